Background: an optimization exercise with open tools, aiming at small area, a short achievable clock period and few clock cycles. Do not read the settings as production practice.
At most, simulation tests tie the RTL to the original design; equivalence was not proved.
The runs stand in the order in which they began. Some may have run side by side, so a run need not build on the results above it, and the first need not be the original design.
Not every run is shown, and edits may drop behaviour that the tests do not exercise.
Function not checked in run 1: the RTL went through the layout flow alone.
Power and IR drop assume default switching activity.

## flow/config.mk

```make
export PLATFORM = sky130hd
export DESIGN_NAME = lens_intu
export DESIGN_NICKNAME = lens_intu
export VERILOG_FILES = /design/flow/design.v
export SDC_FILE = /design/flow/constraint.sdc
export NUM_CORES = 4
export LEC_CHECK = 0
export CAP_MARGIN = 20
export CORE_MARGIN = 2
export CORE_UTILIZATION = 35
export SLEW_MARGIN = 20
```

## flow/constraint.sdc

```tcl
create_clock -name core_clock -period 11.0 [get_ports {clk}]
set_input_delay 2.2000 -clock core_clock [delete_from_list [all_inputs] [get_ports {clk}]]
set_output_delay 2.2000 -clock core_clock [all_outputs]
set_load 0.01 [all_outputs]
```

## flow/run.sh

```bash
#!/bin/bash
# synth_recipe.tcl (not shown) runs the flow's synth.tcl, then flattens the netlist and writes it again
# the make line also repeats each setting of config.mk as NAME=value (left out here)
make -C /OpenROAD-flow-scripts/flow DESIGN_CONFIG=/design/flow/config.mk WORK_HOME=/design/flow/orfs CLKGATE_MAP_FILE= SYNTH_SCRIPT=/design/flow/synth_recipe.tcl finish
```

## flow/design.v

```verilog
module lens_alu (
    input             clk,
    input             rst,
    input             mv,
    input      [3:0]  port,
    input      [31:0] data,
    output reg [31:0] out,
    output reg        bwe,
    output reg [7:0]  bidx,
    output reg        bval
);
    reg [31:0] b;
    reg [31:0] kd;
    wire [31:0] a        = data;
    wire        big      = |b[31:5];
    wire [4:0]  sh       = b[4:0];
    wire        lt_s     = $signed(a) < $signed(b);
    wire        lt_u     = a < b;
    wire [63:0] rot2     = {a, a} << sh;
    wire [31:0] sar      = $signed(a) >>> sh;
    reg [31:0] res;
    always @(*) begin
        case (port)
            4'd3:  res = a + b;
            4'd4:  res = a - b;
            4'd5:  res = a & b;
            4'd6:  res = a | b;
            4'd7:  res = a ^ b;
            4'd8:  res = a & ~b;
            4'd9:  res = big ? 32'd0 : (a << sh);
            4'd10: res = big ? 32'd0 : (a >> sh);
            4'd11: res = big ? {32{a[31]}} : sar;
            4'd12: res = rot2[63:32];
            4'd13: res = {31'd0, a == b};
            4'd14: res = {31'd0, lt_s};
            4'd15: res = {31'd0, lt_u};
            default: res = 32'd0;
        endcase
    end
    wire trig = mv && (port >= 4'd3);
    wire cmp  = mv && (port >= 4'd13);
    always @(posedge clk) begin
        if (rst) begin
            b    <= 32'd0;
            kd   <= 32'd0;
            out  <= 32'd0;
            bwe  <= 1'b0;
            bidx <= 8'd0;
            bval <= 1'b0;
        end else begin
            if (mv && port == 4'd0) b  <= data;
            if (mv && port == 4'd1) kd <= data;
            if (trig) out <= res;
            bwe <= cmp && (kd[7:0] != 8'd0);
            if (cmp) begin
                bidx <= kd[7:0];
                bval <= res[0];
            end
        end
    end
endmodule
module lens_mul (
    input             clk,
    input             rst,
    input             mv,
    input      [3:0]  port,
    input      [31:0] data,
    output reg [31:0] mlo,
    output reg [31:0] mhi
);
    reg [31:0] b;
    reg        v1;
    reg [32:0] x1;
    reg [32:0] y1;
    reg        v2;
    reg [63:0] p2;
    wire trig = mv && (port == 4'd1 || port == 4'd2 || port == 4'd3);
    wire a_sg = (port == 4'd2) || (port == 4'd3);
    wire b_sg = (port == 4'd2);
    wire [65:0] prod = $signed(x1) * $signed(y1);
    always @(posedge clk) begin
        if (rst) begin
            b   <= 32'd0;
            v1  <= 1'b0;
            v2  <= 1'b0;
            x1  <= 33'd0;
            y1  <= 33'd0;
            p2  <= 64'd0;
            mlo <= 32'd0;
            mhi <= 32'd0;
        end else begin
            if (mv && port == 4'd0) b <= data;
            v1 <= trig;
            if (trig) begin
                x1 <= {a_sg & data[31], data};
                y1 <= {b_sg & b[31], b};
            end
            v2 <= v1;
            if (v1) p2 <= prod[63:0];
            if (v2) begin
                mlo <= p2[31:0];
                mhi <= p2[63:32];
            end
        end
    end
endmodule
module lens_div (
    input             clk,
    input             rst,
    input             mv,
    input      [3:0]  port,
    input      [31:0] data,
    output reg [31:0] out,
    output reg [31:0] rem,
    output            busy,
    output reg        done,
    output reg        set16,
    output reg        set17
);
    localparam IDLE = 2'd0, RUN = 2'd1, FIN = 2'd2;
    reg [31:0] dvsr;            
    reg [1:0]  state;
    reg [3:0]  cnt;
    reg [31:0] d;               
    reg [31:0] q;               
    reg [32:0] r;               
    reg        neg_q;
    reg        neg_r;
    reg        dz;
    reg        ovf;
    reg [31:0] dividend;
    wire trig = mv && (port == 4'd1 || port == 4'd2) && (state == IDLE);
    wire sgn  = (port == 4'd2);
    wire [31:0] abs_a = (sgn && data[31]) ? -data : data;
    wire [31:0] abs_b = (sgn && dvsr[31]) ? -dvsr : dvsr;
    wire [32:0] r1  = {r[31:0], q[31]};
    wire [32:0] t1  = r1 - {1'b0, d};
    wire        q1  = ~t1[32];
    wire [32:0] r1n = q1 ? t1 : r1;
    wire [32:0] r2  = {r1n[31:0], q[30]};
    wire [32:0] t2  = r2 - {1'b0, d};
    wire        q2  = ~t2[32];
    wire [32:0] r2n = q2 ? t2 : r2;
    assign busy = (state != IDLE);
    always @(posedge clk) begin
        if (rst) begin
            dvsr     <= 32'd0;
            state    <= IDLE;
            cnt      <= 4'd0;
            d        <= 32'd0;
            q        <= 32'd0;
            r        <= 33'd0;
            neg_q    <= 1'b0;
            neg_r    <= 1'b0;
            dz       <= 1'b0;
            ovf      <= 1'b0;
            dividend <= 32'd0;
            out      <= 32'd0;
            rem      <= 32'd0;
            done     <= 1'b0;
            set16    <= 1'b0;
            set17    <= 1'b0;
        end else begin
            if (mv && port == 4'd0) dvsr <= data;
            done  <= 1'b0;
            set16 <= 1'b0;
            set17 <= 1'b0;
            case (state)
                IDLE: if (trig) begin
                    state    <= RUN;
                    cnt      <= 4'd0;
                    d        <= abs_b;
                    q        <= abs_a;
                    r        <= 33'd0;
                    neg_q    <= sgn && (data[31] ^ dvsr[31]);
                    neg_r    <= sgn && data[31];
                    dz       <= (dvsr == 32'd0);
                    ovf      <= sgn && (data == 32'h8000_0000) && (dvsr == 32'hFFFF_FFFF);
                    dividend <= data;
                end
                RUN: begin
                    r   <= r2n;
                    q   <= {q[29:0], q1, q2};
                    cnt <= cnt + 4'd1;
                    if (cnt == 4'd15) state <= FIN;
                end
                FIN: begin
                    state <= IDLE;
                    done  <= 1'b1;
                    if (dz) begin
                        out   <= 32'hFFFF_FFFF;
                        rem   <= dividend;
                        set16 <= 1'b1;
                    end else begin
                        out   <= neg_q ? -q : q;
                        rem   <= neg_r ? -r[31:0] : r[31:0];
                        set17 <= ovf;
                    end
                end
                default: state <= IDLE;
            endcase
        end
    end
endmodule
module lens_intu (
    input         clk,
    input         rst,
    input         a0_mv,
    input  [3:0]  a0_port,
    input  [31:0] a0_data,
    input         a1_mv,
    input  [3:0]  a1_port,
    input  [31:0] a1_data,
    input         m_mv,
    input  [3:0]  m_port,
    input  [31:0] m_data,
    input         d_mv,
    input  [3:0]  d_port,
    input  [31:0] d_data,
    output [31:0] a0_out,
    output        a0_bwe,
    output [7:0]  a0_bidx,
    output        a0_bval,
    output [31:0] a1_out,
    output        a1_bwe,
    output [7:0]  a1_bidx,
    output        a1_bval,
    output [31:0] mlo,
    output [31:0] mhi,
    output [31:0] d_out,
    output [31:0] d_rem,
    output        d_busy,
    output        d_done,
    output        d_set16,
    output        d_set17
);
    lens_alu u_alu0 (.clk(clk), .rst(rst), .mv(a0_mv), .port(a0_port), .data(a0_data),
                     .out(a0_out), .bwe(a0_bwe), .bidx(a0_bidx), .bval(a0_bval));
    lens_alu u_alu1 (.clk(clk), .rst(rst), .mv(a1_mv), .port(a1_port), .data(a1_data),
                     .out(a1_out), .bwe(a1_bwe), .bidx(a1_bidx), .bval(a1_bval));
    lens_mul u_mul  (.clk(clk), .rst(rst), .mv(m_mv), .port(m_port), .data(m_data),
                     .mlo(mlo), .mhi(mhi));
    lens_div u_div  (.clk(clk), .rst(rst), .mv(d_mv), .port(d_port), .data(d_data),
                     .out(d_out), .rem(d_rem), .busy(d_busy), .done(d_done),
                     .set16(d_set16), .set17(d_set17));
endmodule
```

==> impl_metrics.toml, run 1 <==
[run_status]
outcome = "finished clean"

[sta]
hold_viol = 0
fin_skew_ps = 47.0
period_share_pct = 91.2
tightest_slew_ps = 1260
setup_viol = 0
finalMaxSlewViolations = 0
min_period_ps = 10030
rsz0062_at_grt = "false"
fmax_mhz = 99.7
tns_ps = 0
slew_headroom_pct = 15.9

[synthesis]
syn_area_um2 = 85200
ys_top_cells_by_area = "fa_1 27%, dfxtp_1 15%, ha_1 7.0%, nand2_1 6.8%, inv_1 5.9%"
synth_top_area_share_pct = 26.6
netlist.top_cell.by_area = "fa_1"
synth_fp_nets = 12231
yosysSeqAreaShare_pct = 14.8
synth_edf_count = 0
synthCells = 10476
ys_types = 90
yosysMostFrequentCell = "nand2_1"
synth_top_flop_cell = "dfxtp_1"
ys_seq_elements = 629
synth_area_per_cell_um2 = 8.13
yosysWarnings = 3
ys_async_sr_fraction_pct = 0
synth_common_cells = "1,542 x nand2_1, 1,338 x inv_1, 1,131 x fa_1"

[die]
die_area_um2 = 247000
die_y_um = 497
die_x_um = 497
coreArea_um2 = 243000
floorplan.initialDensity_pct = 35.1
ios = 366
rows = 181

[final_layout]
instances_no_fill = 13711
fill_cells = 24740
syn_to_final_growth_pct = 11.3
multi_input_area_um2 = 65100
regArea_um2 = 12600
drive_above_1_share_pct = 5.72
nets = 12183
final_cell_area_um2 = 94900
final_util_pct = 39.1

[detailed_routing]
vias_per_cell = 5.62
antenna_left = 0
drc = 0
vias = 77015
wl_per_cell_um = 25.3
dr.pass1.iters = 7
wirelength_mm = 346
drt_iter0_drc = 7766

[run]
cap_violations = 0

[power_and_ir_drop]
max-vdd-ir-drop_mv = 0.211
power_switching_mw = 4.52
swShare_pct = 42.0
clkPwrFrac_pct = 27.3
cellInternalPower_mw = 6.26
power_mw = 10.8
power_density_nw_per_um2 = 114
power.share.sequential_pct = 22.7
p_leak_nw = 41.2
combPwrFrac_pct = 50.0

[critical_path]
slowest_delay_ps = 1040
cp-end-kind = "register"
reg2reg_slack_ps = 970
cp-startpoint = "u_mul.x1[12]$_SDFFE_PP0P_"
start_kind = "register"
r2r-start = "u_mul.x1[12]$_SDFFE_PP0P_"
worstSetupPathType = "reg -> reg"
r2r_cells = 28
crit_slowest_cell = "dfxtp_1"
path_common_cell = "fa_1"
reg2reg_to = "u_mul.p2[63]$_SDFFE_PP0P_"
worstPathRequired_ps = 11670
worstPathArrival_ps = 10700
crit_end = "u_mul.p2[63]$_SDFFE_PP0P_"
cp_max_fo = 23

[global_routing]
grt.total_usage_pct = 27.6
met3_usage_pct = 4.15
overflow = 0
grt_pass1_wl_mm = 518
grt_max_degree = 139
grt_pass1_vias = 77625
gr-usage-met2_pct = 43.4
antenna_found_initial = 17
top_usage_layer = "met2"
gr-usage-met1_pct = 36.3

[placement]
io_buffers = 365
place_inst = 13544
placedInstanceArea_um2 = 91900
gp_congestion = 0.998
detailedPlacementHpwl_mm = 272

[cts]
cts_inserted_buffers = 83
path_clk_slew_ps = 60
cts-root-buf = "clkbuf_16"
insertion_delay_ps = 770
tritoncts = "built"
cts_setup_buffers = 0
cts.sinks = 629
cts_max_level = 3
ctsHoldBuffers = 0
cts_buffer_depth = 3
post_cts_resized = 0

[hold_path]
min_path_type = "reg -> reg"
==> sequential cells by signal, summed over array words and instances, names as in the netlist, 2 cells and up <==
register / cells
u_div.d: 32
u_alu1.b: 32
u_div.state: 2
u_alu1.kd: 8
u_div.dvsr: 32
u_div.cnt: 4
u_div.rem: 32
u_alu1.out: 32
u_mul.b: 32
u_mul.mhi: 32
u_alu1.bidx: 8
u_alu0.bidx: 8
u_alu0.b: 32
u_div.r: 32
u_alu0.out: 32
u_mul.y1: 33
u_mul.x1: 33
u_div.dividend: 32
u_div.q: 32
u_mul.p2: 64
u_alu0.kd: 8
u_mul.mlo: 32
u_div.out: 32
==> critical path: cells and delay by family (launching register included) <==
family	cells	cell delay, ps
compound gates	6	2360
fa+ha+maj	9	4340
buf+inv	7	840
flops	1	1040
mux	1	130
simple gates	5	1230
==> metal layers <==
metal  part of all wire [%]  wire length (um)  up-vias
met1                     41            142000    38549
met2                     45            156000     3529
met4                    6.4             22300       10
met3                    7.5             26000      769
met5                  0.019                65        -
li1                       -                 -    34158
==> cells by family after synthesis <==
logic type,synth area share [%]
AOI/OAI and AO/OA,15.1
xor gates and xnor gates,2.70
adders and majority gates,33.5
buffers and inverters,9.05
DFF,14.8
muxes,6.15
and+or+nand+nor,18.7
==> power by group through the flow <==
stage               logic [mW]  registers (mW)  clock network (mW)
global placement          5.23            2.49                   0
CTS                       5.31            2.44                3.00
floorplan                 2.90            2.43                   0
detailed placement        5.27            2.49                   0
finish                    5.39            2.45                2.94
global route              5.73            2.45                3.08
==> final cells by class <==
cell class | instances | share of cell area [%]
multi-input cells | 7804 | 68.6
flip-flops and latches | 629 | 13.3
repair buffers | 566 | 5.48
inverters | 1344 | 5.32
well taps | 3202 | 4.22
clock buffers | 102 | 2.40
clock inverters | 52 | 0.641
diodes | 12 | 0.0317
==> worst min-delay path by stage <==
stage | start | to | slack, ps | depth (start not counted)
after global placement | u_mul.b[27]$_SDFFE_PP0P_ | u_mul.y1[27]$_SDFFE_PP0P_ | 430 | 2
after floorplan | u_mul.p2[35]$_SDFFE_PP0P_ | u_mul.p2[35]$_SDFFE_PP0P_ | 420 | 2
final | u_div.dividend[31]$_SDFFE_PP0P_ | u_div.dividend[31]$_SDFFE_PP0P_ | 450 | 2
after CTS | u_mul.b[27]$_SDFFE_PP0P_ | u_mul.y1[27]$_SDFFE_PP0P_ | 450 | 2
after global routing | u_mul.b[6]$_SDFFE_PP0P_ | u_mul.b[6]$_SDFFE_PP0P_ | 470 | 2
after detailed placement | u_mul.b[27]$_SDFFE_PP0P_ | u_mul.y1[27]$_SDFFE_PP0P_ | 440 | 2
==> cells in the final DEF (no fill, tap or decap), types with 52 or more instances in the layout <==
cell / count
a211oi_1: 113
a21o_1: 109
a21oi_1: 723
a221oi_1: 67
a31oi_1: 54
and2_1: 574
buf_4: 199
clkbuf_16: 84
clkdlybuf4s50_1: 364
dfxtp_1: 610
fa_1: 1131
ha_1: 474
inv_1: 1338
mux2i_1: 239
mux4_2: 104
nand2_1: 1539
nand2b_1: 65
nand3_1: 104
nor2_1: 819
nor2b_1: 62
nor3_1: 105
o211ai_1: 61
o21ai_0: 382
o22ai_1: 67
o31ai_1: 52
xnor2_1: 164
xor2_1: 99
==> stage by stage <==
stage | setup WS [ps] | hold WS, ps
6_report | 970 | 451
5_1_grt | 653 | 469
4_1_cts | 1090 | 450
3_5_place_dp | 1080 | 441
3_3_place_gp | 1180 | 433
2_1_floorplan | 2930 | 425
## Run 2: large edit since run 1, in outline
flow/design.v: 246 -> 2088 lines; modules unchanged: 1
  lens_alu: edited, 61 -> 78 lines
  lens_div: edited, 98 -> 139 lines
  lens_mul: edited, 45 -> 1829 lines, shown in part
==> module lens_alu as of run 2 <==
module lens_alu (
    input             clk,
    input             rst,
    input             mv,
    input      [3:0]  port,
    input      [31:0] data,
    output reg [31:0] out,
    output reg        bwe,
    output     [7:0]  bidx,
    output            bval
);
    reg [31:0] b;
    reg [7:0]  kd;              
    wire [31:0] a = data;
    wire        inv  = (port == 4'd4) || (port == 4'd14) || (port == 4'd15);
    wire [32:0] sum  = {1'b0, a} + {1'b0, b ^ {32{inv}}} + {32'd0, inv};
    wire        lt_u = ~sum[32];
    wire        lt_s = (a[31] ^ b[31]) ? a[31] : sum[31];
    wire [31:0] x    = a ^ b;
    wire        eq   = ~|x;
    wire [4:0]  s    = b[4:0];
    wire [4:0]  ns   = 5'd0 - s;
    wire        big  = |b[31:5];
    wire        right = (port == 4'd10) || (port == 4'd11);
    wire [4:0]  k    = right ? ns : s;
    wire [31:0] r0   = k[0] ? {a[30:0], a[31]}     : a;
    wire [31:0] r1   = k[1] ? {r0[29:0], r0[31:30]} : r0;
    wire [31:0] r2   = k[2] ? {r1[27:0], r1[31:28]} : r1;
    wire [31:0] r3   = k[3] ? {r2[23:0], r2[31:24]} : r2;
    wire [31:0] rot  = k[4] ? {r3[15:0], r3[31:16]} : r3;
    reg  [31:0] mask_l, mask_r;
    integer i;
    always @(*) begin
        for (i = 0; i < 32; i = i + 1) begin
            mask_l[i] = ~big && (i >= s);
            mask_r[i] = ~big && (i + s < 32);
        end
    end
    wire [31:0] shl = rot & mask_l;
    wire [31:0] srl = rot & mask_r;
    wire [31:0] sra = srl | (~mask_r & {32{a[31]}});
    reg [31:0] res;
    always @(*) begin
        case (port)
            4'd3:  res = sum[31:0];
            4'd4:  res = sum[31:0];
            4'd5:  res = a & b;
            4'd6:  res = a | b;
            4'd7:  res = x;
            4'd8:  res = a & ~b;
            4'd9:  res = shl;
            4'd10: res = srl;
            4'd11: res = sra;
            4'd12: res = rot;
            4'd13: res = {31'd0, eq};
            4'd14: res = {31'd0, lt_s};
            4'd15: res = {31'd0, lt_u};
            default: res = 32'd0;
        endcase
    end
    wire trig = mv && (port >= 4'd3);
    wire cmp  = mv && (port >= 4'd13);
    assign bidx = kd;
    assign bval = out[0];
    always @(posedge clk) begin
        if (rst) begin
            b   <= 32'd0;
            kd  <= 8'd0;
            out <= 32'd0;
            bwe <= 1'b0;
        end else begin
            if (mv && port == 4'd0) b  <= data;
            if (mv && port == 4'd1) kd <= data[7:0];
            if (trig) out <= res;
            bwe <= cmp && (kd != 8'd0);
        end
    end
endmodule
==> module lens_div as of run 2 <==
module lens_div (
    input             clk,
    input             rst,
    input             mv,
    input      [3:0]  port,
    input      [31:0] data,
    output reg [31:0] out,
    output reg [31:0] rem,
    output            busy,
    output reg        done,
    output reg        set16,
    output reg        set17
);
    localparam PRE = 2'd0, ITER = 2'd1, FIX = 2'd2;
    reg [31:0] dvsr;            
    reg        busy_r;
    reg [1:0]  ph;
    reg [31:0] d;               
    reg [4:0]  clz_d;           
    reg [5:0]  clz_n;           
    reg [3:0]  cnt;             
    reg        neg_q;
    reg        neg_r;
    reg        ovf;
    function [5:0] clz32(input [31:0] v);
        integer j;
        begin
            clz32 = 6'd32;
            for (j = 0; j < 32; j = j + 1)
                if (v[j]) clz32 = 6'd31 - j[5:0];
        end
    endfunction
    wire trig = mv && (port == 4'd1 || port == 4'd2) && !busy_r;
    wire sgn  = (port == 4'd2);
    wire dz   = (dvsr == 32'd0);
    wire aneg = sgn && data[31];
    wire dneg = sgn && dvsr[31];
    wire [31:0] abs_a = aneg ? -data : data;
    wire [31:0] abs_d = dneg ? -dvsr : dvsr;
    wire [31:0] a_lz  = aneg ? {~data[30:0], 1'b1} : data;
    wire [6:0]  u     = {2'b0, clz_d} - {1'b0, clz_n} + 7'd1;    
    wire        qz    = u[6] || (u == 7'd0);
    wire [6:0]  m     = u + {6'd0, u[0]};                         
    wire [4:0]  sh    = 5'd0 - m[4:0];                            
    wire [31:0] n0    = sh[1] ? {out[29:0], out[31:30]} : out;
    wire [31:0] n1    = sh[2] ? {n0[27:0], n0[31:28]} : n0;
    wire [31:0] n2    = sh[3] ? {n1[23:0], n1[31:24]} : n1;
    wire [31:0] nrot  = sh[4] ? {n2[15:0], n2[31:16]} : n2;
    reg  [31:0] qmask;
    integer i;
    always @(*)
        for (i = 0; i < 32; i = i + 1) qmask[i] = (i >= sh);
    wire [32:0] t1  = {rem, out[31]} - {1'b0, d};
    wire        q1  = ~t1[32];
    wire [31:0] r1  = q1 ? t1[31:0] : {rem[30:0], out[31]};
    wire [32:0] t2  = {r1, out[30]} - {1'b0, d};
    wire        q2  = ~t2[32];
    wire [31:0] r2  = q2 ? t2[31:0] : {r1[30:0], out[30]};
    assign busy = busy_r;
    always @(posedge clk) begin
        if (rst) begin
            dvsr   <= 32'd0;
            busy_r <= 1'b0;
            out    <= 32'd0;
            rem    <= 32'd0;
            done   <= 1'b0;
            set16  <= 1'b0;
            set17  <= 1'b0;
        end else begin
            if (mv && port == 4'd0) dvsr <= data;
            done  <= 1'b0;
            set16 <= 1'b0;
            set17 <= 1'b0;
            if (!busy_r) begin
                if (trig) begin
                    rem <= data;
                    if (dz) begin
                        out   <= 32'hFFFF_FFFF;
                        done  <= 1'b1;
                        set16 <= 1'b1;
                    end else begin
                        out    <= abs_a;
                        busy_r <= 1'b1;
                    end
                end
            end else begin
                case (ph)
                    PRE: if (qz) begin
                        out    <= 32'd0;
                        done   <= 1'b1;
                        busy_r <= 1'b0;
                    end else begin
                        rem <= nrot & ~qmask;
                        out <= nrot & qmask;
                    end
                    ITER: begin
                        rem <= r2;
                        out <= {out[29:0], q1, q2};
                        if (cnt == 4'd0 && !(neg_q || neg_r)) begin
                            done   <= 1'b1;
                            set17  <= ovf;
                            busy_r <= 1'b0;
                        end
                    end
                    default: begin
                        if (neg_q) out <= -out;
                        if (neg_r) rem <= -rem;
                        done   <= 1'b1;
                        set17  <= ovf;
                        busy_r <= 1'b0;
                    end
                endcase
            end
        end
    end
    always @(posedge clk) begin
        if (!busy_r) begin
            ph    <= PRE;
            d     <= abs_d;
            clz_d <= clz32(abs_d);
            clz_n <= clz32(a_lz);
            neg_q <= sgn && (data[31] ^ dvsr[31]);
            neg_r <= aneg;
            ovf   <= sgn && (data == 32'h8000_0000) && (dvsr == 32'hFFFF_FFFF);
        end else begin
            case (ph)
                PRE: begin
                    ph  <= ITER;
                    cnt <= m[4:1] - 4'd1;
                end
                ITER: begin
                    cnt <= cnt - 4'd1;
                    if (cnt == 4'd0) ph <= FIX;
                end
                default: ;
            endcase
        end
    end
endmodule
==> module lens_mul, changes in run 2, first 42 of 1839 lines <==
@@ -8,38 +8,1822 @@
     output reg [31:0] mhi
 );
     reg [31:0] b;
-    reg        v1;
-    reg [32:0] x1;
-    reg [32:0] y1;
-    reg        v2;
-    reg [63:0] p2;
     wire trig = mv && (port == 4'd1 || port == 4'd2 || port == 4'd3);
     wire a_sg = (port == 4'd2) || (port == 4'd3);
     wire b_sg = (port == 4'd2);
-    wire [65:0] prod = $signed(x1) * $signed(y1);
+    wire [34:0] bx = {{2{b_sg & b[31]}}, b, 1'b0};
+    reg  [16:0] one0, two0, neg0;
+    integer i;
+    always @(*) begin
+        for (i = 0; i < 17; i = i + 1) begin
+            one0[i] = bx[2*i+1] ^ bx[2*i];
+            two0[i] = (bx[2*i+2] & ~bx[2*i+1] & ~bx[2*i]) | (~bx[2*i+2] & bx[2*i+1] & bx[2*i]);
+            neg0[i] = bx[2*i+2] & ~(bx[2*i+1] & bx[2*i]);
+        end
+    end
+    reg        v1, v2;
+    reg [32:0] x1;
+    reg [16:0] one1, two1, neg1;
+    reg [126:0] cs2;
+    wire pp1 = (((one1[0] & x1[0]) | (two1[0] & 1'b0)) ^ neg1[0]);
+    wire pp2 = neg1[0];
+    wire pp3 = (((one1[0] & x1[1]) | (two1[0] & x1[0])) ^ neg1[0]);
+    wire pp4 = (((one1[0] & x1[2]) | (two1[0] & x1[1])) ^ neg1[0]);
+    wire pp5 = (((one1[1] & x1[0]) | (two1[1] & 1'b0)) ^ neg1[1]);
+    wire pp6 = neg1[1];
+    wire pp7 = (((one1[0] & x1[3]) | (two1[0] & x1[2])) ^ neg1[0]);
+    wire pp8 = (((one1[1] & x1[1]) | (two1[1] & x1[0])) ^ neg1[1]);
+    wire pp9 = (((one1[0] & x1[4]) | (two1[0] & x1[3])) ^ neg1[0]);
+    wire pp10 = (((one1[1] & x1[2]) | (two1[1] & x1[1])) ^ neg1[1]);
+    wire pp11 = (((one1[2] & x1[0]) | (two1[2] & 1'b0)) ^ neg1[2]);
+    wire pp12 = neg1[2];
+    wire pp13 = (((one1[0] & x1[5]) | (two1[0] & x1[4])) ^ neg1[0]);
+    wire pp14 = (((one1[1] & x1[3]) | (two1[1] & x1[2])) ^ neg1[1]);
+    wire pp15 = (((one1[2] & x1[1]) | (two1[2] & x1[0])) ^ neg1[2]);
--- a/flow/config.mk
+++ b/flow/config.mk
@@ -8,4 +8,5 @@
 export CAP_MARGIN = 20
 export CORE_MARGIN = 2
 export CORE_UTILIZATION = 35
+export SETUP_SLACK_MARGIN = 5
 export SLEW_MARGIN = 20
==> run 2 against run 1 <==
  * Critical endpoint is now u_div.rem[10]$_SDFFE_PP0P_
  * Synthesized cell count down 19%
  * Critical path type unchanged
  * Sequential power up 11%
  * Synthesized area is 17% lower
  * Final cell count decreased by 18%
  * Via count down 14%
  * Largest power group unchanged
  * Wire length down 16%
  * Clock power fell by 6%
  * Largest cell class unchanged
  * Global-route usage is 0.13 points lower
==> impl_metrics.toml, run 2 <==
[synthesis]
yosysSeqAreaShare_pct = 20.9
yosysWarnings = 3
synth_common_cells = "746 x nand2_1, 714 x inv_1, 656 x a21oi_1"
synth_fp_nets = 9442
synthCells = 8479
synth_top_area_share_pct = 13.2
ys_top_cells_by_area = "fa_1 13%, edfxtp_1 11%, dfxtp_1 9.8%, xnor2_1 6.3%, ha_1 6.2%"
syn_area_um2 = 70300
ys_async_sr_fraction_pct = 0
synth_edf_count = 259
synth_area_per_cell_um2 = 8.30
ys_seq_elements = 605
yosysMostFrequentCell = "nand2_1"
ys_types = 99
synth_top_flop_cell = "dfxtp_1"
netlist.top_cell.by_area = "fa_1"

[cts]
cts.sinks = 605
path_clk_slew_ps = 60
ctsHoldBuffers = 0
cts_buffer_depth = 3
cts_max_level = 3
tritoncts = "built"
insertion_delay_ps = 740
cts-root-buf = "clkbuf_16"
cts_inserted_buffers = 80

[final_layout]
syn_to_final_growth_pct = 13.9
fill_cells = 20055
final_util_pct = 40.1
top_regs = "u_mul.cs2 (127), u_mul.x1 (33)"
final_common_cell = "nand2_1"
drive_above_1_share_pct = 7.06
nets = 9409
top_register = "u_mul.cs2"
largest_register_ffs = 127
final_cell_mix = "744 x nand2_1, 708 x inv_1, 637 x a21oi_1"

[global_routing]
overflow = 0
grt_max_degree = 83
grt_pass1_wl_mm = 427
antenna_found_initial = 25
grt.total_usage_pct = 27.5
grt_pass1_vias = 64618

[power_and_ir_drop]
max-vdd-ir-drop_mv = 0.295
power_density_nw_per_um2 = 163
p_leak_nw = 32.5

[critical_path]
worstSetupPathType = "reg -> reg"
cp_max_fo = 11
start_kind = "register"
worstPathArrival_ps = 6510
crit_slowest_cell = "dfxtp_4"
cp-startpoint = "u_div.out[31]$_SDFFE_PP0P_"
slowest_delay_ps = 380
path_common_cell = "a21o_1"
cp-end-kind = "register"
r2r-start = "u_div.out[31]$_SDFFE_PP0P_"
worstPathRequired_ps = 11570

[die]
ios = 366
rows = 164
die_y_um = 452
coreArea_um2 = 200000
die_x_um = 452
floorplan.initialDensity_pct = 35.2
die_area_um2 = 205000

[detailed_routing]
wl_per_cell_um = 26.1
drc = 0
vias_per_cell = 5.92
drt_iter0_drc = 7014
wirelength_mm = 292
dr.pass1.iters = 9
antenna_left = 0
vias = 66269

[run]
cap_violations = 0

[placement]
detailedPlacementHpwl_mm = 208
gp_congestion = 1.00
io_buffers = 365

[sta]
setup_viol = 0
fin_skew_ps = 45.1
period_share_pct = 54.0
tns_ps = 0
finalMaxSlewViolations = 0
rsz0062_at_grt = "true"
hold_viol = 0
tightest_slew_ps = 1100
fmax_mhz = 168
min_period_ps = 5940
slew_headroom_pct = 26.3

[hold_path]
min_from = "u_alu0.b[2]$_SDFFE_PP0P_"
min_path_type = "reg -> reg"

[run_status]
outcome = "finished clean"
run 2: cell types whose count changed after synthesis, moves of 347 or more:
cell | previous run | this run
and2_1 | 574 | 46
a22oi_1 | 44 | 521
xor2_1 | 99 | 446
inv_1 | 1338 | 714
nand2_1 | 1542 | 746
fa_1 | 1131 | 464
run 2: kinds of logic (layout without fill, tap and decap cells):
group           after synthesis  after routing  synth area share (%)
fa+ha+maj                   813            813                  19.4
other cells                   0             20                     0
xor+xnor                    958            958                  12.0
compound gates             2313           2313                  21.5
mux                         388            388                  5.88
simple gates               1964           1965                  12.6
buf+inv                    1438           1470                  7.78
flops                       605            605                  20.9
run 2: per-layer routing:
layer  vias to the layer above  track usage (%)  part of all wire (%)
met5                         -                0                 0.023
met4                        10             15.6                   6.0
met3                       822             5.03                   8.8
met2                      3654             44.9                    47
met1                     32242             34.0                    39
li1                      29541                -                     -
run 2: worst max-delay path: cells and delay by family (launching register included):
kind                     cells  cell delay, ps
multiplexers                 1             340
flip-flops                   1             380
XOR/XNOR                     1             130
adder cells (fa/ha/maj)      3             700
AO/OA/AOI/OAI               17            3080
buffers and inverters        9            1140
run 2: path summary, 6_finish.rpt:
path | to | slack, ps | depth (start not counted)
worst max-delay path | u_div.rem[10]$_SDFFE_PP0P_ | 5060 | 31
worst min-delay path | u_alu0.b[2]$_SDFFE_PP0P_ | 460 | 2
worst max register to register | u_div.rem[10]$_SDFFE_PP0P_ | 5060 | 31
worst min register to register | u_alu0.b[2]$_SDFFE_PP0P_ | 460 | 2
run 2: final cells by class:
type | count | area, um^2 | area share (%)
repair buffers | 601 | 5660 | 7.06
diodes | 20 | 50.0 | 0.0625
well taps | 2656 | 3320 | 4.15
flip-flops and latches | 605 | 14700 | 18.4
multi-input cells | 6437 | 50900 | 63.6
inverters | 721 | 2710 | 3.38
clock buffers | 105 | 2220 | 2.77
clock inverters | 43 | 498 | 0.622
run 2: report_power, final:
part	total [mW]	internal (mW)	switching [mW]
sequential	2.73	2.63	0.0986
clock	2.76	1.62	1.13
combinational	7.53	3.04	4.49
run 2: per-stage QoR:
step / total power [mW] / hold WS (ps) / instances / area, um^2 / setup slack, ps
floorplan: 7.41 / 424 / 8479 / 70400 / 5010
global placement: 9.41 / 442 / 10966 / 76200 / 3170
detailed placement: 9.49 / 450 / 10966 / 76200 / 3100
CTS: 12.7 / 458 / 11140 / 79500 / 4980
global route: 13.8 / 480 / 11183 / 80100 / 4890
finish: 13.0 / 458 / 11188 / 80100 / 5060
run 2: repair_timing:
action,4_1_cts,5_1_grt
cloned,5,2
endpoints found under the setup margin,65,53
resized for setup,53,86
setup buffers,21,26
pin swaps,18,44
Testbench counts for the RTL of run 2, summed over its fixed seeds: cycles 37,904.
==> run 3: changes to the inputs <==
--- a/flow/design.v
+++ b/flow/design.v
@@ -12,22 +12,18 @@
     reg [31:0] b;
     reg [7:0]  kd;              
     wire [31:0] a = data;
-    wire        inv  = (port == 4'd4) || (port == 4'd14) || (port == 4'd15);
-    wire [32:0] sum  = {1'b0, a} + {1'b0, b ^ {32{inv}}} + {32'd0, inv};
-    wire        lt_u = ~sum[32];
-    wire        lt_s = (a[31] ^ b[31]) ? a[31] : sum[31];
-    wire [31:0] x    = a ^ b;
-    wire        eq   = ~|x;
+    wire [31:0] add  = a + b;
+    wire [32:0] sub  = {1'b0, a} + {1'b0, ~b} + 33'd1;
+    wire        lt_u = ~sub[32];
+    wire        lt_s = lt_u ^ a[31] ^ b[31];
+    wire        eq   = (a == b);
     wire [4:0]  s    = b[4:0];
     wire [4:0]  ns   = 5'd0 - s;
     wire        big  = |b[31:5];
-    wire        right = (port == 4'd10) || (port == 4'd11);
-    wire [4:0]  k    = right ? ns : s;
-    wire [31:0] r0   = k[0] ? {a[30:0], a[31]}     : a;
-    wire [31:0] r1   = k[1] ? {r0[29:0], r0[31:30]} : r0;
-    wire [31:0] r2   = k[2] ? {r1[27:0], r1[31:28]} : r1;
-    wire [31:0] r3   = k[3] ? {r2[23:0], r2[31:24]} : r2;
-    wire [31:0] rot  = k[4] ? {r3[15:0], r3[31:16]} : r3;
+    wire [63:0] l2   = {a, a} << s;
+    wire [63:0] r2   = {a, a} << ns;
+    wire [31:0] rl   = l2[63:32];
+    wire [31:0] rr   = r2[63:32];
     reg  [31:0] mask_l, mask_r;
     integer i;
     always @(*) begin
@@ -36,43 +32,44 @@
             mask_r[i] = ~big && (i + s < 32);
         end
     end
-    wire [31:0] shl = rot & mask_l;
-    wire [31:0] srl = rot & mask_r;
-    wire [31:0] sra = srl | (~mask_r & {32{a[31]}});
-    reg [31:0] res;
-    always @(*) begin
-        case (port)
-            4'd3:  res = sum[31:0];
-            4'd4:  res = sum[31:0];
-            4'd5:  res = a & b;
-            4'd6:  res = a | b;
-            4'd7:  res = x;
-            4'd8:  res = a & ~b;
-            4'd9:  res = shl;
-            4'd10: res = srl;
-            4'd11: res = sra;
-            4'd12: res = rot;
-            4'd13: res = {31'd0, eq};
-            4'd14: res = {31'd0, lt_s};
-            4'd15: res = {31'd0, lt_u};
-            default: res = 32'd0;
-        endcase
-    end
-    wire trig = mv && (port >= 4'd3);
-    wire cmp  = mv && (port >= 4'd13);
+    wire        go   = mv && !rst;
+    wire        e3   = go && port == 4'd3;
+    wire        e4   = go && port == 4'd4;
+    wire        e5   = go && port == 4'd5;
+    wire        e6   = go && port == 4'd6;
+    wire        e7   = go && port == 4'd7;
+    wire        e8   = go && port == 4'd8;
+    wire        e9   = go && port == 4'd9;
+    wire        e10  = go && port == 4'd10;
+    wire        e11  = go && port == 4'd11;
+    wire        e12  = go && port == 4'd12;
+    wire        e13  = go && port == 4'd13;
+    wire        e14  = go && port == 4'd14;
+    wire        e15  = go && port == 4'd15;
+    wire        hold = !rst && !(mv && port >= 4'd3);
+    wire [31:0] nxt = ({32{hold}} & out)
+                    | ({32{e3}} & add)
+                    | ({32{e4}} & sub[31:0])
+                    | ({32{e5}} & (a & b))
+                    | ({32{e6}} & (a | b))
+                    | ({32{e7}} & (a ^ b))
+                    | ({32{e8}} & (a & ~b))
+                    | ({32{e9}} & mask_l & rl)
+                    | ({32{e12}} & rl)
+                    | ({32{e10 | e11}} & mask_r & rr)
+                    | ({32{e11 & a[31]}} & ~mask_r)
+                    | {31'd0, (e13 & eq) | (e14 & lt_s) | (e15 & lt_u)};
     assign bidx = kd;
     assign bval = out[0];
     always @(posedge clk) begin
+        out <= nxt;
+        bwe <= go && (port >= 4'd13) && (kd != 8'd0);
         if (rst) begin
-            b   <= 32'd0;
-            kd  <= 8'd0;
-            out <= 32'd0;
-            bwe <= 1'b0;
+            b  <= 32'd0;
+            kd <= 8'd0;
         end else begin
             if (mv && port == 4'd0) b  <= data;
             if (mv && port == 4'd1) kd <= data[7:0];
-            if (trig) out <= res;
-            bwe <= cmp && (kd != 8'd0);
         end
     end
 endmodule
@@ -94,6 +91,7 @@
     reg        busy_r;
     reg [1:0]  ph;
     reg [31:0] d;               
+    reg [33:0] d3;              
     reg [4:0]  clz_d;           
     reg [5:0]  clz_n;           
     reg [3:0]  cnt;             
@@ -128,12 +126,15 @@
     integer i;
     always @(*)
         for (i = 0; i < 32; i = i + 1) qmask[i] = (i >= sh);
-    wire [32:0] t1  = {rem, out[31]} - {1'b0, d};
-    wire        q1  = ~t1[32];
-    wire [31:0] r1  = q1 ? t1[31:0] : {rem[30:0], out[31]};
-    wire [32:0] t2  = {r1, out[30]} - {1'b0, d};
-    wire        q2  = ~t2[32];
-    wire [31:0] r2  = q2 ? t2[31:0] : {r1[30:0], out[30]};
+    wire [33:0] x   = {rem, out[31:30]};
+    wire [34:0] t1  = {1'b0, x} - {3'b0, d};
+    wire [34:0] t2  = {1'b0, x} - {2'b0, d, 1'b0};
+    wire [34:0] t3  = {1'b0, x} - {1'b0, d3};
+    wire        q3  = ~t3[34];
+    wire        q2  = ~t2[34];
+    wire        q1  = ~t1[34];
+    wire [31:0] rn  = q3 ? t3[31:0] : q2 ? t2[31:0] : q1 ? t1[31:0] : x[31:0];
+    wire [1:0]  qd  = {q2, q3 | (q1 & ~q2)};
     assign busy = busy_r;
     always @(posedge clk) begin
         if (rst) begin
@@ -172,8 +173,8 @@
                         out <= nrot & qmask;
                     end
                     ITER: begin
-                        rem <= r2;
-                        out <= {out[29:0], q1, q2};
+                        rem <= rn;
+                        out <= {out[29:0], qd};
                         if (cnt == 4'd0 && !(neg_q || neg_r)) begin
                             done   <= 1'b1;
                             set17  <= ovf;
@@ -192,6 +193,7 @@
         end
     end
     always @(posedge clk) begin
+        d3 <= {2'b0, d} + {1'b0, d, 1'b0};    
         if (!busy_r) begin
             ph    <= PRE;
             d     <= abs_d;
@@ -1907,141 +1909,137 @@
         end
     end
     always @(posedge clk) begin
-        if (trig) begin
-            x1   <= {a_sg & data[31], data};
-            one1 <= one0;
-            two1 <= two0;
-            neg1 <= neg0;
-        end
-        if (v1) begin
-            cs2[0] <= pp1;
-            cs2[1] <= pp2;
-            cs2[2] <= pp3;
-            cs2[3] <= s1521;
-            cs2[4] <= pp4;
-            cs2[5] <= c1522;
-            cs2[6] <= s1523;
-            cs2[7] <= c1524;
-            cs2[8] <= s1525;
-            cs2[9] <= c1526;
-            cs2[10] <= s1527;
-            cs2[11] <= c1528;
-            cs2[12] <= s1529;
-            cs2[13] <= c1530;
-            cs2[14] <= s1531;
-            cs2[15] <= c1532;
-            cs2[16] <= s1533;
-            cs2[17] <= c1534;
-            cs2[18] <= s1535;
-            cs2[19] <= c1536;
-            cs2[20] <= s1537;
-            cs2[21] <= c1538;
-            cs2[22] <= s1539;
-            cs2[23] <= c1540;
-            cs2[24] <= s1541;
-            cs2[25] <= c1542;
-            cs2[26] <= s1543;
-            cs2[27] <= c1544;
-            cs2[28] <= s1545;
-            cs2[29] <= c1546;
-            cs2[30] <= s1547;
-            cs2[31] <= c1548;
-            cs2[32] <= s1549;
-            cs2[33] <= c1550;
-            cs2[34] <= s1551;
-            cs2[35] <= c1552;
-            cs2[36] <= s1553;
-            cs2[37] <= c1554;
-            cs2[38] <= s1555;
-            cs2[39] <= c1556;
-            cs2[40] <= s1557;
-            cs2[41] <= c1558;
-            cs2[42] <= s1559;
-            cs2[43] <= c1560;
-            cs2[44] <= s1561;
-            cs2[45] <= c1562;
-            cs2[46] <= s1563;
-            cs2[47] <= c1564;
-            cs2[48] <= s1565;
-            cs2[49] <= c1566;
-            cs2[50] <= s1567;
-            cs2[51] <= c1568;
-            cs2[52] <= s1569;
-            cs2[53] <= c1570;
-            cs2[54] <= s1571;
-            cs2[55] <= c1572;
-            cs2[56] <= s1573;
-            cs2[57] <= c1574;
-            cs2[58] <= s1575;
-            cs2[59] <= c1576;
-            cs2[60] <= s1577;
-            cs2[61] <= c1578;
-            cs2[62] <= s1579;
-            cs2[63] <= c1580;
-            cs2[64] <= s1581;
-            cs2[65] <= c1582;
-            cs2[66] <= s1583;
-            cs2[67] <= c1584;
-            cs2[68] <= s1585;
-            cs2[69] <= c1586;
-            cs2[70] <= s1587;
-            cs2[71] <= c1588;
-            cs2[72] <= s1589;
-            cs2[73] <= c1590;
-            cs2[74] <= s1591;
-            cs2[75] <= c1592;
-            cs2[76] <= s1593;
-            cs2[77] <= c1594;
-            cs2[78] <= s1595;
-            cs2[79] <= c1596;
-            cs2[80] <= s1597;
-            cs2[81] <= c1598;
-            cs2[82] <= s1599;
-            cs2[83] <= c1600;
-            cs2[84] <= s1601;
-            cs2[85] <= c1602;
-            cs2[86] <= s1603;
-            cs2[87] <= c1604;
-            cs2[88] <= s1605;
-            cs2[89] <= c1606;
-            cs2[90] <= s1607;
-            cs2[91] <= c1608;
-            cs2[92] <= s1609;
-            cs2[93] <= c1610;
-            cs2[94] <= s1611;
-            cs2[95] <= c1612;
-            cs2[96] <= s1613;
-            cs2[97] <= c1614;
-            cs2[98] <= s1615;
-            cs2[99] <= c1616;
-            cs2[100] <= s1617;
-            cs2[101] <= c1618;
-            cs2[102] <= s1619;
-            cs2[103] <= c1620;
-            cs2[104] <= s1621;
-            cs2[105] <= c1622;
-            cs2[106] <= s1623;
-            cs2[107] <= c1624;
-            cs2[108] <= s1625;
-            cs2[109] <= c1626;
-            cs2[110] <= s1627;
-            cs2[111] <= c1628;
-            cs2[112] <= s1629;
-            cs2[113] <= c1630;
-            cs2[114] <= s1631;
-            cs2[115] <= c1632;
-            cs2[116] <= s1633;
-            cs2[117] <= c1634;
-            cs2[118] <= s1635;
-            cs2[119] <= c1636;
-            cs2[120] <= s1637;
-            cs2[121] <= c1638;
-            cs2[122] <= s1639;
-            cs2[123] <= c1640;
-            cs2[124] <= s1641;
-            cs2[125] <= c1642;
-            cs2[126] <= s1643;
-        end
+        x1   <= {a_sg & data[31], data};
+        one1 <= one0;
+        two1 <= two0;
+        neg1 <= neg0;
+        cs2[0] <= pp1;
+        cs2[1] <= pp2;
+        cs2[2] <= pp3;
+        cs2[3] <= s1521;
+        cs2[4] <= pp4;
+        cs2[5] <= c1522;
+        cs2[6] <= s1523;
+        cs2[7] <= c1524;
+        cs2[8] <= s1525;
+        cs2[9] <= c1526;
+        cs2[10] <= s1527;
+        cs2[11] <= c1528;
+        cs2[12] <= s1529;
+        cs2[13] <= c1530;
+        cs2[14] <= s1531;
+        cs2[15] <= c1532;
+        cs2[16] <= s1533;
+        cs2[17] <= c1534;
+        cs2[18] <= s1535;
+        cs2[19] <= c1536;
+        cs2[20] <= s1537;
+        cs2[21] <= c1538;
+        cs2[22] <= s1539;
+        cs2[23] <= c1540;
+        cs2[24] <= s1541;
+        cs2[25] <= c1542;
+        cs2[26] <= s1543;
+        cs2[27] <= c1544;
+        cs2[28] <= s1545;
+        cs2[29] <= c1546;
+        cs2[30] <= s1547;
+        cs2[31] <= c1548;
+        cs2[32] <= s1549;
+        cs2[33] <= c1550;
+        cs2[34] <= s1551;
+        cs2[35] <= c1552;
+        cs2[36] <= s1553;
+        cs2[37] <= c1554;
+        cs2[38] <= s1555;
+        cs2[39] <= c1556;
+        cs2[40] <= s1557;
+        cs2[41] <= c1558;
+        cs2[42] <= s1559;
+        cs2[43] <= c1560;
+        cs2[44] <= s1561;
+        cs2[45] <= c1562;
+        cs2[46] <= s1563;
+        cs2[47] <= c1564;
+        cs2[48] <= s1565;
+        cs2[49] <= c1566;
+        cs2[50] <= s1567;
+        cs2[51] <= c1568;
+        cs2[52] <= s1569;
+        cs2[53] <= c1570;
+        cs2[54] <= s1571;
+        cs2[55] <= c1572;
+        cs2[56] <= s1573;
+        cs2[57] <= c1574;
+        cs2[58] <= s1575;
+        cs2[59] <= c1576;
+        cs2[60] <= s1577;
+        cs2[61] <= c1578;
+        cs2[62] <= s1579;
+        cs2[63] <= c1580;
+        cs2[64] <= s1581;
+        cs2[65] <= c1582;
+        cs2[66] <= s1583;
+        cs2[67] <= c1584;
+        cs2[68] <= s1585;
+        cs2[69] <= c1586;
+        cs2[70] <= s1587;
+        cs2[71] <= c1588;
+        cs2[72] <= s1589;
+        cs2[73] <= c1590;
+        cs2[74] <= s1591;
+        cs2[75] <= c1592;
+        cs2[76] <= s1593;
+        cs2[77] <= c1594;
+        cs2[78] <= s1595;
+        cs2[79] <= c1596;
+        cs2[80] <= s1597;
+        cs2[81] <= c1598;
+        cs2[82] <= s1599;
+        cs2[83] <= c1600;
+        cs2[84] <= s1601;
+        cs2[85] <= c1602;
+        cs2[86] <= s1603;
+        cs2[87] <= c1604;
+        cs2[88] <= s1605;
+        cs2[89] <= c1606;
+        cs2[90] <= s1607;
+        cs2[91] <= c1608;
+        cs2[92] <= s1609;
+        cs2[93] <= c1610;
+        cs2[94] <= s1611;
+        cs2[95] <= c1612;
+        cs2[96] <= s1613;
+        cs2[97] <= c1614;
+        cs2[98] <= s1615;
+        cs2[99] <= c1616;
+        cs2[100] <= s1617;
+        cs2[101] <= c1618;
+        cs2[102] <= s1619;
+        cs2[103] <= c1620;
+        cs2[104] <= s1621;
+        cs2[105] <= c1622;
+        cs2[106] <= s1623;
+        cs2[107] <= c1624;
+        cs2[108] <= s1625;
+        cs2[109] <= c1626;
+        cs2[110] <= s1627;
+        cs2[111] <= c1628;
+        cs2[112] <= s1629;
+        cs2[113] <= c1630;
+        cs2[114] <= s1631;
+        cs2[115] <= c1632;
+        cs2[116] <= s1633;
+        cs2[117] <= c1634;
+        cs2[118] <= s1635;
+        cs2[119] <= c1636;
+        cs2[120] <= s1637;
+        cs2[121] <= c1638;
+        cs2[122] <= s1639;
+        cs2[123] <= c1640;
+        cs2[124] <= s1641;
+        cs2[125] <= c1642;
+        cs2[126] <= s1643;
     end
 endmodule
 module lens_intu (
==> flow/flow/run.sh (new file) <==
#!/bin/bash
set -euo pipefail
M=${MARGIN:-6.5}
sed -e "s/SETUP_SLACK_MARGIN=[0-9.]*/SETUP_SLACK_MARGIN=$M/" standard.sh > standard_margin.sh
grep -q "SETUP_SLACK_MARGIN=$M" standard_margin.sh
bash standard_margin.sh > standard.log 2>&1
==> flow/standard.sh (new file) <==
#!/bin/bash
# synth_recipe.tcl (not shown) runs the flow's synth.tcl, then flattens the netlist and writes it again
# the make line also repeats each setting of config.mk as NAME=value (left out here)
make -C /OpenROAD-flow-scripts/flow DESIGN_CONFIG=/design/flow/config.mk WORK_HOME=/design/flow/orfs CLKGATE_MAP_FILE= SYNTH_SCRIPT=/design/flow/synth_recipe.tcl "${@:-finish}"
--- a/flow/config.mk
+++ b/flow/config.mk
@@ -7,6 +7,6 @@
 export LEC_CHECK = 0
 export CAP_MARGIN = 20
 export CORE_MARGIN = 2
-export CORE_UTILIZATION = 35
+export CORE_UTILIZATION = 50
 export SETUP_SLACK_MARGIN = 5
 export SLEW_MARGIN = 20
removed: flow/run.sh
==> run 3 against run 2 <==
  * Via count is 21% higher
  * Flip-flop and latch count is 34 higher
  * First-iteration DRC count is 59% higher
  * Largest cell class unchanged
==> impl_metrics.toml, run 3 <==
[sta]
setup_viol = 0
tightest_slew_ps = 1160
min_period_ps = 4840
period_share_pct = 44.0
tns_ps = 0
fmax_mhz = 207
fin_skew_ps = 42.2
rsz0062_at_grt = "true"
hold_viol = 0
finalMaxSlewViolations = 0
slew_headroom_pct = 22.0

[synthesis]
synth_compound_area_share_pct = 23.2
ys_async_sr_fraction_pct = 0
synthMuxAreaShare_pct = 8.29
yosysWarnings = 3
yosysSeqAreaShare_pct = 17.2
ys_seq_elements = 639
synth_fp_nets = 10757
synth_area_per_cell_um2 = 8.03
yosysMostFrequentCell = "nand2_1"
ys_types = 97
synth_common_cells = "1,005 x nand2_1, 825 x inv_1, 706 x a21oi_1"
synth_top_flop_cell = "dfxtp_1"
synthCells = 9655
syn_area_um2 = 77500
netlist.top_cell.by_area = "dfxtp_1"
synth_comb_area_leader = "compound AO/OA/AOI/OAI gates"
synth_top_area_share_pct = 15.2
synth_xor_area_share_pct = 9.44
synth-simple-area-share_pct = 14.1
ys_top_cells_by_area = "dfxtp_1 15%, fa_1 12%, ha_1 7.8%, a22oi_1 5.4%, xor2_1 5.1%"
yosys.area_share.adder_pct = 19.9
synth_edf_count = 50

[die]
ios = 366
die_y_um = 398
coreArea_um2 = 154000
rows = 144
floorplan.initialDensity_pct = 50.3
die_area_um2 = 158000
die_x_um = 398

[run_status]
outcome = "finished clean"

[final_layout]
regArea_um2 = 13400
final_cell_mix = "991 x nand2_1, 795 x inv_1, 671 x a21oi_1"
drive_above_1_share_pct = 14.1
final_common_cell = "nand2_1"
syn_to_final_growth_pct = 18.2
final_util_pct = 59.5
largest_register_ffs = 127
multi_input_area_um2 = 60600
top_register = "u_mul.cs2"
top_regs = "u_mul.cs2 (127), u_div.d3 (34), u_mul.x1 (33)"
nets = 10856
fill_cells = 13924

[detailed_routing]
dr.pass1.iters = 9
wirelength_mm = 357
wl_per_cell_um = 30.0
drt_iter0_drc = 11160
antenna_left = 0
drc = 0
vias_per_cell = 6.74
vias = 80069

[power_and_ir_drop]
power_density_nw_per_um2 = 128
p_leak_nw = 36.6
power_mw = 11.7
max-vdd-ir-drop_mv = 0.227

[global_routing]
grt_pass1_vias = 74821
grt_pass1_wl_mm = 502
grt.total_usage_pct = 41.9
grt_max_degree = 68
overflow = 0
antenna_found_initial = 21

[critical_path]
cp_max_fo = 3
start_kind = "primary input"
worstSetupPathType = "in -> reg"
cp-end-kind = "register"
worstPathArrival_ps = 5380
worstPathRequired_ps = 11540

[placement]
detailedPlacementHpwl_mm = 240
io_buffers = 365
gp_congestion = 1.06

[cts]
cts.sinks = 639
cts_buffer_depth = 3
ctsHoldBuffers = 0
cts_inserted_buffers = 81
path_clk_slew_ps = 60
cts_max_level = 3
tritoncts = "built"
insertion_delay_ps = 710
cts-root-buf = "clkbuf_16"

[run]
cap_violations = 0

[hold_path]
min_path_type = "reg -> reg"
run 3: cell count changes after synthesis, sizes merged, moves of 104 or more:
cell,previous run,this run
nand2,746,1005
edfxtp,259,50
inv,716,828
dfxtp,346,589
nor2,555,659
mux4,16,151
xnor2,511,380
ha,349,484
run 3: final cells by class:
class                   instances  share of cell area [%]
diodes                         10                  0.0273
inverters                     831                    3.52
clock inverters                42                   0.604
repair inverters                3                  0.0164
multi-input cells            7389                    66.2
repair buffers                809                    9.68
clock buffers                 107                    2.51
flip-flops and latches        639                    14.7
well taps                    2044                    2.79
run 3: cell families after synthesis:
group / count (synthesis)
and+or+nand+nor: 2434
xor gates and xnor gates: 835
adders and majority gates: 952
muxes: 446
DFF: 639
buffers and inverters: 1627
AOI/OAI and AO/OA: 2722
run 3: timing repair:
| item | 4_1_cts | 5_1_grt |
|---|---|---|
| setup buffers | 81 | 115 |
| cloned | 5 | 41 |
| resized for setup | 630 | 453 |
| pin swaps | 99 | 120 |
| endpoints found under the setup margin | 173 | 137 |
run 3: final timing paths:
check | end | depth (start not counted) | start | slack (ps)
setup / recovery | u_alu1.out[24]$_DFF_P_ | 16 | a1_data[0] | 6160
hold reg to reg | u_mul.one1[0]$_DFF_P_ | 0 | u_mul.b[0]$_SDFFE_PP0P_ | 380
setup reg to reg | u_mul.cs2[68]$_DFF_P_ | 13 | u_mul.x1[16]$_DFF_P_ | 6480
hold / removal | u_mul.one1[0]$_DFF_P_ | 0 | u_mul.b[0]$_SDFFE_PP0P_ | 380
run 3: through the flow:
step | cell area, um^2 | cells | hold WS, ps | setup WS, ps
global route | 91600 | 11867 | 383 | 6120
detailed placement | 83000 | 11473 | 364 | 4210
floorplan | 78200 | 9655 | 329 | 5700
CTS | 88200 | 11708 | 372 | 6200
global placement | 83000 | 11473 | 360 | 4180
finish | 91600 | 11874 | 378 | 6160
run 3: power breakdown:
part / total (mW) / internal (mW) / switching [mW]
logic: 6.04 / 2.24 / 3.80
clock network: 2.92 / 1.70 / 1.22
registers: 2.77 / 2.56 / 0.207
total: 11.7 / 6.50 / 5.23
run 3: metal layers:
layer / track usage [%] / routed length [um] / part of all wire, %
met5: 0.212 / 272 / 0.076
met4: 19.4 / 24200 / 6.8
met3: 13.2 / 50300 / 14
met1: 56.1 / 137000 / 38
met2: 61.3 / 145000 / 41
run 3: worst max-delay path, cell delays in order:
cell	delay [ps]
buf_6	90
buf_6	120
ha_4	160
fa_2	360
a21o_1	200
nand2_1	90
o21bai_2	80
a221o_2	420
o21a_4	260
a221o_1	380
buf_4	180
a21oi_1	150
o21bai_1	100
mux2i_1	170
a2111oi_2	260
o211ai_1	140
Testbench counts for the RTL of run 3, summed over its fixed seeds: cycles 37,904.
==> run 4: changes to the inputs <==
--- a/flow/design.v
+++ b/flow/design.v
@@ -12,8 +12,11 @@
     reg [31:0] b;
     reg [7:0]  kd;              
     wire [31:0] a = data;
-    wire [31:0] add  = a + b;
-    wire [32:0] sub  = {1'b0, a} + {1'b0, ~b} + 33'd1;
+    wire [31:0] add;
+    wire [32:0] sub;
+    wire        add_co;
+    pfx_add #(.W(32), .KS(1)) u_add (.a(a), .b(b),  .cin(1'b0), .s(add),       .cout(add_co));
+    pfx_add #(.W(32), .KS(1)) u_sub (.a(a), .b(~b), .cin(1'b1), .s(sub[31:0]), .cout(sub[32]));
     wire        lt_u = ~sub[32];
     wire        lt_s = lt_u ^ a[31] ^ b[31];
     wire        eq   = (a == b);
@@ -97,7 +100,7 @@
     reg [3:0]  cnt;             
     reg        neg_q;
     reg        neg_r;
-    reg        ovf;
+    reg        sgn_r;
     function [5:0] clz32(input [31:0] v);
         integer j;
         begin
@@ -111,8 +114,10 @@
     wire dz   = (dvsr == 32'd0);
     wire aneg = sgn && data[31];
     wire dneg = sgn && dvsr[31];
-    wire [31:0] abs_a = aneg ? -data : data;
-    wire [31:0] abs_d = dneg ? -dvsr : dvsr;
+    wire [31:0] neg_x = -(busy_r ? out : data);
+    wire [31:0] neg_y = -(busy_r ? rem : dvsr);
+    wire [31:0] abs_a = aneg ? neg_x : data;
+    wire [31:0] abs_d = dneg ? neg_y : dvsr;
     wire [31:0] a_lz  = aneg ? {~data[30:0], 1'b1} : data;
     wire [6:0]  u     = {2'b0, clz_d} - {1'b0, clz_n} + 7'd1;    
     wire        qz    = u[6] || (u == 7'd0);
@@ -127,9 +132,10 @@
     always @(*)
         for (i = 0; i < 32; i = i + 1) qmask[i] = (i >= sh);
     wire [33:0] x   = {rem, out[31:30]};
-    wire [34:0] t1  = {1'b0, x} - {3'b0, d};
-    wire [34:0] t2  = {1'b0, x} - {2'b0, d, 1'b0};
-    wire [34:0] t3  = {1'b0, x} - {1'b0, d3};
+    wire [34:0] t1, t2, t3;
+    pfx_add #(.W(35)) u_t1 (.a({1'b0, x}), .b(~{3'b0, d}),       .cin(1'b1), .s(t1), .cout());
+    pfx_add #(.W(35)) u_t2 (.a({1'b0, x}), .b(~{2'b0, d, 1'b0}), .cin(1'b1), .s(t2), .cout());
+    pfx_add #(.W(35)) u_t3 (.a({1'b0, x}), .b(~{1'b0, d3}),      .cin(1'b1), .s(t3), .cout());
     wire        q3  = ~t3[34];
     wire        q2  = ~t2[34];
     wire        q1  = ~t1[34];
@@ -177,15 +183,14 @@
                         out <= {out[29:0], qd};
                         if (cnt == 4'd0 && !(neg_q || neg_r)) begin
                             done   <= 1'b1;
-                            set17  <= ovf;
                             busy_r <= 1'b0;
                         end
                     end
                     default: begin
-                        if (neg_q) out <= -out;
-                        if (neg_r) rem <= -rem;
+                        if (neg_q) out <= neg_x;
+                        if (neg_r) rem <= neg_y;
                         done   <= 1'b1;
-                        set17  <= ovf;
+                        set17  <= sgn_r && neg_r && !neg_q && out[31];
                         busy_r <= 1'b0;
                     end
                 endcase
@@ -201,7 +206,7 @@
             clz_n <= clz32(a_lz);
             neg_q <= sgn && (data[31] ^ dvsr[31]);
             neg_r <= aneg;
-            ovf   <= sgn && (data == 32'h8000_0000) && (dvsr == 32'hFFFF_FFFF);
+            sgn_r <= sgn;
         end else begin
             case (ph)
                 PRE: begin
@@ -1890,7 +1895,8 @@
     wire c1644 = (pp592 & pp591) | (pp592 & c1520) | (pp591 & c1520);
     wire [63:0] ra = {cs2[125], cs2[123], cs2[121], cs2[119], cs2[117], cs2[115], cs2[113], cs2[111], cs2[109], cs2[107], cs2[105], cs2[103], cs2[101], cs2[99], cs2[97], cs2[95], cs2[93], cs2[91], cs2[89], cs2[87], cs2[85], cs2[83], cs2[81], cs2[79], cs2[77], cs2[75], cs2[73], cs2[71], cs2[69], cs2[67], cs2[65], cs2[63], cs2[61], cs2[59], cs2[57], cs2[55], cs2[53], cs2[51], cs2[49], cs2[47], cs2[45], cs2[43], cs2[41], cs2[39], cs2[37], cs2[35], cs2[33], cs2[31], cs2[29], cs2[27], cs2[25], cs2[23], cs2[21], cs2[19], cs2[17], cs2[15], cs2[13], cs2[11], cs2[9], cs2[7], cs2[5], cs2[3], cs2[2], cs2[0]};
     wire [63:0] rb = {cs2[126], cs2[124], cs2[122], cs2[120], cs2[118], cs2[116], cs2[114], cs2[112], cs2[110], cs2[108], cs2[106], cs2[104], cs2[102], cs2[100], cs2[98], cs2[96], cs2[94], cs2[92], cs2[90], cs2[88], cs2[86], cs2[84], cs2[82], cs2[80], cs2[78], cs2[76], cs2[74], cs2[72], cs2[70], cs2[68], cs2[66], cs2[64], cs2[62], cs2[60], cs2[58], cs2[56], cs2[54], cs2[52], cs2[50], cs2[48], cs2[46], cs2[44], cs2[42], cs2[40], cs2[38], cs2[36], cs2[34], cs2[32], cs2[30], cs2[28], cs2[26], cs2[24], cs2[22], cs2[20], cs2[18], cs2[16], cs2[14], cs2[12], cs2[10], cs2[8], cs2[6], cs2[4], 1'b0, cs2[1]};
-    wire [63:0] prod = ra + rb;
+    wire [63:0] prod;
+    pfx_add #(.W(64)) u_cpa (.a(ra), .b(rb), .cin(1'b0), .s(prod), .cout());
     always @(posedge clk) begin
         if (rst) begin
             b   <= 32'd0;
@@ -2084,3 +2090,43 @@
                      .out(d_out), .rem(d_rem), .busy(d_busy), .done(d_done),
                      .set16(d_set16), .set17(d_set17));
 endmodule
+module pfx_add #(parameter W = 32, parameter KS = 0) (
+    input  [W-1:0] a,
+    input  [W-1:0] b,
+    input          cin,
+    output [W-1:0] s,
+    output         cout
+);
+    function integer lg2(input integer n);
+        integer k;
+        begin
+            lg2 = 0;
+            for (k = 1; k < n; k = k * 2) lg2 = lg2 + 1;
+        end
+    endfunction
+    localparam L = lg2(W);
+    wire [W-1:0] p0 = a ^ b;
+    wire [W-1:0] g0 = a & b;
+    reg  [W*(L+1)-1:0] G, P;
+    integer l, i, j;
+    always @(*) begin
+        G[W-1:0] = g0;
+        P[W-1:0] = p0;
+        G[0] = g0[0] | (p0[0] & cin);
+        for (l = 0; l < L; l = l + 1)
+            for (i = 0; i < W; i = i + 1) begin
+                if (KS) j = i - (1 << l);
+                else    j = ((i >> l) & 1) ? (((i >> l) << l) - 1) : -1;
+                if (j >= 0) begin
+                    G[(l+1)*W + i] = G[l*W + i] | (P[l*W + i] & G[l*W + j]);
+                    P[(l+1)*W + i] = P[l*W + i] & P[l*W + j];
+                end else begin
+                    G[(l+1)*W + i] = G[l*W + i];
+                    P[(l+1)*W + i] = P[l*W + i];
+                end
+            end
+    end
+    wire [W-1:0] gl = G[L*W +: W];
+    assign s    = p0 ^ {gl[W-2:0], cin};
+    assign cout = gl[W-1];
+endmodule
==> flow/flow/run.sh (replaced) <==
#!/bin/bash
set -euo pipefail
M=6.5
sed -e "s/SETUP_SLACK_MARGIN=[0-9.]*/SETUP_SLACK_MARGIN=$M \"BUFFER_PORTS_ARGS=-buffer_cell sky130_fd_sc_hd__buf_1\"/" standard.sh > standard_tuned.sh
grep -q "SETUP_SLACK_MARGIN=$M" standard_tuned.sh
bash standard_tuned.sh > standard.log 2>&1
==> run 4 against run 3 <==
  * Critical path type unchanged
  * Synthesized area fell by 0.83%
  * Die area down 0.82%
  * Flip-flop and latch count did not move
  * Setup slack got worse by 160 ps
  * Global-route usage is 1.2 points lower
  * Non-clock buffer count is 76 lower
  * First-iteration DRC count down 6.6%
  * Register-to-register slack lost 50 ps
  * Combinational power is 2% lower
  * Synthesized cell count fell by 2.0%
==> impl_metrics.toml, run 4 <==
[critical_path]
reg2reg_to = "u_alu1.out[31]$_DFF_P_"
worstSetupPathType = "in -> reg"
cp-end-kind = "register"
r2r-start = "u_alu1.b[0]$_SDFFE_PP0P_"
worstPathRequired_ps = 11600
cp_max_fo = 3
worstPathArrival_ps = 5610
r2r_cells = 12
crit_end = "u_alu1.out[26]$_DFF_P_"
start_kind = "primary input"
cp-startpoint = "a1_data[0]"
reg2reg_slack_ps = 6430

[final_layout]
top_regs = "u_mul.cs2 (127), u_div.d3 (34), u_mul.x1 (33)"
largest_register_ffs = 127
final_common_cell = "nand2_1"
top_register = "u_mul.cs2"
drive_above_1_share_pct = 12.4
nets = 10609
multi_input_area_um2 = 59300
final_cell_area_um2 = 86500
instances_no_fill = 11605
fill_cells = 14202
regArea_um2 = 13400
final_cell_mix = "944 x nand2_1, 789 x inv_1, 624 x a21oi_1"
syn_to_final_growth_pct = 12.6

[detailed_routing]
vias_per_cell = 6.66
drc = 0
vias = 77237
wirelength_mm = 337
wl_per_cell_um = 29.0
drt_iter0_drc = 10426
dr.pass1.iters = 6
antenna_left = 0

[cts]
cts.sinks = 639
tritoncts = "built"
cts-root-buf = "clkbuf_16"
ctsHoldBuffers = 0
cts_inserted_buffers = 82
cts_buffer_depth = 3
path_clk_slew_ps = 60
insertion_delay_ps = 740
cts_max_level = 3

[global_routing]
antenna_found_initial = 24
grt_pass1_wl_mm = 485
overflow = 0
grt.total_usage_pct = 40.7
grt_max_degree = 112
grt_pass1_vias = 72862

[power_and_ir_drop]
p_leak_nw = 34.1
max-vdd-ir-drop_mv = 0.290
power_density_nw_per_um2 = 134
power_mw = 11.6

[die]
die_area_um2 = 157000
die_x_um = 396
rows = 143
ios = 366
coreArea_um2 = 152000
die_y_um = 396
floorplan.initialDensity_pct = 50.5

[placement]
gp_congestion = 1.04
placedInstanceArea_um2 = 80400
dpl_worst_slack_ps = 4880
place_inst = 11313
detailedPlacementHpwl_mm = 234
io_buffers = 365

[sta]
fmax_mhz = 200
tns_ps = 0
finalMaxSlewViolations = 0
period_share_pct = 45.5
fin_skew_ps = 49.8
rsz0062_at_grt = "true"
min_period_ps = 5000
layout_setup_ws_ps = 6000
hold_viol = 0
slew_headroom_pct = 19.6
setup_viol = 0
tightest_slew_ps = 1190

[synthesis]
ys_types = 109
ys_seq_elements = 639
synth_edf_count = 50
syn_area_um2 = 76800
synth_common_cells = "949 x nand2_1, 807 x inv_1, 655 x a21oi_1"
yosysMostFrequentCell = "nand2_1"
synth_fp_nets = 10579
yosysSeqAreaShare_pct = 17.3
ys_top_cells_by_area = "dfxtp_1 15%, fa_1 13%, ha_1 7.8%, a22oi_1 5.6%, xor2_1 5.2%"
synth_area_per_cell_um2 = 8.12
synth_top_flop_cell = "dfxtp_1"
yosysWarnings = 6
ys_async_sr_fraction_pct = 0
synthCells = 9466
synth_top_area_share_pct = 15.3
netlist.top_cell.by_area = "dfxtp_1"

[run_status]
outcome = "finished clean"

[hold_path]
min_path_type = "reg -> reg"

[run]
cap_violations = 0
## run 4: cell count changes after synthesis, moves of 17 or more
| cell | change |
|---|---|
| xnor2_1 | -58 |
| nand2_1 | -56 |
| a21oi_1 | -51 |
| clkbuf_1 | -39 |
| a21o_1 | -34 |
| nor2_1 | -32 |
| o21ai_0 | -31 |
| buf_1 | +23 |
| mux2_2 | +19 |
| o21a_1 | +19 |
| inv_1 | -18 |
| mux2i_1 | +18 |
| nor3_1 | +17 |
## run 4: cell type report
type                       instances  share of cell area (%)
tap                             2030                    2.94
antenna                           13                  0.0376
inverter                         816                    3.63
sequential                       639                    15.5
clock buffer                     114                    2.78
timing repair buffer             733                    6.18
clock inverter                    36                   0.463
timing repair inverter             1                 0.00578
multi-input combinational       7223                    68.5
## run 4: through the flow
step                hold slack (ps)  util, %
floorplan                       329        -
global placement                360     52.8
detailed placement              361     52.8
CTS                             370     55.4
global route                    382     56.8
finish                          371     56.8
## run 4: where the power goes
part	leakage (nW)	internal (mW)	switching [mW]	total, mW
Sequential	5.43	2.57	0.197	2.76
Combinational	27.3	2.08	3.84	5.92
Clock	1.37	1.64	1.24	2.87
## run 4: worst min-delay path by stage
stage,end,startpoint,cells after the start,slack (ps)
floorplan,u_mul.cs2[1]$_DFF_P_,u_mul.neg1[0]$_DFF_P_,0,330
global placement,u_mul.one1[0]$_DFF_P_,u_mul.b[0]$_SDFFE_PP0P_,0,360
detailed placement,u_mul.one1[0]$_DFF_P_,u_mul.b[0]$_SDFFE_PP0P_,0,360
CTS,u_mul.one1[0]$_DFF_P_,u_mul.b[0]$_SDFFE_PP0P_,0,370
global route,u_mul.one1[0]$_DFF_P_,u_mul.b[0]$_SDFFE_PP0P_,0,380
finish,u_mul.one1[0]$_DFF_P_,u_mul.b[0]$_SDFFE_PP0P_,0,370
## run 4: critical path, stage by stage
cell and delay [ps]:
buf_6 100, buf_8 130, ha_4 170, fa_2 360
a211o_1 330, a2111oi_4 450, nor3_2 110, or4_4 490
a21oi_4 210, nor2_4 40, or3_4 380, buf_6 140
a31oi_4 170, o221a_2 210, o2111ai_2 100
## run 4: what timing repair did
item / 4_1_cts / 5_1_grt
pin swaps: 52 / 78
cloned: 1 / 20
setup buffers: 42 / 66
gates resized for setup: 210 / 329
hold endpoints to repair: 0 / 0
endpoints found under the setup margin: 142 / 112
## run 4: logic make-up after synthesis
family / after synthesis / share of synthesized area, %
xor gates and xnor gates: 782 / 8.93
and+or+nand+nor: 2364 / 13.9
AOI/OAI and AO/OA: 2628 / 22.6
buffers and inverters: 1606 / 7.98
muxes: 484 / 8.87
adders and majority gates: 963 / 20.4
DFF: 639 / 17.3
## run 4: routing by layer
metal	vias to the layer above	track usage [%]	wire length (um)
met5	-	0	104
met4	16	21.0	21100
met3	1051	9.85	41800
met2	5224	59.4	141000
met1	37578	55.6	133000
li1	33368	-	-
Testbench counts for the RTL of run 4, summed over its fixed seeds: cycles 37,904.
==> run 5: changes to the inputs <==
==> flow/flow/run.sh (replaced) <==
#!/bin/bash
set -euo pipefail
M=7
sed -e "s/SETUP_SLACK_MARGIN=[0-9.]*/SETUP_SLACK_MARGIN=$M \"BUFFER_PORTS_ARGS=-buffer_cell sky130_fd_sc_hd__buf_1\"/" standard.sh > standard_tuned.sh
grep -q "SETUP_SLACK_MARGIN=$M" standard_tuned.sh
bash standard_tuned.sh > standard.log 2>&1
==> run 5 against run 4 <==
  * Still clean on timing, DRC and antenna
  * Count of clock-buffer cells in the layout shrank 3
  * Synthesized cell count unchanged
  * Non-clock buffer count rose by 470
  * Maximum frequency grew 0.84%
  * Via count grew 5.9%
==> impl_metrics.toml, run 5 <==
[cts]
ctsHoldBuffers = 0
insertion_delay_ps = 770
path_clk_slew_ps = 60
cts-root-buf = "clkbuf_16"
cts_inserted_buffers = 83
cts.sinks = 639
cts_buffer_depth = 3
tritoncts = "built"
cts_max_level = 3

[synthesis]
ys_seq_elements = 639
synthCells = 9466
ys_async_sr_fraction_pct = 0
synth_fp_nets = 10579
synth_area_per_cell_um2 = 8.12
synth_edf_count = 50
ys_types = 109
synth_common_cells = "949 x nand2_1, 807 x inv_1, 655 x a21oi_1"
synth_top_flop_cell = "dfxtp_1"
netlist.top_cell.by_area = "dfxtp_1"
synth_top_area_share_pct = 15.3
yosysWarnings = 6
yosysMostFrequentCell = "nand2_1"
ys_top_cells_by_area = "dfxtp_1 15%, fa_1 13%, ha_1 7.8%, a22oi_1 5.6%, xor2_1 5.2%"
syn_area_um2 = 76800
yosysSeqAreaShare_pct = 17.3

[detailed_routing]
vias = 81800
dr.pass1.iters = 13
wirelength_mm = 371
vias_per_cell = 6.77
drc = 0
antenna_left = 0
drt_iter0_drc = 12106
wl_per_cell_um = 30.7

[power_and_ir_drop]
power_density_nw_per_um2 = 151
max-vdd-ir-drop_mv = 0.306
p_leak_nw = 38.4

[die]
floorplan.initialDensity_pct = 50.5
ios = 366
die_y_um = 396
die_x_um = 396
rows = 143
die_area_um2 = 157000
coreArea_um2 = 152000

[final_layout]
final_cell_area_um2 = 97100
final_cell_mix = "918 x nand2_1, 724 x inv_1, 578 x a21oi_1"
final_common_cell = "nand2_1"
drive_above_1_share_pct = 23.6
nets = 11083
top_regs = "u_mul.cs2 (127), u_div.d3 (34), u_mul.x1 (33)"
top_register = "u_mul.cs2"
syn_to_final_growth_pct = 26.3
largest_register_ffs = 127

[sta]
min_period_ps = 4960
fmax_mhz = 202
finalMaxSlewViolations = 0
hold_viol = 0
slew_headroom_pct = 19.7
timing.hold.ws_ps = 387
tns_ps = 0
tightest_slew_ps = 1190
fin_skew_ps = 82.3
period_share_pct = 45.1
setup_viol = 0
rsz0062_at_grt = "true"

[global_routing]
grt_pass1_vias = 77329
grt_pass1_wl_mm = 526
antenna_found_initial = 16
overflow = 0
grt.total_usage_pct = 44.7
grt_max_degree = 134

[critical_path]
worstPathRequired_ps = 11570
worstSetupPathType = "in -> reg"
path_cells = "buf_6 -> buf_8 -> ha_4 -> fa_2 -> a211o_1 -> a2111oi_4 -> nor3_4 -> or4_4 -> a21oi_4 -> nor2_4 -> or3_4 -> a2111oi_4 -> nor3_2 -> o311ai_1 -> o211ai_1"
start_kind = "primary input"
crit_slowest_cell = "a2111oi_4"
worst-path-buf-inv = 2
r2r_cells = 12
reg2reg_slack_ps = 6430
path_common_cell = "a2111oi_4"
worstPathArrival_ps = 5530
cp-end-kind = "register"
reg2reg_to = "u_mul.cs2[78]$_DFF_P_"
cp_max_fo = 3
crit_family = "compound AO/OA/AOI/OAI gates"
slowest_delay_ps = 460
r2r-start = "u_mul.one1[13]$_DFF_P_"

[placement]
detailedPlacementHpwl_mm = 233
gp_congestion = 1.04
io_buffers = 365
placedInstanceArea_um2 = 81000

[hold_path]
holdPathStages = 0
hold_end = "u_mul.one1[0]$_DFF_P_"
min_path_type = "reg -> reg"
min_from = "u_mul.b[0]$_SDFFE_PP0P_"

[run_status]
outcome = "finished clean"

[run]
cap_violations = 0
## run 5: cell counts after synthesis
Identical to the previous run, type by type.
## run 5: kinds of logic after synthesis
family	count (synthesis)	share of synthesized area, %
flops	639	17.3
fa+ha+maj	963	20.4
simple gates	2364	13.9
buf+inv	1606	7.98
mux	484	8.87
xor+xnor	782	8.93
compound gates	2628	22.6
## run 5: layout make-up
cell class / instances / area, um^2
repair inverters: 2 / 17.5
repair buffers: 1203 / 11600
clock buffers: 111 / 2350
diodes: 11 / 27.5
multi-input cells: 7225 / 63300
clock inverters: 42 / 589
inverters: 816 / 3190
fillers: 12819 / 55200
flip-flops and latches: 639 / 13500
well taps: 2030 / 2540
## run 5: routing by layer
metal / wire (um) / track usage (%)
met5: 404 / 0.585
met4: 29100 / 26.8
met3: 50300 / 14.6
met2: 153000 / 64.6
met1: 138000 / 57.6
## run 5: stage by stage
| step | setup slack (ps) | utilization [%] | instances | power (mW) |
|---|---|---|---|---|
| after floorplan | 5770 | - | 9466 | 6.34 |
| after global placement | 4900 | 53.2 | 11295 | 8.09 |
| after detailed placement | 4810 | 53.2 | 11295 | 8.14 |
| after CTS | 6150 | 60.7 | 11861 | 12.9 |
| after global routing | 5970 | 63.7 | 12071 | 15.1 |
| final | 6040 | 63.8 | 12079 | 14.6 |
## run 5: what timing repair did
action | in CTS | in global routing
cloned | 77 | 13
setup buffers | 336 | 194
setup endpoints to repair | 236 | 205
resized for setup | 907 | 692
pin swaps | 291 | 402
## run 5: worst max-delay path by stage
stage	start	end	slack, ps	cells after the start
floorplan	a1_data[0]	u_alu1.out[30]$_DFF_P_	5770	13
global placement	a1_data[1]	u_alu1.out[24]$_DFF_P_	4900	13
detailed placement	a1_data[2]	u_alu1.out[24]$_DFF_P_	4810	14
CTS	a1_data[0]	u_alu1.out[30]$_DFF_P_	6150	15
global route	a1_data[0]	u_alu1.out[30]$_DFF_P_	5970	15
finish	a1_data[0]	u_alu1.out[30]$_DFF_P_	6040	15
## run 5: power breakdown
part	leakage (nW)	internal, mW	switching (mW)	total, mW
logic	31.5	3.78	5.11	8.88
registers	5.45	2.56	0.196	2.76
clock network	1.42	1.73	1.26	2.99
==> run 6: changes to the inputs <==
--- a/flow/design.v
+++ b/flow/design.v
@@ -4,21 +4,29 @@
     input             mv,
     input      [3:0]  port,
     input      [31:0] data,
-    output reg [31:0] out,
+    output     [31:0] out,
     output reg        bwe,
     output     [7:0]  bidx,
     output            bval
 );
     reg [31:0] b;
     reg [7:0]  kd;              
+    reg [15:0] s_lo;
+    reg [15:0] s_h0;
+    reg [15:0] s_h1;
+    reg        s_c;
+    reg        k0, k1, k_c;
+    reg [31:0] oth_r;
     wire [31:0] a = data;
-    wire [31:0] add;
-    wire [32:0] sub;
-    wire        add_co;
-    pfx_add #(.W(32), .KS(1)) u_add (.a(a), .b(b),  .cin(1'b0), .s(add),       .cout(add_co));
-    pfx_add #(.W(32), .KS(1)) u_sub (.a(a), .b(~b), .cin(1'b1), .s(sub[31:0]), .cout(sub[32]));
-    wire        lt_u = ~sub[32];
-    wire        lt_s = lt_u ^ a[31] ^ b[31];
+    wire [15:0] al_s, ah0_s, ah1_s, sl_s, sh0_s, sh1_s;
+    wire        al_c, ah0_c, ah1_c, sl_c, sh0_c, sh1_c;
+    csel16 u_al (.a(a[15:0]),  .b(b[15:0]),   .s0(al_s),  .s1(),      .c0(al_c),  .c1());
+    csel16 u_ah (.a(a[31:16]), .b(b[31:16]),  .s0(ah0_s), .s1(ah1_s), .c0(ah0_c), .c1(ah1_c));
+    csel16 u_sl (.a(a[15:0]),  .b(~b[15:0]),  .s0(),      .s1(sl_s),  .c0(),      .c1(sl_c));
+    csel16 u_sh (.a(a[31:16]), .b(~b[31:16]), .s0(sh0_s), .s1(sh1_s), .c0(sh0_c), .c1(sh1_c));
+    wire        x    = a[31] ^ b[31];
+    wire        ltu0 = ~sh0_c;
+    wire        ltu1 = ~sh1_c;
     wire        eq   = (a == b);
     wire [4:0]  s    = b[4:0];
     wire [4:0]  ns   = 5'd0 - s;
@@ -50,23 +58,31 @@
     wire        e14  = go && port == 4'd14;
     wire        e15  = go && port == 4'd15;
     wire        hold = !rst && !(mv && port >= 4'd3);
-    wire [31:0] nxt = ({32{hold}} & out)
-                    | ({32{e3}} & add)
-                    | ({32{e4}} & sub[31:0])
-                    | ({32{e5}} & (a & b))
-                    | ({32{e6}} & (a | b))
-                    | ({32{e7}} & (a ^ b))
-                    | ({32{e8}} & (a & ~b))
-                    | ({32{e9}} & mask_l & rl)
-                    | ({32{e12}} & rl)
-                    | ({32{e10 | e11}} & mask_r & rr)
-                    | ({32{e11 & a[31]}} & ~mask_r)
-                    | {31'd0, (e13 & eq) | (e14 & lt_s) | (e15 & lt_u)};
+    wire [31:0] oth_nxt = ({32{hold}} & oth_r)
+                        | ({32{e5}} & (a & b))
+                        | ({32{e6}} & (a | b))
+                        | ({32{e7}} & (a ^ b))
+                        | ({32{e8}} & (a & ~b))
+                        | ({32{e9}} & mask_l & rl)
+                        | ({32{e12}} & rl)
+                        | ({32{e10 | e11}} & mask_r & rr)
+                        | ({32{e11 & a[31]}} & ~mask_r)
+                        | {31'd0, e13 & eq};
+    wire [15:0] s_hi = s_c ? s_h1 : s_h0;
+    wire        kbit = k_c ? k1 : k0;
+    assign out = {s_hi, s_lo} | oth_r | {31'd0, kbit};
     assign bidx = kd;
     assign bval = out[0];
     always @(posedge clk) begin
-        out <= nxt;
-        bwe <= go && (port >= 4'd13) && (kd != 8'd0);
+        s_lo  <= ({16{hold}} & s_lo) | ({16{e3}} & al_s)  | ({16{e4}} & sl_s);
+        s_h0  <= ({16{hold}} & s_h0) | ({16{e3}} & ah0_s) | ({16{e4}} & sh0_s);
+        s_h1  <= ({16{hold}} & s_h1) | ({16{e3}} & ah1_s) | ({16{e4}} & sh1_s);
+        s_c   <= (hold & s_c) | (e3 & al_c) | (e4 & sl_c);
+        k0    <= (hold & k0) | (e15 & ltu0) | (e14 & (ltu0 ^ x));
+        k1    <= (hold & k1) | (e15 & ltu1) | (e14 & (ltu1 ^ x));
+        k_c   <= (hold & k_c) | ((e14 | e15) & sl_c);
+        oth_r <= oth_nxt;
+        bwe   <= go && (port >= 4'd13) && (kd != 8'd0);
         if (rst) begin
             b  <= 32'd0;
             kd <= 8'd0;
@@ -76,6 +92,41 @@
         end
     end
 endmodule
+module csel16 (
+    input  [15:0] a,
+    input  [15:0] b,
+    output [15:0] s0,
+    output [15:0] s1,
+    output        c0,
+    output        c1
+);
+    wire [15:0] p0 = a ^ b;
+    wire [15:0] g0 = a & b;
+    reg  [16*5-1:0] G, P;
+    integer l, i, j;
+    always @(*) begin
+        G[15:0] = g0;
+        P[15:0] = p0;
+        for (l = 0; l < 4; l = l + 1)
+            for (i = 0; i < 16; i = i + 1) begin
+                j = ((i >> l) & 1) ? (((i >> l) << l) - 1) : -1;
+                if (j >= 0) begin
+                    G[(l+1)*16 + i] = G[l*16 + i] | (P[l*16 + i] & G[l*16 + j]);
+                    P[(l+1)*16 + i] = P[l*16 + i] & P[l*16 + j];
+                end else begin
+                    G[(l+1)*16 + i] = G[l*16 + i];
+                    P[(l+1)*16 + i] = P[l*16 + i];
+                end
+            end
+    end
+    wire [15:0] gg = G[64 +: 16];       
+    wire [15:0] pp = P[64 +: 16];       
+    wire [15:0] cc1 = gg | pp;          
+    assign s0 = p0 ^ {gg[14:0], 1'b0};
+    assign s1 = p0 ^ {cc1[14:0], 1'b1};
+    assign c0 = gg[15];
+    assign c1 = cc1[15];
+endmodule
 module lens_div (
     input             clk,
     input             rst,
@@ -114,16 +165,16 @@
     wire dz   = (dvsr == 32'd0);
     wire aneg = sgn && data[31];
     wire dneg = sgn && dvsr[31];
-    wire [31:0] neg_x = -(busy_r ? out : data);
+    wire [31:0] neg_x = -out;
     wire [31:0] neg_y = -(busy_r ? rem : dvsr);
-    wire [31:0] abs_a = aneg ? neg_x : data;
     wire [31:0] abs_d = dneg ? neg_y : dvsr;
+    wire [31:0] abs_a = neg_r ? neg_x : out;     
     wire [31:0] a_lz  = aneg ? {~data[30:0], 1'b1} : data;
     wire [6:0]  u     = {2'b0, clz_d} - {1'b0, clz_n} + 7'd1;    
     wire        qz    = u[6] || (u == 7'd0);
     wire [6:0]  m     = u + {6'd0, u[0]};                         
     wire [4:0]  sh    = 5'd0 - m[4:0];                            
-    wire [31:0] n0    = sh[1] ? {out[29:0], out[31:30]} : out;
+    wire [31:0] n0    = sh[1] ? {abs_a[29:0], abs_a[31:30]} : abs_a;
     wire [31:0] n1    = sh[2] ? {n0[27:0], n0[31:28]} : n0;
     wire [31:0] n2    = sh[3] ? {n1[23:0], n1[31:24]} : n1;
     wire [31:0] nrot  = sh[4] ? {n2[15:0], n2[31:16]} : n2;
@@ -164,7 +215,7 @@
                         done  <= 1'b1;
                         set16 <= 1'b1;
                     end else begin
-                        out    <= abs_a;
+                        out    <= data;
                         busy_r <= 1'b1;
                     end
                 end
==> flow/flow/run.sh (replaced) <==
#!/bin/bash
set -euo pipefail
M=6.5
sed -e "s/SETUP_SLACK_MARGIN=[0-9.]*/SETUP_SLACK_MARGIN=$M \"BUFFER_PORTS_ARGS=-buffer_cell sky130_fd_sc_hd__buf_1\"/" standard.sh > standard_tuned.sh
grep -q "SETUP_SLACK_MARGIN=$M" standard_tuned.sh
bash standard_tuned.sh > standard.log 2>&1
==> run 6 against run 5 <==
  * Count of clock-buffer cells in the layout up 12
  * Global-route usage fell by 5.0 points
  * Hold slack gained 22 ps
  * Synthesized area rose by 5.1%
  * Wire length shrank 8.0%
  * Die area grew 5.1%
  * Via count is 4.3% lower
  * Design area fell by 7.6%
==> impl_metrics.toml, run 6 <==
[synthesis]
synth_area_per_cell_um2 = 8.38
ys_seq_elements = 743
yosysSeqAreaShare_pct = 19.0
synthCells = 9643
ys_top_cells_by_area = "dfxtp_1 17%, fa_1 12%, ha_1 7.5%, a22oi_1 5.2%, xor2_1 4.7%"
ys_async_sr_fraction_pct = 0
synth_common_cells = "862 x nand2_1, 836 x inv_1, 693 x dfxtp_1"
synth_top_flop_cell = "dfxtp_1"
yosysMostFrequentCell = "nand2_1"
yosysWarnings = 6
synth_fp_nets = 10781
synth_edf_count = 50
synth_top_area_share_pct = 17.2
netlist.top_cell.by_area = "dfxtp_1"
ys_types = 106
syn_area_um2 = 80800

[final_layout]
largest_register_ffs = 127
top_register = "u_mul.cs2"
nets = 10752
syn_to_final_growth_pct = 11.1
final_cell_mix = "854 x nand2_1, 829 x inv_1, 647 x dfxtp_1"
top_regs = "u_mul.cs2 (127), u_div.d3 (34), u_mul.x1 (33)"
final_common_cell = "nand2_1"
final_cell_area_um2 = 89700
drive_above_1_share_pct = 11.2

[detailed_routing]
drc = 0
wl_per_cell_um = 28.8
vias = 78287
antenna_left = 0
drt_iter0_drc = 10026
dr.pass1.iters = 8
wirelength_mm = 341
vias_per_cell = 6.60

[critical_path]
cp-startpoint = "d_port[2]"
r2r-start = "u_div.rem[12]$_SDFFE_PP0P_"
crit_family = "compound AO/OA/AOI/OAI gates"
worstSetupPathType = "in -> reg"
cp_max_fo = 8
slowest_delay_ps = 860
cp-end-kind = "register"
crit_slowest_cell = "a221oi_1"
path_common_cell = "buf_12"
start_kind = "primary input"
worstPathRequired_ps = 11600
path_cells = "buf_1 -> nor4b_4 -> buf_6 -> buf_4 -> and2_4 -> buf_12 -> buf_12 -> o21ai_0 -> a221oi_1 -> o311ai_1 -> a21oi_1 -> o31ai_1 -> a21boi_1"
worstPathArrival_ps = 5070
worst-path-buf-inv = 5

[cts]
insertion_delay_ps = 780
cts_max_level = 3
cts.sinks = 743
cts_inserted_buffers = 94
cts-root-buf = "clkbuf_16"
cts_buffer_depth = 3
tritoncts = "built"
path_clk_slew_ps = 60

[sta]
tns_ps = 0
setup_viol = 0
rsz0062_at_grt = "true"
fmax_mhz = 224
slew_headroom_pct = 19.4
min_period_ps = 4460
fin_skew_ps = 30.6
hold_viol = 0
finalMaxSlewViolations = 0
tightest_slew_ps = 1210
layout_setup_ws_ps = 6540
period_share_pct = 40.6

[placement]
io_buffers = 365
dpl_worst_slack_ps = 5000
detailedPlacementHpwl_mm = 234
gp_congestion = 0.997
placedInstanceArea_um2 = 84300

[run_status]
outcome = "finished clean"

[die]
die_x_um = 406
ios = 366
floorplan.initialDensity_pct = 50.3
die_y_um = 406
rows = 147
die_area_um2 = 165000
coreArea_um2 = 161000

[global_routing]
antenna_found_initial = 9
grt_pass1_wl_mm = 493
grt_pass1_vias = 74498
grt.total_usage_pct = 39.7
grt_max_degree = 124
overflow = 0

[power_and_ir_drop]
power_density_nw_per_um2 = 140
power_mw = 12.5
max-vdd-ir-drop_mv = 0.350
p_leak_nw = 35.5

[hold_path]
min_from = "u_mul.b[0]$_SDFFE_PP0P_"
min_path_type = "reg -> reg"

[run]
cap_violations = 0
==> run 6: cell count changes after synthesis, sizes merged, moves of 26 or more <==
cell    previous run  this run
dfxtp            589       693
nand2            950       862
a21oi            655       576
mux2i            259       218
inv              812       839
a221o             43        71
a222oi             2        30
a22o              13        53
a211o             24        50
xnor2            322       410
o21ai            492       432
clkbuf           644       687
o221ai            24        73
==> run 6: stage by stage <==
stage	hold slack [ps]	cells	utilization, %
after floorplan	329	9643	-
after global placement	368	11607	52.5
after detailed placement	379	11607	52.5
after CTS	391	11790	54.8
after global routing	400	11851	55.9
final	409	11855	55.9
==> run 6: worst reg2reg max path: stages (launching register included) <==
cell	delay (ps)
dfxtp_1	730
ha_1	330
nand3_1	170
or2_2	340
nor3_1	430
o211ai_1	160
buf_4	210
a21oi_1	420
a41o_1	240
buf_4	280
nand2_1	300
o22ai_1	270
nor4_1	70
a2111oi_0	360
==> run 6: what timing repair did <==
action                                  in CTS  in global routing
pin swaps                                    8                 30
setup buffers                               10                 41
endpoints found under the setup margin     159                131
hold buffers                                 0                  0
cloned                                       0                 20
gates resized for setup                    129                283
==> run 6: area by class of cell <==
class                   count  area [um^2]
clock buffers             123         2600
fillers                 14906        70800
inverters                 845         3190
repair inverters            1         5.00
clock inverters            50          583
repair buffers            685         4960
well taps                2160         2700
multi-input cells        7244        60200
diodes                      4         10.0
flip-flops and latches    743        15500
==> run 6: path summary, 6_finish.rpt <==
path                                        to  slack (ps)  depth (start not counted)
hold reg to reg          u_mul.one1[0]$_DFF_P_         410                          0
setup / recovery  u_div.clz_d[1]$_SDFFCE_PP0N_        6540                         13
setup reg to reg     u_div.rem[9]$_SDFFE_PP0P_        6550                         13
hold / removal           u_mul.one1[0]$_DFF_P_         410                          0
==> run 6: cell families after synthesis <==
| kind of cell | count (synthesis) | share of synthesized area, % |
|---|---|---|
| flip-flops | 743 | 19.0 |
| multiplexers | 477 | 8.60 |
| buffers and inverters | 1657 | 7.77 |
| adder cells (fa/ha/maj) | 988 | 20.0 |
| XOR/XNOR | 848 | 9.19 |
| AND/OR/NAND/NOR | 2294 | 13.0 |
| AO/OA/AOI/OAI | 2636 | 22.4 |
==> run 6: where the power goes <==
group	internal, mW	switching (mW)
Clock	1.88	1.43
Combinational	2.13	3.97
Sequential	2.95	0.172
==> run 6: metal layers <==
| layer | GRT usage, % | vias up | share of wire (%) |
|---|---|---|---|
| li1 | - | 34040 | - |
| met1 | 54.3 | 38098 | 40 |
| met2 | 58.4 | 5118 | 42 |
| met3 | 10.7 | 1025 | 13 |
| met4 | 17.6 | 6 | 5.1 |
| met5 | 0 | - | 0.011 |
Testbench counts for the RTL of run 6, summed over its fixed seeds: cycles 37,904.
==> run 7: changes to the inputs <==
--- a/flow/design.v
+++ b/flow/design.v
@@ -16,7 +16,6 @@
     reg [15:0] s_h1;
     reg        s_c;
     reg        k0, k1, k_c;
-    reg [31:0] oth_r;
     wire [31:0] a = data;
     wire [15:0] al_s, ah0_s, ah1_s, sl_s, sh0_s, sh1_s;
     wire        al_c, ah0_c, ah1_c, sl_c, sh0_c, sh1_c;
@@ -58,8 +57,7 @@
     wire        e14  = go && port == 4'd14;
     wire        e15  = go && port == 4'd15;
     wire        hold = !rst && !(mv && port >= 4'd3);
-    wire [31:0] oth_nxt = ({32{hold}} & oth_r)
-                        | ({32{e5}} & (a & b))
+    wire [31:0] oth_nxt = ({32{e5}} & (a & b))
                         | ({32{e6}} & (a | b))
                         | ({32{e7}} & (a ^ b))
                         | ({32{e8}} & (a & ~b))
@@ -70,18 +68,17 @@
                         | {31'd0, e13 & eq};
     wire [15:0] s_hi = s_c ? s_h1 : s_h0;
     wire        kbit = k_c ? k1 : k0;
-    assign out = {s_hi, s_lo} | oth_r | {31'd0, kbit};
+    assign out = {s_hi, s_lo} | {31'd0, kbit};
     assign bidx = kd;
     assign bval = out[0];
     always @(posedge clk) begin
-        s_lo  <= ({16{hold}} & s_lo) | ({16{e3}} & al_s)  | ({16{e4}} & sl_s);
-        s_h0  <= ({16{hold}} & s_h0) | ({16{e3}} & ah0_s) | ({16{e4}} & sh0_s);
+        s_lo  <= ({16{hold}} & s_lo) | ({16{e3}} & al_s)  | ({16{e4}} & sl_s)  | oth_nxt[15:0];
+        s_h0  <= ({16{hold}} & s_h0) | ({16{e3}} & ah0_s) | ({16{e4}} & sh0_s) | oth_nxt[31:16];
         s_h1  <= ({16{hold}} & s_h1) | ({16{e3}} & ah1_s) | ({16{e4}} & sh1_s);
         s_c   <= (hold & s_c) | (e3 & al_c) | (e4 & sl_c);
         k0    <= (hold & k0) | (e15 & ltu0) | (e14 & (ltu0 ^ x));
         k1    <= (hold & k1) | (e15 & ltu1) | (e14 & (ltu1 ^ x));
         k_c   <= (hold & k_c) | ((e14 | e15) & sl_c);
-        oth_r <= oth_nxt;
         bwe   <= go && (port >= 4'd13) && (kd != 8'd0);
         if (rst) begin
             b  <= 32'd0;
@@ -170,6 +167,9 @@
     wire [31:0] abs_d = dneg ? neg_y : dvsr;
     wire [31:0] abs_a = neg_r ? neg_x : out;     
     wire [31:0] a_lz  = aneg ? {~data[30:0], 1'b1} : data;
+    wire [5:0]  lz_p  = clz32(dvsr);
+    wire [5:0]  lz_n  = clz32(~dvsr);
+    wire [4:0]  clz_d_est = dneg ? (lz_n[5] ? 5'd31 : lz_n[4:0]) : lz_p[4:0];
     wire [6:0]  u     = {2'b0, clz_d} - {1'b0, clz_n} + 7'd1;    
     wire        qz    = u[6] || (u == 7'd0);
     wire [6:0]  m     = u + {6'd0, u[0]};                         
@@ -253,7 +253,7 @@
         if (!busy_r) begin
             ph    <= PRE;
             d     <= abs_d;
-            clz_d <= clz32(abs_d);
+            clz_d <= clz_d_est;
             clz_n <= clz32(a_lz);
             neg_q <= sgn && (data[31] ^ dvsr[31]);
             neg_r <= aneg;
==> run 7 against run 6 <==
  * Count of clock-buffer cells in the layout is 1 lower
  * Via count grew 1.9%
  * Die area fell by 1.9%
  * Critical path type unchanged
  * Clock power fell by 5%
  * Design area shrank 1.2%
  * Still clean
  * Register-to-register slack got worse by 50 ps
  * Combinational power rose by 4.1%
  * Largest power group unchanged
  * Sequential power down 7.1%
  * Largest cell class unchanged
  * Synthesized area shrank 1.9%
  * First-iteration DRC count grew 9.3%
==> impl_metrics.toml, run 7 <==
[final_layout]
regArea_um2 = 14200
top_register = "u_mul.cs2"
largest_register_ffs = 127
final_common_cell = "nand2_1"
nets = 10793
drive_above_1_share_pct = 12.0
multi_input_area_um2 = 60000
final_util_pct = 56.2
final_cell_mix = "900 x nand2_1, 807 x inv_1, 607 x nor2_1"
top_regs = "u_mul.cs2 (127), u_div.d3 (34), u_mul.x1 (33)"
fill_cells = 14543
syn_to_final_growth_pct = 11.9

[run_status]
outcome = "finished clean"

[critical_path]
worstSetupPathType = "in -> reg"
worstPathArrival_ps = 5160
reg2reg_to = "u_div.rem[22]$_SDFFE_PP0P_"
start_kind = "primary input"
worstPathRequired_ps = 11590
r2r-start = "u_div.clz_n[1]$_SDFFCE_PP0N_"
cp_max_fo = 4
cp-end-kind = "register"
reg2reg_slack_ps = 6500
cp-startpoint = "a0_data[0]"
r2r_cells = 14

[sta]
period_share_pct = 41.5
hold_viol = 0
rsz0062_at_grt = "true"
timing.hold.ws_ps = 370
fin_skew_ps = 47.2
layout_setup_ws_ps = 6430
fmax_mhz = 219
tns_ps = 0
finalMaxSlewViolations = 0
tightest_slew_ps = 1230
slew_headroom_pct = 16.9
min_period_ps = 4570
setup_viol = 0

[power_and_ir_drop]
power.share.sequential_pct = 23.4
combPwrFrac_pct = 51.3
p_leak_nw = 34.8
max-vdd-ir-drop_mv = 0.188
power_switching_mw = 5.75
clkPwrFrac_pct = 25.4
swShare_pct = 46.4
power_density_nw_per_um2 = 140
cellInternalPower_mw = 6.64
power_mw = 12.4

[detailed_routing]
antenna_left = 0
wl_per_cell_um = 30.3
dr.pass1.iters = 10
drt_iter0_drc = 10961
wirelength_mm = 358
drc = 0
vias_per_cell = 6.75
vias = 79762

[synthesis]
ys_top_cells_by_area = "dfxtp_1 16%, fa_1 13%, ha_1 7.6%, a22oi_1 5.5%, xor2_1 5.0%"
synth_edf_count = 50
synth_area_per_cell_um2 = 8.18
synth_common_cells = "909 x nand2_1, 819 x inv_1, 705 x clkbuf_1"
synthCells = 9684
yosysWarnings = 6
synth_top_area_share_pct = 15.9
synth_fp_nets = 10822
yosysMostFrequentCell = "nand2_1"
yosysSeqAreaShare_pct = 17.8
synth_top_flop_cell = "dfxtp_1"
netlist.top_cell.by_area = "dfxtp_1"
syn_area_um2 = 79300
ys_seq_elements = 679
ys_async_sr_fraction_pct = 0
ys_types = 104

[run]
cap_violations = 0

[hold_path]
min_path_type = "reg -> reg"
hold_end = "u_mul.one1[0]$_DFF_P_"
holdPathStages = 0
min_from = "u_mul.b[0]$_SDFFE_PP0P_"

[placement]
gp_congestion = 1.02
io_buffers = 365
detailedPlacementHpwl_mm = 241
dpl_worst_slack_ps = 4940

[cts]
cts_inserted_buffers = 87
cts-root-buf = "clkbuf_16"
path_clk_slew_ps = 60
cts_buffer_depth = 3
cts.sinks = 679
cts_max_level = 3
insertion_delay_ps = 750
tritoncts = "built"

[global_routing]
top_usage_layer = "met2"
grt_pass1_vias = 75627
grt.total_usage_pct = 41.4
overflow = 0
gr-usage-met2_pct = 60.0
grt_max_degree = 102
gr-usage-met1_pct = 57.1
antenna_found_initial = 12
grt_pass1_wl_mm = 507
met3_usage_pct = 10.4

[die]
die_y_um = 402
die_x_um = 402
floorplan.initialDensity_pct = 50.2
ios = 366
die_area_um2 = 162000
rows = 146
coreArea_um2 = 158000
==> run 7: cell count changes after synthesis, moves of 22 or more <==
cell / before / now
xnor2_1: 410 / 384
o221ai_1: 73 / 50
buf_4: 3 / 33
a21oi_1: 575 / 600
dfxtp_1: 693 / 629
a221o_1: 71 / 49
nor2b_1: 83 / 52
mux2i_1: 218 / 189
mux4_2: 164 / 136
o21ai_0: 414 / 502
nand2_1: 862 / 909
a22o_1: 53 / 21
==> run 7: area by class of cell <==
type	instances	share of cell area, %
Multi-Input combinational cell	7317	67.7
Sequential cell	679	16.0
Timing Repair Buffer	739	6.32
Inverter	829	3.56
Tap cell	2072	2.92
Clock buffer	122	2.81
Clock inverter	40	0.648
Antenna cell	13	0.0367
Timing Repair inverter	2	0.0113
==> run 7: power groups by stage <==
stage | sequential [mW] | clock (mW) | combinational [mW]
final | 2.90 | 3.15 | 6.35
after global routing | 2.91 | 3.26 | 6.66
after CTS | 2.88 | 3.18 | 5.89
after detailed placement | 2.93 | 0 | 5.62
after global placement | 2.93 | 0 | 5.61
after floorplan | 2.84 | 0 | 3.59
==> run 7: cell families after synthesis <==
| family | after synthesis | synth area share (%) |
|---|---|---|
| DFF | 679 | 17.8 |
| adders and majority gates | 988 | 20.4 |
| and+or+nand+nor | 2315 | 13.2 |
| xor gates and xnor gates | 840 | 9.29 |
| muxes | 434 | 7.80 |
| buffers and inverters | 1689 | 8.26 |
| AOI/OAI and AO/OA | 2739 | 23.3 |
==> run 7: worst max path at each step <==
stage,slack (ps),endpoint
floorplan,5970,u_alu0.s_h0[8]$_DFF_P_
global placement,4820,u_div.out[31]$_SDFFE_PP0P_
detailed placement,4940,u_div.out[31]$_SDFFE_PP0P_
CTS,6460,u_alu0.s_lo[8]$_DFF_P_
global route,6340,u_alu0.s_lo[8]$_DFF_P_
finish,6430,u_alu0.s_lo[8]$_DFF_P_
==> run 7: timing repair <==
item	in CTS	in global routing
cloned	1	28
setup endpoints to repair	194	125
resized for setup	250	275
pin swaps	28	51
setup buffers	33	73
hold buffers	0	0
==> run 7: through the flow <==
stage	cells	instance area [um^2]
floorplan	9684	79600
global placement	11503	82100
global route	11804	88600
finish	11813	88700
CTS	11699	86400
detailed placement	11503	82100
==> run 7: critical path, cell delays in order <==
cell	delay (ps)
buf_1	80
buf_6	140
ha_4	160
fa_2	340
a21o_1	210
a21o_1	190
a21o_1	200
o31ai_4	200
inv_1	80
a21o_1	170
fa_2	420
a22oi_2	150
o2111ai_2	190
a311oi_2	290
o211ai_1	130
==> run 7: per-layer routing <==
metal | vias up | part of all wire (%)
li1 | 34083 | -
met1 | 38760 | 39
met2 | 5759 | 41
met3 | 1154 | 13
met4 | 6 | 6.3
met5 | - | 0.037
Testbench counts for the RTL of run 7, summed over its fixed seeds: cycles 37,904.
==> run 8: changes to the inputs <==
--- a/flow/config.mk
+++ b/flow/config.mk
@@ -5,8 +5,9 @@
 export SDC_FILE = /design/flow/constraint.sdc
 export NUM_CORES = 4
 export LEC_CHECK = 0
+export ABC_AREA = 1
 export CAP_MARGIN = 20
 export CORE_MARGIN = 2
-export CORE_UTILIZATION = 50
+export CORE_UTILIZATION = 60
 export SETUP_SLACK_MARGIN = 5
 export SLEW_MARGIN = 20
==> run 8 against run 7 <==
  * The flow now stops in 5_1_grt
  * Synthesized area is 3.6% lower
  * Synthesized cell count is 14% higher
==> impl_metrics.toml, run 8 <==
[cts]
cts_inserted_buffers = 83
cts-root-buf = "clkbuf_16"
cts_buffer_depth = 3
ctsHoldBuffers = 0
cts.sinks = 679
cts_max_level = 3

[synthesis]
synth_top_area_share_pct = 16.5
synth_edf_count = 50
ys_top_cells_by_area = "dfxtp_1 16%, fa_1 13%, nand2_1 9.5%, inv_1 8.0%, ha_1 7.9%"
ys_async_sr_fraction_pct = 0
synth_fp_nets = 12133
synth_area_per_cell_um2 = 6.95
syn_area_um2 = 76400
synth_top_flop_cell = "dfxtp_1"
synthCells = 10995
yosysSeqAreaShare_pct = 18.4
netlist.top_cell.by_area = "dfxtp_1"
yosysWarnings = 6
yosysMostFrequentCell = "nand2_1"
ys_seq_elements = 679
synth_common_cells = "1,944 x nand2_1, 1,637 x inv_1, 1,029 x o21ai_0"
ys_types = 79

[run_status]
haltStage = "5_1_grt"
outcome = "did not finish"
firstError = "[ERROR GRT-0116] Global routing finished with congestion. Check the congestion regions in the DRC Viewer."

[die]
die_y_um = 361
rows = 130
die_x_um = 361
floorplan.initialDensity_pct = 60.6
ios = 366

[global_routing]
grt_max_degree = 83
grt.total_usage_pct = 58.8
grt_pass1_vias = 91483
overflow = 66
grt_pass1_wl_mm = 578

[placement]
gp_congestion = 1.10
io_buffers = 365
place_inst = 12536
detailedPlacementHpwl_mm = 245
run 8: cell families after synthesis:
group                    count (synthesis)  share of synthesized area (%)
AO/OA/AOI/OAI                         2704                           20.5
adder cells (fa/ha/maj)                988                           21.1
AND/OR/NAND/NOR                       3500                           19.1
buffers and inverters                 2337                           11.7
XOR/XNOR                               731                           8.38
multiplexers                            56                          0.778
flip-flops                             679                           18.4
run 8: worst max-delay path by stage:
stage,cells after the start,slack (ps),from,endpoint
4_1_cts,15,6440,u_mul.one1[6]$_DFF_P_,u_mul.cs2[66]$_DFF_P_
2_1_floorplan,23,6100,a0_data[16],u_alu0.s_h1[13]$_DFF_P_
3_5_place_dp,15,4870,rst,u_alu0.s_lo[12]$_DFF_P_
3_3_place_gp,15,4900,rst,u_alu0.s_lo[12]$_DFF_P_
run 8: stage by stage:
stage | setup slack, ps | utilization, % | cell area (um^2) | power (mW)
2_1_floorplan | 6100 | - | 76700 | 8.22
3_3_place_gp | 4900 | 62.6 | 78900 | 10.9
3_5_place_dp | 4870 | 62.6 | 78900 | 11.1
4_1_cts | 6440 | 65.9 | 83100 | 14.2
run 8: what timing repair did:
| item | 4_1_cts |
|---|---|
| gates cloned | 6 |
| setup buffers | 34 |
| resized for setup | 274 |
| setup endpoints to repair | 207 |
| pin swaps | 12 |
run 8: power groups by stage:
stage	clock network (mW)	registers (mW)	logic, mW
after detailed placement	0	3.01	8.07
after floorplan	0	2.94	5.29
after global placement	0	2.99	7.88
after CTS	2.95	2.96	8.30
run 8: metal layers:
metal / global-route usage, % / overflow
met1: 65.5 / 9
met2: 81.1 / 26
met3: 32.6 / 6
met4: 45.8 / 25
met5: 15.1 / 0
==> run 9: changes to the inputs <==
--- a/flow/config.mk
+++ b/flow/config.mk
@@ -8,6 +8,6 @@
 export ABC_AREA = 1
 export CAP_MARGIN = 20
 export CORE_MARGIN = 2
-export CORE_UTILIZATION = 60
+export CORE_UTILIZATION = 50
 export SETUP_SLACK_MARGIN = 5
 export SLEW_MARGIN = 20
==> run 9 against run 8 <==
  * The run now finishes clean
  * Synthesized area unchanged
  * Synthesized cell count unchanged
==> impl_metrics.toml, run 9 <==
[cts]
cts_max_level = 3
cts.sinks = 679
ctsHoldBuffers = 0
path_clk_slew_ps = 60
cts_buffer_depth = 3
cts_inserted_buffers = 87
insertion_delay_ps = 740
cts-root-buf = "clkbuf_16"
tritoncts = "built"

[synthesis]
ys_seq_elements = 679
synth_common_cells = "1,944 x nand2_1, 1,637 x inv_1, 1,029 x o21ai_0"
synth_top_area_share_pct = 16.5
synth_top_flop_cell = "dfxtp_1"
ys_top_cells_by_area = "dfxtp_1 16%, fa_1 13%, nand2_1 9.5%, inv_1 8.0%, ha_1 7.9%"
netlist.top_cell.by_area = "dfxtp_1"
synthCells = 10995
ys_async_sr_fraction_pct = 0
synth_edf_count = 50
yosysMostFrequentCell = "nand2_1"
yosysWarnings = 6
syn_area_um2 = 76400
synth_fp_nets = 12133
yosysSeqAreaShare_pct = 18.4
synth_area_per_cell_um2 = 6.95
ys_types = 79

[placement]
detailedPlacementHpwl_mm = 244
io_buffers = 365
placedInstanceArea_um2 = 79400
dpl_worst_slack_ps = 4900
gp_congestion = 1.09

[die]
rows = 143
coreArea_um2 = 152000
floorplan.initialDensity_pct = 50.3
die_area_um2 = 156000
die_x_um = 395
ios = 366
die_y_um = 395

[final_layout]
final_cell_area_um2 = 85800
nets = 12235
largest_register_ffs = 127
final_cell_mix = "1,919 x nand2_1, 1,580 x inv_1, 976 x o21ai_0"
final_util_pct = 56.5
fill_cells = 14538
top_register = "u_mul.cs2"
top_regs = "u_mul.cs2 (127), u_div.d3 (34), u_mul.x1 (33)"
drive_above_1_share_pct = 8.61
final_common_cell = "nand2_1"
syn_to_final_growth_pct = 12.3

[sta]
slew_headroom_pct = 12.8
fin_skew_ps = 34.4
setup_viol = 0
fmax_mhz = 222
rsz0062_at_grt = "true"
layout_setup_ws_ps = 6500
hold_viol = 0
period_share_pct = 40.9
tns_ps = 0
tightest_slew_ps = 1310
min_period_ps = 4500
finalMaxSlewViolations = 0

[critical_path]
cp-startpoint = "u_mul.one1[10]$_DFF_P_"
cp_max_fo = 15
worstPathArrival_ps = 5100
cp-end-kind = "register"
worstSetupPathType = "reg -> reg"
worstPathRequired_ps = 11590
r2r-start = "u_mul.one1[10]$_DFF_P_"
start_kind = "register"

[global_routing]
overflow = 0
grt_pass1_wl_mm = 487
grt.total_usage_pct = 40.7
antenna_found_initial = 13
gr-usage-met1_pct = 52.5
grt_max_degree = 155
gr-usage-met2_pct = 62.7
top_usage_layer = "met2"
grt_pass1_vias = 76824
met3_usage_pct = 10.1

[hold_path]
min_path_type = "reg -> reg"
min_from = "u_mul.b[0]$_SDFFE_PP0P_"

[power_and_ir_drop]
clkPwrFrac_pct = 20.5
power.share.sequential_pct = 20.3
power_mw = 14.6
max-vdd-ir-drop_mv = 0.242
swShare_pct = 51.7
combPwrFrac_pct = 59.3
power_density_nw_per_um2 = 170
p_leak_nw = 39.0
cellInternalPower_mw = 7.06
power_switching_mw = 7.54

[detailed_routing]
wirelength_mm = 336
vias = 81082
dr.pass1.iters = 7
antenna_left = 0
vias_per_cell = 6.14
drc = 0
wl_per_cell_um = 25.4
drt_iter0_drc = 10029

[run]
cap_violations = 0

[run_status]
outcome = "finished clean"
## run 9: worst paths after layout
kind	endpoint	slack, ps	depth (start not counted)
max	u_mul.cs2[92]$_DFF_P_	6500	12
min reg2reg	u_mul.one1[0]$_DFF_P_	370	0
min	u_mul.one1[0]$_DFF_P_	370	0
max reg2reg	u_mul.cs2[92]$_DFF_P_	6500	12
## run 9: power groups by stage
| stage | clock network (mW) | registers [mW] | logic, mW |
|---|---|---|---|
| 2_1_floorplan | 0 | 2.94 | 5.29 |
| 3_3_place_gp | 0 | 3.00 | 8.04 |
| 3_5_place_dp | 0 | 3.00 | 8.08 |
| 4_1_cts | 3.03 | 2.95 | 8.21 |
| 5_1_grt | 3.12 | 2.98 | 9.43 |
| 6_report | 2.99 | 2.96 | 8.65 |
## run 9: metal layers
metal	part of all wire (%)	vias to the layer above
met4	7.2	12
met2	43	4986
met5	0.064	-
met1	39	38484
li1	-	36327
met3	11	1273
## run 9: area by class of cell
class	count	area (um^2)	area share (%)
timing repair inverter	2	13.8	0.0160
multi-input combinational	7981	54800	63.8
clock buffer	112	2390	2.79
sequential	679	14200	16.5
antenna	5	12.5	0.0146
timing repair buffer	670	4900	5.71
tap	2030	2540	2.96
inverter	1676	6480	7.55
clock inverter	50	534	0.622
## run 9: kinds of logic after synthesis
family	count (synthesis)	synth area share, %
buf+inv	2337	11.7
simple gates	3500	19.1
xor+xnor	731	8.38
fa+ha+maj	988	21.1
compound gates	2704	20.5
mux	56	0.778
flops	679	18.4
## run 9: what timing repair did
item | in CTS | in global routing
setup endpoints to repair | 197 | 156
gates cloned | 3 | 23
gates resized for setup | 187 | 464
setup buffers | 30 | 67
pin swaps | 9 | 87
## run 9: critical path: stages, from the launching register on
cell and delay, ps:
dfxtp_4 420, clkinvlp_4 140, buf_4 190, buf_4 230, o22ai_1 260, xor2_1 140, fa_1 490, fa_1 550
fa_1 560, inv_1 90, fa_1 530, inv_1 60, fa_1 690
## run 9: metrics by stage
stage          hold slack, ps  instances
3_5_place_dp              369      12914
6_report                  373      13205
2_1_floorplan             329      10995
3_3_place_gp              359      12913
5_1_grt                   386      13201
4_1_cts                   374      13109
==> run 10: changes to the inputs <==
--- a/flow/design.v
+++ b/flow/design.v
@@ -299,7 +299,7 @@
     reg        v1, v2;
     reg [32:0] x1;
     reg [16:0] one1, two1, neg1;
-    reg [126:0] cs2;
+    reg [187:0] cs2;
     wire pp1 = (((one1[0] & x1[0]) | (two1[0] & 1'b0)) ^ neg1[0]);
     wire pp2 = neg1[0];
     wire pp3 = (((one1[0] & x1[1]) | (two1[0] & x1[0])) ^ neg1[0]);
@@ -1820,132 +1820,132 @@
     wire c1518 = (pp588 & pp587) | (pp588 & pp586) | (pp587 & pp586);
     wire s1519 = 1'b1 ^ pp590;
     wire c1520 = 1'b1 & pp590;
-    wire s1521 = pp6 ^ pp5;
-    wire c1522 = pp6 & pp5;
-    wire s1523 = pp8 ^ pp7;
-    wire c1524 = pp8 & pp7;
-    wire s1525 = pp10 ^ pp9 ^ s1403;
-    wire c1526 = (pp10 & pp9) | (pp10 & s1403) | (pp9 & s1403);
-    wire s1527 = pp13 ^ s1405 ^ c1404;
-    wire c1528 = (pp13 & s1405) | (pp13 & c1404) | (s1405 & c1404);
-    wire s1529 = s1191 ^ s1407 ^ c1406;
-    wire c1530 = (s1191 & s1407) | (s1191 & c1406) | (s1407 & c1406);
-    wire s1531 = c1192 ^ s1409 ^ c1408;
-    wire c1532 = (c1192 & s1409) | (c1192 & c1408) | (s1409 & c1408);
-    wire s1533 = c1194 ^ s1411 ^ c1410;
-    wire c1534 = (c1194 & s1411) | (c1194 & c1410) | (s1411 & c1410);
-    wire s1535 = c1196 ^ s1413 ^ c1412;
-    wire c1536 = (c1196 & s1413) | (c1196 & c1412) | (s1413 & c1412);
-    wire s1537 = c1200 ^ s1415 ^ c1414;
-    wire c1538 = (c1200 & s1415) | (c1200 & c1414) | (s1415 & c1414);
-    wire s1539 = c1204 ^ s1417 ^ c1416;
-    wire c1540 = (c1204 & s1417) | (c1204 & c1416) | (s1417 & c1416);
-    wire s1541 = c1208 ^ s1419 ^ c1418;
-    wire c1542 = (c1208 & s1419) | (c1208 & c1418) | (s1419 & c1418);
-    wire s1543 = c1212 ^ s1421 ^ c1420;
-    wire c1544 = (c1212 & s1421) | (c1212 & c1420) | (s1421 & c1420);
-    wire s1545 = c1216 ^ s1423 ^ c1422;
-    wire c1546 = (c1216 & s1423) | (c1216 & c1422) | (s1423 & c1422);
-    wire s1547 = c1220 ^ s1425 ^ c1424;
-    wire c1548 = (c1220 & s1425) | (c1220 & c1424) | (s1425 & c1424);
-    wire s1549 = c1224 ^ s1427 ^ c1426;
-    wire c1550 = (c1224 & s1427) | (c1224 & c1426) | (s1427 & c1426);
-    wire s1551 = c1228 ^ s1429 ^ c1428;
-    wire c1552 = (c1228 & s1429) | (c1228 & c1428) | (s1429 & c1428);
-    wire s1553 = c1232 ^ s1431 ^ c1430;
-    wire c1554 = (c1232 & s1431) | (c1232 & c1430) | (s1431 & c1430);
-    wire s1555 = c1236 ^ s1433 ^ c1432;
-    wire c1556 = (c1236 & s1433) | (c1236 & c1432) | (s1433 & c1432);
-    wire s1557 = c1240 ^ s1435 ^ c1434;
-    wire c1558 = (c1240 & s1435) | (c1240 & c1434) | (s1435 & c1434);
-    wire s1559 = c1244 ^ s1437 ^ c1436;
-    wire c1560 = (c1244 & s1437) | (c1244 & c1436) | (s1437 & c1436);
-    wire s1561 = c1248 ^ s1439 ^ c1438;
-    wire c1562 = (c1248 & s1439) | (c1248 & c1438) | (s1439 & c1438);
-    wire s1563 = c1252 ^ s1441 ^ c1440;
-    wire c1564 = (c1252 & s1441) | (c1252 & c1440) | (s1441 & c1440);
-    wire s1565 = c1256 ^ s1443 ^ c1442;
-    wire c1566 = (c1256 & s1443) | (c1256 & c1442) | (s1443 & c1442);
-    wire s1567 = c1260 ^ s1445 ^ c1444;
-    wire c1568 = (c1260 & s1445) | (c1260 & c1444) | (s1445 & c1444);
-    wire s1569 = c1264 ^ s1447 ^ c1446;
-    wire c1570 = (c1264 & s1447) | (c1264 & c1446) | (s1447 & c1446);
-    wire s1571 = c1268 ^ s1449 ^ c1448;
-    wire c1572 = (c1268 & s1449) | (c1268 & c1448) | (s1449 & c1448);
-    wire s1573 = c1272 ^ s1451 ^ c1450;
-    wire c1574 = (c1272 & s1451) | (c1272 & c1450) | (s1451 & c1450);
-    wire s1575 = c1276 ^ s1453 ^ c1452;
-    wire c1576 = (c1276 & s1453) | (c1276 & c1452) | (s1453 & c1452);
-    wire s1577 = c1280 ^ s1455 ^ c1454;
-    wire c1578 = (c1280 & s1455) | (c1280 & c1454) | (s1455 & c1454);
-    wire s1579 = c1284 ^ s1457 ^ c1456;
-    wire c1580 = (c1284 & s1457) | (c1284 & c1456) | (s1457 & c1456);
-    wire s1581 = c1288 ^ s1459 ^ c1458;
-    wire c1582 = (c1288 & s1459) | (c1288 & c1458) | (s1459 & c1458);
-    wire s1583 = c1292 ^ s1461 ^ c1460;
-    wire c1584 = (c1292 & s1461) | (c1292 & c1460) | (s1461 & c1460);
-    wire s1585 = c1296 ^ s1463 ^ c1462;
-    wire c1586 = (c1296 & s1463) | (c1296 & c1462) | (s1463 & c1462);
-    wire s1587 = c1300 ^ s1465 ^ c1464;
-    wire c1588 = (c1300 & s1465) | (c1300 & c1464) | (s1465 & c1464);
-    wire s1589 = c1304 ^ s1467 ^ c1466;
-    wire c1590 = (c1304 & s1467) | (c1304 & c1466) | (s1467 & c1466);
-    wire s1591 = c1308 ^ s1469 ^ c1468;
-    wire c1592 = (c1308 & s1469) | (c1308 & c1468) | (s1469 & c1468);
-    wire s1593 = c1312 ^ s1471 ^ c1470;
-    wire c1594 = (c1312 & s1471) | (c1312 & c1470) | (s1471 & c1470);
-    wire s1595 = c1316 ^ s1473 ^ c1472;
-    wire c1596 = (c1316 & s1473) | (c1316 & c1472) | (s1473 & c1472);
-    wire s1597 = c1320 ^ s1475 ^ c1474;
-    wire c1598 = (c1320 & s1475) | (c1320 & c1474) | (s1475 & c1474);
-    wire s1599 = c1324 ^ s1477 ^ c1476;
-    wire c1600 = (c1324 & s1477) | (c1324 & c1476) | (s1477 & c1476);
-    wire s1601 = c1328 ^ s1479 ^ c1478;
-    wire c1602 = (c1328 & s1479) | (c1328 & c1478) | (s1479 & c1478);
-    wire s1603 = c1332 ^ s1481 ^ c1480;
-    wire c1604 = (c1332 & s1481) | (c1332 & c1480) | (s1481 & c1480);
-    wire s1605 = c1336 ^ s1483 ^ c1482;
-    wire c1606 = (c1336 & s1483) | (c1336 & c1482) | (s1483 & c1482);
-    wire s1607 = c1340 ^ s1485 ^ c1484;
-    wire c1608 = (c1340 & s1485) | (c1340 & c1484) | (s1485 & c1484);
-    wire s1609 = c1344 ^ s1487 ^ c1486;
-    wire c1610 = (c1344 & s1487) | (c1344 & c1486) | (s1487 & c1486);
-    wire s1611 = c1348 ^ s1489 ^ c1488;
-    wire c1612 = (c1348 & s1489) | (c1348 & c1488) | (s1489 & c1488);
-    wire s1613 = c1352 ^ s1491 ^ c1490;
-    wire c1614 = (c1352 & s1491) | (c1352 & c1490) | (s1491 & c1490);
-    wire s1615 = c1356 ^ s1493 ^ c1492;
-    wire c1616 = (c1356 & s1493) | (c1356 & c1492) | (s1493 & c1492);
-    wire s1617 = c1360 ^ s1495 ^ c1494;
-    wire c1618 = (c1360 & s1495) | (c1360 & c1494) | (s1495 & c1494);
-    wire s1619 = c1364 ^ s1497 ^ c1496;
-    wire c1620 = (c1364 & s1497) | (c1364 & c1496) | (s1497 & c1496);
-    wire s1621 = c1368 ^ s1499 ^ c1498;
-    wire c1622 = (c1368 & s1499) | (c1368 & c1498) | (s1499 & c1498);
-    wire s1623 = c1372 ^ s1501 ^ c1500;
-    wire c1624 = (c1372 & s1501) | (c1372 & c1500) | (s1501 & c1500);
-    wire s1625 = c1376 ^ s1503 ^ c1502;
-    wire c1626 = (c1376 & s1503) | (c1376 & c1502) | (s1503 & c1502);
-    wire s1627 = c1380 ^ s1505 ^ c1504;
-    wire c1628 = (c1380 & s1505) | (c1380 & c1504) | (s1505 & c1504);
-    wire s1629 = c1384 ^ s1507 ^ c1506;
-    wire c1630 = (c1384 & s1507) | (c1384 & c1506) | (s1507 & c1506);
-    wire s1631 = c1388 ^ s1509 ^ c1508;
-    wire c1632 = (c1388 & s1509) | (c1388 & c1508) | (s1509 & c1508);
-    wire s1633 = c1392 ^ s1511 ^ c1510;
-    wire c1634 = (c1392 & s1511) | (c1392 & c1510) | (s1511 & c1510);
-    wire s1635 = c1396 ^ s1513 ^ c1512;
-    wire c1636 = (c1396 & s1513) | (c1396 & c1512) | (s1513 & c1512);
-    wire s1637 = c1400 ^ s1515 ^ c1514;
-    wire c1638 = (c1400 & s1515) | (c1400 & c1514) | (s1515 & c1514);
-    wire s1639 = c1402 ^ s1517 ^ c1516;
-    wire c1640 = (c1402 & s1517) | (c1402 & c1516) | (s1517 & c1516);
-    wire s1641 = pp589 ^ s1519 ^ c1518;
-    wire c1642 = (pp589 & s1519) | (pp589 & c1518) | (s1519 & c1518);
-    wire s1643 = pp592 ^ pp591 ^ c1520;
-    wire c1644 = (pp592 & pp591) | (pp592 & c1520) | (pp591 & c1520);
-    wire [63:0] ra = {cs2[125], cs2[123], cs2[121], cs2[119], cs2[117], cs2[115], cs2[113], cs2[111], cs2[109], cs2[107], cs2[105], cs2[103], cs2[101], cs2[99], cs2[97], cs2[95], cs2[93], cs2[91], cs2[89], cs2[87], cs2[85], cs2[83], cs2[81], cs2[79], cs2[77], cs2[75], cs2[73], cs2[71], cs2[69], cs2[67], cs2[65], cs2[63], cs2[61], cs2[59], cs2[57], cs2[55], cs2[53], cs2[51], cs2[49], cs2[47], cs2[45], cs2[43], cs2[41], cs2[39], cs2[37], cs2[35], cs2[33], cs2[31], cs2[29], cs2[27], cs2[25], cs2[23], cs2[21], cs2[19], cs2[17], cs2[15], cs2[13], cs2[11], cs2[9], cs2[7], cs2[5], cs2[3], cs2[2], cs2[0]};
-    wire [63:0] rb = {cs2[126], cs2[124], cs2[122], cs2[120], cs2[118], cs2[116], cs2[114], cs2[112], cs2[110], cs2[108], cs2[106], cs2[104], cs2[102], cs2[100], cs2[98], cs2[96], cs2[94], cs2[92], cs2[90], cs2[88], cs2[86], cs2[84], cs2[82], cs2[80], cs2[78], cs2[76], cs2[74], cs2[72], cs2[70], cs2[68], cs2[66], cs2[64], cs2[62], cs2[60], cs2[58], cs2[56], cs2[54], cs2[52], cs2[50], cs2[48], cs2[46], cs2[44], cs2[42], cs2[40], cs2[38], cs2[36], cs2[34], cs2[32], cs2[30], cs2[28], cs2[26], cs2[24], cs2[22], cs2[20], cs2[18], cs2[16], cs2[14], cs2[12], cs2[10], cs2[8], cs2[6], cs2[4], 1'b0, cs2[1]};
+    wire s1521 = cs2[5] ^ cs2[4];
+    wire c1522 = cs2[5] & cs2[4];
+    wire s1523 = cs2[7] ^ cs2[6];
+    wire c1524 = cs2[7] & cs2[6];
+    wire s1525 = cs2[10] ^ cs2[9] ^ cs2[8];
+    wire c1526 = (cs2[10] & cs2[9]) | (cs2[10] & cs2[8]) | (cs2[9] & cs2[8]);
+    wire s1527 = cs2[13] ^ cs2[12] ^ cs2[11];
+    wire c1528 = (cs2[13] & cs2[12]) | (cs2[13] & cs2[11]) | (cs2[12] & cs2[11]);
+    wire s1529 = cs2[16] ^ cs2[15] ^ cs2[14];
+    wire c1530 = (cs2[16] & cs2[15]) | (cs2[16] & cs2[14]) | (cs2[15] & cs2[14]);
+    wire s1531 = cs2[19] ^ cs2[18] ^ cs2[17];
+    wire c1532 = (cs2[19] & cs2[18]) | (cs2[19] & cs2[17]) | (cs2[18] & cs2[17]);
+    wire s1533 = cs2[22] ^ cs2[21] ^ cs2[20];
+    wire c1534 = (cs2[22] & cs2[21]) | (cs2[22] & cs2[20]) | (cs2[21] & cs2[20]);
+    wire s1535 = cs2[25] ^ cs2[24] ^ cs2[23];
+    wire c1536 = (cs2[25] & cs2[24]) | (cs2[25] & cs2[23]) | (cs2[24] & cs2[23]);
+    wire s1537 = cs2[28] ^ cs2[27] ^ cs2[26];
+    wire c1538 = (cs2[28] & cs2[27]) | (cs2[28] & cs2[26]) | (cs2[27] & cs2[26]);
+    wire s1539 = cs2[31] ^ cs2[30] ^ cs2[29];
+    wire c1540 = (cs2[31] & cs2[30]) | (cs2[31] & cs2[29]) | (cs2[30] & cs2[29]);
+    wire s1541 = cs2[34] ^ cs2[33] ^ cs2[32];
+    wire c1542 = (cs2[34] & cs2[33]) | (cs2[34] & cs2[32]) | (cs2[33] & cs2[32]);
+    wire s1543 = cs2[37] ^ cs2[36] ^ cs2[35];
+    wire c1544 = (cs2[37] & cs2[36]) | (cs2[37] & cs2[35]) | (cs2[36] & cs2[35]);
+    wire s1545 = cs2[40] ^ cs2[39] ^ cs2[38];
+    wire c1546 = (cs2[40] & cs2[39]) | (cs2[40] & cs2[38]) | (cs2[39] & cs2[38]);
+    wire s1547 = cs2[43] ^ cs2[42] ^ cs2[41];
+    wire c1548 = (cs2[43] & cs2[42]) | (cs2[43] & cs2[41]) | (cs2[42] & cs2[41]);
+    wire s1549 = cs2[46] ^ cs2[45] ^ cs2[44];
+    wire c1550 = (cs2[46] & cs2[45]) | (cs2[46] & cs2[44]) | (cs2[45] & cs2[44]);
+    wire s1551 = cs2[49] ^ cs2[48] ^ cs2[47];
+    wire c1552 = (cs2[49] & cs2[48]) | (cs2[49] & cs2[47]) | (cs2[48] & cs2[47]);
+    wire s1553 = cs2[52] ^ cs2[51] ^ cs2[50];
+    wire c1554 = (cs2[52] & cs2[51]) | (cs2[52] & cs2[50]) | (cs2[51] & cs2[50]);
+    wire s1555 = cs2[55] ^ cs2[54] ^ cs2[53];
+    wire c1556 = (cs2[55] & cs2[54]) | (cs2[55] & cs2[53]) | (cs2[54] & cs2[53]);
+    wire s1557 = cs2[58] ^ cs2[57] ^ cs2[56];
+    wire c1558 = (cs2[58] & cs2[57]) | (cs2[58] & cs2[56]) | (cs2[57] & cs2[56]);
+    wire s1559 = cs2[61] ^ cs2[60] ^ cs2[59];
+    wire c1560 = (cs2[61] & cs2[60]) | (cs2[61] & cs2[59]) | (cs2[60] & cs2[59]);
+    wire s1561 = cs2[64] ^ cs2[63] ^ cs2[62];
+    wire c1562 = (cs2[64] & cs2[63]) | (cs2[64] & cs2[62]) | (cs2[63] & cs2[62]);
+    wire s1563 = cs2[67] ^ cs2[66] ^ cs2[65];
+    wire c1564 = (cs2[67] & cs2[66]) | (cs2[67] & cs2[65]) | (cs2[66] & cs2[65]);
+    wire s1565 = cs2[70] ^ cs2[69] ^ cs2[68];
+    wire c1566 = (cs2[70] & cs2[69]) | (cs2[70] & cs2[68]) | (cs2[69] & cs2[68]);
+    wire s1567 = cs2[73] ^ cs2[72] ^ cs2[71];
+    wire c1568 = (cs2[73] & cs2[72]) | (cs2[73] & cs2[71]) | (cs2[72] & cs2[71]);
+    wire s1569 = cs2[76] ^ cs2[75] ^ cs2[74];
+    wire c1570 = (cs2[76] & cs2[75]) | (cs2[76] & cs2[74]) | (cs2[75] & cs2[74]);
+    wire s1571 = cs2[79] ^ cs2[78] ^ cs2[77];
+    wire c1572 = (cs2[79] & cs2[78]) | (cs2[79] & cs2[77]) | (cs2[78] & cs2[77]);
+    wire s1573 = cs2[82] ^ cs2[81] ^ cs2[80];
+    wire c1574 = (cs2[82] & cs2[81]) | (cs2[82] & cs2[80]) | (cs2[81] & cs2[80]);
+    wire s1575 = cs2[85] ^ cs2[84] ^ cs2[83];
+    wire c1576 = (cs2[85] & cs2[84]) | (cs2[85] & cs2[83]) | (cs2[84] & cs2[83]);
+    wire s1577 = cs2[88] ^ cs2[87] ^ cs2[86];
+    wire c1578 = (cs2[88] & cs2[87]) | (cs2[88] & cs2[86]) | (cs2[87] & cs2[86]);
+    wire s1579 = cs2[91] ^ cs2[90] ^ cs2[89];
+    wire c1580 = (cs2[91] & cs2[90]) | (cs2[91] & cs2[89]) | (cs2[90] & cs2[89]);
+    wire s1581 = cs2[94] ^ cs2[93] ^ cs2[92];
+    wire c1582 = (cs2[94] & cs2[93]) | (cs2[94] & cs2[92]) | (cs2[93] & cs2[92]);
+    wire s1583 = cs2[97] ^ cs2[96] ^ cs2[95];
+    wire c1584 = (cs2[97] & cs2[96]) | (cs2[97] & cs2[95]) | (cs2[96] & cs2[95]);
+    wire s1585 = cs2[100] ^ cs2[99] ^ cs2[98];
+    wire c1586 = (cs2[100] & cs2[99]) | (cs2[100] & cs2[98]) | (cs2[99] & cs2[98]);
+    wire s1587 = cs2[103] ^ cs2[102] ^ cs2[101];
+    wire c1588 = (cs2[103] & cs2[102]) | (cs2[103] & cs2[101]) | (cs2[102] & cs2[101]);
+    wire s1589 = cs2[106] ^ cs2[105] ^ cs2[104];
+    wire c1590 = (cs2[106] & cs2[105]) | (cs2[106] & cs2[104]) | (cs2[105] & cs2[104]);
+    wire s1591 = cs2[109] ^ cs2[108] ^ cs2[107];
+    wire c1592 = (cs2[109] & cs2[108]) | (cs2[109] & cs2[107]) | (cs2[108] & cs2[107]);
+    wire s1593 = cs2[112] ^ cs2[111] ^ cs2[110];
+    wire c1594 = (cs2[112] & cs2[111]) | (cs2[112] & cs2[110]) | (cs2[111] & cs2[110]);
+    wire s1595 = cs2[115] ^ cs2[114] ^ cs2[113];
+    wire c1596 = (cs2[115] & cs2[114]) | (cs2[115] & cs2[113]) | (cs2[114] & cs2[113]);
+    wire s1597 = cs2[118] ^ cs2[117] ^ cs2[116];
+    wire c1598 = (cs2[118] & cs2[117]) | (cs2[118] & cs2[116]) | (cs2[117] & cs2[116]);
+    wire s1599 = cs2[121] ^ cs2[120] ^ cs2[119];
+    wire c1600 = (cs2[121] & cs2[120]) | (cs2[121] & cs2[119]) | (cs2[120] & cs2[119]);
+    wire s1601 = cs2[124] ^ cs2[123] ^ cs2[122];
+    wire c1602 = (cs2[124] & cs2[123]) | (cs2[124] & cs2[122]) | (cs2[123] & cs2[122]);
+    wire s1603 = cs2[127] ^ cs2[126] ^ cs2[125];
+    wire c1604 = (cs2[127] & cs2[126]) | (cs2[127] & cs2[125]) | (cs2[126] & cs2[125]);
+    wire s1605 = cs2[130] ^ cs2[129] ^ cs2[128];
+    wire c1606 = (cs2[130] & cs2[129]) | (cs2[130] & cs2[128]) | (cs2[129] & cs2[128]);
+    wire s1607 = cs2[133] ^ cs2[132] ^ cs2[131];
+    wire c1608 = (cs2[133] & cs2[132]) | (cs2[133] & cs2[131]) | (cs2[132] & cs2[131]);
+    wire s1609 = cs2[136] ^ cs2[135] ^ cs2[134];
+    wire c1610 = (cs2[136] & cs2[135]) | (cs2[136] & cs2[134]) | (cs2[135] & cs2[134]);
+    wire s1611 = cs2[139] ^ cs2[138] ^ cs2[137];
+    wire c1612 = (cs2[139] & cs2[138]) | (cs2[139] & cs2[137]) | (cs2[138] & cs2[137]);
+    wire s1613 = cs2[142] ^ cs2[141] ^ cs2[140];
+    wire c1614 = (cs2[142] & cs2[141]) | (cs2[142] & cs2[140]) | (cs2[141] & cs2[140]);
+    wire s1615 = cs2[145] ^ cs2[144] ^ cs2[143];
+    wire c1616 = (cs2[145] & cs2[144]) | (cs2[145] & cs2[143]) | (cs2[144] & cs2[143]);
+    wire s1617 = cs2[148] ^ cs2[147] ^ cs2[146];
+    wire c1618 = (cs2[148] & cs2[147]) | (cs2[148] & cs2[146]) | (cs2[147] & cs2[146]);
+    wire s1619 = cs2[151] ^ cs2[150] ^ cs2[149];
+    wire c1620 = (cs2[151] & cs2[150]) | (cs2[151] & cs2[149]) | (cs2[150] & cs2[149]);
+    wire s1621 = cs2[154] ^ cs2[153] ^ cs2[152];
+    wire c1622 = (cs2[154] & cs2[153]) | (cs2[154] & cs2[152]) | (cs2[153] & cs2[152]);
+    wire s1623 = cs2[157] ^ cs2[156] ^ cs2[155];
+    wire c1624 = (cs2[157] & cs2[156]) | (cs2[157] & cs2[155]) | (cs2[156] & cs2[155]);
+    wire s1625 = cs2[160] ^ cs2[159] ^ cs2[158];
+    wire c1626 = (cs2[160] & cs2[159]) | (cs2[160] & cs2[158]) | (cs2[159] & cs2[158]);
+    wire s1627 = cs2[163] ^ cs2[162] ^ cs2[161];
+    wire c1628 = (cs2[163] & cs2[162]) | (cs2[163] & cs2[161]) | (cs2[162] & cs2[161]);
+    wire s1629 = cs2[166] ^ cs2[165] ^ cs2[164];
+    wire c1630 = (cs2[166] & cs2[165]) | (cs2[166] & cs2[164]) | (cs2[165] & cs2[164]);
+    wire s1631 = cs2[169] ^ cs2[168] ^ cs2[167];
+    wire c1632 = (cs2[169] & cs2[168]) | (cs2[169] & cs2[167]) | (cs2[168] & cs2[167]);
+    wire s1633 = cs2[172] ^ cs2[171] ^ cs2[170];
+    wire c1634 = (cs2[172] & cs2[171]) | (cs2[172] & cs2[170]) | (cs2[171] & cs2[170]);
+    wire s1635 = cs2[175] ^ cs2[174] ^ cs2[173];
+    wire c1636 = (cs2[175] & cs2[174]) | (cs2[175] & cs2[173]) | (cs2[174] & cs2[173]);
+    wire s1637 = cs2[178] ^ cs2[177] ^ cs2[176];
+    wire c1638 = (cs2[178] & cs2[177]) | (cs2[178] & cs2[176]) | (cs2[177] & cs2[176]);
+    wire s1639 = cs2[181] ^ cs2[180] ^ cs2[179];
+    wire c1640 = (cs2[181] & cs2[180]) | (cs2[181] & cs2[179]) | (cs2[180] & cs2[179]);
+    wire s1641 = cs2[184] ^ cs2[183] ^ cs2[182];
+    wire c1642 = (cs2[184] & cs2[183]) | (cs2[184] & cs2[182]) | (cs2[183] & cs2[182]);
+    wire s1643 = cs2[187] ^ cs2[186] ^ cs2[185];
+    wire c1644 = (cs2[187] & cs2[186]) | (cs2[187] & cs2[185]) | (cs2[186] & cs2[185]);
+    wire [63:0] ra = {c1642, c1640, c1638, c1636, c1634, c1632, c1630, c1628, c1626, c1624, c1622, c1620, c1618, c1616, c1614, c1612, c1610, c1608, c1606, c1604, c1602, c1600, c1598, c1596, c1594, c1592, c1590, c1588, c1586, c1584, c1582, c1580, c1578, c1576, c1574, c1572, c1570, c1568, c1566, c1564, c1562, c1560, c1558, c1556, c1554, c1552, c1550, c1548, c1546, c1544, c1542, c1540, c1538, c1536, c1534, c1532, c1530, c1528, c1526, c1524, c1522, s1521, cs2[2], cs2[0]};
+    wire [63:0] rb = {s1643, s1641, s1639, s1637, s1635, s1633, s1631, s1629, s1627, s1625, s1623, s1621, s1619, s1617, s1615, s1613, s1611, s1609, s1607, s1605, s1603, s1601, s1599, s1597, s1595, s1593, s1591, s1589, s1587, s1585, s1583, s1581, s1579, s1577, s1575, s1573, s1571, s1569, s1567, s1565, s1563, s1561, s1559, s1557, s1555, s1553, s1551, s1549, s1547, s1545, s1543, s1541, s1539, s1537, s1535, s1533, s1531, s1529, s1527, s1525, s1523, cs2[3], 1'b0, cs2[1]};
     wire [63:0] prod;
     pfx_add #(.W(64)) u_cpa (.a(ra), .b(rb), .cin(1'b0), .s(prod), .cout());
     always @(posedge clk) begin
@@ -1973,130 +1973,191 @@
         cs2[0] <= pp1;
         cs2[1] <= pp2;
         cs2[2] <= pp3;
-        cs2[3] <= s1521;
-        cs2[4] <= pp4;
-        cs2[5] <= c1522;
-        cs2[6] <= s1523;
-        cs2[7] <= c1524;
-        cs2[8] <= s1525;
-        cs2[9] <= c1526;
-        cs2[10] <= s1527;
-        cs2[11] <= c1528;
-        cs2[12] <= s1529;
-        cs2[13] <= c1530;
-        cs2[14] <= s1531;
-        cs2[15] <= c1532;
-        cs2[16] <= s1533;
-        cs2[17] <= c1534;
-        cs2[18] <= s1535;
-        cs2[19] <= c1536;
-        cs2[20] <= s1537;
-        cs2[21] <= c1538;
-        cs2[22] <= s1539;
-        cs2[23] <= c1540;
-        cs2[24] <= s1541;
-        cs2[25] <= c1542;
-        cs2[26] <= s1543;
-        cs2[27] <= c1544;
-        cs2[28] <= s1545;
-        cs2[29] <= c1546;
-        cs2[30] <= s1547;
-        cs2[31] <= c1548;
-        cs2[32] <= s1549;
-        cs2[33] <= c1550;
-        cs2[34] <= s1551;
-        cs2[35] <= c1552;
-        cs2[36] <= s1553;
-        cs2[37] <= c1554;
-        cs2[38] <= s1555;
-        cs2[39] <= c1556;
-        cs2[40] <= s1557;
-        cs2[41] <= c1558;
-        cs2[42] <= s1559;
-        cs2[43] <= c1560;
-        cs2[44] <= s1561;
-        cs2[45] <= c1562;
-        cs2[46] <= s1563;
-        cs2[47] <= c1564;
-        cs2[48] <= s1565;
-        cs2[49] <= c1566;
-        cs2[50] <= s1567;
-        cs2[51] <= c1568;
-        cs2[52] <= s1569;
-        cs2[53] <= c1570;
-        cs2[54] <= s1571;
-        cs2[55] <= c1572;
-        cs2[56] <= s1573;
-        cs2[57] <= c1574;
-        cs2[58] <= s1575;
-        cs2[59] <= c1576;
-        cs2[60] <= s1577;
-        cs2[61] <= c1578;
-        cs2[62] <= s1579;
-        cs2[63] <= c1580;
-        cs2[64] <= s1581;
-        cs2[65] <= c1582;
-        cs2[66] <= s1583;
-        cs2[67] <= c1584;
-        cs2[68] <= s1585;
-        cs2[69] <= c1586;
-        cs2[70] <= s1587;
-        cs2[71] <= c1588;
-        cs2[72] <= s1589;
-        cs2[73] <= c1590;
-        cs2[74] <= s1591;
-        cs2[75] <= c1592;
-        cs2[76] <= s1593;
-        cs2[77] <= c1594;
-        cs2[78] <= s1595;
-        cs2[79] <= c1596;
-        cs2[80] <= s1597;
-        cs2[81] <= c1598;
-        cs2[82] <= s1599;
-        cs2[83] <= c1600;
-        cs2[84] <= s1601;
-        cs2[85] <= c1602;
-        cs2[86] <= s1603;
-        cs2[87] <= c1604;
-        cs2[88] <= s1605;
-        cs2[89] <= c1606;
-        cs2[90] <= s1607;
-        cs2[91] <= c1608;
-        cs2[92] <= s1609;
-        cs2[93] <= c1610;
-        cs2[94] <= s1611;
-        cs2[95] <= c1612;
-        cs2[96] <= s1613;
-        cs2[97] <= c1614;
-        cs2[98] <= s1615;
-        cs2[99] <= c1616;
-        cs2[100] <= s1617;
-        cs2[101] <= c1618;
-        cs2[102] <= s1619;
-        cs2[103] <= c1620;
-        cs2[104] <= s1621;
-        cs2[105] <= c1622;
-        cs2[106] <= s1623;
-        cs2[107] <= c1624;
-        cs2[108] <= s1625;
-        cs2[109] <= c1626;
-        cs2[110] <= s1627;
-        cs2[111] <= c1628;
-        cs2[112] <= s1629;
-        cs2[113] <= c1630;
-        cs2[114] <= s1631;
-        cs2[115] <= c1632;
-        cs2[116] <= s1633;
-        cs2[117] <= c1634;
-        cs2[118] <= s1635;
-        cs2[119] <= c1636;
-        cs2[120] <= s1637;
-        cs2[121] <= c1638;
-        cs2[122] <= s1639;
-        cs2[123] <= c1640;
-        cs2[124] <= s1641;
-        cs2[125] <= c1642;
-        cs2[126] <= s1643;
+        cs2[3] <= pp4;
+        cs2[4] <= pp5;
+        cs2[5] <= pp6;
+        cs2[6] <= pp7;
+        cs2[7] <= pp8;
+        cs2[8] <= s1403;
+        cs2[9] <= pp9;
+        cs2[10] <= pp10;
+        cs2[11] <= c1404;
+        cs2[12] <= s1405;
+        cs2[13] <= pp13;
+        cs2[14] <= c1406;
+        cs2[15] <= s1407;
+        cs2[16] <= s1191;
+        cs2[17] <= c1408;
+        cs2[18] <= s1409;
+        cs2[19] <= c1192;
+        cs2[20] <= c1410;
+        cs2[21] <= s1411;
+        cs2[22] <= c1194;
+        cs2[23] <= c1412;
+        cs2[24] <= s1413;
+        cs2[25] <= c1196;
+        cs2[26] <= c1414;
+        cs2[27] <= s1415;
+        cs2[28] <= c1200;
+        cs2[29] <= c1416;
+        cs2[30] <= s1417;
+        cs2[31] <= c1204;
+        cs2[32] <= c1418;
+        cs2[33] <= s1419;
+        cs2[34] <= c1208;
+        cs2[35] <= c1420;
+        cs2[36] <= s1421;
+        cs2[37] <= c1212;
+        cs2[38] <= c1422;
+        cs2[39] <= s1423;
+        cs2[40] <= c1216;
+        cs2[41] <= c1424;
+        cs2[42] <= s1425;
+        cs2[43] <= c1220;
+        cs2[44] <= c1426;
+        cs2[45] <= s1427;
+        cs2[46] <= c1224;
+        cs2[47] <= c1428;
+        cs2[48] <= s1429;
+        cs2[49] <= c1228;
+        cs2[50] <= c1430;
+        cs2[51] <= s1431;
+        cs2[52] <= c1232;
+        cs2[53] <= c1432;
+        cs2[54] <= s1433;
+        cs2[55] <= c1236;
+        cs2[56] <= c1434;
+        cs2[57] <= s1435;
+        cs2[58] <= c1240;
+        cs2[59] <= c1436;
+        cs2[60] <= s1437;
+        cs2[61] <= c1244;
+        cs2[62] <= c1438;
+        cs2[63] <= s1439;
+        cs2[64] <= c1248;
+        cs2[65] <= c1440;
+        cs2[66] <= s1441;
+        cs2[67] <= c1252;
+        cs2[68] <= c1442;
+        cs2[69] <= s1443;
+        cs2[70] <= c1256;
+        cs2[71] <= c1444;
+        cs2[72] <= s1445;
+        cs2[73] <= c1260;
+        cs2[74] <= c1446;
+        cs2[75] <= s1447;
+        cs2[76] <= c1264;
+        cs2[77] <= c1448;
+        cs2[78] <= s1449;
+        cs2[79] <= c1268;
+        cs2[80] <= c1450;
+        cs2[81] <= s1451;
+        cs2[82] <= c1272;
+        cs2[83] <= c1452;
+        cs2[84] <= s1453;
+        cs2[85] <= c1276;
+        cs2[86] <= c1454;
+        cs2[87] <= s1455;
+        cs2[88] <= c1280;
+        cs2[89] <= c1456;
+        cs2[90] <= s1457;
+        cs2[91] <= c1284;
+        cs2[92] <= c1458;
+        cs2[93] <= s1459;
+        cs2[94] <= c1288;
+        cs2[95] <= c1460;
+        cs2[96] <= s1461;
+        cs2[97] <= c1292;
+        cs2[98] <= c1462;
+        cs2[99] <= s1463;
+        cs2[100] <= c1296;
+        cs2[101] <= c1464;
+        cs2[102] <= s1465;
+        cs2[103] <= c1300;
+        cs2[104] <= c1466;
+        cs2[105] <= s1467;
+        cs2[106] <= c1304;
+        cs2[107] <= c1468;
+        cs2[108] <= s1469;
+        cs2[109] <= c1308;
+        cs2[110] <= c1470;
+        cs2[111] <= s1471;
+        cs2[112] <= c1312;
+        cs2[113] <= c1472;
+        cs2[114] <= s1473;
+        cs2[115] <= c1316;
+        cs2[116] <= c1474;
+        cs2[117] <= s1475;
+        cs2[118] <= c1320;
+        cs2[119] <= c1476;
+        cs2[120] <= s1477;
+        cs2[121] <= c1324;
+        cs2[122] <= c1478;
+        cs2[123] <= s1479;
+        cs2[124] <= c1328;
+        cs2[125] <= c1480;
+        cs2[126] <= s1481;
+        cs2[127] <= c1332;
+        cs2[128] <= c1482;
+        cs2[129] <= s1483;
+        cs2[130] <= c1336;
+        cs2[131] <= c1484;
+        cs2[132] <= s1485;
+        cs2[133] <= c1340;
+        cs2[134] <= c1486;
+        cs2[135] <= s1487;
+        cs2[136] <= c1344;
+        cs2[137] <= c1488;
+        cs2[138] <= s1489;
+        cs2[139] <= c1348;
+        cs2[140] <= c1490;
+        cs2[141] <= s1491;
+        cs2[142] <= c1352;
+        cs2[143] <= c1492;
+        cs2[144] <= s1493;
+        cs2[145] <= c1356;
+        cs2[146] <= c1494;
+        cs2[147] <= s1495;
+        cs2[148] <= c1360;
+        cs2[149] <= c1496;
+        cs2[150] <= s1497;
+        cs2[151] <= c1364;
+        cs2[152] <= c1498;
+        cs2[153] <= s1499;
+        cs2[154] <= c1368;
+        cs2[155] <= c1500;
+        cs2[156] <= s1501;
+        cs2[157] <= c1372;
+        cs2[158] <= c1502;
+        cs2[159] <= s1503;
+        cs2[160] <= c1376;
+        cs2[161] <= c1504;
+        cs2[162] <= s1505;
+        cs2[163] <= c1380;
+        cs2[164] <= c1506;
+        cs2[165] <= s1507;
+        cs2[166] <= c1384;
+        cs2[167] <= c1508;
+        cs2[168] <= s1509;
+        cs2[169] <= c1388;
+        cs2[170] <= c1510;
+        cs2[171] <= s1511;
+        cs2[172] <= c1392;
+        cs2[173] <= c1512;
+        cs2[174] <= s1513;
+        cs2[175] <= c1396;
+        cs2[176] <= c1514;
+        cs2[177] <= s1515;
+        cs2[178] <= c1400;
+        cs2[179] <= c1516;
+        cs2[180] <= s1517;
+        cs2[181] <= c1402;
+        cs2[182] <= c1518;
+        cs2[183] <= s1519;
+        cs2[184] <= pp589;
+        cs2[185] <= c1520;
+        cs2[186] <= pp591;
+        cs2[187] <= pp592;
     end
 endmodule
 module lens_intu (
==> run 10 against run 9 <==
  * Synthesized area is 1.4% higher
  * Register-to-register slack better by 110 ps
  * Still clean
  * Via count is 0.61% lower
  * Utilization is 0.91 points lower
  * Combinational power is 2% higher
  * Design area is 0.23% lower
  * Largest power group unchanged
  * Sequential share of layout area is 1.4 points higher
==> impl_metrics.toml, run 10 <==
[sta]
slew_headroom_pct = 12.7
min_period_ps = 4570
tightest_slew_ps = 1300
period_share_pct = 41.6
rsz0062_at_grt = "true"
setup_viol = 0
hold_viol = 0
fmax_mhz = 219
finalMaxSlewViolations = 0
tns_ps = 0
fin_skew_ps = 53.0

[synthesis]
ys_types = 83
netlist.top_cell.by_area = "dfxtp_1"
ys_top_cells_by_area = "dfxtp_1 18%, fa_1 13%, nand2_1 9.3%, ha_1 7.8%, inv_1 7.7%"
synth-simple-area-share_pct = 18.6
synth_top_area_share_pct = 17.8
syn_area_um2 = 77500
synth_compound_area_share_pct = 20.3
synth_edf_count = 50
yosysWarnings = 6
yosysSeqAreaShare_pct = 19.8
synthCells = 11020
yosys.area_share.adder_pct = 20.8
synth_common_cells = "1,911 x nand2_1, 1,597 x inv_1, 927 x o21ai_0"
ys_seq_elements = 740
synth_area_per_cell_um2 = 7.04
synth_comb_area_leader = "adder cells"
synthMuxAreaShare_pct = 0.718
yosysMostFrequentCell = "nand2_1"
synth_xor_area_share_pct = 8.20
synth_fp_nets = 12158
ys_async_sr_fraction_pct = 0
synth_top_flop_cell = "dfxtp_1"

[cts]
cts.sinks = 740
cts_buffer_depth = 3
insertion_delay_ps = 770
cts-root-buf = "clkbuf_16"
cts_max_level = 3
cts_inserted_buffers = 94
tritoncts = "built"
path_clk_slew_ps = 60

[power_and_ir_drop]
p_leak_nw = 39.0
power_density_nw_per_um2 = 179
max-vdd-ir-drop_mv = 0.210

[final_layout]
final_util_pct = 55.6
regArea_um2 = 15300
final_common_cell = "nand2_1"
multi_input_area_um2 = 54500
drive_above_1_share_pct = 7.50
final_cell_mix = "1,887 x nand2_1, 1,555 x inv_1, 895 x o21ai_0"
nets = 12213
largest_register_ffs = 188
top_regs = "u_mul.cs2 (188), u_div.d3 (34), u_mul.x1 (33)"
top_register = "u_mul.cs2"
fill_cells = 15018
syn_to_final_growth_pct = 10.4

[detailed_routing]
drt_iter0_drc = 9748
antenna_left = 0
vias = 80591
wirelength_mm = 333
vias_per_cell = 6.10
dr.pass1.iters = 11
drc = 0
wl_per_cell_um = 25.2

[die]
ios = 366
rows = 144
die_y_um = 398
floorplan.initialDensity_pct = 50.3
die_x_um = 398
die_area_um2 = 158000
coreArea_um2 = 154000

[critical_path]
cp-end-kind = "register"
r2r-start = "u_div.clz_d[3]$_DFFE_PN_"
r2r_cells = 14
reg2reg_to = "u_div.rem[31]$_SDFFE_PP0P_"
cp_max_fo = 5
worstPathRequired_ps = 11630
reg2reg_slack_ps = 6610
start_kind = "primary input"
worstSetupPathType = "in -> reg"
worstPathArrival_ps = 5200

[global_routing]
grt_pass1_wl_mm = 487
grt.total_usage_pct = 40.5
antenna_found_initial = 7
grt_pass1_vias = 76518
grt_max_degree = 97
overflow = 0

[placement]
gp_congestion = 1.10
io_buffers = 365
detailedPlacementHpwl_mm = 246

[hold_path]
min_from = "u_mul.b[0]$_SDFFE_PP0P_"
min_path_type = "reg -> reg"
holdPathStages = 0
hold_end = "u_mul.one1[0]$_DFF_P_"

[run_status]
outcome = "finished clean"

[run]
cap_violations = 0
==> run 10: final cells by class <==
type | count | area share [%]
antenna | 2 | 0.00584
clock buffer | 133 | 3.14
clock inverter | 43 | 0.698
inverter | 1658 | 7.36
multi-input combinational | 7948 | 63.7
sequential | 740 | 17.9
tap | 2044 | 2.99
timing repair buffer | 633 | 4.24
==> run 10: repair_timing <==
action | CTS | global route
setup buffers | 10 | 56
endpoints found under the setup margin | 201 | 209
pin swaps | 14 | 83
cloned | 1 | 3
hold buffers | 0 | 0
resized for setup | 91 | 228
==> run 10: power by group <==
| group | internal, mW | total (mW) | switching (mW) |
|---|---|---|---|
| clock | 1.95 | 3.35 | 1.40 |
| combinational | 2.72 | 8.80 | 6.08 |
| sequential | 3.01 | 3.22 | 0.205 |
| total | 7.69 | 15.4 | 7.68 |
==> run 10: how the worst max path moves through the flow <==
| stage | cells past startpoint | start | endpoint | slack (ps) |
|---|---|---|---|---|
| 6_report | 20 | a0_data[16] | u_alu0.s_h0[8]$_DFF_P_ | 6430 |
| 5_1_grt | 28 | a0_data[17] | u_alu0.s_h1[13]$_DFF_P_ | 6320 |
| 3_3_place_gp | 11 | rst | u_alu1.s_lo[15]$_DFF_P_ | 4890 |
| 4_1_cts | 22 | a0_data[2] | u_alu0.s_lo[15]$_DFF_P_ | 6490 |
| 3_5_place_dp | 11 | rst | u_alu1.s_lo[15]$_DFF_P_ | 4940 |
| 2_1_floorplan | 17 | a0_data[0] | u_alu0.s_lo[9]$_DFF_P_ | 6130 |
==> run 10: worst max-delay path, stage by stage <==
cell and delay (ps):
buf_12 110, ha_4 150, inv_4 50, fa_2 230
inv_4 50, a221oi_4 290, inv_2 90, nand3_4 90
a21oi_4 60, nor2_2 120, nor2_2 60, nor2_2 180
inv_2 100, fa_2 470, nand2_2 80, o21ai_2 60
a221oi_2 260, o2111ai_2 210, a311oi_1 240, nand2_1 80
==> run 10: kinds of logic after synthesis <==
kind of cell,count (synthesis)
compound gates,2712
xor+xnor,726
fa+ha+maj,988
buf+inv,2333
flops,740
mux,54
simple gates,3467
==> run 10: layer usage <==
layer / global-route usage, % / vias to the layer above / part of all wire [%]
met2: 61.1 / 4890 / 42
met5: 0.121 / - / 0.017
met4: 20.8 / 6 / 6.3
li1: - / 36372 / -
met3: 9.86 / 1113 / 11
met1: 53.6 / 38210 / 40
==> run 10: per-stage QoR <==
stage	power, mW	setup slack [ps]	cells	hold slack [ps]	instance area, um^2
after CTS	15.0	6490	13139	370	84400
after global routing	16.3	6320	13199	388	85600
after global placement	11.4	4890	12951	362	80700
after floorplan	8.78	6130	11020	329	77900
after detailed placement	11.5	4940	12952	364	80700
final	15.4	6430	13201	372	85600
Testbench counts for the RTL of run 10, summed over its fixed seeds: cycles 37,904.
==> run 11: changes to the inputs <==
--- a/flow/design.v
+++ b/flow/design.v
@@ -30,10 +30,11 @@
     wire [4:0]  s    = b[4:0];
     wire [4:0]  ns   = 5'd0 - s;
     wire        big  = |b[31:5];
-    wire [63:0] l2   = {a, a} << s;
-    wire [63:0] r2   = {a, a} << ns;
+    wire        right = (port == 4'd10) || (port == 4'd11);
+    wire [4:0]  k    = right ? ns : s;
+    wire [63:0] l2   = {a, a} << k;
     wire [31:0] rl   = l2[63:32];
-    wire [31:0] rr   = r2[63:32];
+    wire [31:0] rr   = rl;
     reg  [31:0] mask_l, mask_r;
     integer i;
     always @(*) begin
@@ -299,7 +300,7 @@
     reg        v1, v2;
     reg [32:0] x1;
     reg [16:0] one1, two1, neg1;
-    reg [187:0] cs2;
+    reg [126:0] cs2;
     wire pp1 = (((one1[0] & x1[0]) | (two1[0] & 1'b0)) ^ neg1[0]);
     wire pp2 = neg1[0];
     wire pp3 = (((one1[0] & x1[1]) | (two1[0] & x1[0])) ^ neg1[0]);
@@ -1820,132 +1821,132 @@
     wire c1518 = (pp588 & pp587) | (pp588 & pp586) | (pp587 & pp586);
     wire s1519 = 1'b1 ^ pp590;
     wire c1520 = 1'b1 & pp590;
-    wire s1521 = cs2[5] ^ cs2[4];
-    wire c1522 = cs2[5] & cs2[4];
-    wire s1523 = cs2[7] ^ cs2[6];
-    wire c1524 = cs2[7] & cs2[6];
-    wire s1525 = cs2[10] ^ cs2[9] ^ cs2[8];
-    wire c1526 = (cs2[10] & cs2[9]) | (cs2[10] & cs2[8]) | (cs2[9] & cs2[8]);
-    wire s1527 = cs2[13] ^ cs2[12] ^ cs2[11];
-    wire c1528 = (cs2[13] & cs2[12]) | (cs2[13] & cs2[11]) | (cs2[12] & cs2[11]);
-    wire s1529 = cs2[16] ^ cs2[15] ^ cs2[14];
-    wire c1530 = (cs2[16] & cs2[15]) | (cs2[16] & cs2[14]) | (cs2[15] & cs2[14]);
-    wire s1531 = cs2[19] ^ cs2[18] ^ cs2[17];
-    wire c1532 = (cs2[19] & cs2[18]) | (cs2[19] & cs2[17]) | (cs2[18] & cs2[17]);
-    wire s1533 = cs2[22] ^ cs2[21] ^ cs2[20];
-    wire c1534 = (cs2[22] & cs2[21]) | (cs2[22] & cs2[20]) | (cs2[21] & cs2[20]);
-    wire s1535 = cs2[25] ^ cs2[24] ^ cs2[23];
-    wire c1536 = (cs2[25] & cs2[24]) | (cs2[25] & cs2[23]) | (cs2[24] & cs2[23]);
-    wire s1537 = cs2[28] ^ cs2[27] ^ cs2[26];
-    wire c1538 = (cs2[28] & cs2[27]) | (cs2[28] & cs2[26]) | (cs2[27] & cs2[26]);
-    wire s1539 = cs2[31] ^ cs2[30] ^ cs2[29];
-    wire c1540 = (cs2[31] & cs2[30]) | (cs2[31] & cs2[29]) | (cs2[30] & cs2[29]);
-    wire s1541 = cs2[34] ^ cs2[33] ^ cs2[32];
-    wire c1542 = (cs2[34] & cs2[33]) | (cs2[34] & cs2[32]) | (cs2[33] & cs2[32]);
-    wire s1543 = cs2[37] ^ cs2[36] ^ cs2[35];
-    wire c1544 = (cs2[37] & cs2[36]) | (cs2[37] & cs2[35]) | (cs2[36] & cs2[35]);
-    wire s1545 = cs2[40] ^ cs2[39] ^ cs2[38];
-    wire c1546 = (cs2[40] & cs2[39]) | (cs2[40] & cs2[38]) | (cs2[39] & cs2[38]);
-    wire s1547 = cs2[43] ^ cs2[42] ^ cs2[41];
-    wire c1548 = (cs2[43] & cs2[42]) | (cs2[43] & cs2[41]) | (cs2[42] & cs2[41]);
-    wire s1549 = cs2[46] ^ cs2[45] ^ cs2[44];
-    wire c1550 = (cs2[46] & cs2[45]) | (cs2[46] & cs2[44]) | (cs2[45] & cs2[44]);
-    wire s1551 = cs2[49] ^ cs2[48] ^ cs2[47];
-    wire c1552 = (cs2[49] & cs2[48]) | (cs2[49] & cs2[47]) | (cs2[48] & cs2[47]);
-    wire s1553 = cs2[52] ^ cs2[51] ^ cs2[50];
-    wire c1554 = (cs2[52] & cs2[51]) | (cs2[52] & cs2[50]) | (cs2[51] & cs2[50]);
-    wire s1555 = cs2[55] ^ cs2[54] ^ cs2[53];
-    wire c1556 = (cs2[55] & cs2[54]) | (cs2[55] & cs2[53]) | (cs2[54] & cs2[53]);
-    wire s1557 = cs2[58] ^ cs2[57] ^ cs2[56];
-    wire c1558 = (cs2[58] & cs2[57]) | (cs2[58] & cs2[56]) | (cs2[57] & cs2[56]);
-    wire s1559 = cs2[61] ^ cs2[60] ^ cs2[59];
-    wire c1560 = (cs2[61] & cs2[60]) | (cs2[61] & cs2[59]) | (cs2[60] & cs2[59]);
-    wire s1561 = cs2[64] ^ cs2[63] ^ cs2[62];
-    wire c1562 = (cs2[64] & cs2[63]) | (cs2[64] & cs2[62]) | (cs2[63] & cs2[62]);
-    wire s1563 = cs2[67] ^ cs2[66] ^ cs2[65];
-    wire c1564 = (cs2[67] & cs2[66]) | (cs2[67] & cs2[65]) | (cs2[66] & cs2[65]);
-    wire s1565 = cs2[70] ^ cs2[69] ^ cs2[68];
-    wire c1566 = (cs2[70] & cs2[69]) | (cs2[70] & cs2[68]) | (cs2[69] & cs2[68]);
-    wire s1567 = cs2[73] ^ cs2[72] ^ cs2[71];
-    wire c1568 = (cs2[73] & cs2[72]) | (cs2[73] & cs2[71]) | (cs2[72] & cs2[71]);
-    wire s1569 = cs2[76] ^ cs2[75] ^ cs2[74];
-    wire c1570 = (cs2[76] & cs2[75]) | (cs2[76] & cs2[74]) | (cs2[75] & cs2[74]);
-    wire s1571 = cs2[79] ^ cs2[78] ^ cs2[77];
-    wire c1572 = (cs2[79] & cs2[78]) | (cs2[79] & cs2[77]) | (cs2[78] & cs2[77]);
-    wire s1573 = cs2[82] ^ cs2[81] ^ cs2[80];
-    wire c1574 = (cs2[82] & cs2[81]) | (cs2[82] & cs2[80]) | (cs2[81] & cs2[80]);
-    wire s1575 = cs2[85] ^ cs2[84] ^ cs2[83];
-    wire c1576 = (cs2[85] & cs2[84]) | (cs2[85] & cs2[83]) | (cs2[84] & cs2[83]);
-    wire s1577 = cs2[88] ^ cs2[87] ^ cs2[86];
-    wire c1578 = (cs2[88] & cs2[87]) | (cs2[88] & cs2[86]) | (cs2[87] & cs2[86]);
-    wire s1579 = cs2[91] ^ cs2[90] ^ cs2[89];
-    wire c1580 = (cs2[91] & cs2[90]) | (cs2[91] & cs2[89]) | (cs2[90] & cs2[89]);
-    wire s1581 = cs2[94] ^ cs2[93] ^ cs2[92];
-    wire c1582 = (cs2[94] & cs2[93]) | (cs2[94] & cs2[92]) | (cs2[93] & cs2[92]);
-    wire s1583 = cs2[97] ^ cs2[96] ^ cs2[95];
-    wire c1584 = (cs2[97] & cs2[96]) | (cs2[97] & cs2[95]) | (cs2[96] & cs2[95]);
-    wire s1585 = cs2[100] ^ cs2[99] ^ cs2[98];
-    wire c1586 = (cs2[100] & cs2[99]) | (cs2[100] & cs2[98]) | (cs2[99] & cs2[98]);
-    wire s1587 = cs2[103] ^ cs2[102] ^ cs2[101];
-    wire c1588 = (cs2[103] & cs2[102]) | (cs2[103] & cs2[101]) | (cs2[102] & cs2[101]);
-    wire s1589 = cs2[106] ^ cs2[105] ^ cs2[104];
-    wire c1590 = (cs2[106] & cs2[105]) | (cs2[106] & cs2[104]) | (cs2[105] & cs2[104]);
-    wire s1591 = cs2[109] ^ cs2[108] ^ cs2[107];
-    wire c1592 = (cs2[109] & cs2[108]) | (cs2[109] & cs2[107]) | (cs2[108] & cs2[107]);
-    wire s1593 = cs2[112] ^ cs2[111] ^ cs2[110];
-    wire c1594 = (cs2[112] & cs2[111]) | (cs2[112] & cs2[110]) | (cs2[111] & cs2[110]);
-    wire s1595 = cs2[115] ^ cs2[114] ^ cs2[113];
-    wire c1596 = (cs2[115] & cs2[114]) | (cs2[115] & cs2[113]) | (cs2[114] & cs2[113]);
-    wire s1597 = cs2[118] ^ cs2[117] ^ cs2[116];
-    wire c1598 = (cs2[118] & cs2[117]) | (cs2[118] & cs2[116]) | (cs2[117] & cs2[116]);
-    wire s1599 = cs2[121] ^ cs2[120] ^ cs2[119];
-    wire c1600 = (cs2[121] & cs2[120]) | (cs2[121] & cs2[119]) | (cs2[120] & cs2[119]);
-    wire s1601 = cs2[124] ^ cs2[123] ^ cs2[122];
-    wire c1602 = (cs2[124] & cs2[123]) | (cs2[124] & cs2[122]) | (cs2[123] & cs2[122]);
-    wire s1603 = cs2[127] ^ cs2[126] ^ cs2[125];
-    wire c1604 = (cs2[127] & cs2[126]) | (cs2[127] & cs2[125]) | (cs2[126] & cs2[125]);
-    wire s1605 = cs2[130] ^ cs2[129] ^ cs2[128];
-    wire c1606 = (cs2[130] & cs2[129]) | (cs2[130] & cs2[128]) | (cs2[129] & cs2[128]);
-    wire s1607 = cs2[133] ^ cs2[132] ^ cs2[131];
-    wire c1608 = (cs2[133] & cs2[132]) | (cs2[133] & cs2[131]) | (cs2[132] & cs2[131]);
-    wire s1609 = cs2[136] ^ cs2[135] ^ cs2[134];
-    wire c1610 = (cs2[136] & cs2[135]) | (cs2[136] & cs2[134]) | (cs2[135] & cs2[134]);
-    wire s1611 = cs2[139] ^ cs2[138] ^ cs2[137];
-    wire c1612 = (cs2[139] & cs2[138]) | (cs2[139] & cs2[137]) | (cs2[138] & cs2[137]);
-    wire s1613 = cs2[142] ^ cs2[141] ^ cs2[140];
-    wire c1614 = (cs2[142] & cs2[141]) | (cs2[142] & cs2[140]) | (cs2[141] & cs2[140]);
-    wire s1615 = cs2[145] ^ cs2[144] ^ cs2[143];
-    wire c1616 = (cs2[145] & cs2[144]) | (cs2[145] & cs2[143]) | (cs2[144] & cs2[143]);
-    wire s1617 = cs2[148] ^ cs2[147] ^ cs2[146];
-    wire c1618 = (cs2[148] & cs2[147]) | (cs2[148] & cs2[146]) | (cs2[147] & cs2[146]);
-    wire s1619 = cs2[151] ^ cs2[150] ^ cs2[149];
-    wire c1620 = (cs2[151] & cs2[150]) | (cs2[151] & cs2[149]) | (cs2[150] & cs2[149]);
-    wire s1621 = cs2[154] ^ cs2[153] ^ cs2[152];
-    wire c1622 = (cs2[154] & cs2[153]) | (cs2[154] & cs2[152]) | (cs2[153] & cs2[152]);
-    wire s1623 = cs2[157] ^ cs2[156] ^ cs2[155];
-    wire c1624 = (cs2[157] & cs2[156]) | (cs2[157] & cs2[155]) | (cs2[156] & cs2[155]);
-    wire s1625 = cs2[160] ^ cs2[159] ^ cs2[158];
-    wire c1626 = (cs2[160] & cs2[159]) | (cs2[160] & cs2[158]) | (cs2[159] & cs2[158]);
-    wire s1627 = cs2[163] ^ cs2[162] ^ cs2[161];
-    wire c1628 = (cs2[163] & cs2[162]) | (cs2[163] & cs2[161]) | (cs2[162] & cs2[161]);
-    wire s1629 = cs2[166] ^ cs2[165] ^ cs2[164];
-    wire c1630 = (cs2[166] & cs2[165]) | (cs2[166] & cs2[164]) | (cs2[165] & cs2[164]);
-    wire s1631 = cs2[169] ^ cs2[168] ^ cs2[167];
-    wire c1632 = (cs2[169] & cs2[168]) | (cs2[169] & cs2[167]) | (cs2[168] & cs2[167]);
-    wire s1633 = cs2[172] ^ cs2[171] ^ cs2[170];
-    wire c1634 = (cs2[172] & cs2[171]) | (cs2[172] & cs2[170]) | (cs2[171] & cs2[170]);
-    wire s1635 = cs2[175] ^ cs2[174] ^ cs2[173];
-    wire c1636 = (cs2[175] & cs2[174]) | (cs2[175] & cs2[173]) | (cs2[174] & cs2[173]);
-    wire s1637 = cs2[178] ^ cs2[177] ^ cs2[176];
-    wire c1638 = (cs2[178] & cs2[177]) | (cs2[178] & cs2[176]) | (cs2[177] & cs2[176]);
-    wire s1639 = cs2[181] ^ cs2[180] ^ cs2[179];
-    wire c1640 = (cs2[181] & cs2[180]) | (cs2[181] & cs2[179]) | (cs2[180] & cs2[179]);
-    wire s1641 = cs2[184] ^ cs2[183] ^ cs2[182];
-    wire c1642 = (cs2[184] & cs2[183]) | (cs2[184] & cs2[182]) | (cs2[183] & cs2[182]);
-    wire s1643 = cs2[187] ^ cs2[186] ^ cs2[185];
-    wire c1644 = (cs2[187] & cs2[186]) | (cs2[187] & cs2[185]) | (cs2[186] & cs2[185]);
-    wire [63:0] ra = {c1642, c1640, c1638, c1636, c1634, c1632, c1630, c1628, c1626, c1624, c1622, c1620, c1618, c1616, c1614, c1612, c1610, c1608, c1606, c1604, c1602, c1600, c1598, c1596, c1594, c1592, c1590, c1588, c1586, c1584, c1582, c1580, c1578, c1576, c1574, c1572, c1570, c1568, c1566, c1564, c1562, c1560, c1558, c1556, c1554, c1552, c1550, c1548, c1546, c1544, c1542, c1540, c1538, c1536, c1534, c1532, c1530, c1528, c1526, c1524, c1522, s1521, cs2[2], cs2[0]};
-    wire [63:0] rb = {s1643, s1641, s1639, s1637, s1635, s1633, s1631, s1629, s1627, s1625, s1623, s1621, s1619, s1617, s1615, s1613, s1611, s1609, s1607, s1605, s1603, s1601, s1599, s1597, s1595, s1593, s1591, s1589, s1587, s1585, s1583, s1581, s1579, s1577, s1575, s1573, s1571, s1569, s1567, s1565, s1563, s1561, s1559, s1557, s1555, s1553, s1551, s1549, s1547, s1545, s1543, s1541, s1539, s1537, s1535, s1533, s1531, s1529, s1527, s1525, s1523, cs2[3], 1'b0, cs2[1]};
+    wire s1521 = pp6 ^ pp5;
+    wire c1522 = pp6 & pp5;
+    wire s1523 = pp8 ^ pp7;
+    wire c1524 = pp8 & pp7;
+    wire s1525 = pp10 ^ pp9 ^ s1403;
+    wire c1526 = (pp10 & pp9) | (pp10 & s1403) | (pp9 & s1403);
+    wire s1527 = pp13 ^ s1405 ^ c1404;
+    wire c1528 = (pp13 & s1405) | (pp13 & c1404) | (s1405 & c1404);
+    wire s1529 = s1191 ^ s1407 ^ c1406;
+    wire c1530 = (s1191 & s1407) | (s1191 & c1406) | (s1407 & c1406);
+    wire s1531 = c1192 ^ s1409 ^ c1408;
+    wire c1532 = (c1192 & s1409) | (c1192 & c1408) | (s1409 & c1408);
+    wire s1533 = c1194 ^ s1411 ^ c1410;
+    wire c1534 = (c1194 & s1411) | (c1194 & c1410) | (s1411 & c1410);
+    wire s1535 = c1196 ^ s1413 ^ c1412;
+    wire c1536 = (c1196 & s1413) | (c1196 & c1412) | (s1413 & c1412);
+    wire s1537 = c1200 ^ s1415 ^ c1414;
+    wire c1538 = (c1200 & s1415) | (c1200 & c1414) | (s1415 & c1414);
+    wire s1539 = c1204 ^ s1417 ^ c1416;
+    wire c1540 = (c1204 & s1417) | (c1204 & c1416) | (s1417 & c1416);
+    wire s1541 = c1208 ^ s1419 ^ c1418;
+    wire c1542 = (c1208 & s1419) | (c1208 & c1418) | (s1419 & c1418);
+    wire s1543 = c1212 ^ s1421 ^ c1420;
+    wire c1544 = (c1212 & s1421) | (c1212 & c1420) | (s1421 & c1420);
+    wire s1545 = c1216 ^ s1423 ^ c1422;
+    wire c1546 = (c1216 & s1423) | (c1216 & c1422) | (s1423 & c1422);
+    wire s1547 = c1220 ^ s1425 ^ c1424;
+    wire c1548 = (c1220 & s1425) | (c1220 & c1424) | (s1425 & c1424);
+    wire s1549 = c1224 ^ s1427 ^ c1426;
+    wire c1550 = (c1224 & s1427) | (c1224 & c1426) | (s1427 & c1426);
+    wire s1551 = c1228 ^ s1429 ^ c1428;
+    wire c1552 = (c1228 & s1429) | (c1228 & c1428) | (s1429 & c1428);
+    wire s1553 = c1232 ^ s1431 ^ c1430;
+    wire c1554 = (c1232 & s1431) | (c1232 & c1430) | (s1431 & c1430);
+    wire s1555 = c1236 ^ s1433 ^ c1432;
+    wire c1556 = (c1236 & s1433) | (c1236 & c1432) | (s1433 & c1432);
+    wire s1557 = c1240 ^ s1435 ^ c1434;
+    wire c1558 = (c1240 & s1435) | (c1240 & c1434) | (s1435 & c1434);
+    wire s1559 = c1244 ^ s1437 ^ c1436;
+    wire c1560 = (c1244 & s1437) | (c1244 & c1436) | (s1437 & c1436);
+    wire s1561 = c1248 ^ s1439 ^ c1438;
+    wire c1562 = (c1248 & s1439) | (c1248 & c1438) | (s1439 & c1438);
+    wire s1563 = c1252 ^ s1441 ^ c1440;
+    wire c1564 = (c1252 & s1441) | (c1252 & c1440) | (s1441 & c1440);
+    wire s1565 = c1256 ^ s1443 ^ c1442;
+    wire c1566 = (c1256 & s1443) | (c1256 & c1442) | (s1443 & c1442);
+    wire s1567 = c1260 ^ s1445 ^ c1444;
+    wire c1568 = (c1260 & s1445) | (c1260 & c1444) | (s1445 & c1444);
+    wire s1569 = c1264 ^ s1447 ^ c1446;
+    wire c1570 = (c1264 & s1447) | (c1264 & c1446) | (s1447 & c1446);
+    wire s1571 = c1268 ^ s1449 ^ c1448;
+    wire c1572 = (c1268 & s1449) | (c1268 & c1448) | (s1449 & c1448);
+    wire s1573 = c1272 ^ s1451 ^ c1450;
+    wire c1574 = (c1272 & s1451) | (c1272 & c1450) | (s1451 & c1450);
+    wire s1575 = c1276 ^ s1453 ^ c1452;
+    wire c1576 = (c1276 & s1453) | (c1276 & c1452) | (s1453 & c1452);
+    wire s1577 = c1280 ^ s1455 ^ c1454;
+    wire c1578 = (c1280 & s1455) | (c1280 & c1454) | (s1455 & c1454);
+    wire s1579 = c1284 ^ s1457 ^ c1456;
+    wire c1580 = (c1284 & s1457) | (c1284 & c1456) | (s1457 & c1456);
+    wire s1581 = c1288 ^ s1459 ^ c1458;
+    wire c1582 = (c1288 & s1459) | (c1288 & c1458) | (s1459 & c1458);
+    wire s1583 = c1292 ^ s1461 ^ c1460;
+    wire c1584 = (c1292 & s1461) | (c1292 & c1460) | (s1461 & c1460);
+    wire s1585 = c1296 ^ s1463 ^ c1462;
+    wire c1586 = (c1296 & s1463) | (c1296 & c1462) | (s1463 & c1462);
+    wire s1587 = c1300 ^ s1465 ^ c1464;
+    wire c1588 = (c1300 & s1465) | (c1300 & c1464) | (s1465 & c1464);
+    wire s1589 = c1304 ^ s1467 ^ c1466;
+    wire c1590 = (c1304 & s1467) | (c1304 & c1466) | (s1467 & c1466);
+    wire s1591 = c1308 ^ s1469 ^ c1468;
+    wire c1592 = (c1308 & s1469) | (c1308 & c1468) | (s1469 & c1468);
+    wire s1593 = c1312 ^ s1471 ^ c1470;
+    wire c1594 = (c1312 & s1471) | (c1312 & c1470) | (s1471 & c1470);
+    wire s1595 = c1316 ^ s1473 ^ c1472;
+    wire c1596 = (c1316 & s1473) | (c1316 & c1472) | (s1473 & c1472);
+    wire s1597 = c1320 ^ s1475 ^ c1474;
+    wire c1598 = (c1320 & s1475) | (c1320 & c1474) | (s1475 & c1474);
+    wire s1599 = c1324 ^ s1477 ^ c1476;
+    wire c1600 = (c1324 & s1477) | (c1324 & c1476) | (s1477 & c1476);
+    wire s1601 = c1328 ^ s1479 ^ c1478;
+    wire c1602 = (c1328 & s1479) | (c1328 & c1478) | (s1479 & c1478);
+    wire s1603 = c1332 ^ s1481 ^ c1480;
+    wire c1604 = (c1332 & s1481) | (c1332 & c1480) | (s1481 & c1480);
+    wire s1605 = c1336 ^ s1483 ^ c1482;
+    wire c1606 = (c1336 & s1483) | (c1336 & c1482) | (s1483 & c1482);
+    wire s1607 = c1340 ^ s1485 ^ c1484;
+    wire c1608 = (c1340 & s1485) | (c1340 & c1484) | (s1485 & c1484);
+    wire s1609 = c1344 ^ s1487 ^ c1486;
+    wire c1610 = (c1344 & s1487) | (c1344 & c1486) | (s1487 & c1486);
+    wire s1611 = c1348 ^ s1489 ^ c1488;
+    wire c1612 = (c1348 & s1489) | (c1348 & c1488) | (s1489 & c1488);
+    wire s1613 = c1352 ^ s1491 ^ c1490;
+    wire c1614 = (c1352 & s1491) | (c1352 & c1490) | (s1491 & c1490);
+    wire s1615 = c1356 ^ s1493 ^ c1492;
+    wire c1616 = (c1356 & s1493) | (c1356 & c1492) | (s1493 & c1492);
+    wire s1617 = c1360 ^ s1495 ^ c1494;
+    wire c1618 = (c1360 & s1495) | (c1360 & c1494) | (s1495 & c1494);
+    wire s1619 = c1364 ^ s1497 ^ c1496;
+    wire c1620 = (c1364 & s1497) | (c1364 & c1496) | (s1497 & c1496);
+    wire s1621 = c1368 ^ s1499 ^ c1498;
+    wire c1622 = (c1368 & s1499) | (c1368 & c1498) | (s1499 & c1498);
+    wire s1623 = c1372 ^ s1501 ^ c1500;
+    wire c1624 = (c1372 & s1501) | (c1372 & c1500) | (s1501 & c1500);
+    wire s1625 = c1376 ^ s1503 ^ c1502;
+    wire c1626 = (c1376 & s1503) | (c1376 & c1502) | (s1503 & c1502);
+    wire s1627 = c1380 ^ s1505 ^ c1504;
+    wire c1628 = (c1380 & s1505) | (c1380 & c1504) | (s1505 & c1504);
+    wire s1629 = c1384 ^ s1507 ^ c1506;
+    wire c1630 = (c1384 & s1507) | (c1384 & c1506) | (s1507 & c1506);
+    wire s1631 = c1388 ^ s1509 ^ c1508;
+    wire c1632 = (c1388 & s1509) | (c1388 & c1508) | (s1509 & c1508);
+    wire s1633 = c1392 ^ s1511 ^ c1510;
+    wire c1634 = (c1392 & s1511) | (c1392 & c1510) | (s1511 & c1510);
+    wire s1635 = c1396 ^ s1513 ^ c1512;
+    wire c1636 = (c1396 & s1513) | (c1396 & c1512) | (s1513 & c1512);
+    wire s1637 = c1400 ^ s1515 ^ c1514;
+    wire c1638 = (c1400 & s1515) | (c1400 & c1514) | (s1515 & c1514);
+    wire s1639 = c1402 ^ s1517 ^ c1516;
+    wire c1640 = (c1402 & s1517) | (c1402 & c1516) | (s1517 & c1516);
+    wire s1641 = pp589 ^ s1519 ^ c1518;
+    wire c1642 = (pp589 & s1519) | (pp589 & c1518) | (s1519 & c1518);
+    wire s1643 = pp592 ^ pp591 ^ c1520;
+    wire c1644 = (pp592 & pp591) | (pp592 & c1520) | (pp591 & c1520);
+    wire [63:0] ra = {cs2[125], cs2[123], cs2[121], cs2[119], cs2[117], cs2[115], cs2[113], cs2[111], cs2[109], cs2[107], cs2[105], cs2[103], cs2[101], cs2[99], cs2[97], cs2[95], cs2[93], cs2[91], cs2[89], cs2[87], cs2[85], cs2[83], cs2[81], cs2[79], cs2[77], cs2[75], cs2[73], cs2[71], cs2[69], cs2[67], cs2[65], cs2[63], cs2[61], cs2[59], cs2[57], cs2[55], cs2[53], cs2[51], cs2[49], cs2[47], cs2[45], cs2[43], cs2[41], cs2[39], cs2[37], cs2[35], cs2[33], cs2[31], cs2[29], cs2[27], cs2[25], cs2[23], cs2[21], cs2[19], cs2[17], cs2[15], cs2[13], cs2[11], cs2[9], cs2[7], cs2[5], cs2[3], cs2[2], cs2[0]};
+    wire [63:0] rb = {cs2[126], cs2[124], cs2[122], cs2[120], cs2[118], cs2[116], cs2[114], cs2[112], cs2[110], cs2[108], cs2[106], cs2[104], cs2[102], cs2[100], cs2[98], cs2[96], cs2[94], cs2[92], cs2[90], cs2[88], cs2[86], cs2[84], cs2[82], cs2[80], cs2[78], cs2[76], cs2[74], cs2[72], cs2[70], cs2[68], cs2[66], cs2[64], cs2[62], cs2[60], cs2[58], cs2[56], cs2[54], cs2[52], cs2[50], cs2[48], cs2[46], cs2[44], cs2[42], cs2[40], cs2[38], cs2[36], cs2[34], cs2[32], cs2[30], cs2[28], cs2[26], cs2[24], cs2[22], cs2[20], cs2[18], cs2[16], cs2[14], cs2[12], cs2[10], cs2[8], cs2[6], cs2[4], 1'b0, cs2[1]};
     wire [63:0] prod;
     pfx_add #(.W(64)) u_cpa (.a(ra), .b(rb), .cin(1'b0), .s(prod), .cout());
     always @(posedge clk) begin
@@ -1973,191 +1974,130 @@
         cs2[0] <= pp1;
         cs2[1] <= pp2;
         cs2[2] <= pp3;
-        cs2[3] <= pp4;
-        cs2[4] <= pp5;
-        cs2[5] <= pp6;
-        cs2[6] <= pp7;
-        cs2[7] <= pp8;
-        cs2[8] <= s1403;
-        cs2[9] <= pp9;
-        cs2[10] <= pp10;
-        cs2[11] <= c1404;
-        cs2[12] <= s1405;
-        cs2[13] <= pp13;
-        cs2[14] <= c1406;
-        cs2[15] <= s1407;
-        cs2[16] <= s1191;
-        cs2[17] <= c1408;
-        cs2[18] <= s1409;
-        cs2[19] <= c1192;
-        cs2[20] <= c1410;
-        cs2[21] <= s1411;
-        cs2[22] <= c1194;
-        cs2[23] <= c1412;
-        cs2[24] <= s1413;
-        cs2[25] <= c1196;
-        cs2[26] <= c1414;
-        cs2[27] <= s1415;
-        cs2[28] <= c1200;
-        cs2[29] <= c1416;
-        cs2[30] <= s1417;
-        cs2[31] <= c1204;
-        cs2[32] <= c1418;
-        cs2[33] <= s1419;
-        cs2[34] <= c1208;
-        cs2[35] <= c1420;
-        cs2[36] <= s1421;
-        cs2[37] <= c1212;
-        cs2[38] <= c1422;
-        cs2[39] <= s1423;
-        cs2[40] <= c1216;
-        cs2[41] <= c1424;
-        cs2[42] <= s1425;
-        cs2[43] <= c1220;
-        cs2[44] <= c1426;
-        cs2[45] <= s1427;
-        cs2[46] <= c1224;
-        cs2[47] <= c1428;
-        cs2[48] <= s1429;
-        cs2[49] <= c1228;
-        cs2[50] <= c1430;
-        cs2[51] <= s1431;
-        cs2[52] <= c1232;
-        cs2[53] <= c1432;
-        cs2[54] <= s1433;
-        cs2[55] <= c1236;
-        cs2[56] <= c1434;
-        cs2[57] <= s1435;
-        cs2[58] <= c1240;
-        cs2[59] <= c1436;
-        cs2[60] <= s1437;
-        cs2[61] <= c1244;
-        cs2[62] <= c1438;
-        cs2[63] <= s1439;
-        cs2[64] <= c1248;
-        cs2[65] <= c1440;
-        cs2[66] <= s1441;
-        cs2[67] <= c1252;
-        cs2[68] <= c1442;
-        cs2[69] <= s1443;
-        cs2[70] <= c1256;
-        cs2[71] <= c1444;
-        cs2[72] <= s1445;
-        cs2[73] <= c1260;
-        cs2[74] <= c1446;
-        cs2[75] <= s1447;
-        cs2[76] <= c1264;
-        cs2[77] <= c1448;
-        cs2[78] <= s1449;
-        cs2[79] <= c1268;
-        cs2[80] <= c1450;
-        cs2[81] <= s1451;
-        cs2[82] <= c1272;
-        cs2[83] <= c1452;
-        cs2[84] <= s1453;
-        cs2[85] <= c1276;
-        cs2[86] <= c1454;
-        cs2[87] <= s1455;
-        cs2[88] <= c1280;
-        cs2[89] <= c1456;
-        cs2[90] <= s1457;
-        cs2[91] <= c1284;
-        cs2[92] <= c1458;
-        cs2[93] <= s1459;
-        cs2[94] <= c1288;
-        cs2[95] <= c1460;
-        cs2[96] <= s1461;
-        cs2[97] <= c1292;
-        cs2[98] <= c1462;
-        cs2[99] <= s1463;
-        cs2[100] <= c1296;
-        cs2[101] <= c1464;
-        cs2[102] <= s1465;
-        cs2[103] <= c1300;
-        cs2[104] <= c1466;
-        cs2[105] <= s1467;
-        cs2[106] <= c1304;
-        cs2[107] <= c1468;
-        cs2[108] <= s1469;
-        cs2[109] <= c1308;
-        cs2[110] <= c1470;
-        cs2[111] <= s1471;
-        cs2[112] <= c1312;
-        cs2[113] <= c1472;
-        cs2[114] <= s1473;
-        cs2[115] <= c1316;
-        cs2[116] <= c1474;
-        cs2[117] <= s1475;
-        cs2[118] <= c1320;
-        cs2[119] <= c1476;
-        cs2[120] <= s1477;
-        cs2[121] <= c1324;
-        cs2[122] <= c1478;
-        cs2[123] <= s1479;
-        cs2[124] <= c1328;
-        cs2[125] <= c1480;
-        cs2[126] <= s1481;
-        cs2[127] <= c1332;
-        cs2[128] <= c1482;
-        cs2[129] <= s1483;
-        cs2[130] <= c1336;
-        cs2[131] <= c1484;
-        cs2[132] <= s1485;
-        cs2[133] <= c1340;
-        cs2[134] <= c1486;
-        cs2[135] <= s1487;
-        cs2[136] <= c1344;
-        cs2[137] <= c1488;
-        cs2[138] <= s1489;
-        cs2[139] <= c1348;
-        cs2[140] <= c1490;
-        cs2[141] <= s1491;
-        cs2[142] <= c1352;
-        cs2[143] <= c1492;
-        cs2[144] <= s1493;
-        cs2[145] <= c1356;
-        cs2[146] <= c1494;
-        cs2[147] <= s1495;
-        cs2[148] <= c1360;
-        cs2[149] <= c1496;
-        cs2[150] <= s1497;
-        cs2[151] <= c1364;
-        cs2[152] <= c1498;
-        cs2[153] <= s1499;
-        cs2[154] <= c1368;
-        cs2[155] <= c1500;
-        cs2[156] <= s1501;
-        cs2[157] <= c1372;
-        cs2[158] <= c1502;
-        cs2[159] <= s1503;
-        cs2[160] <= c1376;
-        cs2[161] <= c1504;
-        cs2[162] <= s1505;
-        cs2[163] <= c1380;
-        cs2[164] <= c1506;
-        cs2[165] <= s1507;
-        cs2[166] <= c1384;
-        cs2[167] <= c1508;
-        cs2[168] <= s1509;
-        cs2[169] <= c1388;
-        cs2[170] <= c1510;
-        cs2[171] <= s1511;
-        cs2[172] <= c1392;
-        cs2[173] <= c1512;
-        cs2[174] <= s1513;
-        cs2[175] <= c1396;
-        cs2[176] <= c1514;
-        cs2[177] <= s1515;
-        cs2[178] <= c1400;
-        cs2[179] <= c1516;
-        cs2[180] <= s1517;
-        cs2[181] <= c1402;
-        cs2[182] <= c1518;
-        cs2[183] <= s1519;
-        cs2[184] <= pp589;
-        cs2[185] <= c1520;
-        cs2[186] <= pp591;
-        cs2[187] <= pp592;
+        cs2[3] <= s1521;
+        cs2[4] <= pp4;
+        cs2[5] <= c1522;
+        cs2[6] <= s1523;
+        cs2[7] <= c1524;
+        cs2[8] <= s1525;
+        cs2[9] <= c1526;
+        cs2[10] <= s1527;
+        cs2[11] <= c1528;
+        cs2[12] <= s1529;
+        cs2[13] <= c1530;
+        cs2[14] <= s1531;
+        cs2[15] <= c1532;
+        cs2[16] <= s1533;
+        cs2[17] <= c1534;
+        cs2[18] <= s1535;
+        cs2[19] <= c1536;
+        cs2[20] <= s1537;
+        cs2[21] <= c1538;
+        cs2[22] <= s1539;
+        cs2[23] <= c1540;
+        cs2[24] <= s1541;
+        cs2[25] <= c1542;
+        cs2[26] <= s1543;
+        cs2[27] <= c1544;
+        cs2[28] <= s1545;
+        cs2[29] <= c1546;
+        cs2[30] <= s1547;
+        cs2[31] <= c1548;
+        cs2[32] <= s1549;
+        cs2[33] <= c1550;
+        cs2[34] <= s1551;
+        cs2[35] <= c1552;
+        cs2[36] <= s1553;
+        cs2[37] <= c1554;
+        cs2[38] <= s1555;
+        cs2[39] <= c1556;
+        cs2[40] <= s1557;
+        cs2[41] <= c1558;
+        cs2[42] <= s1559;
+        cs2[43] <= c1560;
+        cs2[44] <= s1561;
+        cs2[45] <= c1562;
+        cs2[46] <= s1563;
+        cs2[47] <= c1564;
+        cs2[48] <= s1565;
+        cs2[49] <= c1566;
+        cs2[50] <= s1567;
+        cs2[51] <= c1568;
+        cs2[52] <= s1569;
+        cs2[53] <= c1570;
+        cs2[54] <= s1571;
+        cs2[55] <= c1572;
+        cs2[56] <= s1573;
+        cs2[57] <= c1574;
+        cs2[58] <= s1575;
+        cs2[59] <= c1576;
+        cs2[60] <= s1577;
+        cs2[61] <= c1578;
+        cs2[62] <= s1579;
+        cs2[63] <= c1580;
+        cs2[64] <= s1581;
+        cs2[65] <= c1582;
+        cs2[66] <= s1583;
+        cs2[67] <= c1584;
+        cs2[68] <= s1585;
+        cs2[69] <= c1586;
+        cs2[70] <= s1587;
+        cs2[71] <= c1588;
+        cs2[72] <= s1589;
+        cs2[73] <= c1590;
+        cs2[74] <= s1591;
+        cs2[75] <= c1592;
+        cs2[76] <= s1593;
+        cs2[77] <= c1594;
+        cs2[78] <= s1595;
+        cs2[79] <= c1596;
+        cs2[80] <= s1597;
+        cs2[81] <= c1598;
+        cs2[82] <= s1599;
+        cs2[83] <= c1600;
+        cs2[84] <= s1601;
+        cs2[85] <= c1602;
+        cs2[86] <= s1603;
+        cs2[87] <= c1604;
+        cs2[88] <= s1605;
+        cs2[89] <= c1606;
+        cs2[90] <= s1607;
+        cs2[91] <= c1608;
+        cs2[92] <= s1609;
+        cs2[93] <= c1610;
+        cs2[94] <= s1611;
+        cs2[95] <= c1612;
+        cs2[96] <= s1613;
+        cs2[97] <= c1614;
+        cs2[98] <= s1615;
+        cs2[99] <= c1616;
+        cs2[100] <= s1617;
+        cs2[101] <= c1618;
+        cs2[102] <= s1619;
+        cs2[103] <= c1620;
+        cs2[104] <= s1621;
+        cs2[105] <= c1622;
+        cs2[106] <= s1623;
+        cs2[107] <= c1624;
+        cs2[108] <= s1625;
+        cs2[109] <= c1626;
+        cs2[110] <= s1627;
+        cs2[111] <= c1628;
+        cs2[112] <= s1629;
+        cs2[113] <= c1630;
+        cs2[114] <= s1631;
+        cs2[115] <= c1632;
+        cs2[116] <= s1633;
+        cs2[117] <= c1634;
+        cs2[118] <= s1635;
+        cs2[119] <= c1636;
+        cs2[120] <= s1637;
+        cs2[121] <= c1638;
+        cs2[122] <= s1639;
+        cs2[123] <= c1640;
+        cs2[124] <= s1641;
+        cs2[125] <= c1642;
+        cs2[126] <= s1643;
     end
 endmodule
 module lens_intu (
==> run 11 against run 10 <==
  * Still clean on timing, DRC and antenna
  * Global-route usage fell by 2.1 points
  * Register-to-register slack got worse by 110 ps
  * Combinational power fell by 6.6%
  * Setup slack improved by 70 ps
  * Maximum frequency rose by 1.6%
  * Critical path depth fell by 5
  * Non-clock buffer count rose by 16
  * Critical path type is now reg -> reg
==> impl_metrics.toml, run 11 <==
[run_status]
outcome = "finished clean"

[sta]
fmax_mhz = 222
tns_ps = 0
period_share_pct = 40.9
tightest_slew_ps = 1200
hold_viol = 0
timing.hold.ws_ps = 368
fin_skew_ps = 52.9
rsz0062_at_grt = "true"
layout_setup_ws_ps = 6500
min_period_ps = 4500
setup_viol = 0
finalMaxSlewViolations = 0
slew_headroom_pct = 19.3

[critical_path]
start_kind = "register"
r2r_cells = 15
cp_max_fo = 11
crit_slowest_cell = "fa_1"
reg2reg_slack_ps = 6500
path_common_cell = "fa_1"
path_cells = "clkinvlp_4 -> buf_4 -> clkbuf_16 -> o22ai_1 -> xor2_1 -> ha_1 -> inv_1 -> fa_1 -> inv_1 -> fa_1 -> fa_1 -> inv_1 -> fa_1 -> inv_1 -> fa_1"
r2r-start = "u_mul.one1[12]$_DFF_P_"
worstPathArrival_ps = 5070
worstSetupPathType = "reg -> reg"
worstPathRequired_ps = 11570
worst-path-buf-inv = 7
slowest_delay_ps = 500
crit_family = "adder cells"
cp-end-kind = "register"
reg2reg_to = "u_mul.cs2[50]$_DFF_P_"

[die]
rows = 140
floorplan.initialDensity_pct = 50.5
coreArea_um2 = 146000
die_area_um2 = 150000
ios = 366
die_x_um = 388
die_y_um = 388

[detailed_routing]
vias_per_cell = 6.10
wirelength_mm = 311
drt_iter0_drc = 8873
wl_per_cell_um = 24.8
dr.pass1.iters = 12
antenna_left = 0
drc = 0
dr_wl_met2_mm = 133
top_layer = "met5"
wl_met1_mm = 124
dr_wl_met3_mm = 34.9
vias = 76396

[synthesis]
synth_edf_count = 50
yosysMostFrequentCell = "inv_1"
yosysWarnings = 6
synth_area_per_cell_um2 = 7.08
synth_common_cells = "1,617 x inv_1, 1,590 x nand2_1, 835 x o21ai_0"
netlist.top_cell.by_area = "dfxtp_1"
synthCells = 10403
synth_top_flop_cell = "dfxtp_1"
yosysSeqAreaShare_pct = 19.1
ys_top_cells_by_area = "dfxtp_1 17%, fa_1 14%, inv_1 8.2%, ha_1 8.2%, nand2_1 8.1%"
ys_async_sr_fraction_pct = 0
synth_top_area_share_pct = 17.1
syn_area_um2 = 73700
ys_types = 77
ys_seq_elements = 679
synth_fp_nets = 11542

[global_routing]
antenna_found_initial = 7
grt.total_usage_pct = 38.4
grt_pass1_vias = 71069
grt_max_degree = 78
grt_pass1_wl_mm = 446
overflow = 0

[final_layout]
drive_above_1_share_pct = 8.84
syn_to_final_growth_pct = 13.3
largest_register_ffs = 127
final_util_pct = 57.2
instances_no_fill = 12524
final_common_cell = "nand2_1"
top_regs = "u_mul.cs2 (127), u_div.d3 (34), u_mul.x1 (33)"
nets = 11665
top_register = "u_mul.cs2"
final_cell_mix = "1,569 x nand2_1, 1,553 x inv_1, 809 x o21ai_0"

[cts]
insertion_delay_ps = 740
tritoncts = "built"
cts_max_level = 3
cts_inserted_buffers = 85
path_clk_slew_ps = 60
cts.sinks = 679
cts_buffer_depth = 3
cts-root-buf = "clkbuf_16"

[hold_path]
hold_end = "u_mul.one1[0]$_DFF_P_"
min_from = "u_mul.b[0]$_SDFFE_PP0P_"
min_path_type = "reg -> reg"
holdPathStages = 0

[placement]
io_buffers = 365
gp_congestion = 1.03
place_inst = 12231
dpl_worst_slack_ps = 5080
detailedPlacementHpwl_mm = 221

[power_and_ir_drop]
p_leak_nw = 37.9
power_density_nw_per_um2 = 171
max-vdd-ir-drop_mv = 0.268

[run]
cap_violations = 0
## run 11: power by group
group	leakage (nW)	internal [mW]	switching (mW)	total [mW]
registers	5.74	2.77	0.159	2.93
logic	30.6	2.53	5.69	8.22
clock network	1.49	1.83	1.28	3.11
## run 11: final cells by class
| type | instances | area (um^2) |
|---|---|---|
| tap | 1917 | 2400 |
| timing repair buffer | 649 | 4980 |
| antenna | 9 | 22.5 |
| multi-input combinational | 7442 | 52400 |
| timing repair inverter | 1 | 7.51 |
| inverter | 1668 | 6450 |
| sequential | 679 | 14200 |
| clock inverter | 41 | 515 |
| fill | 13907 | 62400 |
| clock buffer | 118 | 2500 |
## run 11: routing by layer
layer,up-vias,global-route usage (%)
li1,34529,-
met1,36054,51.4
met2,4661,58.7
met3,1148,8.85
met4,4,17.7
met5,-,0
## run 11: how the worst max path moves through the flow
| stage | from | to | slack [ps] | cells after the start |
|---|---|---|---|---|
| after detailed placement | a0_data[18] | u_alu0.s_h0[9]$_DFF_P_ | 5080 | 17 |
| after floorplan | a1_data[16] | u_alu1.s_h0[9]$_DFF_P_ | 6200 | 19 |
| after global routing | a0_data[18] | u_alu0.s_h0[13]$_DFF_P_ | 6330 | 21 |
| after CTS | a1_data[16] | u_alu1.s_h0[9]$_DFF_P_ | 6420 | 18 |
| final | u_mul.one1[12]$_DFF_P_ | u_mul.cs2[50]$_DFF_P_ | 6500 | 15 |
| after global placement | rst | u_alu0.s_h0[5]$_DFF_P_ | 4900 | 11 |
## run 11: cells by family after synthesis
logic type      count (synthesis)  synth area share [%]
compound gates               2583                  20.4
fa+ha+maj                     989                  21.9
simple gates                 3121                  17.7
buf+inv                      2285                  11.9
xor+xnor                      723                  8.59
mux                            23                 0.331
flops                         679                  19.1
## run 11: per-stage QoR
step / total power [mW] / instance area, um^2
finish: 14.3 / 83500
global placement: 10.5 / 76700
CTS: 13.7 / 80400
detailed placement: 10.5 / 76700
floorplan: 8.02 / 74000
global route: 15.1 / 83500
## run 11: repair_timing
item	4_1_cts	5_1_grt
setup buffers	19	71
gates resized for setup	197	452
setup endpoints to repair	177	176
cloned	1	33
hold buffers	0	0
endpoints found under the hold margin	0	0
pin swaps	12	84
Testbench counts for the RTL of run 11, summed over its fixed seeds: cycles 37,904.
==> run 12: changes to the inputs <==
--- a/flow/config.mk
+++ b/flow/config.mk
@@ -8,6 +8,6 @@
 export ABC_AREA = 1
 export CAP_MARGIN = 20
 export CORE_MARGIN = 2
-export CORE_UTILIZATION = 50
+export CORE_UTILIZATION = 45
 export SETUP_SLACK_MARGIN = 5
 export SLEW_MARGIN = 20
==> run 12 against run 11 <==
  * Setup slack lost 59 ps
  * Die area grew 11%
  * Still clean on timing, DRC and antenna
  * Clock skew down 4.0 ps
  * Maximum frequency fell by 1.3%
  * Sequential share of layout area about the same
  * Critical path depth unchanged
  * Final cell count rose by 2.0%
==> impl_metrics.toml, run 12 <==
[run_status]
outcome = "finished clean"

[sta]
fin_skew_ps = 48.9
rsz0062_at_grt = "true"
tightest_slew_ps = 1170
fmax_mhz = 219
hold_viol = 0
min_period_ps = 4560
setup_viol = 0
finalMaxSlewViolations = 0
tns_ps = 0
slew_headroom_pct = 21.3
period_share_pct = 41.5
timing.hold.ws_ps = 365

[synthesis]
synth_fp_nets = 11542
synthCells = 10403
yosysWarnings = 6
ys_top_cells_by_area = "dfxtp_1 17%, fa_1 14%, inv_1 8.2%, ha_1 8.2%, nand2_1 8.1%"
ys_types = 77
synth_top_flop_cell = "dfxtp_1"
synth_edf_count = 50
synth_area_per_cell_um2 = 7.08
yosysMostFrequentCell = "inv_1"
netlist.top_cell.by_area = "dfxtp_1"
ys_seq_elements = 679
yosysSeqAreaShare_pct = 19.1
synth_common_cells = "1,617 x inv_1, 1,590 x nand2_1, 835 x o21ai_0"
synth_top_area_share_pct = 17.1
syn_area_um2 = 73700
ys_async_sr_fraction_pct = 0

[global_routing]
grt_pass1_vias = 72938
grt.total_usage_pct = 36.5
antenna_found_initial = 9
grt_pass1_wl_mm = 467
overflow = 0
grt_max_degree = 78

[power_and_ir_drop]
swShare_pct = 50.2
clkPwrFrac_pct = 21.5
cellInternalPower_mw = 7.20
max-vdd-ir-drop_mv = 0.326
power.share.sequential_pct = 20.4
combPwrFrac_pct = 58.2
power_switching_mw = 7.26
power_density_nw_per_um2 = 174
p_leak_nw = 37.5

[hold_path]
min_path_type = "reg -> reg"
hold_end = "u_mul.one1[0]$_DFF_P_"
holdPathStages = 0
min_from = "u_mul.b[0]$_SDFFE_PP0P_"

[die]
coreArea_um2 = 163000
floorplan.initialDensity_pct = 45.3
ios = 366
die_area_um2 = 167000
die_x_um = 409
rows = 148
die_y_um = 409

[run]
cap_violations = 0

[detailed_routing]
vias = 75769
drc = 0
dr.pass1.iters = 8
vias_per_cell = 5.93
antenna_left = 0
wl_per_cell_um = 25.1
wirelength_mm = 321
drt_iter0_drc = 8476

[critical_path]
r2r_cells = 15
reg2reg_to = "u_mul.cs2[70]$_DFF_P_"
crit_slowest_cell = "fa_1"
cp-end-kind = "register"
slowest_delay_ps = 570
path_common_cell = "fa_1"
path_cells = "clkinvlp_4 -> buf_12 -> o22ai_1 -> xor2_1 -> fa_1 -> inv_1 -> fa_1 -> inv_1 -> fa_1 -> inv_1 -> fa_1 -> inv_1 -> fa_1 -> inv_1 -> fa_1"
worstPathArrival_ps = 5160
start_kind = "register"
reg2reg_slack_ps = 6440
worstSetupPathType = "reg -> reg"
cp_max_fo = 10
worstPathRequired_ps = 11600
r2r-start = "u_mul.one1[10]$_DFF_P_"

[final_layout]
fill_cells = 16207
nets = 11672
top_register = "u_mul.cs2"
top_regs = "u_mul.cs2 (127), u_div.d3 (34), u_mul.x1 (33)"
largest_register_ffs = 127
syn_to_final_growth_pct = 12.8
drive_above_1_share_pct = 8.25
final_cell_mix = "1,577 x nand2_1, 1,560 x inv_1, 815 x o21ai_0"
regArea_um2 = 14200
final_common_cell = "nand2_1"
multi_input_area_um2 = 52300

[placement]
gp_congestion = 1.01
detailedPlacementHpwl_mm = 234
io_buffers = 365

[cts]
cts-root-buf = "clkbuf_16"
insertion_delay_ps = 730
cts_buffer_depth = 3
path_clk_slew_ps = 60
cts_inserted_buffers = 88
cts.sinks = 679
tritoncts = "built"
ctsHoldBuffers = 0
cts_max_level = 3
-- run 12: cell counts after synthesis --
Identical to the previous run, type by type.
-- run 12: layer usage --
| metal | vias to the layer above | track usage [%] | part of all wire [%] |
|---|---|---|---|
| li1 | 34541 | - | - |
| met1 | 36342 | 47.8 | 41 |
| met2 | 4013 | 57.7 | 44 |
| met3 | 867 | 6.95 | 9.3 |
| met4 | 6 | 17.9 | 5.7 |
| met5 | - | 0 | 0.033 |
-- run 12: worst max path at each step --
stage	startpoint	to	slack, ps
final	u_mul.one1[10]$_DFF_P_	u_mul.cs2[70]$_DFF_P_	6440
after floorplan	a1_data[16]	u_alu1.s_h0[9]$_DFF_P_	6200
after CTS	u_mul.one1[10]$_DFF_P_	u_mul.cs2[70]$_DFF_P_	6500
after detailed placement	a0_port[3]	u_alu0.s_lo[11]$_DFF_P_	5120
after global placement	a0_port[3]	u_alu0.s_lo[11]$_DFF_P_	5100
after global routing	a0_mv	u_alu0.s_lo[1]$_DFF_P_	6360
-- run 12: timing repair --
action | 4_1_cts | 5_1_grt
setup buffers | 30 | 66
hold endpoints to repair | 0 | 0
pin swaps | 13 | 63
cloned | 4 | 16
gates resized for setup | 185 | 340
endpoints found under the setup margin | 188 | 182
-- run 12: power groups by stage --
stage                     clock network, mW  registers (mW)  logic [mW]
after global placement                    0            2.99        7.70
after global routing                   3.25            2.96        9.14
after floorplan                           0            2.92        5.10
after detailed placement                  0            2.99        7.73
after CTS                              3.17            2.94        7.87
final                                  3.10            2.94        8.41
-- run 12: area by class of cell --
type	instances	area share, %
tap	2175	3.27
timing repair inverter	6	0.0497
clock inverter	32	0.584
multi-input combinational	7442	62.9
antenna	2	0.00602
inverter	1668	7.75
timing repair buffer	648	5.41
sequential	679	17.0
clock buffer	125	3.05
-- run 12: cells by family after synthesis --
logic type	count (synthesis)	synth area share, %
adders and majority gates	989	21.9
muxes	23	0.331
xor gates and xnor gates	723	8.59
buffers and inverters	2285	11.9
and+or+nand+nor	3121	17.7
DFF	679	19.1
AOI/OAI and AO/OA	2583	20.4
-- run 12: per-stage QoR --
stage	total power, mW	util, %	setup WS (ps)	std cells	instance area, um^2
5_1_grt	15.4	51.1	6360	12777	83100
2_1_floorplan	8.02	-	6200	10403	74000
4_1_cts	14.0	49.8	6500	12693	81000
6_report	14.5	51.1	6440	12777	83100
3_5_place_dp	10.7	47.4	5120	12502	77100
3_3_place_gp	10.7	47.4	5100	12501	77100
-- run 12: worst max-delay path, delay by kind of cell (launching register included) --
kind | cells | cell delay [ps]
AOI/OAI and AO/OA | 1 | 160
xor gates and xnor gates | 1 | 120
adders and majority gates | 6 | 3000
buffers and inverters | 7 | 700
DFF | 1 | 430
==> run 13: changes to the inputs <==
==> flow/flow/run.sh (replaced) <==
#!/bin/bash
set -euo pipefail
M=6.65
sed -e "s/SETUP_SLACK_MARGIN=[0-9.]*/SETUP_SLACK_MARGIN=$M \"BUFFER_PORTS_ARGS=-buffer_cell sky130_fd_sc_hd__buf_1\"/" standard.sh > standard_tuned.sh
grep -q "SETUP_SLACK_MARGIN=$M" standard_tuned.sh
bash standard_tuned.sh > standard.log 2>&1
==> run 13 against run 12 <==
  * Still clean on timing, DRC and antenna
  * Design area is 4.1% higher
  * Via count is 2.3% higher
  * Utilization is 2.1 points higher
  * First-iteration DRC count is 11% higher
  * Hold slack better by 13 ps
  * Clock power is 2% higher
  * Register-to-register slack better by 50 ps
  * Synthesized area stayed put
  * Maximum frequency is 1.1% higher
  * Clock skew is 23 ps lower
  * Final cell count is 1.3% higher
  * Setup slack better by 51 ps
  * Critical endpoint is now u_mul.cs2[58]$_DFF_P_
==> impl_metrics.toml, run 13 <==
[critical_path]
cp_max_fo = 9
cp-end-kind = "register"
reg2reg_to = "u_mul.cs2[58]$_DFF_P_"
worstSetupPathType = "reg -> reg"
start_kind = "register"
worstPathRequired_ps = 11590
worstPathArrival_ps = 5100
r2r-start = "u_mul.one1[13]$_DFF_P_"
reg2reg_slack_ps = 6490
r2r_cells = 15

[synthesis]
synth_top_flop_cell = "dfxtp_1"
synth_area_per_cell_um2 = 7.08
netlist.top_cell.by_area = "dfxtp_1"
synth_edf_count = 50
ys_top_cells_by_area = "dfxtp_1 17%, fa_1 14%, inv_1 8.2%, ha_1 8.2%, nand2_1 8.1%"
syn_area_um2 = 73700
yosysMostFrequentCell = "inv_1"
ys_async_sr_fraction_pct = 0
synth_top_area_share_pct = 17.1
synthCells = 10403
yosysWarnings = 6
ys_seq_elements = 679
yosysSeqAreaShare_pct = 19.1
synth_common_cells = "1,617 x inv_1, 1,590 x nand2_1, 835 x o21ai_0"
synth_fp_nets = 11542
ys_types = 77

[detailed_routing]
wirelength_mm = 335
vias_per_cell = 5.99
vias = 77526
wl_per_cell_um = 25.9
dr.pass1.iters = 10
drt_iter0_drc = 9412
drc = 0
antenna_left = 0

[final_layout]
final_cell_mix = "1,561 x nand2_1, 1,510 x inv_1, 792 x o21ai_0"
top_regs = "u_mul.cs2 (127), u_div.d3 (34), u_mul.x1 (33)"
largest_register_ffs = 127
nets = 11825
final_common_cell = "nand2_1"
drive_above_1_share_pct = 11.6
syn_to_final_growth_pct = 17.5
final_cell_area_um2 = 86600
top_register = "u_mul.cs2"

[power_and_ir_drop]
power_density_nw_per_um2 = 172
clkPwrFrac_pct = 21.2
max-vdd-ir-drop_mv = 0.201
p_leak_nw = 39.1
power.share.sequential_pct = 19.7
power_switching_mw = 7.39
swShare_pct = 49.6
power_mw = 14.9
combPwrFrac_pct = 59.2
cellInternalPower_mw = 7.51

[die]
die_x_um = 409
ios = 366
coreArea_um2 = 163000
die_y_um = 409
rows = 148
die_area_um2 = 167000
floorplan.initialDensity_pct = 45.3

[cts]
cts.sinks = 679
insertion_delay_ps = 730
cts-root-buf = "clkbuf_16"
path_clk_slew_ps = 60
cts_inserted_buffers = 87
tritoncts = "built"
cts_max_level = 3
cts_buffer_depth = 3

[placement]
detailedPlacementHpwl_mm = 232
gp_congestion = 1.03
placedInstanceArea_um2 = 77200
io_buffers = 365
dpl_worst_slack_ps = 5030

[sta]
layout_setup_ws_ps = 6490
setup_viol = 0
fin_skew_ps = 26.0
fmax_mhz = 222
rsz0062_at_grt = "true"
timing.hold.ws_ps = 378
tightest_slew_ps = 1370
hold_viol = 0
period_share_pct = 41.0
finalMaxSlewViolations = 0
tns_ps = 0
slew_headroom_pct = 8.74
min_period_ps = 4510

[hold_path]
hold_end = "u_mul.one1[0]$_DFF_P_"
min_from = "u_mul.b[0]$_SDFFE_PP0P_"
holdPathStages = 0
min_path_type = "reg -> reg"

[global_routing]
overflow = 0
grt_pass1_vias = 73102
antenna_found_initial = 17
grt_max_degree = 81
grt.total_usage_pct = 37.5
grt_pass1_wl_mm = 476

[run]
cap_violations = 0

[run_status]
outcome = "finished clean"
-- run 13: cell counts after synthesis --
Identical to the previous run, type by type.
-- run 13: critical path, stage by stage, from the launching register on --
cell,delay (ps)
dfxtp_4,390
clkinvlp_4,180
buf_12,200
o22ai_2,150
xor2_1,100
fa_1,520
inv_1,60
fa_1,530
inv_1,60
fa_2,540
inv_2,70
fa_1,480
inv_1,50
fa_1,510
inv_1,60
fa_1,460
-- run 13: kinds of logic after synthesis --
group	after synthesis	share of synthesized area (%)
multiplexers	23	0.331
XOR/XNOR	723	8.59
adder cells (fa/ha/maj)	989	21.9
flip-flops	679	19.1
AND/OR/NAND/NOR	3121	17.7
buffers and inverters	2285	11.9
AO/OA/AOI/OAI	2583	20.4
-- run 13: through the flow --
stage	std cells	utilization, %
after detailed placement	12508	47.4
after global placement	12504	47.4
after floorplan	10403	-
after global routing	12935	53.2
after CTS	12784	51.3
final	12940	53.2
-- run 13: worst max-delay path by stage --
stage                           start                        end  slack [ps]  cells after the start
4_1_cts        u_mul.one1[14]$_DFF_P_      u_mul.cs2[62]$_DFF_P_        6600                     16
2_1_floorplan             a1_data[16]     u_alu1.s_h0[9]$_DFF_P_        6200                     19
3_3_place_gp               a0_port[2]    u_alu0.s_h0[10]$_DFF_P_        5080                     15
5_1_grt        u_mul.one1[13]$_DFF_P_      u_mul.cs2[58]$_DFF_P_        6430                     15
6_report       u_mul.one1[13]$_DFF_P_      u_mul.cs2[58]$_DFF_P_        6490                     15
3_5_place_dp                d_port[1]  u_div.out[1]$_SDFFE_PP0P_        5030                     12
-- run 13: cell type report --
class,instances,area (um^2)
Fill cell,15880,76200
Timing Repair inverter,4,27.5
Inverter,1668,6480
Clock buffer,116,2470
Tap cell,2175,2720
Clock inverter,43,616
Timing Repair Buffer,799,6850
Antenna cell,9,22.5
Multi-Input combinational cell,7447,53200
Sequential cell,679,14200
-- run 13: power by group through the flow --
stage                     clock, mW  sequential [mW]  combinational (mW)
final                          3.15             2.93                8.82
after global routing           3.29             2.95                9.49
after CTS                      3.21             2.93                8.15
after detailed placement          0             2.98                7.68
after global placement            0             2.97                7.66
after floorplan                   0             2.92                5.10
-- run 13: per-layer routing --
layer | vias to the layer above | track usage (%) | part of all wire [%]
met1 | 36801 | 48.1 | 39
met5 | - | 0 | 0.046
li1 | 34882 | - | -
met2 | 4608 | 58.2 | 43
met4 | 18 | 18.9 | 6.4
met3 | 1217 | 9.74 | 11
-- run 13: timing repair --
item | 4_1_cts | 5_1_grt
resized for setup | 447 | 427
hold buffers | 0 | 0
setup buffers | 80 | 125
pin swaps | 52 | 188
gates cloned | 37 | 21
setup endpoints to repair | 213 | 183
==> run 14: changes to the inputs <==
==> flow/flow/run.sh (replaced) <==
#!/bin/bash
set -euo pipefail
M=6.5
sed -e "s/SETUP_SLACK_MARGIN=[0-9.]*/SETUP_SLACK_MARGIN=$M \"BUFFER_PORTS_ARGS=-buffer_cell sky130_fd_sc_hd__buf_1\"/" standard.sh > standard_tuned.sh
grep -q "SETUP_SLACK_MARGIN=$M" standard_tuned.sh
bash standard_tuned.sh > standard.log 2>&1
--- a/flow/config.mk
+++ b/flow/config.mk
@@ -8,6 +8,6 @@
 export ABC_AREA = 1
 export CAP_MARGIN = 20
 export CORE_MARGIN = 2
-export CORE_UTILIZATION = 45
+export CORE_UTILIZATION = 40
 export SETUP_SLACK_MARGIN = 5
 export SLEW_MARGIN = 20
==> run 14 against run 13 <==
  * Hold slack worse by 4.1 ps
  * Synthesized area stayed put
  * Flip-flop and latch count stayed put
  * Register-to-register slack hardly changed
  * Sequential power hardly changed
  * Count of clock-buffer cells in the layout is 10 higher
  * Power is 3.4% lower
  * Utilization is 6.9 points lower
  * Critical path depth is 1 higher
  * Critical path type unchanged
  * Largest power group unchanged
==> impl_metrics.toml, run 14 <==
[synthesis]
synth_top_flop_cell = "dfxtp_1"
yosysSeqAreaShare_pct = 19.1
synth_top_area_share_pct = 17.1
ys_seq_elements = 679
ys_async_sr_fraction_pct = 0
yosysWarnings = 6
yosysMostFrequentCell = "inv_1"
synth_area_per_cell_um2 = 7.08
ys_types = 77
synth_fp_nets = 11542
ys_top_cells_by_area = "dfxtp_1 17%, fa_1 14%, inv_1 8.2%, ha_1 8.2%, nand2_1 8.1%"
synth_common_cells = "1,617 x inv_1, 1,590 x nand2_1, 835 x o21ai_0"
syn_area_um2 = 73700
netlist.top_cell.by_area = "dfxtp_1"
synth_edf_count = 50
synthCells = 10403

[power_and_ir_drop]
swShare_pct = 50.0
max-vdd-ir-drop_mv = 0.324
clkPwrFrac_pct = 22.4
p_leak_nw = 38.1
power_mw = 14.4
cellInternalPower_mw = 7.19
combPwrFrac_pct = 57.2
power.share.sequential_pct = 20.4
power_switching_mw = 7.20
power_density_nw_per_um2 = 170

[cts]
tritoncts = "built"
ctsHoldBuffers = 0
cts_inserted_buffers = 92
path_clk_slew_ps = 60
cts.sinks = 679
cts_max_level = 3
insertion_delay_ps = 780
cts-root-buf = "clkbuf_16"
cts_buffer_depth = 3

[critical_path]
reg2reg_to = "u_mul.cs2[78]$_DFF_P_"
r2r_cells = 16
worst-path-buf-inv = 8
path_cells = "clkinvlp_4 -> buf_4 -> buf_12 -> o22ai_1 -> xor2_1 -> fa_1 -> inv_1 -> fa_2 -> inv_1 -> fa_1 -> inv_1 -> fa_1 -> inv_1 -> fa_1 -> inv_1 -> fa_1"
worstPathArrival_ps = 5110
reg2reg_slack_ps = 6500
slowest_delay_ps = 530
start_kind = "register"
worstSetupPathType = "reg -> reg"
crit_slowest_cell = "fa_2"
cp_max_fo = 8
worstPathRequired_ps = 11610
cp-end-kind = "register"
crit_family = "adder cells"
r2r-start = "u_mul.one1[11]$_DFF_P_"

[run]
cap_violations = 0

[detailed_routing]
vias = 76264
antenna_left = 0
wl_per_cell_um = 24.4
wirelength_mm = 320
drc = 0
vias_per_cell = 5.81
drt_iter0_drc = 8421
dr.pass1.iters = 9

[die]
die_x_um = 433
die_area_um2 = 188000
coreArea_um2 = 183000
floorplan.initialDensity_pct = 40.3
rows = 157
ios = 366
die_y_um = 433

[global_routing]
grt.total_usage_pct = 32.2
overflow = 0
antenna_found_initial = 19
grt_pass1_wl_mm = 460
grt_max_degree = 68
grt_pass1_vias = 71842

[sta]
finalMaxSlewViolations = 0
min_period_ps = 4500
fmax_mhz = 222
hold_viol = 0
rsz0062_at_grt = "true"
tns_ps = 0
tightest_slew_ps = 1260
layout_setup_ws_ps = 6500
slew_headroom_pct = 16.0
period_share_pct = 40.9
setup_viol = 0
fin_skew_ps = 53.7

[placement]
detailedPlacementHpwl_mm = 230
gp_congestion = 1.03
dpl_worst_slack_ps = 4570
io_buffers = 365
place_inst = 12784
placedInstanceArea_um2 = 77400

[hold_path]
holdPathStages = 0
min_path_type = "reg -> reg"
min_from = "u_mul.b[0]$_SDFFE_PP0P_"
hold_end = "u_mul.one1[0]$_DFF_P_"

[final_layout]
largest_register_ffs = 127
top_register = "u_mul.cs2"
final_cell_area_um2 = 84700
final_cell_mix = "1,571 x nand2_1, 1,543 x inv_1, 808 x o21ai_0"
instances_no_fill = 13137
top_regs = "u_mul.cs2 (127), u_div.d3 (34), u_mul.x1 (33)"
syn_to_final_growth_pct = 14.9
nets = 11726
final_common_cell = "nand2_1"
drive_above_1_share_pct = 9.41

[run_status]
outcome = "finished clean"
## run 14: layer usage
metal  global-route usage (%)  wire, um
met5                        0        95
met4                     16.7     21100
met3                     6.27     31300
met2                     49.8    138000
met1                     42.5    130000
## run 14: cell type report
type                       count  area (um^2)
multi-input combinational   7442        52400
inverter                    1668         6460
clock inverter                46          559
clock buffer                 126         2590
timing repair buffer         697         5320
fill                       18549        98400
sequential                   679        14200
timing repair inverter         7         48.8
tap                         2464         3080
antenna                        8         20.0
## run 14: kinds of logic (layout without fill, tap and decap cells)
family / count (synthesis) / count (layout) / share of synthesized area, %
AO/OA/AOI/OAI: 2583 / 2584 / 20.4
XOR/XNOR: 723 / 723 / 8.59
adder cells (fa/ha/maj): 989 / 989 / 21.9
buffers and inverters: 2285 / 2544 / 11.9
flip-flops: 679 / 679 / 19.1
multiplexers: 23 / 23 / 0.331
other: 0 / 8 / 0
AND/OR/NAND/NOR: 3121 / 3123 / 17.7
## run 14: power groups by stage
stage / sequential (mW) / combinational (mW) / clock (mW)
floorplan: 2.92 / 5.10 / 0
global route: 2.95 / 8.97 / 3.38
CTS: 2.93 / 7.74 / 3.29
detailed placement: 2.98 / 7.60 / 0
global placement: 2.98 / 7.56 / 0
finish: 2.93 / 8.23 / 3.23
## run 14: per-stage QoR
stage                     util (%)  hold WS [ps]
after CTS                     44.5           374
after floorplan                  -           329
after global placement        42.3           360
after detailed placement      42.3           361
after global routing          46.2           388
final                         46.3           373
## run 14: worst max-delay path by stage
stage	end	cells past startpoint	from	slack, ps
floorplan	u_alu1.s_h0[9]$_DFF_P_	19	a1_data[16]	6200
global route	u_alu0.k0$_DFF_P_	21	a0_data[18]	6380
finish	u_mul.cs2[78]$_DFF_P_	16	u_mul.one1[11]$_DFF_P_	6500
global placement	u_alu1.s_h0[9]$_DFF_P_	10	rst	4780
CTS	u_div.rem[26]$_SDFFE_PP0P_	18	u_div.clz_n[1]$_SDFFCE_PP0N_	6350
detailed placement	u_alu1.s_h0[9]$_DFF_P_	10	rst	4570
## run 14: repair_timing
action	in CTS	in global routing
setup buffers	19	115
hold endpoints to repair	0	0
endpoints found under the setup margin	250	204
pin swaps	9	101
resized for setup	218	433
cloned	6	32

-- static timing again, ports no longer ideal --
The results above use ideal ports. As a check the final layouts listed here were re-extracted and re-timed, cells and wires unchanged. Step 1 assumes that a clkbuf_16 drives the clock port and a buf_2 every other input. Step 2 also shifts input and output timing later by t, the mid clock arrival at the registers, as if the neighbouring blocks saw the same clock. Slacks: ideal / step 1 / step 2; pairs: ideal / step 1.
run	t, ns	setup WS [ns]	hold WS [ns]	worst setup path after step 2	slew at the worst register clock pin (ns)
run 1	0.834	0.970 / 0.970 / 0.970	0.451 / 0.451 / 0.451	register to register	0.08 / 0.08
run 2	0.809	5.062 / 5.062 / 4.364	0.458 / 0.458 / 0.458	input to register	0.06 / 0.06
run 3	0.773	6.159 / 6.213 / 5.440	0.378 / 0.378 / 0.378	input to register	0.07 / 0.07
run 4	0.803	5.997 / 6.049 / 5.245	0.371 / 0.371 / 0.371	input to register	0.07 / 0.07
run 5	0.814	6.038 / 6.089 / 5.275	0.387 / 0.387 / 0.387	input to register	0.07 / 0.07
run 6	0.847	6.535 / 6.549 / 5.756	0.409 / 0.409 / 0.409	input to register	0.07 / 0.07
run 7	0.825	6.431 / 6.490 / 5.665	0.370 / 0.370 / 0.370	input to register	0.07 / 0.07
run 9	0.800	6.496 / 6.496 / 5.718	0.373 / 0.373 / 0.373	input to register	0.07 / 0.07
run 10	0.823	6.427 / 6.455 / 5.632	0.372 / 0.372 / 0.372	input to register	0.07 / 0.07
run 11	0.798	6.498 / 6.498 / 5.753	0.368 / 0.368 / 0.368	input to register	0.08 / 0.08
run 12	0.794	6.439 / 6.439 / 5.813	0.365 / 0.365 / 0.365	input to register	0.07 / 0.07
run 13	0.814	6.490 / 6.488 / 5.781	0.378 / 0.378 / 0.378	input to register	0.07 / 0.07
run 14	0.841	6.497 / 6.488 / 5.722	0.373 / 0.373 / 0.373	input to register	0.08 / 0.08
After both steps setup and hold are still met in every run listed. For run 10, which loses most, drivers alone change the setup slack by +0.028 ns; drivers and shift together by -0.795 ns.
